This design comes from an exercise in tuning for small area and a short achievable clock period on the open sky130 flow, not from production work. Where RTL was checked, it was by simulation tests only, not by an equivalence proof against the original. Runs are listed by start time; runs that overlapped did not see each other's results, and the first one shown may already differ from the original design. Not every run is shown, and edits may drop behaviour that the tests do not exercise. No functional check of the RTL was part of runs 1, 3 to 9 and 19. No activity file was given, so power comes from the tool's default toggle rates.

**flow/config.mk**
```make
export PLATFORM = sky130hd
export DESIGN_NAME = ec_rmw
export DESIGN_NICKNAME = ec_rmw
export VERILOG_FILES = /design/flow/design.v
export SDC_FILE = /design/flow/constraint.sdc
export NUM_CORES = 4
export LEC_CHECK = 0
export CAP_MARGIN = 20
export CORE_AREA = 5 5 425 425
export DIE_AREA = 0 0 430 430
export SLEW_MARGIN = 20
```
**flow/constraint.sdc**
```tcl
create_clock -name core_clock -period 12.0 [get_ports {clk}]
set_input_delay 2.4000 -clock core_clock [delete_from_list [all_inputs] [get_ports {clk}]]
set_output_delay 2.4000 -clock core_clock [all_outputs]
set_load 0.01 [all_outputs]
```
**flow/design.v**
```verilog
module ec_encode (
    input  wire [255:0] data,
    output reg  [31:0]  check
);
    integer j, k;
    always @* begin
        for (j = 0; j < 16; j = j + 1) begin
            check[j]      = 1'b0;
            check[16 + j] = 1'b0;
            for (k = 0; k < 16; k = k + 1) begin
                check[j]      = check[j] ^ data[16 * j + k] ^ data[16 * ((j + 15) % 16) + k];
                check[16 + j] = check[16 + j] ^ data[16 * k + j];
            end
        end
    end
endmodule
module ec_classify (
    input  wire [255:0] sdata,      
    input  wire [31:0]  scheck,     
    output wire [31:0]  synd,       
    output reg  [2:0]   cls,        
    output reg  [255:0] flip        
);
    localparam CL_CLEAN  = 3'd0;
    localparam CL_CHECK  = 3'd1;
    localparam CL_DATA   = 3'd2;
    localparam CL_POISON = 3'd3;
    localparam CL_UE     = 3'd4;
    wire [31:0] calc;
    ec_encode u_enc (.data(sdata), .check(calc));
    assign synd = scheck ^ calc;
    wire [15:0] sr = synd[15:0];
    wire [15:0] sc = synd[31:16];
    reg [4:0]  sc_weight;
    reg [5:0]  all_weight;
    reg [15:0] row_hit;       
    integer i, r, c;
    always @* begin
        sc_weight  = 5'd0;
        all_weight = 6'd0;
        for (i = 0; i < 16; i = i + 1) begin
            sc_weight  = sc_weight + {4'd0, sc[i]};
            all_weight = all_weight + {5'd0, sc[i]} + {5'd0, sr[i]};
        end
        for (r = 0; r < 16; r = r + 1)
            row_hit[r] = (sr == ((16'd1 << r) | (16'd1 << ((r + 1) % 16))));
        if (synd == 32'd0)
            cls = CL_CLEAN;
        else if (sc_weight >= 5'd12)
            cls = CL_POISON;
        else if (all_weight == 6'd1)
            cls = CL_CHECK;
        else if (sc_weight == 5'd1 && row_hit != 16'd0)
            cls = CL_DATA;
        else
            cls = CL_UE;
        for (r = 0; r < 16; r = r + 1)
            for (c = 0; c < 16; c = c + 1)
                flip[16 * r + c] = (cls == CL_DATA) && row_hit[r] && sc[c];
    end
endmodule
module ec_rmw (
    input  wire         clk,
    input  wire         rst_n,
    input  wire         in_valid,
    input  wire [1:0]   in_op,        
    input  wire [31:0]  in_mask,      
    input  wire [255:0] in_wdata,     
    input  wire [31:0]  in_wpoison,   
    input  wire [255:0] in_sdata,     
    input  wire [31:0]  in_scheck,    
    output reg          out_valid,
    output reg  [2:0]   out_class,
    output reg  [31:0]  out_synd,
    output reg  [255:0] out_rdata,
    output reg          out_poison,
    output reg          out_wb,
    output reg  [255:0] out_wdata,
    output reg  [31:0]  out_wcheck,
    output reg          out_ev_ce,
    output reg          out_ev_ue,
    output reg          out_ev_pw
);
    localparam OP_READ  = 2'd0;
    localparam OP_WRITE = 2'd1;
    localparam OP_SCRUB = 2'd2;
    localparam CL_CLEAN  = 3'd0;
    localparam CL_CHECK  = 3'd1;
    localparam CL_DATA   = 3'd2;
    localparam CL_POISON = 3'd3;
    localparam CL_UE     = 3'd4;
    reg         q_valid;
    reg [1:0]   q_op;
    reg [31:0]  q_mask;
    reg [255:0] q_wdata;
    reg [31:0]  q_wpoison;
    reg [255:0] q_sdata;
    reg [31:0]  q_scheck;
    always @(posedge clk) begin
        if (!rst_n)
            q_valid <= 1'b0;
        else
            q_valid <= in_valid;
        q_op      <= in_op;
        q_mask    <= in_mask;
        q_wdata   <= in_wdata;
        q_wpoison <= in_wpoison;
        q_sdata   <= in_sdata;
        q_scheck  <= in_scheck;
    end
    wire [31:0]  synd;
    wire [2:0]   cls;
    wire [255:0] flip;
    ec_classify u_cls (.sdata(q_sdata), .scheck(q_scheck), .synd(synd), .cls(cls), .flip(flip));
    wire corrected = (cls == CL_CHECK) || (cls == CL_DATA);
    wire bad       = (cls == CL_POISON) || (cls == CL_UE);
    wire full      = (q_mask == 32'hFFFF_FFFF);
    wire [255:0] rdata = q_sdata ^ flip;
    reg [255:0] merged;
    integer b;
    always @* begin
        for (b = 0; b < 32; b = b + 1)
            merged[8 * b +: 8] = q_mask[b] ? q_wdata[8 * b +: 8] : rdata[8 * b +: 8];
    end
    wire wr_poison = (|(q_wpoison & q_mask)) || (!full && bad);
    reg [255:0] wb_data;
    reg         wb_poison;
    reg         wb;
    reg         poison;
    reg         ev_ce, ev_ue, ev_pw;
    always @* begin
        wb_data   = rdata;
        wb_poison = 1'b0;
        wb        = 1'b0;
        poison    = bad;
        ev_ce     = corrected;
        ev_ue     = (cls == CL_UE);
        ev_pw     = 1'b0;
        case (q_op)
            OP_WRITE: begin
                wb        = 1'b1;
                wb_data   = merged;
                wb_poison = wr_poison;
                poison    = wr_poison;
                ev_ce     = corrected && !full;
                ev_ue     = (cls == CL_UE) && !full;
                ev_pw     = wr_poison;
            end
            OP_SCRUB: begin
                wb        = corrected || (cls == CL_UE);
                wb_poison = (cls == CL_UE);
                ev_pw     = (cls == CL_UE);
            end
            default: ;
        endcase
    end
    wire [31:0] wb_calc;
    ec_encode u_wenc (.data(wb_data), .check(wb_calc));
    always @(posedge clk) begin
        if (!rst_n)
            out_valid <= 1'b0;
        else
            out_valid <= q_valid;
        out_class  <= cls;
        out_synd   <= synd;
        out_rdata  <= rdata;
        out_poison <= poison;
        out_wb     <= wb;
        out_wdata  <= wb_data;
        out_wcheck <= wb_calc ^ {wb_poison ? 16'hFFFF : 16'h0000, 16'h0000};
        out_ev_ce  <= ev_ce;
        out_ev_ue  <= ev_ue;
        out_ev_pw  <= ev_pw;
    end
endmodule
```
**flow/run.sh**
```bash
#!/bin/bash
# synth_recipe.tcl (not shown) runs the flow's synth.tcl, then flattens the netlist and writes it again
# the make line also repeats each setting of config.mk as NAME=value (left out here)
make -C /OpenROAD-flow-scripts/flow DESIGN_CONFIG=/design/flow/config.mk WORK_HOME=/design/flow/orfs CLKGATE_MAP_FILE= SYNTH_SCRIPT=/design/flow/synth_recipe.tcl finish
```
==> flow_summary.ini, run 1 <==
[detailed_routing]
drt_iter0_markers = 2535
ant_nets = 0
viasPerCell = 4.40
wire_per_inst_um = 37.7
drc = 0
drt-total-wl_mm = 284
drt_pass1_iterations = 5
vias = 33100

[final_layout]
final_util_pct = 36.7
nets = 5695
drive_gt1_share_pct = 9.30
multiInputGateArea_um2 = 18900
fillCellCount = 17400
final_cell_mix = clkdlybuf4s50_1 (1197), dfxtp_1 (1196), xnor2_1 (876)
syn_to_final_growth_pct = 46.9
final_common_cell = clkdlybuf4s50_1
ff_latch_area_um2 = 23900

[synthesis]
synth.area.top_cells = dfxtp_1 (55%), xnor2_1 (18%), xor2_1 (5.2%)
synth.yosys.warnings = 3
synth_top_area_cell = dfxtp_1
yosysUniqueCellTypes = 79
ys_seq_area_share_pct = 54.6
synth_edf_count = 0
synth_flop_cell = dfxtp_1
synthCells = 3656
synth.avg_cell_area_um2 = 12.0
synthArstFlopShare_pct = 0
synth-seq-cells = 1196
syn_area_um2 = 43900
yosysTopAreaCellShare_pct = 54.6
synth_fp_nets = 4319

[power_and_ir_drop]
p_int_uw = 12600
switching_power_uw = 13100
pwr_density_cell_nw_per_um2 = 398
clockPowerShare_pct = 18.2
p_seq_share_pct = 18.1
swShare_pct = 50.8
p_leak_uw = 0.0262
p_comb_share_pct = 63.7
peakVddDrop_mv = 0.815

[run_status]
status = timing/DRC/antenna clean

[run]
max-cap-violations = 0

[worst_setup_path]
path_max_fanout = 16
critical_path_class = flip-flop to flip-flop
arrival_ps = 12280
reg2reg_setup_slack_ps = 430
max_stage_delay_ps = 730
critPathCaptureType = flip-flop
cp-start-kind = flip-flop
crit_required_ps = 12710
cp_slowest_cell = nand2_1
cp_num_buf_inv = 3
critPathTopFamily = XOR/XNOR gates

[timing]
max_freq_ghz = 0.0865
tns_ps = 0
setup_viol = 0
maxSlewViolCount = 0
finalHoldViolations = 0
slew_headroom_pct = 25.4
min_period_ps = 11570
finalClockSkew_ps = 34.2
grt_setup_unrepaired = no
worst_pin_slew_ps = 1090
layout_setup_ws_ps = 435
finalCritPeriodShare_pct = 96.4

[place]
place.gp.congestion = 0.913
place_hpwl_mm = 244
dp_slack_ps = 444
io_buffers = 1197

[floorplanning]
core-area_um2 = 176000
std_cell_rows = 154
die_y_um = 430
start_util_pct = 25.0
die_area_um2 = 185000
die_w_um = 430
ios = 1198

[global_route]
grt-ovfl-total = 0
grt_pass1_wl_mm = 357
track_usage_pct = 29.6
grt_pass1_vias = 34500
antenna_found_initial = 77
grt_max_degree = 36

[clock_tree]
cts_max_level = 4
clock_path_buffers = 3
cts_buffers = 141
clk_pin_slew_ps = 60
clock-sinks = 1196
post_cts_buffers = 0
clk_latency_ps = 810
cts-root-buf = clkbuf_16
cts_tree = done
cts_hold_repair.buffers = 0

[worst_hold_path]
hp-class = flip-flop to flip-flop
-- registers in the layout, indices dropped and copies added (netlist names), 256 cells and up --
signal,count
out_rdata,256
out_wdata,256
q_sdata,256
q_wdata,256
-- worst paths after layout --
kind,from,end,depth (start not counted)
max reg2reg,q_sdata[253],out_wcheck[3],28
min reg2reg,q_valid,out_valid,1
min,q_valid,out_valid,1
max,q_sdata[253],out_wcheck[3],28
-- synth_stat cells (7+ instances only) --
cell / count
o21ai_1: 13
fa_1: 33
a31oi_2: 10
mux2i_1: 167
o211ai_1: 8
and3_1: 8
ha_1: 17
or3_1: 42
clkbuf_1: 53
dfxtp_1: 1196
nor2_1: 98
o21ai_0: 24
xnor2_1: 879
nand3_1: 67
mux2_2: 61
a22oi_1: 16
nor4_1: 13
xnor3_1: 67
nor3_1: 86
or2_1: 7
a21oi_1: 11
inv_1: 213
and2_1: 18
nand2_1: 103
a31oi_1: 17
xor2_1: 263
buf_2: 13
nand4_1: 44
-- stage by stage --
stage          cell area (µm²)  hold slack, ps  std cells  total power (µW)
2_1_floorplan            43900             406       3656             13700
3_3_place_gp             59300             416       7227             21500
3_5_place_dp             59400             428       7229             21500
4_1_cts                  64400             451       7480             26300
5_1_grt                  64500             464       7510             27000
6_report                 64500             444       7524             25700
-- cell families (layout without fill, tap and decap cells) --
group / count (synthesis) / count (layout) / share of synthesized area [%]
compound gates: 146 / 146 / 2.58
xor+xnor: 1219 / 1219 / 26.7
fa+ha+maj: 50 / 50 / 1.99
buf+inv: 288 / 1772 / 2.56
flops: 1196 / 1196 / 54.6
mux: 229 / 229 / 5.40
other cells: 0 / 44 / 0
simple gates: 528 / 528 / 6.23
-- per-layer routing --
metal / vias to the layer above / share of wire (%) / track usage (%)
met4: 8 / 4.3 / 12.3
met3: 388 / 5.0 / 5.64
met1: 16700 / 40 / 34.8
met2: 1350 / 51 / 52.5
met5: - / 0.017 / 0
li1: 14600 / - / -
-- what timing repair did --
action | CTS | global route
endpoints found under the hold margin | 0 | 0
gates resized for setup | 0 | 2
setup endpoints to repair | 0 | 3
-- cell type report --
| class | count | area share, % |
|---|---|---|
| Antenna cell | 44 | 0.171 |
| Clock buffer | 178 | 6.10 |
| Clock inverter | 73 | 1.61 |
| Inverter | 214 | 1.25 |
| Multi-Input combinational cell | 2172 | 29.3 |
| Sequential cell | 1196 | 37.1 |
| Tap cell | 2340 | 4.54 |
| Timing Repair Buffer | 1307 | 19.9 |
-- power groups by stage --
stage | Clock, µW | Combinational (µW) | Sequential [µW]
6_report | 4660 | 16400 | 4660
5_1_grt | 4900 | 17400 | 4680
4_1_cts | 4740 | 16900 | 4660
3_5_place_dp | 0 | 16800 | 4740
3_3_place_gp | 0 | 16800 | 4740
2_1_floorplan | 0 | 8930 | 4740
==> run 2: changes to the inputs <==
==> flow/design.v (replaced) <==
module ec_encode (
    input  wire [255:0] data,
    output reg  [31:0]  check
);
    reg [15:0] rp;
    integer j, k;
    always @* begin
        for (j = 0; j < 16; j = j + 1) begin
            rp[j]         = ^data[16 * j +: 16];
            check[16 + j] = 1'b0;
            for (k = 0; k < 16; k = k + 1)
                check[16 + j] = check[16 + j] ^ data[16 * k + j];
        end
        for (j = 0; j < 16; j = j + 1)
            check[j] = rp[j] ^ rp[(j + 15) % 16];
    end
endmodule
module ec_classify (
    input  wire [31:0]  synd,       
    output reg  [2:0]   cls,
    output reg  [15:0]  row_hit,
    output reg  [15:0]  col_hit
);
    wire [15:0] sr = synd[15:0];
    wire [15:0] sc = synd[31:16];
    reg [4:0] sc_weight;
    reg [4:0] sr_weight;
    integer i, r;
    always @* begin
        sc_weight = 5'd0;
        sr_weight = 5'd0;
        for (i = 0; i < 16; i = i + 1) begin
            sc_weight = sc_weight + {4'd0, sc[i]};
            sr_weight = sr_weight + {4'd0, sr[i]};
        end
        for (r = 0; r < 16; r = r + 1) begin
            row_hit[r] = (sr == ((16'd1 << r) | (16'd1 << ((r + 1) % 16))));
            col_hit[r] = (sc == (16'd1 << r));
        end
        if (synd == 32'd0)
            cls = 3'd0;
        else if (sc_weight >= 5'd12)
            cls = 3'd3;
        else if ((sc_weight == 5'd1 && sr == 16'd0) || (sc == 16'd0 && sr_weight == 5'd1))
            cls = 3'd1;
        else if (col_hit != 16'd0 && row_hit != 16'd0)
            cls = 3'd2;
        else
            cls = 3'd4;
    end
endmodule
module ec_rmw (
    input  wire         clk,
    input  wire         rst_n,
    input  wire         in_valid,
    input  wire [1:0]   in_op,        
    input  wire [31:0]  in_mask,      
    input  wire [255:0] in_wdata,     
    input  wire [31:0]  in_wpoison,   
    input  wire [255:0] in_sdata,     
    input  wire [31:0]  in_scheck,    
    output reg          out_valid,
    output reg  [2:0]   out_class,
    output reg  [31:0]  out_synd,
    output reg  [255:0] out_rdata,
    output reg          out_poison,
    output reg          out_wb,
    output reg  [255:0] out_wdata,
    output reg  [31:0]  out_wcheck,
    output reg          out_ev_ce,
    output reg          out_ev_ue,
    output reg          out_ev_pw
);
    localparam OP_WRITE = 2'd1;
    localparam OP_SCRUB = 2'd2;
    wire [31:0] wmask = (in_op == OP_WRITE) ? in_mask : 32'd0;    
    reg [255:0] mraw;
    integer b;
    always @* begin
        for (b = 0; b < 32; b = b + 1)
            mraw[8 * b +: 8] = wmask[b] ? in_wdata[8 * b +: 8] : in_sdata[8 * b +: 8];
    end
    wire [31:0] scalc, mcalc;
    ec_encode u_senc (.data(in_sdata), .check(scalc));
    ec_encode u_menc (.data(mraw),     .check(mcalc));
    reg         q_valid;
    reg [1:0]   q_op;
    reg [31:0]  q_wmask;
    reg         q_full;
    reg         q_wpm;
    reg [255:0] q_sdata;
    reg [255:0] q_mraw;
    reg [31:0]  q_synd;
    reg [31:0]  q_mcalc;
    always @(posedge clk) begin
        if (!rst_n)
            q_valid <= 1'b0;
        else
            q_valid <= in_valid;
        q_op    <= in_op;
        q_wmask <= wmask;
        q_full  <= &in_mask;
        q_wpm   <= |(in_wpoison & in_mask);
        q_sdata <= in_sdata;
        q_mraw  <= mraw;
        q_synd  <= in_scheck ^ scalc;
        q_mcalc <= mcalc;
    end
    wire [2:0]  cls;
    wire [15:0] row_hit, col_hit;
    ec_classify u_cls (.synd(q_synd), .cls(cls), .row_hit(row_hit), .col_hit(col_hit));
    wire is_data = (cls == 3'd2);
    wire corr    = (cls == 3'd1) || is_data;
    wire ue      = (cls == 3'd4);
    wire bad     = (cls == 3'd3) || ue;
    wire wr      = (q_op == OP_WRITE);
    wire scrub   = (q_op == OP_SCRUB);
    reg [255:0] flip;
    reg [255:0] wflip;        
    reg         wfix;         
    integer r, c;
    always @* begin
        wfix = 1'b0;
        for (r = 0; r < 16; r = r + 1)
            for (c = 0; c < 16; c = c + 1) begin
                flip[16 * r + c]  = row_hit[r] & col_hit[c];
                wflip[16 * r + c] = row_hit[r] & col_hit[c] & ~q_wmask[2 * r + c / 8];
            end
        for (r = 0; r < 16; r = r + 1)
            wfix = wfix | (row_hit[r] & ((|col_hit[7:0] & ~q_wmask[2 * r]) |
                                         (|col_hit[15:8] & ~q_wmask[2 * r + 1])));
    end
    wire wpo  = q_wpm || (!q_full && bad);
    wire wb_poison = wr ? wpo : (scrub && ue);
    always @* begin
        out_valid  = q_valid;
        out_class  = cls;
        out_synd   = q_synd;
        out_rdata  = q_sdata ^ flip;
        out_poison = wr ? wpo : bad;
        out_wb     = wr || (scrub && (corr || ue));
        out_wdata  = q_mraw ^ wflip;
        out_wcheck = q_mcalc ^ (wfix ? q_synd : 32'd0) ^ {wb_poison ? 16'hFFFF : 16'h0000, 16'h0000};
        out_ev_ce  = corr && !(wr && q_full);
        out_ev_ue  = ue && !(wr && q_full);
        out_ev_pw  = wr ? wpo : (scrub && ue);
    end
endmodule
==> flow_summary.ini, run 2 <==
[run_status]
status = timing/DRC/antenna clean

[timing]
max_freq_ghz = 0.0982
slew_headroom_pct = 14.4
tns_ps = 0
finalCritPeriodShare_pct = 84.9
maxSlewViolCount = 0
finalHoldViolations = 0
min_period_ps = 10180
grt_setup_unrepaired = no
setup_viol = 0
worst_pin_slew_ps = 1270

[worst_setup_path]
max_stage_delay_ps = 860
critPathCaptureType = output pin
path_max_fanout = 14
cp-start-kind = flip-flop
crit_path_frequent_cell = fa_1
arrival_ps = 7780
critical_path_class = flip-flop to output pin
crit_path_cell_trace = fa_1 > fa_1 > fa_1 > inv_1 > fa_1 > inv_1 > fa_1 > fa_1 > or4b_2 > a2111oi_1 > buf_4 > a41o_1 > or3_1 > nor2_1 > buf_4 > or4_1 > nand3_1 > clkdlybuf4s50_1
cp_slowest_cell = dfxtp_1
crit_required_ps = 9600

[detailed_routing]
wl_met2_mm = 124
wire_per_inst_um = 35.4
drt_pass1_iterations = 6
ant_nets = 0
met3_length_mm = 24.6
viasPerCell = 4.45
drt-total-wl_mm = 269
vias = 33800
drt_iter0_markers = 3385
drc = 0
met1_length_mm = 109
top_layer = met5

[clock_tree]
cts-root-buf = clkbuf_16
clk_pin_slew_ps = 50
cts_buffers = 82
cts_tree = done
post_cts_buffers = 0
clock_path_buffers = 3
cts_resized = 0
clock-sinks = 613
cts_max_level = 3
cts_hold_repair.buffers = 0

[floorplanning]
start_util_pct = 20.6
std_cell_rows = 154
core-area_um2 = 176000
die_area_um2 = 185000
die_w_um = 430
die_y_um = 430
ios = 1198

[worst_hold_path]
hp-class = input pin to flip-flop
min_to = q_op[0]
hold_start = in_op[0]
whs_path_depth = 1

[synthesis]
synth_flop_cell = dfxtp_1
synth.yosys.warnings = 3
yosysMostFrequentCell = xnor2_1
ys_seq_area_share_pct = 34.0
synth-seq-cells = 613
synthArstFlopShare_pct = 0
yosysTopAreaCellShare_pct = 34.0
synthCells = 3939
synthTopCellsByCount = xnor2_1 (1379), dfxtp_1 (613), nand2_1 (529), inv_1 (340), mux2i_1 (257)
synth_edf_count = 0
synth.area.top_cells = dfxtp_1 (34%), xnor2_1 (33%), mux2i_1 (7.1%)
synth.avg_cell_area_um2 = 9.17
synth_fp_nets = 4595
synth_top_area_cell = dfxtp_1
yosysUniqueCellTypes = 75
syn_area_um2 = 36100

[place]
place.gp.congestion = 1.00
place_hpwl_mm = 227
dpl_cell_area_um2 = 51300
io_buffers = 1197

[global_route]
grt_max_degree = 33
grt_pass1_wl_mm = 341
grt_pass1_vias = 33800
grt-ovfl-total = 0
antenna_found_initial = 58
track_usage_pct = 27.7

[final_layout]
syn_to_final_growth_pct = 49.9
drive_gt1_share_pct = 5.43
nets = 5841
fillCellCount = 18500
final_cell_mix = xnor2_1 (1377), clkdlybuf4s50_1 (1197), dfxtp_1 (613)
multiInputGateArea_um2 = 22300
final_common_cell = xnor2_1
ff_latch_area_um2 = 12300
design_area_um2 = 54200
largestRegisters = q_mraw x256, q_sdata x256

[power_and_ir_drop]
pwr_density_cell_nw_per_um2 = 204
p_seq_share_pct = 23.5
switching_power_uw = 4700
p_total_uw = 11000
p_int_uw = 6330
swShare_pct = 42.6
p_leak_uw = 0.0212
p_comb_share_pct = 52.5
peakVddDrop_mv = 0.342
clockPowerShare_pct = 24.0

[run]
max-cap-violations = 0
run 2: final cells by class:
| class | instances | share of cell area (%) |
|---|---|---|
| diodes | 15 | 0.0693 |
| flip-flops and latches | 613 | 22.6 |
| inverters | 340 | 2.36 |
| repair buffers | 1280 | 23.3 |
| well taps | 2340 | 5.40 |
| clock inverters | 36 | 0.977 |
| multi-input cells | 2868 | 41.1 |
| clock buffers | 107 | 4.18 |
run 2: per-stage QoR:
step,hold WS [ps],std cells,setup slack (ps),utilization [%]
2_1_floorplan,2430,3939,3690,-
3_3_place_gp,2960,7436,2630,29.2
3_5_place_dp,2940,7439,2610,29.2
4_1_cts,2170,7582,1800,30.8
5_1_grt,2210,7594,1460,30.8
6_report,2260,7599,1820,30.8
run 2: worst max path at each step:
stage | endpoint | startpoint | depth (start not counted)
after floorplan | out_wcheck[20] | q_synd[0] | 20
after CTS | out_wcheck[28] | q_synd[2] | 19
after global placement | out_wcheck[28] | q_synd[1] | 21
after detailed placement | out_wcheck[28] | q_synd[16] | 22
final | out_wcheck[26] | q_synd[10] | 18
after global routing | out_wcheck[28] | q_synd[1] | 22
run 2: critical path: cells and delay by family, from the launching register on:
kind	cells	cell delay (ps)
DFF	1	860
and+or+nand+nor	5	1560
buffers and inverters	5	1250
adders and majority gates	6	2920
AOI/OAI and AO/OA	2	500
run 2: cells by family (layout without fill, tap and decap cells):
| kind of cell | after synthesis | count (layout) | share of synthesized area (%) |
|---|---|---|---|
| AOI/OAI and AO/OA | 87 | 87 | 1.85 |
| xor gates and xnor gates | 1556 | 1556 | 37.7 |
| adders and majority gates | 43 | 43 | 1.90 |
| buffers and inverters | 458 | 1763 | 5.08 |
| DFF | 613 | 613 | 34.0 |
| muxes | 257 | 257 | 7.12 |
| other | 0 | 15 | 0 |
| and+or+nand+nor | 925 | 925 | 12.4 |
run 2: power by group through the flow:
stage	sequential [µW]	clock, µW	combinational, µW
floorplan	2510	0	3100
global placement	2610	0	5730
detailed placement	2630	0	5780
CTS	2590	2710	5810
global route	2620	2780	6190
finish	2600	2650	5790
run 2: routing by layer:
metal  up-vias  track usage, %
met5         -               0
met2      1825            45.1
met4        20            10.1
met1     16800            34.5
li1      14900               -
met3       351            8.24
==> run 3: changes to the inputs <==
==> flow/design.v (replaced) <==
module ec_encode (
    input  wire [255:0] data,
    output reg  [31:0]  check
);
    reg [15:0] rp;
    integer j, k;
    always @* begin
        for (j = 0; j < 16; j = j + 1) begin
            rp[j]         = ^data[16 * j +: 16];
            check[16 + j] = 1'b0;
            for (k = 0; k < 16; k = k + 1)
                check[16 + j] = check[16 + j] ^ data[16 * k + j];
        end
        for (j = 0; j < 16; j = j + 1)
            check[j] = rp[j] ^ rp[(j + 15) % 16];
    end
endmodule
module ec_classify (
    input  wire [31:0] synd,       
    output wire        zero,       
    output wire        cbit,       
    output wire        dbit,       
    output wire        spois,      
    output wire        uerr,       
    output wire [15:0] pair        
);
    wire [15:0] sr = synd[15:0];
    wire [15:0] sc = synd[31:16];
    function [3:1] ge3_16(input [15:0] x);
        reg [3:1] a, t;
        integer g, i, k;
        begin
            a = 3'b000;
            for (g = 0; g < 4; g = g + 1) begin
                t[1] = |x[4 * g +: 4];
                t[2] = (x[4*g] & (x[4*g+1] | x[4*g+2] | x[4*g+3])) | (x[4*g+1] & (x[4*g+2] | x[4*g+3])) |
                       (x[4*g+2] & x[4*g+3]);
                t[3] = (x[4*g] & x[4*g+1] & (x[4*g+2] | x[4*g+3])) | (x[4*g+2] & x[4*g+3] & (x[4*g] | x[4*g+1]));
                a = merge3(a, t);
            end
            ge3_16 = a;
        end
    endfunction
    function [3:1] merge3(input [3:1] a, input [3:1] b);
        begin
            merge3[1] = a[1] | b[1];
            merge3[2] = a[2] | b[2] | (a[1] & b[1]);
            merge3[3] = a[3] | b[3] | (a[2] & b[1]) | (a[1] & b[2]);
        end
    endfunction
    function [5:1] ge5_4(input [3:0] x);
        begin
            ge5_4[1] = |x;
            ge5_4[2] = (x[0] & (x[1] | x[2] | x[3])) | (x[1] & (x[2] | x[3])) | (x[2] & x[3]);
            ge5_4[3] = (x[0] & x[1] & (x[2] | x[3])) | (x[2] & x[3] & (x[0] | x[1]));
            ge5_4[4] = &x;
            ge5_4[5] = 1'b0;
        end
    endfunction
    function [5:1] merge5(input [5:1] a, input [5:1] b);
        integer k, i;
        reg [5:0] ea, eb;
        begin
            ea = {a, 1'b1};
            eb = {b, 1'b1};
            for (k = 1; k <= 5; k = k + 1) begin
                merge5[k] = 1'b0;
                for (i = 0; i <= k; i = i + 1)
                    merge5[k] = merge5[k] | (ea[i] & eb[k - i]);
            end
        end
    endfunction
    wire [3:1] wr = ge3_16(sr);
    wire [3:1] wc = ge3_16(sc);
    wire [15:0] zc = ~sc;
    wire [5:1] z0 = merge5(ge5_4(zc[3:0]),  ge5_4(zc[7:4]));
    wire [5:1] z1 = merge5(ge5_4(zc[11:8]), ge5_4(zc[15:12]));
    wire [5:1] zz = merge5(z0, z1);
    genvar r;
    generate
        for (r = 0; r < 16; r = r + 1) begin : g_pair
            assign pair[r] = sr[r] & sr[(r + 1) % 16];
        end
    endgenerate
    wire sr_one = wr[1] & ~wr[2];
    wire sc_one = wc[1] & ~wc[2];
    wire sr_two = wr[2] & ~wr[3];
    assign zero  = ~wr[1] & ~wc[1];
    assign spois = ~zz[5];
    assign cbit  = (sr_one & ~wc[1]) | (sc_one & ~wr[1]);
    assign dbit  = sc_one & sr_two & (|pair);
    assign uerr  = ~zero & ~spois & ~cbit & ~dbit;
endmodule
module ec_rmw (
    input  wire         clk,
    input  wire         rst_n,
    input  wire         in_valid,
    input  wire [1:0]   in_op,        
    input  wire [31:0]  in_mask,      
    input  wire [255:0] in_wdata,     
    input  wire [31:0]  in_wpoison,   
    input  wire [255:0] in_sdata,     
    input  wire [31:0]  in_scheck,    
    output reg          out_valid,
    output reg  [2:0]   out_class,
    output reg  [31:0]  out_synd,
    output reg  [255:0] out_rdata,
    output reg          out_poison,
    output reg          out_wb,
    output reg  [255:0] out_wdata,
    output reg  [31:0]  out_wcheck,
    output reg          out_ev_ce,
    output reg          out_ev_ue,
    output reg          out_ev_pw
);
    localparam OP_WRITE = 2'd1;
    localparam OP_SCRUB = 2'd2;
    wire [31:0] wmask = (in_op == OP_WRITE) ? in_mask : 32'd0;    
    reg [255:0] mraw;
    integer b;
    always @* begin
        for (b = 0; b < 32; b = b + 1)
            mraw[8 * b +: 8] = wmask[b] ? in_wdata[8 * b +: 8] : in_sdata[8 * b +: 8];
    end
    wire [31:0] scalc, mcalc;
    ec_encode u_senc (.data(in_sdata), .check(scalc));
    ec_encode u_menc (.data(mraw),     .check(mcalc));
    reg         q_valid;
    reg [1:0]   q_op;
    reg [31:0]  q_wmask;
    reg         q_full;
    reg         q_wpm;
    reg [255:0] q_sdata;
    reg [255:0] q_mraw;
    reg [31:0]  q_synd;
    reg [31:0]  q_mcalc;
    always @(posedge clk) begin
        if (!rst_n)
            q_valid <= 1'b0;
        else
            q_valid <= in_valid;
        q_op    <= in_op;
        q_wmask <= wmask;
        q_full  <= &in_mask;
        q_wpm   <= |(in_wpoison & in_mask);
        q_sdata <= in_sdata;
        q_mraw  <= mraw;
        q_synd  <= in_scheck ^ scalc;
        q_mcalc <= mcalc;
    end
    wire        zero, cbit, dbit, spois, uerr;
    wire [15:0] pair;
    ec_classify u_cls (.synd(q_synd), .zero(zero), .cbit(cbit), .dbit(dbit), .spois(spois),
                       .uerr(uerr), .pair(pair));
    wire [15:0] sc   = q_synd[31:16];
    wire        corr = cbit | dbit;
    wire        bad  = ~zero & ~corr;             
    wire        wr   = (q_op == OP_WRITE);
    wire        scrub = (q_op == OP_SCRUB);
    wire [15:0] row_fix  = pair & {16{dbit}};
    reg  [31:0] wrow_fix;
    reg  [255:0] flip, wflip;
    integer r, c;
    always @* begin
        for (r = 0; r < 16; r = r + 1) begin
            wrow_fix[2 * r]     = row_fix[r] & ~q_wmask[2 * r];
            wrow_fix[2 * r + 1] = row_fix[r] & ~q_wmask[2 * r + 1];
        end
        for (r = 0; r < 16; r = r + 1)
            for (c = 0; c < 16; c = c + 1) begin
                flip[16 * r + c]  = row_fix[r] & sc[c];
                wflip[16 * r + c] = wrow_fix[2 * r + c / 8] & sc[c];
            end
    end
    wire wfix = |wflip;
    wire wpo       = q_wpm | (~q_full & bad);
    wire wb_poison = wr ? wpo : (scrub & uerr);
    always @* begin
        out_valid  = q_valid;
        out_class  = {uerr, dbit | spois, cbit | spois};
        out_synd   = q_synd;
        out_rdata  = q_sdata ^ flip;
        out_poison = wr ? wpo : bad;
        out_wb     = wr | (scrub & (corr | uerr));
        out_wdata  = q_mraw ^ wflip;
        out_wcheck = q_mcalc ^ (q_synd & {32{wfix}}) ^ {{16{wb_poison}}, 16'h0000};
        out_ev_ce  = corr & ~(wr & q_full);
        out_ev_ue  = uerr & ~(wr & q_full);
        out_ev_pw  = wb_poison;
    end
endmodule
==> flow_summary.ini, run 3 <==
[detailed_routing]
drt_iter0_markers = 3663
vias = 33700
wire_per_inst_um = 34.9
drt_pass1_iterations = 7
viasPerCell = 4.46
ant_nets = 0
drt-total-wl_mm = 263
drc = 0

[clock_tree]
post_cts_buffers = 0
cts_hold_repair.buffers = 0
cts-root-buf = clkbuf_16
clock-sinks = 613
clk_pin_slew_ps = 60
cts_max_level = 3
cts_tree = done
cts_buffers = 84
clock_path_buffers = 3
cts_resized = 0

[synthesis]
synth.area.top_cells = dfxtp_1 (34%), xnor2_1 (29%), xor2_1 (9.7%)
synth_edf_count = 0
synthTopCellsByCount = xnor2_1 (1189), dfxtp_1 (613), xor2_1 (396), nor2_1 (318), nand2_1 (310)
synth.yosys.warnings = 3
synthArstFlopShare_pct = 0
synth_fp_nets = 4512
ys_seq_area_share_pct = 34.2
synth_flop_cell = dfxtp_1
synthCells = 3899
yosysTopAreaCellShare_pct = 34.2
yosysUniqueCellTypes = 81
synth_top_area_cell = dfxtp_1
synth.avg_cell_area_um2 = 9.21
syn_area_um2 = 35900
synth-seq-cells = 613
yosysMostFrequentCell = xnor2_1

[power_and_ir_drop]
peakVddDrop_mv = 0.109
p_total_uw = 10200
p_leak_uw = 0.0216
pwr_density_cell_nw_per_um2 = 189

[place]
dpl_cell_area_um2 = 50800
io_buffers = 1197
dp_slack_ps = 4260
place.gp.congestion = 0.951
place_hpwl_mm = 217

[floorplanning]
std_cell_rows = 154
die_area_um2 = 185000
die_w_um = 430
die_y_um = 430
ios = 1198
start_util_pct = 20.4
core-area_um2 = 176000

[run]
max-cap-violations = 0

[global_route]
grt-ovfl-total = 0
grt_max_degree = 33
antenna_found_initial = 30
grt_pass1_wl_mm = 337
grt_pass1_vias = 34200
track_usage_pct = 27.1

[timing]
tns_ps = 0
grt_setup_unrepaired = no
worst_pin_slew_ps = 1170
maxSlewViolCount = 0
finalHoldViolations = 0
max_freq_ghz = 0.117
setup_viol = 0
slew_headroom_pct = 21.6
min_period_ps = 8570
layout_setup_ws_ps = 3430
finalCritPeriodShare_pct = 71.4

[worst_setup_path]
cp_slowest_cell = nor4_2
crit_path_frequent_cell = buf_4
arrival_ps = 6170
max_stage_delay_ps = 950
critPathCaptureType = output pin
crit_required_ps = 9600
critical_path_class = flip-flop to output pin
path_max_fanout = 25
cp-start-kind = flip-flop
crit_path_cell_trace = buf_4 > nor4_2 > and4_1 > a311oi_1 > a211oi_2 > nand4bb_4 > buf_4 > nor2_4 > nand2_1 > xnor2_1 > clkdlybuf4s50_1

[final_layout]
syn_to_final_growth_pct = 49.7
nets = 5737
final_util_pct = 30.6
design_area_um2 = 53800
largestRegisters = q_mraw x256, q_sdata x256
drive_gt1_share_pct = 5.72
final_cell_mix = clkdlybuf4s50_1 (1197), xnor2_1 (1187), dfxtp_1 (599)
final_common_cell = clkdlybuf4s50_1

[run_status]
status = timing/DRC/antenna clean

[worst_hold_path]
hp-class = input pin to flip-flop
==> run 3: cell count changes in the layout (fill, tap and decap cells not counted), sizes merged, moves of 15 or more <==
cell	before	now
xnor2	1379	1189
o22ai	2	24
ha	23	0
a2111oi	1	24
nand3b	4	26
a21oi	13	31
nand2	530	311
nand4	54	28
nand4b	19	4
inv	341	310
xor2	177	396
nor2	105	321
fa	20	0
o21ai	8	27
==> run 3: logic make-up after synthesis <==
group | Yosys count | share of synthesized area (%)
compound gates | 184 | 3.70
xor+xnor | 1585 | 38.7
fa+ha+maj | 6 | 0.167
buf+inv | 443 | 5.39
flops | 613 | 34.2
mux | 256 | 7.13
simple gates | 812 | 10.8
==> run 3: metal layers <==
metal  global-route usage, %  wire length [µm]  vias to the layer above
li1                        -                 -                    14700
met1                    34.9            111000                    16700
met2                    44.5            122000                     1881
met3                    6.31             20800                      371
met4                    9.30              9580                       10
met5                       0                74                        -
==> run 3: cell type report <==
| cell class | instances | area [µm²] |
|---|---|---|
| fill | 18500 | 122000 |
| multi-input combinational | 2843 | 21800 |
| timing repair buffer | 1275 | 12600 |
| sequential | 613 | 12300 |
| tap | 2340 | 2930 |
| clock buffer | 110 | 2330 |
| inverter | 307 | 1150 |
| clock inverter | 44 | 587 |
| antenna | 14 | 35.0 |
==> run 3: worst max-delay path: cells and delay by family, from the launching register on <==
| kind | cells | cell delay, ps |
|---|---|---|
| compound gates | 2 | 440 |
| xor+xnor | 1 | 800 |
| buf+inv | 3 | 1390 |
| flops | 1 | 310 |
| simple gates | 5 | 2460 |
==> run 3: worst paths after layout <==
path,to,start,depth (start not counted)
setup / recovery,out_rdata[107],q_synd[29],11
hold / removal,q_op[0],in_op[0],1
==> run 3: through the flow <==
stage,cells,hold slack [ps]
6_report,7546,2180
5_1_grt,7540,2150
4_1_cts,7531,2100
3_5_place_dp,7377,2910
3_3_place_gp,7372,2920
2_1_floorplan,3899,2430
==> run 3: power by group <==
part           total, µW  switching, µW  internal (µW)  leakage [µW]
sequential          2640            339           2300       0.00516
combinational       4790           3060           1720        0.0150
clock               2740           1140           1600       0.00141
==> run 4: changes to the inputs <==
==> flow/flow/run.sh (new file) <==
#!/bin/bash
# The standard layout (standard.sh, unchanged synthesis, floorplan, power
# grid, placement, CTS and routing), with the port buffers that global placement
# inserts made as buf_1 cells instead of the resizer's default pick.
# Each ORFS step writes its full log under orfs/logs/; make's own output goes to
# flow_make.log in this folder.
set -euo pipefail
export BUFFER_PORTS_ARGS="-buffer_cell sky130_fd_sc_hd__buf_1"
bash standard.sh finish > flow_make.log 2>&1
==> flow/standard.sh (new file) <==
#!/bin/bash
# synth_recipe.tcl (not shown) runs the flow's synth.tcl, then flattens the netlist and writes it again
# the make line also repeats each setting of config.mk as NAME=value (left out here)
make -C /OpenROAD-flow-scripts/flow DESIGN_CONFIG=/design/flow/config.mk WORK_HOME=/design/flow/orfs CLKGATE_MAP_FILE= SYNTH_SCRIPT=/design/flow/synth_recipe.tcl "${@:-finish}"
--- a/flow/config.mk
+++ b/flow/config.mk
@@ -7,5 +7,7 @@
 export LEC_CHECK = 0
 export CAP_MARGIN = 20
 export CORE_AREA = 5 5 425 425
+export CTS_BUF_LIST = sky130_fd_sc_hd__clkbuf_4 sky130_fd_sc_hd__clkbuf_8
 export DIE_AREA = 0 0 430 430
+export SETUP_SLACK_MARGIN = 5
 export SLEW_MARGIN = 20
removed: flow/run.sh
==> flow_summary.ini, run 4 <==
[floorplanning]
core-area_um2 = 176000
start_util_pct = 20.4
die_w_um = 430
die_y_um = 430
std_cell_rows = 154
die_area_um2 = 185000
ios = 1198

[global_route]
busiest_layer = met2
grt_pass1_vias = 35000
grt.met2_usage_pct = 42.6
antenna_found_initial = 33
track_usage_pct = 26.9
grt_use_met1_pct = 34.6
grt_max_degree = 33
grt_use_met3_pct = 7.14
grt-ovfl-total = 0
grt_pass1_wl_mm = 333

[final_layout]
syn_to_final_growth_pct = 36.2
drive_gt1_share_pct = 12.0
final_common_cell = xnor2_1
fillCellCount = 19100
final_cell_mix = xnor2_1 (1158), buf_1 (1152), dfxtp_1 (588)
layout.cells.non_filler = 7763
nets = 5919
largestRegisters = q_mraw x256, q_sdata x256
final_util_pct = 27.8

[clock_tree]
cts_buffers = 132
clock_path_buffers = 3
cts_tree = done
clk_pin_slew_ps = 70
cts_hold_repair.buffers = 0
cts_max_level = 4
clock-sinks = 613
cts-root-buf = clkbuf_8

[power_and_ir_drop]
p_seq_share_pct = 26.7
p_leak_uw = 0.0198
p_total_uw = 9950
switching_power_uw = 4680
clockPowerShare_pct = 26.1
swShare_pct = 47.0
p_comb_share_pct = 47.2
peakVddDrop_mv = 0.128
pwr_density_cell_nw_per_um2 = 203
p_int_uw = 5270

[synthesis]
synth.avg_cell_area_um2 = 9.21
synth_fp_nets = 4512
yosysMostFrequentCell = xnor2_1
synth-seq-cells = 613
synthCells = 3899
synth.yosys.warnings = 3
synth_edf_count = 0
synthArstFlopShare_pct = 0
yosysUniqueCellTypes = 81
synth.area.top_cells = dfxtp_1 (34%), xnor2_1 (29%), xor2_1 (9.7%)
ys_seq_area_share_pct = 34.2
yosysTopAreaCellShare_pct = 34.2
synthTopCellsByCount = xnor2_1 (1189), dfxtp_1 (613), xor2_1 (396), nor2_1 (318), nand2_1 (310)
synth_flop_cell = dfxtp_1
syn_area_um2 = 35900
synth_top_area_cell = dfxtp_1

[place]
place.gp.congestion = 0.990
place_hpwl_mm = 211
io_buffers = 1197
dp_cells = 7377

[worst_setup_path]
arrival_ps = 4490
crit_required_ps = 9600
critical_path_class = flip-flop to output pin
critPathCaptureType = output pin
cp-start-kind = flip-flop
path_max_fanout = 17

[run_status]
status = timing/DRC/antenna clean

[timing]
finalHoldViolations = 0
finalCritPeriodShare_pct = 57.4
tns_ps = 0
worst_pin_slew_ps = 1140
setup_viol = 0
min_period_ps = 6890
max_freq_ghz = 0.145
maxSlewViolCount = 0
slew_headroom_pct = 23.5
grt_setup_unrepaired = yes

[worst_hold_path]
whs_path_depth = 1
hp-class = input pin to flip-flop

[detailed_routing]
drt_iter0_markers = 3664
viasPerCell = 4.47
drt-total-wl_mm = 260
wire_per_inst_um = 33.5
drc = 0
ant_nets = 0
vias = 34700
drt_pass1_iterations = 5

[run]
max-cap-violations = 0
==> run 4: changes by cell type in the layout (fill, tap and decap cells not counted), moves of 53 or more <==
cell / before / now
buf_1: 0 / 1152
buf_12: 0 / 55
buf_4: 72 / 125
clkdlybuf4s50_1: 1197 / 0
clkbuf_16: 84 / 0
clkbuf_8: 13 / 174
==> run 4: power by group through the flow <==
stage	clock [µW]	sequential (µW)	combinational, µW
after detailed placement	0	2740	4320
final	2600	2660	4690
after CTS	2680	2650	4620
after floorplan	0	2480	2370
after global routing	2760	2680	4900
after global placement	0	2740	4310
==> run 4: final cells by class <==
| type | count | area, µm² | share of cell area [%] |
|---|---|---|---|
| antenna | 16 | 40.0 | 0.0818 |
| timing repair buffer | 1409 | 6990 | 14.3 |
| multi-input combinational | 2843 | 22600 | 46.1 |
| clock buffer | 198 | 2570 | 5.25 |
| sequential | 613 | 12300 | 25.2 |
| tap | 2340 | 2930 | 5.98 |
| clock inverter | 37 | 343 | 0.701 |
| inverter | 307 | 1160 | 2.37 |
==> run 4: worst paths after layout <==
check / startpoint / to / slack [ps]
setup / recovery: q_synd[21] / out_wcheck[30] / 5110
hold / removal: in_op[0] / q_op[0] / 1640
==> run 4: per-stage QoR <==
step / hold WS [ps] / instance area [µm²] / worst slack (ps)
after floorplan: 2430 / 35900 / 6820
after global routing: 1520 / 48900 / 4980
after global placement: 2560 / 43200 / 3630
after CTS: 1480 / 48500 / 4960
after detailed placement: 2560 / 43400 / 4440
final: 1640 / 48900 / 5110
==> run 4: per-layer routing <==
metal	routed length [µm]	vias to the layer above
li1	-	15100
met4	11700	0
met1	109000	17100
met2	118000	2007
met5	0	-
met3	22200	461
==> run 4: cell families after synthesis <==
group | after synthesis | synth area share [%]
xor gates and xnor gates | 1585 | 38.7
and+or+nand+nor | 812 | 10.8
DFF | 613 | 34.2
buffers and inverters | 443 | 5.39
muxes | 256 | 7.13
AOI/OAI and AO/OA | 184 | 3.70
adders and majority gates | 6 | 0.167
==> run 4: critical path, cell delays in order (launching register included) <==
cell	delay [ps]
dfxtp_4	590
buf_6	360
clkinvlp_4	370
o21a_1	270
a41o_1	210
nand4_1	120
nor4_4	60
buf_6	150
buf_12	150
a2111oi_4	550
xnor2_2	230
xnor2_4	290
buf_1	190
==> run 4: what timing repair did <==
action,in CTS,in global routing
cloned,1,0
pin swaps,42,8
setup buffers,126,8
endpoints found under the hold margin,0,0
endpoints found under the setup margin,552,315
resized for setup,164,59
==> run 5: changes to the inputs <==
--- a/flow/design.v
+++ b/flow/design.v
@@ -115,7 +115,9 @@
 );
     localparam OP_WRITE = 2'd1;
     localparam OP_SCRUB = 2'd2;
-    wire [31:0] wmask = (in_op == OP_WRITE) ? in_mask : 32'd0;    
+    wire        wr    = (in_op == OP_WRITE);
+    wire        scrub = (in_op == OP_SCRUB);
+    wire [31:0] wmask = wr ? in_mask : 32'd0;    
     reg [255:0] mraw;
     integer b;
     always @* begin
@@ -125,67 +127,75 @@
     wire [31:0] scalc, mcalc;
     ec_encode u_senc (.data(in_sdata), .check(scalc));
     ec_encode u_menc (.data(mraw),     .check(mcalc));
+    wire [31:0] synd = in_scheck ^ scalc;
+    wire [15:0] sc   = synd[31:16];
+    wire        zero, cbit, dbit, spois, uerr;
+    wire [15:0] pair;
+    ec_classify u_cls (.synd(synd), .zero(zero), .cbit(cbit), .dbit(dbit), .spois(spois),
+                       .uerr(uerr), .pair(pair));
+    wire corr = cbit | dbit;
+    wire bad  = ~zero & ~corr;                   
+    wire full = &in_mask;
+    wire [15:0] row_fix = pair & {16{dbit}};
+    reg  [31:0] wrow_fix;
+    integer r;
+    always @* begin
+        for (r = 0; r < 16; r = r + 1) begin
+            wrow_fix[2 * r]     = row_fix[r] & ~wmask[2 * r];
+            wrow_fix[2 * r + 1] = row_fix[r] & ~wmask[2 * r + 1];
+        end
+    end
+    wire wfix = (|(wrow_fix & 32'h5555_5555) & |sc[7:0]) |
+                (|(wrow_fix & 32'hAAAA_AAAA) & |sc[15:8]);
+    wire wpo       = |(in_wpoison & in_mask) | (~full & bad);
+    wire wb_poison = wr ? wpo : (scrub & uerr);
     reg         q_valid;
-    reg [1:0]   q_op;
-    reg [31:0]  q_wmask;
-    reg         q_full;
-    reg         q_wpm;
     reg [255:0] q_sdata;
-    reg [255:0] q_mraw;
+    reg [255:0] q_mraw_n;    
     reg [31:0]  q_synd;
-    reg [31:0]  q_mcalc;
+    reg [15:0]  q_row_fix;
+    reg [31:0]  q_wrow_fix;
+    reg [2:0]   q_class;
+    reg [31:0]  q_wcheck;
+    reg         q_poison, q_wb, q_ev_ce, q_ev_ue, q_ev_pw;
     always @(posedge clk) begin
         if (!rst_n)
             q_valid <= 1'b0;
         else
             q_valid <= in_valid;
-        q_op    <= in_op;
-        q_wmask <= wmask;
-        q_full  <= &in_mask;
-        q_wpm   <= |(in_wpoison & in_mask);
-        q_sdata <= in_sdata;
-        q_mraw  <= mraw;
-        q_synd  <= in_scheck ^ scalc;
-        q_mcalc <= mcalc;
-    end
-    wire        zero, cbit, dbit, spois, uerr;
-    wire [15:0] pair;
-    ec_classify u_cls (.synd(q_synd), .zero(zero), .cbit(cbit), .dbit(dbit), .spois(spois),
-                       .uerr(uerr), .pair(pair));
-    wire [15:0] sc   = q_synd[31:16];
-    wire        corr = cbit | dbit;
-    wire        bad  = ~zero & ~corr;             
-    wire        wr   = (q_op == OP_WRITE);
-    wire        scrub = (q_op == OP_SCRUB);
-    wire [15:0] row_fix  = pair & {16{dbit}};
-    reg  [31:0] wrow_fix;
-    reg  [255:0] flip, wflip;
-    integer r, c;
-    always @* begin
-        for (r = 0; r < 16; r = r + 1) begin
-            wrow_fix[2 * r]     = row_fix[r] & ~q_wmask[2 * r];
-            wrow_fix[2 * r + 1] = row_fix[r] & ~q_wmask[2 * r + 1];
-        end
-        for (r = 0; r < 16; r = r + 1)
+        q_sdata    <= in_sdata;
+        q_mraw_n   <= ~mraw;
+        q_synd     <= synd;
+        q_row_fix  <= row_fix;
+        q_wrow_fix <= wrow_fix;
+        q_class    <= {uerr, dbit | spois, cbit | spois};
+        q_wcheck   <= mcalc ^ (synd & {32{wfix}}) ^ {{16{wb_poison}}, 16'h0000};
+        q_poison   <= wr ? wpo : bad;
+        q_wb       <= wr | (scrub & (corr | uerr));
+        q_ev_ce    <= corr & ~(wr & full);
+        q_ev_ue    <= uerr & ~(wr & full);
+        q_ev_pw    <= wb_poison;
+    end
+    reg [255:0] flip, wflip;
+    integer rr, c;
+    always @* begin
+        for (rr = 0; rr < 16; rr = rr + 1)
             for (c = 0; c < 16; c = c + 1) begin
-                flip[16 * r + c]  = row_fix[r] & sc[c];
-                wflip[16 * r + c] = wrow_fix[2 * r + c / 8] & sc[c];
+                flip[16 * rr + c]  = q_row_fix[rr] & q_synd[16 + c];
+                wflip[16 * rr + c] = q_wrow_fix[2 * rr + c / 8] & q_synd[16 + c];
             end
     end
-    wire wfix = |wflip;
-    wire wpo       = q_wpm | (~q_full & bad);
-    wire wb_poison = wr ? wpo : (scrub & uerr);
     always @* begin
         out_valid  = q_valid;
-        out_class  = {uerr, dbit | spois, cbit | spois};
+        out_class  = q_class;
         out_synd   = q_synd;
         out_rdata  = q_sdata ^ flip;
-        out_poison = wr ? wpo : bad;
-        out_wb     = wr | (scrub & (corr | uerr));
-        out_wdata  = q_mraw ^ wflip;
-        out_wcheck = q_mcalc ^ (q_synd & {32{wfix}}) ^ {{16{wb_poison}}, 16'h0000};
-        out_ev_ce  = corr & ~(wr & q_full);
-        out_ev_ue  = uerr & ~(wr & q_full);
-        out_ev_pw  = wb_poison;
+        out_poison = q_poison;
+        out_wb     = q_wb;
+        out_wdata  = ~q_mraw_n ^ wflip;
+        out_wcheck = q_wcheck;
+        out_ev_ce  = q_ev_ce;
+        out_ev_ue  = q_ev_ue;
+        out_ev_pw  = q_ev_pw;
     end
 endmodule
==> flow_summary.ini, run 5 <==
[synthesis]
yosysTopAreaCellShare_pct = 36.1
synth.avg_cell_area_um2 = 9.70
synth_fp_nets = 4234
synth_edf_count = 0
yosysMostFrequentCell = xnor2_1
synthTopCellsByCount = xnor2_1 (1163), dfxtp_1 (633), nand2_1 (588), xor2_1 (375), mux2i_1 (270)
syn_area_um2 = 35100
ys_seq_area_share_pct = 36.1
synth_top_area_cell = dfxtp_1
synthArstFlopShare_pct = 0
yosysUniqueCellTypes = 69
synth-seq-cells = 633
synth.area.top_cells = dfxtp_1 (36%), xnor2_1 (29%), xor2_1 (9.4%)
synth_flop_cell = dfxtp_1
synth.yosys.warnings = 3
synthCells = 3621

[final_layout]
largestRegisters = q_mraw_n x256, q_sdata x256
drive_gt1_share_pct = 7.96
syn_to_final_growth_pct = 31.0
final_common_cell = buf_1
nets = 5535
final_cell_mix = buf_1 (1196), xnor2_1 (1155), dfxtp_1 (619)
final_util_pct = 26.2

[power_and_ir_drop]
pwr_density_cell_nw_per_um2 = 227
p_leak_uw = 0.0168
peakVddDrop_mv = 0.132

[place]
place_hpwl_mm = 233
place.gp.congestion = 0.971
io_buffers = 1197

[global_route]
antenna_found_initial = 68
track_usage_pct = 28.8
grt_pass1_vias = 33000
grt_pass1_wl_mm = 349
grt_max_degree = 36
grt-ovfl-total = 0

[worst_setup_path]
critPathCaptureType = flip-flop
cp-start-kind = input pin
arrival_ps = 7670
max_stage_delay_ps = 730
crit_required_ps = 12720
critical_path_class = input pin to flip-flop
path_max_fanout = 25
cp_slowest_cell = xnor2_1
crit_path_cell_trace = buf_1 > xnor2_1 > xnor2_1 > xnor2_1 > xnor2_1 > xnor2_1 > mux2i_1 > o2111ai_1 > or4_1 > nor2_1 > nor4_4 > nand2_4 > a31o_2 > xnor2_1
crit_path_frequent_cell = xnor2_1

[floorplanning]
die_y_um = 430
ios = 1198
die_area_um2 = 185000
core-area_um2 = 176000
start_util_pct = 20.0
std_cell_rows = 154
die_w_um = 430

[detailed_routing]
wire_per_inst_um = 37.7
viasPerCell = 4.48
vias = 33100
drt-total-wl_mm = 279
drt_iter0_markers = 3041
ant_nets = 0
drt_pass1_iterations = 5
drc = 0

[run_status]
status = timing/DRC/antenna clean

[worst_hold_path]
min_to = q_sdata[97]
whs_path_depth = 1
hp-class = input pin to flip-flop
hold_start = in_sdata[97]

[clock_tree]
clock-sinks = 633
clk_pin_slew_ps = 60
cts_buffers = 134
clock_path_buffers = 3
cts-root-buf = clkbuf_8
cts_max_level = 4
cts_tree = done

[run]
max-cap-violations = 0

[timing]
setup_viol = 0
grt_setup_unrepaired = no
min_period_ps = 6950
worst_pin_slew_ps = 1210
maxSlewViolCount = 0
slew_headroom_pct = 17.2
finalCritPeriodShare_pct = 57.9
max_freq_ghz = 0.144
finalHoldViolations = 0
tns_ps = 0
[run 5: cell count changes after synthesis, sizes merged, moves of 22 or more]
| cell | delta |
|---|---|
| xnor3 | +33 |
| clkbuf | +91 |
| nand3b | -23 |
| and2 | +33 |
| xnor2 | -22 |
| nor2 | -269 |
| inv | -277 |
| buf | -85 |
| nand2 | +278 |
[run 5: cells by family (layout without fill, tap and decap cells)]
| kind of cell | after synthesis | after routing | synth area share (%) |
|---|---|---|---|
| XOR/XNOR | 1581 | 1581 | 41.1 |
| AND/OR/NAND/NOR | 802 | 802 | 9.73 |
| AO/OA/AOI/OAI | 153 | 153 | 3.15 |
| multiplexers | 276 | 276 | 7.89 |
| flip-flops | 633 | 633 | 36.1 |
| adder cells (fa/ha/maj) | 5 | 5 | 0.143 |
| other | 0 | 31 | 0 |
| buffers and inverters | 171 | 1574 | 1.90 |
[run 5: timing repair]
action	in CTS	in global routing
setup endpoints to repair	77	10
setup buffers	4	0
hold buffers	0	0
pin swaps	2	0
gates resized for setup	13	2
cloned	0	0
[run 5: how the worst max path moves through the flow]
| stage | cells past startpoint | endpoint | slack, ps | from |
|---|---|---|---|---|
| 2_1_floorplan | 15 | q_wcheck[22] | 5900 | in_sdata[49] |
| 3_3_place_gp | 14 | q_wcheck[25] | 3090 | in_sdata[179] |
| 3_5_place_dp | 14 | q_wcheck[28] | 3030 | in_sdata[179] |
| 4_1_cts | 17 | q_wcheck[10] | 5070 | in_sdata[215] |
| 5_1_grt | 14 | q_wcheck[19] | 5060 | in_sdata[252] |
| 6_report | 14 | q_wcheck[19] | 5050 | in_sdata[170] |
[run 5: where the power goes]
part | switching, µW | leakage (µW) | total [µW] | internal (µW)
sequential | 282 | 0.00532 | 2640 | 2360
clock | 1160 | 0.00156 | 2670 | 1510
combinational | 3460 | 0.00996 | 5130 | 1660
[run 5: per-layer routing]
layer,part of all wire (%),GRT usage [%],vias up
met5,0.037,0,-
met4,3.9,10.2,14
met3,7.9,7.26,377
met2,45,46.0,1884
met1,43,37.7,16600
li1,-,-,14300
[run 5: final cells by class]
class / count / area (µm²)
timing repair buffer: 1307 / 5340
inverter: 29 / 109
clock inverter: 31 / 315
fill: 19300 / 130000
tap: 2340 / 2930
multi-input combinational: 2817 / 21900
sequential: 633 / 12700
clock buffer: 207 / 2640
antenna: 31 / 77.6
[run 5: critical path: cells and delay by family]
kind	cells	cell delay, ps
mux	1	610
buf+inv	1	320
simple gates	4	1220
compound gates	2	910
xor+xnor	6	2180
[run 5: stage by stage]
stage	worst slack, ps	power, µW	hold WS, ps	instances	instance area (µm²)
final	5050	10400	1690	7395	46000
after detailed placement	3030	7760	2610	7122	42900
after global placement	3090	7770	2600	7120	42800
after floorplan	5900	5420	2430	3621	35100
after global routing	5060	10800	1610	7382	46000
after CTS	5070	10500	1570	7364	45900
==> run 6: changes to the inputs <==
--- a/flow/config.mk
+++ b/flow/config.mk
@@ -9,5 +9,5 @@
 export CORE_AREA = 5 5 425 425
 export CTS_BUF_LIST = sky130_fd_sc_hd__clkbuf_4 sky130_fd_sc_hd__clkbuf_8
 export DIE_AREA = 0 0 430 430
-export SETUP_SLACK_MARGIN = 5
+export SETUP_SLACK_MARGIN = 3
 export SLEW_MARGIN = 20
==> flow_summary.ini, run 6 <==
[worst_hold_path]
hp-class = input pin to flip-flop
min_to = q_sdata[97]
whs_path_depth = 1
hold_start = in_sdata[97]

[timing]
worst_pin_slew_ps = 1340
finalHoldViolations = 0
whs_ps = 1690
grt_setup_unrepaired = no
maxSlewViolCount = 0
finalCritPeriodShare_pct = 66.5
tns_ps = 0
max_freq_ghz = 0.125
slew_headroom_pct = 8.41
min_period_ps = 7990
setup_viol = 0

[final_layout]
layout.cells.non_filler = 7386
largestRegisters = q_mraw_n x256, q_sdata x256
fillCellCount = 19300
final_common_cell = buf_1
syn_to_final_growth_pct = 30.7
nets = 5531
drive_gt1_share_pct = 7.69
final_cell_mix = buf_1 (1197), xnor2_1 (1163), dfxtp_1 (619)
final_util_pct = 26.1

[synthesis]
ys_seq_area_share_pct = 36.1
synth_top_area_cell = dfxtp_1
syn_area_um2 = 35100
synth.yosys.warnings = 3
synthCells = 3621
synthMuxAreaShare_pct = 7.89
synth_comb_area_leader = XOR/XNOR gates
synth-simple-area-share_pct = 9.73
synth_flop_cell = dfxtp_1
synth_edf_count = 0
yosysMostFrequentCell = xnor2_1
synth-seq-cells = 633
synth-xor-area-share_pct = 41.1
yosysTopAreaCellShare_pct = 36.1
synth.avg_cell_area_um2 = 9.70
synthTopCellsByCount = xnor2_1 (1163), dfxtp_1 (633), nand2_1 (588), xor2_1 (375), mux2i_1 (270)
synthArstFlopShare_pct = 0
yosysUniqueCellTypes = 69
synth_fp_nets = 4234
synth_compound_area_share_pct = 3.15
synth.area.top_cells = dfxtp_1 (36%), xnor2_1 (29%), xor2_1 (9.4%)
synth_fa_ha_area_share_pct = 0.143

[place]
io_buffers = 1197
place_hpwl_mm = 233
dp_cells = 7122
place.gp.congestion = 0.971

[worst_setup_path]
crit_required_ps = 12830
critPathCaptureType = flip-flop
arrival_ps = 8820
path_max_fanout = 25
critical_path_class = input pin to flip-flop
cp-start-kind = input pin

[global_route]
grt_max_degree = 36
antenna_found_initial = 66
grt_pass1_wl_mm = 349
grt-ovfl-total = 0
track_usage_pct = 28.8
grt_pass1_vias = 33000

[detailed_routing]
wire_per_inst_um = 37.8
viasPerCell = 4.48
drt-total-wl_mm = 279
drc = 0
drt_iter0_markers = 3354
ant_nets = 0
vias = 33100
drt_pass1_iterations = 5

[floorplanning]
die_y_um = 430
start_util_pct = 20.0
die_area_um2 = 185000
die_w_um = 430
core-area_um2 = 176000
std_cell_rows = 154
ios = 1198

[run]
max-cap-violations = 0

[clock_tree]
cts_resized = 0
cts_tree = done
cts_hold_repair.buffers = 0
cts_buffers = 134
cts_max_level = 4
post_cts_buffers = 0
clock-sinks = 633
clk_pin_slew_ps = 60
clock_path_buffers = 3
cts-root-buf = clkbuf_8

[power_and_ir_drop]
peakVddDrop_mv = 0.132
pwr_density_cell_nw_per_um2 = 227
p_total_uw = 10400
p_leak_uw = 0.0168

[run_status]
status = timing/DRC/antenna clean
[run 6: cell counts after synthesis]
No cell type changed its count.
[run 6: how the worst max path moves through the flow]
stage	slack [ps]	cells after the start	to	start
3_5_place_dp	3030	14	q_wcheck[28]	in_sdata[179]
4_1_cts	3990	14	q_wcheck[19]	in_sdata[179]
2_1_floorplan	5900	15	q_wcheck[22]	in_sdata[49]
6_report	4010	14	q_wrow_fix[30]	in_sdata[215]
3_3_place_gp	3090	14	q_wcheck[25]	in_sdata[179]
5_1_grt	3950	14	q_wcheck[19]	in_sdata[179]
[run 6: cell families after synthesis]
kind of cell    count (synthesis)
simple gates                  802
mux                           276
buf+inv                       171
flops                         633
compound gates                153
xor+xnor                     1581
fa+ha+maj                       5
[run 6: layout make-up]
| type | count | area (µm²) | area share (%) |
|---|---|---|---|
| Clock buffer | 207 | 2640 | 5.75 |
| Antenna cell | 26 | 65.1 | 0.142 |
| Timing Repair Buffer | 1303 | 5310 | 11.6 |
| Clock inverter | 31 | 315 | 0.687 |
| Sequential cell | 633 | 12700 | 27.7 |
| Tap cell | 2340 | 2930 | 6.38 |
| Multi-Input combinational cell | 2817 | 21800 | 47.6 |
| Inverter | 29 | 109 | 0.237 |
[run 6: per-layer routing]
layer / GRT usage, % / vias up / part of all wire (%) / wire length (µm)
li1: - / 14300 / - / -
met1: 37.7 / 16600 / 43 / 119000
met2: 46.0 / 1900 / 45 / 127000
met3: 7.23 / 397 / 7.9 / 22100
met4: 9.96 / 12 / 3.8 / 10500
met5: 0 / - / 0.027 / 76
[run 6: through the flow]
stage          instance area, µm²  worst slack, ps
2_1_floorplan               35100             5900
3_3_place_gp                42800             3090
3_5_place_dp                42900             3030
4_1_cts                     45800             3990
5_1_grt                     45900             3950
6_report                    45900             4010
[run 6: power breakdown]
group / total [µW] / internal, µW / switching, µW
clock: 2660 / 1510 / 1160
sequential: 2650 / 2360 / 286
combinational: 5100 / 1650 / 3450
total: 10400 / 5520 / 4890
[run 6: worst max-delay path, stage by stage]
cell and delay, ps:
buf_1 550, xnor2_1 180, xnor2_1 540, xnor2_1 340, xnor2_1 950, nand2b_1 240
nand4_1 160, o211ai_1 150, o21ai_0 790, o211ai_1 250, nor4_4 680, nand2_2 580
nor2_1 730, and2_1 230
==> run 7: changes to the inputs <==
==> flow/flow/run.sh (replaced) <==
#!/bin/bash
set -euo pipefail
export BUFFER_PORTS_ARGS="-buffer_cell sky130_fd_sc_hd__buf_1"
export SETUP_SLACK_MARGIN=7
bash standard.sh finish > flow_make.log 2>&1
--- a/flow/config.mk
+++ b/flow/config.mk
@@ -9,5 +9,4 @@
 export CORE_AREA = 5 5 425 425
 export CTS_BUF_LIST = sky130_fd_sc_hd__clkbuf_4 sky130_fd_sc_hd__clkbuf_8
 export DIE_AREA = 0 0 430 430
-export SETUP_SLACK_MARGIN = 3
 export SLEW_MARGIN = 20
==> flow_summary.ini, run 7 <==
[detailed_routing]
vias = 34800
viasPerCell = 4.61
drt_pass1_iterations = 5
ant_nets = 0
drt_iter0_markers = 3537
wire_per_inst_um = 38.1
drc = 0
drt-total-wl_mm = 288

[worst_setup_path]
arrival_ps = 6330
path_max_fanout = 15
crit_required_ps = 12760
max_stage_delay_ps = 560
cp-start-kind = input pin
crit_path_frequent_cell = xnor2_2
critical_path_class = input pin to flip-flop
crit_path_cell_trace = buf_1 > xnor2_1 > xnor2_2 > xnor2_1 > xnor2_1 > buf_4 > xnor2_2 > nor2_1 > nor3_1 > or4_1 > o211ai_1 > nor4_4 > buf_4 > nand4_1 > xnor2_2 > xnor2_2
cp_slowest_cell = xnor2_2
critPathCaptureType = flip-flop

[final_layout]
nets = 5685
multiInputGateArea_um2 = 25000
largestRegisters = q_mraw_n x256, q_sdata x256
syn_to_final_growth_pct = 46.4
design_area_um2 = 51400
layout.cells.non_filler = 7546
fillCellCount = 18700
ff_latch_area_um2 = 12700
drive_gt1_share_pct = 20.6
final_cell_mix = buf_1 (1053), xnor2_1 (977), dfxtp_1 (609)
final_common_cell = buf_1

[timing]
finalCritPeriodShare_pct = 46.4
tns_ps = 0
worst_pin_slew_ps = 1110
setup_viol = 0
layout_setup_ws_ps = 6430
finalHoldViolations = 0
min_period_ps = 5570
maxSlewViolCount = 0
slew_headroom_pct = 23.9
max_freq_ghz = 0.180
grt_setup_unrepaired = yes

[run]
max-cap-violations = 0

[run_status]
status = timing/DRC/antenna clean

[worst_hold_path]
hp-class = input pin to flip-flop

[floorplanning]
die_w_um = 430
die_y_um = 430
ios = 1198
die_area_um2 = 185000
core-area_um2 = 176000
start_util_pct = 20.0
std_cell_rows = 154

[synthesis]
synth.avg_cell_area_um2 = 9.70
syn_area_um2 = 35100
yosysUniqueCellTypes = 69
synthTopCellsByCount = xnor2_1 (1163), dfxtp_1 (633), nand2_1 (588), xor2_1 (375), mux2i_1 (270)
synth_top_area_cell = dfxtp_1
synth_edf_count = 0
yosysMostFrequentCell = xnor2_1
yosysTopAreaCellShare_pct = 36.1
synthArstFlopShare_pct = 0
synth.yosys.warnings = 3
synth-seq-cells = 633
synth_fp_nets = 4234
synth_flop_cell = dfxtp_1
synthCells = 3621
synth.area.top_cells = dfxtp_1 (36%), xnor2_1 (29%), xor2_1 (9.4%)
ys_seq_area_share_pct = 36.1

[clock_tree]
clock-sinks = 633
cts-root-buf = clkbuf_8
cts_max_level = 4
clock_path_buffers = 3
cts_buffers = 131
clk_pin_slew_ps = 60
cts_tree = done

[global_route]
track_usage_pct = 29.8
grt_pass1_vias = 34100
grt_max_degree = 49
grt_pass1_wl_mm = 360
grt-ovfl-total = 0
antenna_found_initial = 72

[place]
dp_cells = 7118
io_buffers = 1197
place.gp.congestion = 1.04
place_hpwl_mm = 235
dpl_cell_area_um2 = 43000
dp_slack_ps = 3320

[power_and_ir_drop]
pwr_density_cell_nw_per_um2 = 241
p_total_uw = 12400
p_leak_uw = 0.0193
peakVddDrop_mv = 0.197
[run 7: changes by cell type in the layout (fill, tap and decap cells not counted), sizes merged]
cell,delta
a31o,+2
inv,+3
clkinv,+2
clkbuf,+14
buf,+120
nand2,+2
diode,+6
bufinv,+10
clkinvlp,+1
[run 7: worst paths after layout]
| path | from | end | slack, ps | depth (start not counted) |
|---|---|---|---|---|
| hold / removal | in_sdata[183] | q_sdata[183] | 1630 | 1 |
| setup / recovery | in_sdata[40] | q_wcheck[19] | 6430 | 16 |
[run 7: cells by family after synthesis]
family | Yosys count | synth area share [%]
xor+xnor | 1581 | 41.1
simple gates | 802 | 9.73
flops | 633 | 36.1
mux | 276 | 7.89
buf+inv | 171 | 1.90
compound gates | 153 | 3.15
fa+ha+maj | 5 | 0.143
[run 7: power by group]
| part | total [µW] | switching (µW) | internal [µW] | leakage [µW] |
|---|---|---|---|---|
| sequential | 2550 | 185 | 2360 | 0.00533 |
| clock | 2800 | 1180 | 1620 | 0.00160 |
| combinational | 7020 | 4390 | 2630 | 0.0124 |
| total | 12400 | 5750 | 6620 | 0.0193 |
[run 7: routing by layer]
layer	wire, µm	share of wire, %	GRT usage, %
met1	117000	41	37.8
met4	15200	5.3	14.0
met2	126000	44	45.6
met5	138	0.048	0
met3	28900	10	9.69
[run 7: cell type report]
class	count	area share, %
diodes	32	0.156
clock buffers	188	4.66
clock inverters	47	1.35
inverters	29	0.212
multi-input cells	2821	48.7
flip-flops and latches	633	24.8
well taps	2340	5.70
repair buffers	1456	14.5
[run 7: metrics by stage]
stage / util (%) / hold WS, ps
floorplan: - / 2430
global placement: 24.5 / 2600
detailed placement: 24.5 / 2600
CTS: 28.4 / 1550
global route: 29.2 / 1560
finish: 29.3 / 1630
[run 7: timing repair]
action | in CTS | in global routing
endpoints found under the hold margin | 0 | 0
cloned | 8 | 0
hold buffers | 0 | 0
pin swaps | 88 | 83
resized for setup | 532 | 237
setup endpoints to repair | 307 | 98
setup buffers | 115 | 38
[run 7: worst max-delay path: cells and delay by family]
| family | cells | cell delay [ps] |
|---|---|---|
| buf+inv | 3 | 750 |
| xor+xnor | 7 | 1810 |
| simple gates | 5 | 1170 |
| compound gates | 1 | 160 |
==> run 8: changes to the inputs <==
--- a/flow/design.v
+++ b/flow/design.v
@@ -133,9 +133,8 @@
     wire [15:0] pair;
     ec_classify u_cls (.synd(synd), .zero(zero), .cbit(cbit), .dbit(dbit), .spois(spois),
                        .uerr(uerr), .pair(pair));
-    wire corr = cbit | dbit;
-    wire bad  = ~zero & ~corr;                   
     wire full = &in_mask;
+    wire wpm  = |(in_wpoison & in_mask);
     wire [15:0] row_fix = pair & {16{dbit}};
     reg  [31:0] wrow_fix;
     integer r;
@@ -147,34 +146,37 @@
     end
     wire wfix = (|(wrow_fix & 32'h5555_5555) & |sc[7:0]) |
                 (|(wrow_fix & 32'hAAAA_AAAA) & |sc[15:8]);
-    wire wpo       = |(in_wpoison & in_mask) | (~full & bad);
-    wire wb_poison = wr ? wpo : (scrub & uerr);
     reg         q_valid;
+    reg         q_wr, q_scrub, q_full, q_wpm;
     reg [255:0] q_sdata;
     reg [255:0] q_mraw_n;    
     reg [31:0]  q_synd;
+    reg [31:0]  q_mcalc;
     reg [15:0]  q_row_fix;
     reg [31:0]  q_wrow_fix;
-    reg [2:0]   q_class;
-    reg [31:0]  q_wcheck;
-    reg         q_poison, q_wb, q_ev_ce, q_ev_ue, q_ev_pw;
+    reg         q_wfix;
+    reg         q_zero, q_cbit, q_dbit, q_spois, q_uerr;
     always @(posedge clk) begin
         if (!rst_n)
             q_valid <= 1'b0;
         else
             q_valid <= in_valid;
+        q_wr       <= wr;
+        q_scrub    <= scrub;
+        q_full     <= full;
+        q_wpm      <= wpm;
         q_sdata    <= in_sdata;
         q_mraw_n   <= ~mraw;
         q_synd     <= synd;
+        q_mcalc    <= mcalc;
         q_row_fix  <= row_fix;
         q_wrow_fix <= wrow_fix;
-        q_class    <= {uerr, dbit | spois, cbit | spois};
-        q_wcheck   <= mcalc ^ (synd & {32{wfix}}) ^ {{16{wb_poison}}, 16'h0000};
-        q_poison   <= wr ? wpo : bad;
-        q_wb       <= wr | (scrub & (corr | uerr));
-        q_ev_ce    <= corr & ~(wr & full);
-        q_ev_ue    <= uerr & ~(wr & full);
-        q_ev_pw    <= wb_poison;
+        q_wfix     <= wfix;
+        q_zero     <= zero;
+        q_cbit     <= cbit;
+        q_dbit     <= dbit;
+        q_spois    <= spois;
+        q_uerr     <= uerr;
     end
     reg [255:0] flip, wflip;
     integer rr, c;
@@ -185,17 +187,21 @@
                 wflip[16 * rr + c] = q_wrow_fix[2 * rr + c / 8] & q_synd[16 + c];
             end
     end
+    wire corr      = q_cbit | q_dbit;
+    wire bad       = ~q_zero & ~corr;              
+    wire wpo       = q_wpm | (~q_full & bad);
+    wire wb_poison = q_wr ? wpo : (q_scrub & q_uerr);
     always @* begin
         out_valid  = q_valid;
-        out_class  = q_class;
+        out_class  = {q_uerr, q_dbit | q_spois, q_cbit | q_spois};
         out_synd   = q_synd;
         out_rdata  = q_sdata ^ flip;
-        out_poison = q_poison;
-        out_wb     = q_wb;
+        out_poison = q_wr ? wpo : bad;
+        out_wb     = q_wr | (q_scrub & (corr | q_uerr));
         out_wdata  = ~q_mraw_n ^ wflip;
-        out_wcheck = q_wcheck;
-        out_ev_ce  = q_ev_ce;
-        out_ev_ue  = q_ev_ue;
-        out_ev_pw  = q_ev_pw;
+        out_wcheck = q_mcalc ^ (q_synd & {32{q_wfix}}) ^ {{16{wb_poison}}, 16'h0000};
+        out_ev_ce  = corr & ~(q_wr & q_full);
+        out_ev_ue  = q_uerr & ~(q_wr & q_full);
+        out_ev_pw  = wb_poison;
     end
 endmodule
==> flow_summary.ini, run 8 <==
[global_route]
antenna_found_initial = 54
grt_max_degree = 64
grt_pass1_vias = 32300
grt-ovfl-total = 0
track_usage_pct = 25.7
grt_pass1_wl_mm = 318

[floorplanning]
start_util_pct = 19.8
die_w_um = 430
die_area_um2 = 185000
die_y_um = 430
core-area_um2 = 176000
ios = 1198
std_cell_rows = 154

[worst_setup_path]
max_stage_delay_ps = 520
critPathCaptureType = flip-flop
critPathLaunch = in_sdata[176]
cp_slowest_cell = xnor2_2
critical_path_class = input pin to flip-flop
cp-start-kind = input pin
crit_required_ps = 12800
arrival_ps = 6130
crit_path_end = q_wrow_fix[26]
crit_path_cell_trace = buf_1 > xor2_1 > xnor2_1 > xnor2_2 > xnor2_4 > or4_4 > or2_4 > mux2i_1 > mux2i_1 > nor4_2 > o2111a_2 > nand4_4 > buf_12 > buf_12 > buf_16 > nor3b_2
path_max_fanout = 6

[final_layout]
final_common_cell = buf_1
largestRegisters = q_mraw_n x256, q_sdata x256
nets = 5485
final_cell_mix = buf_1 (1013), xnor2_1 (964), dfxtp_1 (610)
ff_latch_area_um2 = 12800
drive_gt1_share_pct = 20.4
multiInputGateArea_um2 = 24400
syn_to_final_growth_pct = 43.2
fillCellCount = 18800
layout.cells.non_filler = 7344

[timing]
grt_setup_unrepaired = yes
finalHoldViolations = 0
maxSlewViolCount = 0
finalCritPeriodShare_pct = 44.5
min_period_ps = 5330
worst_pin_slew_ps = 1250
setup_viol = 0
layout_setup_ws_ps = 6670
slew_headroom_pct = 16.3
whs_ps = 1630
max_freq_ghz = 0.187
tns_ps = 0

[detailed_routing]
wire_per_inst_um = 33.9
ant_nets = 0
viasPerCell = 4.42
drc = 0
vias = 32500
drt_iter0_markers = 2977
drt_pass1_iterations = 5
drt-total-wl_mm = 249

[clock_tree]
clock-sinks = 635
clock_path_buffers = 3
cts-root-buf = clkbuf_8
cts_hold_repair.buffers = 0
cts_buffers = 133
cts_max_level = 4
cts_tree = done
clk_pin_slew_ps = 60

[synthesis]
synth.yosys.warnings = 3
ys_seq_area_share_pct = 36.6
synth_edf_count = 0
synth.area.top_cells = dfxtp_1 (37%), xnor2_1 (29%), xor2_1 (9.5%)
yosysUniqueCellTypes = 63
synthCells = 3553
synth-seq-cells = 635
synth_top_area_cell = dfxtp_1
synthTopCellsByCount = xnor2_1 (1162), dfxtp_1 (635), nand2_1 (596), xor2_1 (376), mux2i_1 (272)
yosysMostFrequentCell = xnor2_1
synth.avg_cell_area_um2 = 9.77
synth_flop_cell = dfxtp_1
syn_area_um2 = 34700
synthArstFlopShare_pct = 0
synth_fp_nets = 4166
yosysTopAreaCellShare_pct = 36.6

[power_and_ir_drop]
p_total_uw = 10800
pwr_density_cell_nw_per_um2 = 218
peakVddDrop_mv = 0.126
p_leak_uw = 0.0185

[worst_hold_path]
hp-class = input pin to flip-flop

[run]
max-cap-violations = 0

[run_status]
status = timing/DRC/antenna clean

[place]
place.gp.congestion = 0.985
place_hpwl_mm = 205
dp_slack_ps = 4440
io_buffers = 1197
dp_cells = 7001
## run 8: changes by cell type in the layout (fill, tap and decap cells not counted), sizes merged, moves of 25 or more
| cell | previous run | this run |
|---|---|---|
| nor3b | 3 | 31 |
| nand4 | 45 | 17 |
| and2 | 38 | 13 |
| buf | 1423 | 1281 |
| clkbuf | 221 | 247 |
| a21oi | 24 | 49 |
## run 8: metal layers
metal | GRT usage (%) | up-vias | wire (µm)
met5 | 0 | - | 99
met2 | 42.6 | 1875 | 117000
met4 | 8.97 | 14 | 10400
li1 | - | 14000 | -
met1 | 32.4 | 16200 | 101000
met3 | 6.35 | 418 | 20500
## run 8: worst min path at each step
stage / slack, ps / start / endpoint / cells past startpoint
finish: 1630 / in_sdata[72] / q_sdata[72] / 1
floorplan: 2430 / in_sdata[0] / q_sdata[0] / 0
detailed placement: 2600 / in_valid / q_valid / 2
global route: 1510 / in_sdata[72] / q_sdata[72] / 1
CTS: 1490 / in_sdata[72] / q_sdata[72] / 1
global placement: 2600 / in_valid / q_valid / 2
## run 8: cell families after synthesis
family,share of synthesized area [%]
fa+ha+maj,0.173
flops,36.6
mux,8.07
compound gates,2.25
buf+inv,1.88
xor+xnor,41.2
simple gates,9.77
## run 8: area by class of cell
type	count	share of cell area (%)
timing repair buffer	1336	12.9
clock buffer	192	4.88
sequential	635	25.7
multi-input combinational	2753	49.1
clock inverter	46	1.27
tap	2340	5.89
antenna	29	0.146
inverter	13	0.0982
## run 8: worst max-delay path: cells and delay by family
family / cells / cell delay (ps)
AO/OA/AOI/OAI: 1 / 300
XOR/XNOR: 4 / 1130
buffers and inverters: 4 / 670
AND/OR/NAND/NOR: 5 / 1360
multiplexers: 2 / 250
## run 8: through the flow
stage | utilization [%] | cell area (µm²)
after detailed placement | 24.0 | 42200
after global routing | 28.3 | 49700
after floorplan | - | 34900
after CTS | 27.6 | 48500
final | 28.3 | 49700
after global placement | 24.0 | 42200
## run 8: where the power goes
group	internal, µW	total (µW)	switching, µW
clock	1560	2730	1170
combinational	2000	5550	3550
sequential	2370	2530	165
total	5930	10800	4890
## run 8: repair_timing
| item | 4_1_cts | 5_1_grt |
|---|---|---|
| endpoints found under the setup margin | 214 | 91 |
| gates cloned | 7 | 1 |
| resized for setup | 549 | 225 |
| pin swaps | 80 | 86 |
| setup buffers | 41 | 27 |
==> run 9: changes to the inputs <==
==> flow/flow/run.sh (replaced) <==
#!/bin/bash
set -euo pipefail
export BUFFER_PORTS_ARGS="-buffer_cell sky130_fd_sc_hd__buf_1"
export SETUP_SLACK_MARGIN=8
bash standard.sh finish > flow_make.log 2>&1
--- a/flow/config.mk
+++ b/flow/config.mk
@@ -8,5 +8,7 @@
 export CAP_MARGIN = 20
 export CORE_AREA = 5 5 425 425
 export CTS_BUF_LIST = sky130_fd_sc_hd__clkbuf_4 sky130_fd_sc_hd__clkbuf_8
+export CTS_CLUSTER_DIAMETER = 50
+export CTS_CLUSTER_SIZE = 12
 export DIE_AREA = 0 0 430 430
 export SLEW_MARGIN = 20
==> flow_summary.ini, run 9 <==
[run_status]
status = timing/DRC/antenna clean

[final_layout]
final_common_cell = xnor2_1
nets = 5965
design_area_um2 = 69700
largestRegisters = q_mraw_n x256, q_sdata x256
final_cell_mix = xnor2_1 (605), dfxtp_1 (553), buf_2 (514)
drive_gt1_share_pct = 60.1
syn_to_final_growth_pct = 101

[synthesis]
synth-seq-cells = 635
synth-xor-area-share_pct = 41.2
synthCells = 3553
yosysTopAreaCellShare_pct = 36.6
synth.area.top_cells = dfxtp_1 (37%), xnor2_1 (29%), xor2_1 (9.5%)
synthMuxAreaShare_pct = 8.07
synth_compound_area_share_pct = 2.25
synthArstFlopShare_pct = 0
ys_seq_area_share_pct = 36.6
synth.yosys.warnings = 3
synth_edf_count = 0
syn_area_um2 = 34700
synth_comb_area_leader = XOR/XNOR gates
synth-simple-area-share_pct = 9.77
synth_fp_nets = 4166
synth_top_area_cell = dfxtp_1
synthTopCellsByCount = xnor2_1 (1162), dfxtp_1 (635), nand2_1 (596), xor2_1 (376), mux2i_1 (272)
synth_flop_cell = dfxtp_1
synth.avg_cell_area_um2 = 9.77
yosysUniqueCellTypes = 63
yosysMostFrequentCell = xnor2_1
synth_fa_ha_area_share_pct = 0.173

[timing]
grt_setup_unrepaired = yes
worst_pin_slew_ps = 1080
finalCritPeriodShare_pct = 43.4
max_freq_ghz = 0.192
slew_headroom_pct = 28.0
finalHoldViolations = 0
maxSlewViolCount = 0
tns_ps = 0
setup_viol = 0
whs_ps = 1630
min_period_ps = 5200
layout_setup_ws_ps = 6800

[worst_hold_path]
whs_path_depth = 1
hp-class = input pin to flip-flop
min_to = q_sdata[73]
hold_start = in_sdata[73]

[detailed_routing]
drc = 0
wire_per_inst_um = 36.2
viasPerCell = 4.59
drt_iter0_markers = 3066
drt_pass1_iterations = 5
drt-total-wl_mm = 283
ant_nets = 0
vias = 35900

[power_and_ir_drop]
switching_power_uw = 6440
pwr_density_cell_nw_per_um2 = 204
swShare_pct = 45.4
clockPowerShare_pct = 18.5
peakVddDrop_mv = 0.146
p_int_uw = 7740
p_leak_uw = 0.0297
p_seq_share_pct = 18.5
p_comb_share_pct = 63.1

[clock_tree]
cts_buffers = 111
cts_tree = done
cts-root-buf = clkbuf_8
clock-sinks = 635
clk_pin_slew_ps = 70
cts_hold_repair.buffers = 0
clock_path_buffers = 3
cts_max_level = 3

[floorplanning]
core-area_um2 = 176000
std_cell_rows = 154
die_w_um = 430
die_area_um2 = 185000
start_util_pct = 19.8
die_y_um = 430
ios = 1198

[global_route]
grt-ovfl-total = 0
antenna_found_initial = 52
track_usage_pct = 28.3
grt_pass1_vias = 35400
grt_pass1_wl_mm = 348
grt_max_degree = 18

[worst_setup_path]
arrival_ps = 5990
critPathLaunch = in_sdata[124]
path_depth = 17
cp-start-kind = input pin
crit_required_ps = 12790
crit_path_cell_trace = buf_2 > xor2_1 > xnor2_1 > xnor2_2 > buf_4 > buf_4 > xnor3_2 > maj3_1 > mux2i_1 > a22oi_1 > mux2i_2 > and3_1 > o22a_1 > nand4_4 > buf_12 > buf_16 > nor3b_2
path_max_fanout = 7
critical_path_class = input pin to flip-flop
max_stage_delay_ps = 380
crit_path_frequent_cell = buf_4
cp_num_buf_inv = 5
critPathTopFamily = XOR/XNOR gates
cp_slowest_cell = maj3_1
critPathCaptureType = flip-flop

[place]
dp_slack_ps = 3830
dpl_cell_area_um2 = 44400
place.gp.congestion = 0.979
io_buffers = 1197
place_hpwl_mm = 205

[run]
max-cap-violations = 0
run 9: changes by cell type in the layout (fill, tap and decap cells not counted), moves of 302 or more:
cell     delta
buf_1     -574
buf_2     +413
nand2_1   -486
nand2_4   +403
xnor2_1   -359
xnor2_2   +302
run 9: kinds of logic (layout without fill, tap and decap cells):
group / count (synthesis) / after routing
other: 0 / 26
AO/OA/AOI/OAI: 121 / 121
AND/OR/NAND/NOR: 771 / 781
buffers and inverters: 165 / 2051
flip-flops: 635 / 635
multiplexers: 279 / 279
XOR/XNOR: 1576 / 1576
adder cells (fa/ha/maj): 6 / 6
run 9: how the worst max path moves through the flow:
stage	endpoint
3_3_place_gp	q_uerr
3_5_place_dp	q_uerr
4_1_cts	q_wrow_fix[28]
5_1_grt	q_wrow_fix[28]
2_1_floorplan	q_wrow_fix[0]
6_report	q_wrow_fix[27]
run 9: metal layers:
layer / up-vias / global-route usage [%] / part of all wire [%] / wire length [µm]
met2: 2114 / 46.7 / 47 / 134000
li1: 15000 / - / - / -
met3: 589 / 7.83 / 9.2 / 26200
met1: 18100 / 35.2 / 39 / 109000
met5: - / 0 / 0.018 / 51
met4: 8 / 10.6 / 5.0 / 14300
run 9: per-stage QoR:
step / total power (µW) / std cells / utilization (%)
floorplan: 5170 / 3553 / -
global placement: 7430 / 7006 / 25.3
detailed placement: 7430 / 7007 / 25.3
CTS: 13100 / 7594 / 35.4
global route: 14600 / 7810 / 39.6
finish: 14200 / 7815 / 39.6
run 9: what timing repair did:
| item | CTS | global route |
|---|---|---|
| pin swaps | 441 | 523 |
| setup endpoints to repair | 693 | 651 |
| setup buffers | 320 | 178 |
| resized for setup | 2572 | 1058 |
| gates cloned | 57 | 17 |
run 9: layout make-up:
| type | count | area (µm²) |
|---|---|---|
| antenna | 26 | 65.1 |
| clock buffer | 128 | 1720 |
| clock inverter | 82 | 1080 |
| fill | 16600 | 106000 |
| inverter | 13 | 48.8 |
| multi-input combinational | 2763 | 35600 |
| sequential | 635 | 13000 |
| tap | 2340 | 2930 |
| timing repair buffer | 1828 | 15300 |
run 9: power by group through the flow:
stage | Sequential [µW] | Combinational [µW] | Clock [µW]
after floorplan | 2520 | 2650 | 0
final | 2620 | 8950 | 2620
after detailed placement | 2660 | 4770 | 0
after global routing | 2640 | 9200 | 2750
after global placement | 2660 | 4760 | 0
after CTS | 2590 | 7870 | 2660
==> run 10: changes to the inputs <==
--- a/flow/design.v
+++ b/flow/design.v
@@ -117,12 +117,12 @@
     localparam OP_SCRUB = 2'd2;
     wire        wr    = (in_op == OP_WRITE);
     wire        scrub = (in_op == OP_SCRUB);
-    wire [31:0] wmask = wr ? in_mask : 32'd0;    
+    wire [31:0] keep  = ~(in_mask & {32{wr}});    
     reg [255:0] mraw;
     integer b;
     always @* begin
         for (b = 0; b < 32; b = b + 1)
-            mraw[8 * b +: 8] = wmask[b] ? in_wdata[8 * b +: 8] : in_sdata[8 * b +: 8];
+            mraw[8 * b +: 8] = keep[b] ? in_sdata[8 * b +: 8] : in_wdata[8 * b +: 8];
     end
     wire [31:0] scalc, mcalc;
     ec_encode u_senc (.data(in_sdata), .check(scalc));
@@ -133,29 +133,23 @@
     wire [15:0] pair;
     ec_classify u_cls (.synd(synd), .zero(zero), .cbit(cbit), .dbit(dbit), .spois(spois),
                        .uerr(uerr), .pair(pair));
-    wire full = &in_mask;
-    wire wpm  = |(in_wpoison & in_mask);
-    wire [15:0] row_fix = pair & {16{dbit}};
-    reg  [31:0] wrow_fix;
+    reg wfix_pre;
     integer r;
     always @* begin
-        for (r = 0; r < 16; r = r + 1) begin
-            wrow_fix[2 * r]     = row_fix[r] & ~wmask[2 * r];
-            wrow_fix[2 * r + 1] = row_fix[r] & ~wmask[2 * r + 1];
-        end
-    end
-    wire wfix = (|(wrow_fix & 32'h5555_5555) & |sc[7:0]) |
-                (|(wrow_fix & 32'hAAAA_AAAA) & |sc[15:8]);
+        wfix_pre = 1'b0;
+        for (r = 0; r < 16; r = r + 1)
+            wfix_pre = wfix_pre | (pair[r] & ((keep[2 * r] & |sc[7:0]) | (keep[2 * r + 1] & |sc[15:8])));
+    end
     reg         q_valid;
     reg         q_wr, q_scrub, q_full, q_wpm;
     reg [255:0] q_sdata;
     reg [255:0] q_mraw_n;    
     reg [31:0]  q_synd;
     reg [31:0]  q_mcalc;
-    reg [15:0]  q_row_fix;
-    reg [31:0]  q_wrow_fix;
-    reg         q_wfix;
-    reg         q_zero, q_cbit, q_dbit, q_spois, q_uerr;
+    reg [15:0]  q_pair;
+    reg [31:0]  q_keep;
+    reg         q_wfix_pre;
+    reg         q_zero, q_cbit, q_dbit, q_spois;
     always @(posedge clk) begin
         if (!rst_n)
             q_valid <= 1'b0;
@@ -163,45 +157,52 @@
             q_valid <= in_valid;
         q_wr       <= wr;
         q_scrub    <= scrub;
-        q_full     <= full;
-        q_wpm      <= wpm;
+        q_full     <= &in_mask;
+        q_wpm      <= |(in_wpoison & in_mask);
         q_sdata    <= in_sdata;
         q_mraw_n   <= ~mraw;
         q_synd     <= synd;
         q_mcalc    <= mcalc;
-        q_row_fix  <= row_fix;
-        q_wrow_fix <= wrow_fix;
-        q_wfix     <= wfix;
+        q_pair     <= pair;
+        q_keep     <= keep;
+        q_wfix_pre <= wfix_pre;
         q_zero     <= zero;
         q_cbit     <= cbit;
         q_dbit     <= dbit;
         q_spois    <= spois;
-        q_uerr     <= uerr;
-    end
-    reg [255:0] flip, wflip;
+    end
+    wire [15:0] row_fix = q_pair & {16{q_dbit}};
+    reg  [31:0] wrow_fix;      
+    reg  [255:0] flip, wflip;
     integer rr, c;
     always @* begin
+        for (rr = 0; rr < 16; rr = rr + 1) begin
+            wrow_fix[2 * rr]     = row_fix[rr] & q_keep[2 * rr];
+            wrow_fix[2 * rr + 1] = row_fix[rr] & q_keep[2 * rr + 1];
+        end
         for (rr = 0; rr < 16; rr = rr + 1)
             for (c = 0; c < 16; c = c + 1) begin
-                flip[16 * rr + c]  = q_row_fix[rr] & q_synd[16 + c];
-                wflip[16 * rr + c] = q_wrow_fix[2 * rr + c / 8] & q_synd[16 + c];
+                flip[16 * rr + c]  = row_fix[rr] & q_synd[16 + c];
+                wflip[16 * rr + c] = wrow_fix[2 * rr + c / 8] & q_synd[16 + c];
             end
     end
+    wire wfix      = q_wfix_pre & q_dbit;
+    wire uerr2     = ~q_zero & ~q_spois & ~q_cbit & ~q_dbit;
     wire corr      = q_cbit | q_dbit;
     wire bad       = ~q_zero & ~corr;              
     wire wpo       = q_wpm | (~q_full & bad);
-    wire wb_poison = q_wr ? wpo : (q_scrub & q_uerr);
+    wire wb_poison = q_wr ? wpo : (q_scrub & uerr2);
     always @* begin
         out_valid  = q_valid;
-        out_class  = {q_uerr, q_dbit | q_spois, q_cbit | q_spois};
+        out_class  = {uerr2, q_dbit | q_spois, q_cbit | q_spois};
         out_synd   = q_synd;
         out_rdata  = q_sdata ^ flip;
         out_poison = q_wr ? wpo : bad;
-        out_wb     = q_wr | (q_scrub & (corr | q_uerr));
+        out_wb     = q_wr | (q_scrub & (corr | uerr2));
         out_wdata  = ~q_mraw_n ^ wflip;
-        out_wcheck = q_mcalc ^ (q_synd & {32{q_wfix}}) ^ {{16{wb_poison}}, 16'h0000};
+        out_wcheck = q_mcalc ^ (q_synd & {32{wfix}}) ^ {{16{wb_poison}}, 16'h0000};
         out_ev_ce  = corr & ~(q_wr & q_full);
-        out_ev_ue  = q_uerr & ~(q_wr & q_full);
+        out_ev_ue  = uerr2 & ~(q_wr & q_full);
         out_ev_pw  = wb_poison;
     end
 endmodule
==> flow/flow/run.sh (replaced) <==
#!/bin/bash
set -euo pipefail
export BUFFER_PORTS_ARGS="-buffer_cell sky130_fd_sc_hd__buf_1"
export SETUP_SLACK_MARGIN=7
bash standard.sh finish > flow_make.log 2>&1
==> flow/config.mk (replaced) <==
export PLATFORM = sky130hd
export DESIGN_NAME = ec_rmw
export DESIGN_NICKNAME = ec_rmw
export VERILOG_FILES = /design/flow/design.v
export SDC_FILE = /design/flow/constraint.sdc
export NUM_CORES = 4
export LEC_CHECK = 0
export CAP_MARGIN = 20
export CORE_AREA = 5 5 355 355
export CTS_BUF_LIST = sky130_fd_sc_hd__clkbuf_4 sky130_fd_sc_hd__clkbuf_8
export DIE_AREA = 0 0 360 360
export SLEW_MARGIN = 20
==> flow_summary.ini, run 10 <==
[synthesis]
yosysMostFrequentCell = xnor2_1
synthCells = 3465
synth-seq-cells = 634
synth-simple-area-share_pct = 8.95
synthTopCellsByCount = xnor2_1 (1158), dfxtp_1 (634), nand2_1 (588), xor2_1 (373), mux2i_1 (257)
synth_edf_count = 0
yosysTopAreaCellShare_pct = 37.3
yosysUniqueCellTypes = 64
synth.yosys.warnings = 3
synth_compound_area_share_pct = 2.45
synthMuxAreaShare_pct = 7.56
synth_top_area_cell = dfxtp_1
synth_comb_area_leader = XOR/XNOR gates
synth_fa_ha_area_share_pct = 0.176
synth.avg_cell_area_um2 = 9.82
synth-xor-area-share_pct = 41.6
ys_seq_area_share_pct = 37.3
synth_fp_nets = 4078
synthArstFlopShare_pct = 0
synth_flop_cell = dfxtp_1
synth.area.top_cells = dfxtp_1 (37%), xnor2_1 (30%), xor2_1 (9.6%)
syn_area_um2 = 34000

[final_layout]
final_cell_mix = buf_1 (1115), xnor2_1 (1064), dfxtp_1 (621)
drive_gt1_share_pct = 12.4
largestRegisters = q_mraw_n x256, q_sdata x256
final_common_cell = buf_1
syn_to_final_growth_pct = 31.9
fillCellCount = 12600
nets = 5319

[worst_setup_path]
arrival_ps = 5860
critical_path_class = input pin to flip-flop
cp-start-kind = input pin
crit_required_ps = 12670
critPathCaptureType = flip-flop
crit_path_frequent_cell = xnor2_1
max_stage_delay_ps = 540
crit_path_cell_trace = buf_1 > xor2_1 > xnor2_1 > xnor2_1 > xnor3_1 > xor2_2 > nand2b_1 > nand4_1 > or4bb_1 > o211ai_1 > a2111oi_2
cp_slowest_cell = xnor2_1
path_max_fanout = 5

[detailed_routing]
drt_iter0_markers = 2907
ant_nets = 0
vias = 30700
viasPerCell = 4.77
drt_pass1_iterations = 5
wire_per_inst_um = 31.5
drt-total-wl_mm = 203
drc = 0

[timing]
worst_pin_slew_ps = 1150
layout_setup_ws_ps = 6810
min_period_ps = 5190
setup_viol = 0
max_freq_ghz = 0.193
finalCritPeriodShare_pct = 43.2
finalHoldViolations = 0
maxSlewViolCount = 0
grt_setup_unrepaired = yes
tns_ps = 0
slew_headroom_pct = 23.2

[place]
place_hpwl_mm = 167
place.gp.congestion = 0.991
dp_slack_ps = 5100
io_buffers = 1197

[clock_tree]
clock-sinks = 634
cts_buffers = 115
cts-root-buf = clkbuf_8
clock_path_buffers = 3
cts_max_level = 3
cts_tree = done
clk_pin_slew_ps = 60

[global_route]
grt_max_degree = 35
grt-ovfl-total = 0
grt_pass1_vias = 30300
antenna_found_initial = 33
grt_pass1_wl_mm = 263
track_usage_pct = 29.5

[run_status]
status = timing/DRC/antenna clean

[power_and_ir_drop]
p_int_uw = 5220
pwr_density_cell_nw_per_um2 = 207
p_seq_share_pct = 29.3
clockPowerShare_pct = 25.2
switching_power_uw = 4090
swShare_pct = 43.9
p_comb_share_pct = 45.5
peakVddDrop_mv = 0.124
p_leak_uw = 0.0169

[floorplanning]
std_cell_rows = 128
die_w_um = 360
die_area_um2 = 130000
ios = 1198
start_util_pct = 28.0
die_y_um = 360
core-area_um2 = 122000

[run]
max-cap-violations = 0

[worst_hold_path]
hp-class = input pin to flip-flop
whs_path_depth = 2
run 10: metrics by stage:
step	hold WS (ps)	total power, µW	std cells	utilization, %	area (µm²)
after floorplan	2430	4880	3465	-	34100
after global placement	2600	6660	6191	33.2	40500
after detailed placement	2600	6680	6192	33.3	40500
after CTS	1650	9220	6416	36.4	44300
after global routing	1720	9620	6422	36.9	44900
final	1780	9310	6435	36.9	44900
run 10: kinds of logic (layout without fill, tap and decap cells):
group / Yosys count / after routing
AOI/OAI and AO/OA: 110 / 110
DFF: 634 / 634
and+or+nand+nor: 724 / 725
buffers and inverters: 169 / 1499
xor gates and xnor gates: 1565 / 1565
other: 0 / 14
muxes: 257 / 257
adders and majority gates: 6 / 6
run 10: worst paths after layout:
| check | start | endpoint |
|---|---|---|
| setup / recovery | in_sdata[208] | q_dbit |
| hold / removal | in_valid | q_valid |
run 10: timing repair:
action,4_1_cts,5_1_grt
pin swaps,22,18
setup buffers,15,4
resized for setup,261,96
gates cloned,2,1
hold buffers,0,0
endpoints found under the setup margin,556,43
run 10: final cells by class:
cell class	count	area (µm²)	area share, %
Tap cell	1625	2030	4.53
Sequential cell	634	12700	28.3
Timing Repair Buffer	1273	5480	12.2
Clock inverter	27	273	0.607
Clock buffer	180	2310	5.16
Inverter	19	71.3	0.159
Multi-Input combinational cell	2663	22000	49.0
Antenna cell	14	35.0	0.0780
run 10: metal layers:
| layer | global-route usage [%] | vias up | share of wire, % |
|---|---|---|---|
| met5 | 0 | - | 0.040 |
| met3 | 5.39 | 361 | 7.5 |
| met4 | 11.6 | 10 | 4.6 |
| li1 | - | 13500 | - |
| met2 | 49.5 | 1769 | 47 |
| met1 | 37.8 | 15100 | 41 |
run 10: power by group through the flow:
stage | Clock [µW] | Sequential [µW] | Combinational, µW
after CTS | 2390 | 2720 | 4110
after detailed placement | 0 | 2750 | 3920
after global routing | 2480 | 2730 | 4410
final | 2350 | 2720 | 4240
after floorplan | 0 | 2560 | 2330
after global placement | 0 | 2770 | 3890
run 10: critical path, delay by kind of cell:
family / cells / cell delay (ps)
XOR/XNOR: 5 / 1750
AND/OR/NAND/NOR: 3 / 930
buffers and inverters: 1 / 460
AO/OA/AOI/OAI: 2 / 330
==> run 11: changes to the inputs <==
--- a/flow/config.mk
+++ b/flow/config.mk
@@ -6,7 +6,7 @@
 export NUM_CORES = 4
 export LEC_CHECK = 0
 export CAP_MARGIN = 20
-export CORE_AREA = 5 5 355 355
+export CORE_AREA = 5 5 425 425
 export CTS_BUF_LIST = sky130_fd_sc_hd__clkbuf_4 sky130_fd_sc_hd__clkbuf_8
-export DIE_AREA = 0 0 360 360
+export DIE_AREA = 0 0 430 430
 export SLEW_MARGIN = 20
==> flow_summary.ini, run 11 <==
[run_status]
status = timing/DRC/antenna clean

[power_and_ir_drop]
swShare_pct = 44.8
p_comb_share_pct = 45.7
peakVddDrop_mv = 0.143
pwr_density_cell_nw_per_um2 = 204
p_int_uw = 5560
p_leak_uw = 0.0192
p_seq_share_pct = 27.4
switching_power_uw = 4510
clockPowerShare_pct = 26.9

[floorplanning]
core-area_um2 = 176000
die_y_um = 430
die_area_um2 = 185000
std_cell_rows = 154
ios = 1198
die_w_um = 430
start_util_pct = 19.4

[clock_tree]
cts_buffers = 133
clk_pin_slew_ps = 60
clock_path_buffers = 3
cts_tree = done
cts_hold_repair.buffers = 0
cts-root-buf = clkbuf_8
cts_max_level = 4
clock-sinks = 634

[detailed_routing]
drc = 0
vias = 32200
ant_nets = 0
drt-total-wl_mm = 246
viasPerCell = 4.41
wire_per_inst_um = 33.7
drt_pass1_iterations = 6
drt_iter0_markers = 3047

[timing]
setup_viol = 0
finalHoldViolations = 0
maxSlewViolCount = 0
slew_headroom_pct = 21.6
worst_pin_slew_ps = 1170
max_freq_ghz = 0.195
finalCritPeriodShare_pct = 42.8
tns_ps = 0
grt_setup_unrepaired = yes
min_period_ps = 5140

[worst_setup_path]
max_stage_delay_ps = 660
critical_path_class = input pin to flip-flop
crit_required_ps = 12760
cp-start-kind = input pin
crit_path_cell_trace = buf_1 > xnor2_4 > xnor2_1 > xnor3_2 > xnor2_2 > or4_4 > or2_4 > or3_1 > a21oi_2 > o211ai_1 > a2111oi_2
cp_slowest_cell = or4_4
critPathCaptureType = flip-flop
arrival_ps = 5900
path_max_fanout = 17

[run]
max-cap-violations = 0

[synthesis]
synth_top_area_cell = dfxtp_1
synthTopCellsByCount = xnor2_1 (1158), dfxtp_1 (634), nand2_1 (588), xor2_1 (373), mux2i_1 (257)
ys_seq_area_share_pct = 37.3
yosysMostFrequentCell = xnor2_1
synth-seq-cells = 634
synth_flop_cell = dfxtp_1
syn_area_um2 = 34000
synth_edf_count = 0
synth.avg_cell_area_um2 = 9.82
yosysUniqueCellTypes = 64
synth.yosys.warnings = 3
yosysTopAreaCellShare_pct = 37.3
synthArstFlopShare_pct = 0
synthCells = 3465
synth.area.top_cells = dfxtp_1 (37%), xnor2_1 (30%), xor2_1 (9.6%)
synth_fp_nets = 4078

[final_layout]
largestRegisters = q_mraw_n x256, q_sdata x256
final_cell_mix = xnor2_1 (988), buf_1 (953), dfxtp_1 (622)
final_common_cell = xnor2_1
drive_gt1_share_pct = 21.9
nets = 5440
design_area_um2 = 49400
syn_to_final_growth_pct = 45.1

[global_route]
track_usage_pct = 25.2
grt_pass1_wl_mm = 311
grt_pass1_vias = 32500
grt-ovfl-total = 0
grt_max_degree = 35
antenna_found_initial = 40

[place]
io_buffers = 1197
dpl_cell_area_um2 = 41700
place_hpwl_mm = 200
place.gp.congestion = 1.04

[worst_hold_path]
hp-class = input pin to flip-flop
run 11: changes by cell type in the layout (fill, tap and decap cells not counted), sizes merged:
cell           delta
bufinv            +5
clkbuf           +28
buf              +87
diode            +10
clkdlybuf4s15     +1
or2               -1
inv               +4
clkinvlp          +1
clkinv            +6
run 11: power groups by stage:
stage | logic [µW] | registers [µW] | clock network (µW)
floorplan | 2330 | 2560 | 0
global placement | 4230 | 2760 | 0
detailed placement | 4220 | 2760 | 0
CTS | 4500 | 2750 | 2780
global route | 4800 | 2780 | 2860
finish | 4600 | 2760 | 2710
run 11: final cells by class:
type,instances,area (µm²)
sequential,634,12700
tap,2340,2930
fill,18800,126000
timing repair buffer,1377,7210
inverter,19,71.3
multi-input combinational,2662,23400
clock buffer,192,2480
antenna,24,60.1
clock inverter,43,558
run 11: final timing paths:
check | startpoint | to | slack (ps) | cells past startpoint
min | in_sdata[197] | q_sdata[197] | 1710 | 1
max | in_sdata[191] | q_dbit | 6860 | 11
run 11: critical path: cells and delay by family:
| family | cells | cell delay, ps |
|---|---|---|
| AOI/OAI and AO/OA | 3 | 530 |
| xor gates and xnor gates | 4 | 1110 |
| buffers and inverters | 1 | 420 |
| and+or+nand+nor | 3 | 1430 |
run 11: kinds of logic after synthesis:
family | after synthesis | synth area share, %
simple gates | 724 | 8.95
mux | 257 | 7.56
compound gates | 110 | 2.45
xor+xnor | 1565 | 41.6
buf+inv | 169 | 1.97
flops | 634 | 37.3
fa+ha+maj | 6 | 0.176
run 11: layer usage:
| layer | track usage [%] | part of all wire [%] |
|---|---|---|
| met1 | 29.1 | 37 |
| met5 | 0 | 0.019 |
| met2 | 43.1 | 48 |
| met3 | 6.27 | 8.4 |
| met4 | 13.3 | 6.2 |
run 11: what timing repair did:
item / CTS / global route
pin swaps: 71 / 103
resized for setup: 590 / 319
endpoints found under the setup margin: 573 / 171
gates cloned: 11 / 1
setup buffers: 63 / 12
run 11: per-stage QoR:
step | cells | hold slack (ps) | setup slack [ps] | total power, µW | util [%]
after floorplan | 3465 | 2430 | 6810 | 4880 | -
after global placement | 6945 | 2610 | 4780 | 6990 | 23.7
after detailed placement | 6945 | 2600 | 4790 | 6980 | 23.7
after CTS | 7254 | 1560 | 6780 | 10000 | 27.3
after global routing | 7282 | 1640 | 6810 | 10400 | 28.1
final | 7291 | 1710 | 6860 | 10100 | 28.1
==> run 12: changes to the inputs <==
==> flow/flow/run.sh (replaced) <==
#!/bin/bash
set -euo pipefail
export BUFFER_PORTS_ARGS="-buffer_cell sky130_fd_sc_hd__buf_1"
export SETUP_SLACK_MARGIN=7
export PLACE_PINS_ARGS="-min_distance 1 -min_distance_in_tracks"
bash standard.sh finish > flow_make.log 2>&1
--- a/flow/config.mk
+++ b/flow/config.mk
@@ -6,7 +6,7 @@
 export NUM_CORES = 4
 export LEC_CHECK = 0
 export CAP_MARGIN = 20
-export CORE_AREA = 5 5 425 425
+export CORE_AREA = 5 5 315 315
 export CTS_BUF_LIST = sky130_fd_sc_hd__clkbuf_4 sky130_fd_sc_hd__clkbuf_8
-export DIE_AREA = 0 0 430 430
+export DIE_AREA = 0 0 320 320
 export SLEW_MARGIN = 20
==> flow_summary.ini, run 12 <==
[timing]
grt_setup_unrepaired = yes
finalHoldViolations = 0
max_freq_ghz = 0.197
setup_viol = 0
worst_pin_slew_ps = 1040
finalCritPeriodShare_pct = 42.3
maxSlewViolCount = 0
tns_ps = 0
slew_headroom_pct = 30.2
min_period_ps = 5070
whs_ps = 1810

[power_and_ir_drop]
p_leak_uw = 0.0164
p_total_uw = 8880
pwr_density_cell_nw_per_um2 = 204
peakVddDrop_mv = 0.115

[clock_tree]
cts_max_level = 3
cts_tree = done
clock-sinks = 634
cts_buffers = 116
clk_pin_slew_ps = 60
clock_path_buffers = 3
cts-root-buf = clkbuf_8

[synthesis]
synth.avg_cell_area_um2 = 9.82
synth-seq-cells = 634
synthArstFlopShare_pct = 0
syn_area_um2 = 34000
synth.yosys.warnings = 3
synth_fp_nets = 4078
synth_top_area_cell = dfxtp_1
synth_edf_count = 0
synth.area.top_cells = dfxtp_1 (37%), xnor2_1 (30%), xor2_1 (9.6%)
ys_seq_area_share_pct = 37.3
synthTopCellsByCount = xnor2_1 (1158), dfxtp_1 (634), nand2_1 (588), xor2_1 (373), mux2i_1 (257)
synth_flop_cell = dfxtp_1
yosysUniqueCellTypes = 64
synthCells = 3465
yosysMostFrequentCell = xnor2_1
yosysTopAreaCellShare_pct = 37.3

[worst_setup_path]
max_stage_delay_ps = 600
cp_slowest_cell = or4_4
cp_num_buf_inv = 1
path_max_fanout = 17
critPathCaptureType = flip-flop
critPathTopFamily = simple AND/OR/NAND/NOR gates
crit_required_ps = 12670
critical_path_class = input pin to flip-flop
cp-start-kind = input pin
crit_path_frequent_cell = xnor2_1
arrival_ps = 5740
crit_path_cell_trace = buf_1 > xnor2_1 > xnor2_1 > xnor3_1 > xnor2_1 > or4_4 > or2_4 > or3_1 > a21oi_2 > o211ai_1 > a2111oi_2
path_depth = 11

[worst_hold_path]
whs_path_depth = 1
hp-class = input pin to flip-flop

[global_route]
grt_max_degree = 35
grt_pass1_wl_mm = 227
grt_pass1_vias = 30100
track_usage_pct = 30.9
antenna_found_initial = 40
grt-ovfl-total = 0

[final_layout]
final_cell_mix = buf_1 (1161), xnor2_1 (1114), dfxtp_1 (628)
drive_gt1_share_pct = 9.04
final_common_cell = buf_1
syn_to_final_growth_pct = 28.0
nets = 5296
largestRegisters = q_mraw_n x256, q_sdata x256

[floorplanning]
ios = 1198
die_area_um2 = 102000
std_cell_rows = 113
die_y_um = 320
core-area_um2 = 95200
start_util_pct = 35.8
die_w_um = 320

[detailed_routing]
viasPerCell = 4.89
wire_per_inst_um = 27.8
wl_met2_mm = 75.9
drt_iter0_markers = 2132
drt-total-wl_mm = 169
vias = 29800
met1_length_mm = 68.5
drt_pass1_iterations = 6
top_layer = met5
ant_nets = 0
drc = 0
met3_length_mm = 14.0

[place]
place.gp.congestion = 0.982
io_buffers = 1197
place_hpwl_mm = 136

[run_status]
status = timing/DRC/antenna clean

[run]
max-cap-violations = 0
==> run 12: logic make-up after synthesis <==
family,count (synthesis),synth area share (%)
AOI/OAI and AO/OA,110,2.45
xor gates and xnor gates,1565,41.6
adders and majority gates,6,0.176
buffers and inverters,169,1.97
DFF,634,37.3
muxes,257,7.56
and+or+nand+nor,724,8.95
==> run 12: layer usage <==
metal | track usage [%] | vias to the layer above
li1 | - | 13500
met1 | 38.6 | 14200
met2 | 49.4 | 1628
met3 | 7.83 | 459
met4 | 16.2 | 12
met5 | 0 | -
==> run 12: report_power, final <==
part | switching [µW] | internal, µW
clock network | 1000 | 1360
logic | 2450 | 1410
registers | 260 | 2400
total | 3710 | 5170
==> run 12: final cells by class <==
class	count	area, µm²
tap	1265	1580
clock inverter	24	304
multi-input combinational	2663	21300
inverter	19	71.3
timing repair buffer	1249	5180
sequential	634	12700
clock buffer	189	2340
antenna	38	95.1
fill	9470	51600
==> run 12: through the flow <==
stage	worst slack [ps]	std cells	utilization [%]	cell area, µm²
6_report	6930	6081	45.8	43600
2_1_floorplan	6810	3465	-	34100
5_1_grt	6880	6074	45.8	43600
3_5_place_dp	5290	5809	41.9	39800
3_3_place_gp	5330	5808	41.9	39800
4_1_cts	6960	6038	45.3	43100
==> run 12: what timing repair did <==
item	in CTS	in global routing
pin swaps	11	9
hold buffers	0	0
endpoints found under the setup margin	550	126
cloned	4	0
setup buffers	12	5
gates resized for setup	107	77
==> run 12: worst paths after layout <==
kind	from	to
worst min-delay path	in_sdata[230]	q_sdata[230]
worst max-delay path	in_sdata[121]	q_dbit
==> run 13: changes to the inputs <==
--- a/flow/design.v
+++ b/flow/design.v
@@ -146,8 +146,6 @@
     reg [255:0] q_mraw_n;    
     reg [31:0]  q_synd;
     reg [31:0]  q_mcalc;
-    reg [15:0]  q_pair;
-    reg [31:0]  q_keep;
     reg         q_wfix_pre;
     reg         q_zero, q_cbit, q_dbit, q_spois;
     always @(posedge clk) begin
@@ -163,30 +161,27 @@
         q_mraw_n   <= ~mraw;
         q_synd     <= synd;
         q_mcalc    <= mcalc;
-        q_pair     <= pair;
-        q_keep     <= keep;
         q_wfix_pre <= wfix_pre;
         q_zero     <= zero;
         q_cbit     <= cbit;
         q_dbit     <= dbit;
         q_spois    <= spois;
     end
-    wire [15:0] row_fix = q_pair & {16{q_dbit}};
-    reg  [31:0] wrow_fix;      
+    wire wfix = q_wfix_pre & q_dbit;              
+    reg  [15:0]  row_fix, wrow_fix;
     reg  [255:0] flip, wflip;
     integer rr, c;
     always @* begin
         for (rr = 0; rr < 16; rr = rr + 1) begin
-            wrow_fix[2 * rr]     = row_fix[rr] & q_keep[2 * rr];
-            wrow_fix[2 * rr + 1] = row_fix[rr] & q_keep[2 * rr + 1];
+            row_fix[rr]  = q_synd[rr] & q_synd[(rr + 1) % 16] & q_dbit;
+            wrow_fix[rr] = q_synd[rr] & q_synd[(rr + 1) % 16] & wfix;
         end
         for (rr = 0; rr < 16; rr = rr + 1)
             for (c = 0; c < 16; c = c + 1) begin
                 flip[16 * rr + c]  = row_fix[rr] & q_synd[16 + c];
-                wflip[16 * rr + c] = wrow_fix[2 * rr + c / 8] & q_synd[16 + c];
+                wflip[16 * rr + c] = wrow_fix[rr] & q_synd[16 + c];
             end
     end
-    wire wfix      = q_wfix_pre & q_dbit;
     wire uerr2     = ~q_zero & ~q_spois & ~q_cbit & ~q_dbit;
     wire corr      = q_cbit | q_dbit;
     wire bad       = ~q_zero & ~corr;              
--- a/flow/flow/run.sh
+++ b/flow/flow/run.sh
@@ -1,4 +1,9 @@
 #!/bin/bash
+# The standard layout (standard.sh: unchanged synthesis, floorplan, power
+# grid, placement, CTS and routing) with these changes to how it is made:
+#  - the port buffers that global placement inserts are buf_1 cells instead of
+#    the resizer's default pick;
+#  - pins may sit on adjacent routing tracks, so the ports fit a smaller die;
 set -euo pipefail
 export BUFFER_PORTS_ARGS="-buffer_cell sky130_fd_sc_hd__buf_1"
 export SETUP_SLACK_MARGIN=7
--- a/flow/config.mk
+++ b/flow/config.mk
@@ -6,7 +6,7 @@
 export NUM_CORES = 4
 export LEC_CHECK = 0
 export CAP_MARGIN = 20
-export CORE_AREA = 5 5 315 315
+export CORE_AREA = 5 5 290 290
 export CTS_BUF_LIST = sky130_fd_sc_hd__clkbuf_4 sky130_fd_sc_hd__clkbuf_8
-export DIE_AREA = 0 0 320 320
+export DIE_AREA = 0 0 295 295
 export SLEW_MARGIN = 20
==> flow_summary.ini, run 13 <==
[detailed_routing]
top_layer = met5
vias = 29900
drt_pass1_iterations = 7
wire_per_inst_um = 28.6
ant_nets = 0
met3_length_mm = 18.8
drc = 0
wl_met2_mm = 71.8
viasPerCell = 5.13
drt-total-wl_mm = 166
met1_length_mm = 66.2
drt_iter0_markers = 2557

[synthesis]
synth.area.top_cells = xnor2_1 (37%), dfxtp_1 (35%), mux2i_1 (7.8%)
synth-seq-cells = 586
synth_edf_count = 0
yosysUniqueCellTypes = 69
synthArstFlopShare_pct = 0
yosysTopAreaCellShare_pct = 36.7
synth_flop_cell = dfxtp_1
synthTopCellsByCount = xnor2_1 (1388), dfxtp_1 (586), nand2_1 (352), nor2_1 (274), mux2i_1 (258)
synth_fp_nets = 4029
synthCells = 3416
yosysMostFrequentCell = xnor2_1
syn_area_um2 = 33100
synth.yosys.warnings = 3
ys_seq_area_share_pct = 35.5
synth.avg_cell_area_um2 = 9.68
synth_top_area_cell = xnor2_1

[place]
dpl_cell_area_um2 = 38800
place_hpwl_mm = 134
place.gp.congestion = 1.02
io_buffers = 1197

[clock_tree]
clock-sinks = 586
clock_path_buffers = 3
cts_buffers = 105
cts_hold_repair.buffers = 0
clk_pin_slew_ps = 70
cts-root-buf = clkbuf_8
cts_tree = done
cts_max_level = 3

[final_layout]
final_util_pct = 52.1
nets = 5269
final_cell_mix = xnor2_1 (1354), buf_1 (1161), dfxtp_1 (579)
final_common_cell = xnor2_1
fillCellCount = 7836
largestRegisters = q_mraw_n x256, q_sdata x256
drive_gt1_share_pct = 8.70
ff_latch_area_um2 = 11700
design_area_um2 = 42000
multiInputGateArea_um2 = 21500
syn_to_final_growth_pct = 26.9

[worst_setup_path]
cp_slowest_cell = nand2_1
arrival_ps = 5600
critPathCaptureType = flip-flop
max_stage_delay_ps = 600
path_max_fanout = 33
crit_path_frequent_cell = xnor2_1
crit_path_cell_trace = buf_1 > nor2b_2 > buf_4 > nand2_1 > mux2i_1 > xnor2_1 > xnor2_1 > xnor2_1 > xnor2_1 > xor2_1
cp_num_buf_inv = 2
critical_path_class = input pin to flip-flop
crit_required_ps = 12560
cp-start-kind = input pin
critPathTopFamily = XOR/XNOR gates

[power_and_ir_drop]
p_leak_uw = 0.0158
p_comb_share_pct = 48.8
swShare_pct = 44.8
p_total_uw = 8690
pwr_density_cell_nw_per_um2 = 207
p_int_uw = 4800
peakVddDrop_mv = 0.110
clockPowerShare_pct = 23.5
p_seq_share_pct = 27.7
switching_power_uw = 3890

[global_route]
grt-ovfl-total = 0
track_usage_pct = 35.9
grt_pass1_wl_mm = 223
antenna_found_initial = 34
grt_max_degree = 34
grt_pass1_vias = 29500

[timing]
whs_ps = 1870
tns_ps = 0
finalCritPeriodShare_pct = 42.0
worst_pin_slew_ps = 940
max_freq_ghz = 0.199
min_period_ps = 5040
setup_viol = 0
slew_headroom_pct = 37.2
grt_setup_unrepaired = yes
maxSlewViolCount = 0
finalHoldViolations = 0

[worst_hold_path]
whs_path_depth = 2
hp-class = input pin to flip-flop
hold_start = in_valid
min_to = q_valid

[floorplanning]
die_area_um2 = 87000
start_util_pct = 41.1
core-area_um2 = 80500
ios = 1198
die_w_um = 295
std_cell_rows = 104
die_y_um = 295

[run_status]
status = timing/DRC/antenna clean

[run]
max-cap-violations = 0
==> run 13: cell types whose count changed after synthesis, sizes merged, moves of 15 or more <==
cell	delta
and3	-16
and2	-15
nand3	+26
clkbuf	-42
xnor2	+230
nand2	-236
xor2	-231
dfxtp	-48
nor2	+261
==> run 13: layer usage <==
metal  vias to the layer above  global-route usage (%)
li1                      13400                       -
met1                     14200                    45.7
met2                      1854                    54.8
met3                       432                    11.9
met4                        16                    18.0
met5                         -                       0
==> run 13: cell families (layout without fill, tap and decap cells) <==
group / after synthesis / count (layout) / share of synthesized area, %
compound gates: 109 / 109 / 2.47
xor+xnor: 1566 / 1566 / 43.0
fa+ha+maj: 8 / 8 / 0.242
buf+inv: 144 / 1463 / 1.69
flops: 586 / 586 / 35.5
mux: 259 / 259 / 7.84
other cells: 0 / 33 / 0
simple gates: 744 / 744 / 9.33
==> run 13: worst max-delay path by stage <==
stage / from / endpoint / slack (ps) / cells past startpoint
floorplan: in_sdata[102] / q_wfix_pre / 6980 / 12
global placement: in_sdata[125] / q_dbit / 5830 / 12
detailed placement: in_sdata[125] / q_wfix_pre / 5820 / 12
CTS: q_synd[10] / out_wdata[147] / 6830 / 4
global route: in_sdata[167] / q_cbit / 6920 / 11
finish: in_op[0] / q_mcalc[8] / 6960 / 10
==> run 13: what timing repair did <==
| action | in CTS | in global routing |
|---|---|---|
| pin swaps | 3 | 7 |
| endpoints found under the hold margin | 0 | 0 |
| setup buffers | 5 | 18 |
| resized for setup | 109 | 73 |
| cloned | 0 | 0 |
| setup endpoints to repair | 555 | 248 |
==> run 13: power by group through the flow <==
stage	registers (µW)	logic, µW	clock network (µW)
finish	2410	4240	2040
global route	2430	4420	2150
CTS	2390	4110	2060
detailed placement	2410	4050	0
global placement	2410	4040	0
floorplan	2370	2480	0
==> run 13: per-stage QoR <==
stage	cells	worst slack (ps)
floorplan	3416	6980
global placement	5585	5830
detailed placement	5586	5820
CTS	5777	6830
global route	5817	6920
finish	5828	6960
==> run 13: cell type report <==
type                       instances  area share (%)
multi-input combinational       2686            51.3
inverter                          28           0.250
clock inverter                    20           0.426
antenna                           33           0.197
tap                             1060            3.16
timing repair buffer            1249            11.8
clock buffer                     166            4.90
sequential                       586            28.0
==> run 14: changes to the inputs <==
--- a/flow/flow/run.sh
+++ b/flow/flow/run.sh
@@ -6,6 +6,6 @@
 #  - pins may sit on adjacent routing tracks, so the ports fit a smaller die;
 set -euo pipefail
 export BUFFER_PORTS_ARGS="-buffer_cell sky130_fd_sc_hd__buf_1"
-export SETUP_SLACK_MARGIN=7
+export SETUP_SLACK_MARGIN=7.3
 export PLACE_PINS_ARGS="-min_distance 1 -min_distance_in_tracks"
 bash standard.sh finish > flow_make.log 2>&1
--- a/flow/config.mk
+++ b/flow/config.mk
@@ -6,7 +6,7 @@
 export NUM_CORES = 4
 export LEC_CHECK = 0
 export CAP_MARGIN = 20
-export CORE_AREA = 5 5 290 290
+export CORE_AREA = 5 5 260 260
 export CTS_BUF_LIST = sky130_fd_sc_hd__clkbuf_4 sky130_fd_sc_hd__clkbuf_8
-export DIE_AREA = 0 0 295 295
+export DIE_AREA = 0 0 265 265
 export SLEW_MARGIN = 20
==> flow_summary.ini, run 14 <==
[clock_tree]
cts_tree = done
cts-root-buf = clkbuf_8
clock_path_buffers = 3
cts_hold_repair.buffers = 0
clk_pin_slew_ps = 60
clock-sinks = 586
cts_max_level = 3
cts_buffers = 103

[place]
io_buffers = 1197
place.gp.congestion = 1.03
place_hpwl_mm = 125
dpl_cell_area_um2 = 38500

[worst_setup_path]
critPathCaptureType = flip-flop
critical_path_class = input pin to flip-flop
cp_slowest_cell = mux2i_1
critPathTopFamily = XOR/XNOR gates
crit_path_frequent_cell = xnor2_1
crit_path_cell_trace = buf_1 > nor2b_2 > buf_4 > nand2_1 > mux2i_1 > xnor2_1 > xnor2_1 > xnor2_1 > xnor2_1 > xor2_1
max_stage_delay_ps = 570
arrival_ps = 5430
cp_num_buf_inv = 2
crit_required_ps = 12590
path_max_fanout = 33
cp-start-kind = input pin

[global_route]
grt_pass1_wl_mm = 214
grt_pass1_vias = 29600
grt-ovfl-total = 0
track_usage_pct = 42.0
antenna_found_initial = 42
grt_max_degree = 34

[synthesis]
synth.avg_cell_area_um2 = 9.68
yosysMostFrequentCell = xnor2_1
synth-seq-cells = 586
synth.area.top_cells = xnor2_1 (37%), dfxtp_1 (35%), mux2i_1 (7.8%)
synth_flop_cell = dfxtp_1
ys_seq_area_share_pct = 35.5
synthArstFlopShare_pct = 0
yosysTopAreaCellShare_pct = 36.7
syn_area_um2 = 33100
yosysUniqueCellTypes = 69
synth_top_area_cell = xnor2_1
synthTopCellsByCount = xnor2_1 (1388), dfxtp_1 (586), nand2_1 (352), nor2_1 (274), mux2i_1 (258)
synth_edf_count = 0
synthCells = 3416
synth.yosys.warnings = 3
synth_fp_nets = 4029

[detailed_routing]
wire_per_inst_um = 28.4
vias = 31100
drt-total-wl_mm = 163
drc = 0
ant_nets = 0
drt_pass1_iterations = 6
drt_iter0_markers = 3187
viasPerCell = 5.43

[timing]
finalCritPeriodShare_pct = 40.3
maxSlewViolCount = 0
worst_pin_slew_ps = 823
whs_ps = 1820
setup_viol = 0
min_period_ps = 4830
finalHoldViolations = 0
tns_ps = 0
grt_setup_unrepaired = yes
slew_headroom_pct = 45.0
max_freq_ghz = 0.207

[final_layout]
drive_gt1_share_pct = 21.0
design_area_um2 = 45500
largestRegisters = q_mraw_n x256, q_sdata x256
syn_to_final_growth_pct = 37.6
final_cell_mix = xnor2_1 (1219), buf_1 (917), dfxtp_1 (566)
nets = 5365
final_util_pct = 70.6
final_common_cell = xnor2_1

[worst_hold_path]
hp-class = input pin to flip-flop
min_to = q_sdata[54]
whs_path_depth = 1
hold_start = in_sdata[54]

[floorplanning]
std_cell_rows = 93
die_area_um2 = 70200
ios = 1198
die_w_um = 265
die_y_um = 265
core-area_um2 = 64500
start_util_pct = 51.3

[power_and_ir_drop]
peakVddDrop_mv = 0.154
p_leak_uw = 0.0182
pwr_density_cell_nw_per_um2 = 203

[run]
max-cap-violations = 0

[run_status]
status = timing/DRC/antenna clean
## run 14: cell counts after synthesis
No cell type changed its count.
## run 14: through the flow
step           worst slack, ps  total power, µW  instances
4_1_cts                   7150             8640       5595
6_report                  7170             9230       5722
3_5_place_dp              5820             6290       5366
3_3_place_gp              5890             6280       5366
5_1_grt                   7060             9450       5718
2_1_floorplan             6980             4860       3416
## run 14: report_power, final
| part | switching (µW) | total, µW | internal, µW |
|---|---|---|---|
| Combinational | 2820 | 4570 | 1740 |
| Clock | 908 | 2130 | 1220 |
| Sequential | 325 | 2540 | 2220 |
## run 14: logic make-up (layout without fill, tap and decap cells)
kind of cell | after synthesis | after routing | synth area share, %
compound gates | 109 | 109 | 2.47
xor+xnor | 1566 | 1566 | 43.0
fa+ha+maj | 8 | 8 | 0.242
buf+inv | 144 | 1551 | 1.69
flops | 586 | 586 | 35.5
mux | 259 | 259 | 7.84
other cells | 0 | 35 | 0
simple gates | 744 | 753 | 9.33
## run 14: worst max path at each step
| stage | from | endpoint | slack [ps] | depth (start not counted) |
|---|---|---|---|---|
| 2_1_floorplan | in_sdata[102] | q_wfix_pre | 6980 | 11 |
| 3_3_place_gp | in_sdata[125] | q_wfix_pre | 5890 | 12 |
| 3_5_place_dp | in_sdata[125] | q_wfix_pre | 5820 | 12 |
| 4_1_cts | q_synd[5] | out_wdata[70] | 7150 | 4 |
| 5_1_grt | in_op[0] | q_mcalc[15] | 7060 | 10 |
| 6_report | in_op[0] | q_mcalc[0] | 7170 | 10 |
## run 14: routing by layer
layer	global-route usage [%]	share of wire, %
met1	52.8	38
met2	63.4	43
met3	14.1	12
met4	24.0	6.9
met5	0	0.063
## run 14: repair_timing
action | CTS | global route
cloned | 2 | 11
setup buffers | 42 | 81
pin swaps | 40 | 129
setup endpoints to repair | 562 | 390
resized for setup | 277 | 597
## run 14: cell type report
cell class              count  area (µm²)
multi-input cells        2695       23400
fillers                  5258       18900
well taps                 855        1070
repair buffers           1338        6680
clock buffers             163        2060
clock inverters            22         284
inverters                  28         105
flip-flops and latches    586       11800
diodes                     35        87.6
==> run 15: changes to the inputs <==
--- a/flow/flow/run.sh
+++ b/flow/flow/run.sh
@@ -6,6 +6,6 @@
 #  - pins may sit on adjacent routing tracks, so the ports fit a smaller die;
 set -euo pipefail
 export BUFFER_PORTS_ARGS="-buffer_cell sky130_fd_sc_hd__buf_1"
-export SETUP_SLACK_MARGIN=7.3
+export SETUP_SLACK_MARGIN=7
 export PLACE_PINS_ARGS="-min_distance 1 -min_distance_in_tracks"
 bash standard.sh finish > flow_make.log 2>&1
--- a/flow/config.mk
+++ b/flow/config.mk
@@ -5,6 +5,7 @@
 export SDC_FILE = /design/flow/constraint.sdc
 export NUM_CORES = 4
 export LEC_CHECK = 0
+export ABC_AREA = 1
 export CAP_MARGIN = 20
 export CORE_AREA = 5 5 260 260
 export CTS_BUF_LIST = sky130_fd_sc_hd__clkbuf_4 sky130_fd_sc_hd__clkbuf_8
==> flow_summary.ini, run 15 <==
[detailed_routing]
wire_per_inst_um = 23.5
vias = 42900
drt_iter0_markers = 5017
drc = 0
ant_nets = 0
drt-total-wl_mm = 183
drt_pass1_iterations = 8
viasPerCell = 5.49

[final_layout]
design_area_um2 = 46500
final_common_cell = nand2_1
largestRegisters = q_mraw_n x256, q_sdata x256
nets = 7446
final_cell_mix = nand2_1 (2208), buf_1 (1187), xnor2_1 (993)
drive_gt1_share_pct = 5.13
multiInputGateArea_um2 = 24600
ff_latch_area_um2 = 11700
final_util_pct = 72.1
fillCellCount = 5493
syn_to_final_growth_pct = 21.2

[floorplanning]
start_util_pct = 59.5
die_w_um = 265
std_cell_rows = 93
die_y_um = 265
die_area_um2 = 70200
ios = 1198
core-area_um2 = 64500

[synthesis]
syn_area_um2 = 38300
synth-xor-area-share_pct = 29.0
yosysUniqueCellTypes = 36
synthCells = 5642
synth_top_area_cell = dfxtp_1
synth-seq-cells = 586
yosysTopAreaCellShare_pct = 30.6
synth-simple-area-share_pct = 29.4
ys_seq_area_share_pct = 30.6
synthMuxAreaShare_pct = 1.50
synth_comb_area_leader = simple AND/OR/NAND/NOR gates
synth_flop_cell = dfxtp_1
synth_fa_ha_area_share_pct = 0
synth_fp_nets = 6255
synth_edf_count = 0
synthArstFlopShare_pct = 0
synth.avg_cell_area_um2 = 6.80
yosysMostFrequentCell = nand2_1
synthTopCellsByCount = nand2_1 (2242), xnor2_1 (994), dfxtp_1 (586), nor2_1 (449), inv_1 (446)
synth.area.top_cells = dfxtp_1 (31%), xnor2_1 (23%), nand2_1 (22%)
synth.yosys.warnings = 3
synth_compound_area_share_pct = 3.30

[clock_tree]
cts_tree = done
cts_hold_repair.buffers = 0
cts_buffers = 103
cts-root-buf = clkbuf_8
cts_max_level = 3
clock-sinks = 586
clock_path_buffers = 3
clk_pin_slew_ps = 60

[global_route]
grt-ovfl-total = 0
track_usage_pct = 48.9
grt_pass1_vias = 40300
antenna_found_initial = 38
grt_max_degree = 34
grt_pass1_wl_mm = 255

[timing]
setup_viol = 0
finalHoldViolations = 0
grt_setup_unrepaired = yes
maxSlewViolCount = 0
min_period_ps = 5000
slew_headroom_pct = 27.2
layout_setup_ws_ps = 7000
max_freq_ghz = 0.200
worst_pin_slew_ps = 1080
tns_ps = 0
finalCritPeriodShare_pct = 41.6

[worst_setup_path]
arrival_ps = 5650
cp-start-kind = input pin
crit_required_ps = 12660
critPathLaunch = in_op[0]
path_max_fanout = 33
critPathCaptureType = flip-flop
critical_path_class = input pin to flip-flop

[worst_hold_path]
hp-class = input pin to flip-flop
hold_start = in_valid

[power_and_ir_drop]
swShare_pct = 41.2
switching_power_uw = 3040
pwr_density_cell_nw_per_um2 = 159
p_seq_share_pct = 32.2
p_comb_share_pct = 38.3
p_leak_uw = 0.0216
p_int_uw = 4330
peakVddDrop_mv = 0.138
clockPowerShare_pct = 29.5

[place]
dpl_cell_area_um2 = 43500
place_hpwl_mm = 147
place.gp.congestion = 1.12
dp_slack_ps = 6140
io_buffers = 1197

[run]
max-cap-violations = 0

[run_status]
status = timing/DRC/antenna clean
## run 15: what timing repair did
| action | in CTS | in global routing |
|---|---|---|
| gates resized for setup | 79 | 35 |
| gates cloned | 1 | 0 |
| setup buffers | 8 | 2 |
| pin swaps | 7 | 2 |
| endpoints found under the setup margin | 530 | 71 |
## run 15: cell type report
class / instances / area share [%]
Antenna cell: 30 / 0.162
Clock inverter: 28 / 0.730
Clock buffer: 163 / 4.48
Timing Repair Buffer: 1244 / 10.6
Multi-Input combinational cell: 4450 / 52.8
Sequential cell: 586 / 25.3
Inverter: 448 / 3.63
Tap cell: 855 / 2.30
## run 15: worst max-delay path, stage by stage
cell	delay [ps]
buf_1	90
inv_1	70
nor2_4	70
buf_4	450
nand2_1	560
o21ai_1	620
xnor2_1	200
xor2_1	280
xor2_1	310
xor2_1	400
xor2_1	170
## run 15: final timing paths
path  cells after the start         end  slack [ps]
min                       3     q_valid        1850
max                      11  q_mcalc[6]        7000
## run 15: power by group through the flow
stage / clock [µW] / combinational, µW / sequential, µW
2_1_floorplan: 0 / 1700 / 2310
3_3_place_gp: 0 / 2620 / 2370
3_5_place_dp: 0 / 2650 / 2380
4_1_cts: 2170 / 2680 / 2350
5_1_grt: 2270 / 2950 / 2380
6_report: 2180 / 2820 / 2370
## run 15: metrics by stage
| step | hold slack, ps | std cells | power, µW |
|---|---|---|---|
| 6_report | 1850 | 7804 | 7370 |
| 5_1_grt | 1860 | 7797 | 7600 |
| 3_3_place_gp | 2570 | 7571 | 4990 |
| 4_1_cts | 1810 | 7771 | 7190 |
| 3_5_place_dp | 2580 | 7571 | 5020 |
| 2_1_floorplan | 2430 | 5642 | 4010 |
## run 15: kinds of logic (layout without fill, tap and decap cells)
family,after synthesis,in the layout
AO/OA/AOI/OAI,231,231
AND/OR/NAND/NOR,2897,2897
buffers and inverters,606,1883
multiplexers,52,52
other,0,30
XOR/XNOR,1270,1270
flip-flops,586,586
## run 15: metal layers
layer  track usage (%)  wire (µm)  vias up
met5              3.11        132        -
met4              46.1      21800       18
met3              16.8      26000      902
met2              72.0      74500     3308
met1              54.7      60600    19200
li1                  -          -    19400
==> run 16: changes to the inputs <==
--- a/flow/flow/run.sh
+++ b/flow/flow/run.sh
@@ -6,6 +6,6 @@
 #  - pins may sit on adjacent routing tracks, so the ports fit a smaller die;
 set -euo pipefail
 export BUFFER_PORTS_ARGS="-buffer_cell sky130_fd_sc_hd__buf_1"
-export SETUP_SLACK_MARGIN=7
+export SETUP_SLACK_MARGIN=6.7
 export PLACE_PINS_ARGS="-min_distance 1 -min_distance_in_tracks"
 bash standard.sh finish > flow_make.log 2>&1
--- a/flow/config.mk
+++ b/flow/config.mk
@@ -5,7 +5,6 @@
 export SDC_FILE = /design/flow/constraint.sdc
 export NUM_CORES = 4
 export LEC_CHECK = 0
-export ABC_AREA = 1
 export CAP_MARGIN = 20
 export CORE_AREA = 5 5 260 260
 export CTS_BUF_LIST = sky130_fd_sc_hd__clkbuf_4 sky130_fd_sc_hd__clkbuf_8
==> flow_summary.ini, run 16 <==
[worst_setup_path]
arrival_ps = 5830
critPathCaptureType = flip-flop
path_max_fanout = 18
critPathLaunch = in_sdata[7]
critical_path_class = input pin to flip-flop
cp_slowest_cell = or4_1
cp-start-kind = input pin
crit_required_ps = 12590
crit_path_cell_trace = buf_1 > xor2_1 > xnor2_1 > xnor3_1 > xnor2_1 > or4_1 > or2_2 > a22o_1 > a32o_1 > a211oi_2 > o2111ai_1
crit_path_frequent_cell = xnor2_1
max_stage_delay_ps = 660

[synthesis]
ys_seq_area_share_pct = 35.5
synthTopCellsByCount = xnor2_1 (1388), dfxtp_1 (586), nand2_1 (352), nor2_1 (274), mux2i_1 (258)
synth_flop_cell = dfxtp_1
synth.area.top_cells = xnor2_1 (37%), dfxtp_1 (35%), mux2i_1 (7.8%)
synth_top_area_cell = xnor2_1
synth.avg_cell_area_um2 = 9.68
synthCells = 3416
synth.yosys.warnings = 3
synthArstFlopShare_pct = 0
syn_area_um2 = 33100
yosysMostFrequentCell = xnor2_1
synth_fp_nets = 4029
yosysTopAreaCellShare_pct = 36.7
yosysUniqueCellTypes = 69
synth_edf_count = 0
synth-seq-cells = 586

[power_and_ir_drop]
p_leak_uw = 0.0155
swShare_pct = 44.0
clockPowerShare_pct = 24.8
p_seq_share_pct = 28.9
pwr_density_cell_nw_per_um2 = 208
p_int_uw = 4760
switching_power_uw = 3740
p_total_uw = 8510
p_comb_share_pct = 46.3
peakVddDrop_mv = 0.126

[floorplanning]
core-area_um2 = 64500
std_cell_rows = 93
ios = 1198
die_y_um = 265
die_area_um2 = 70200
start_util_pct = 51.3
die_w_um = 265

[detailed_routing]
drt-total-wl_mm = 158
viasPerCell = 5.36
drt_iter0_markers = 2960
drc = 0
drt_pass1_iterations = 5
met1_length_mm = 60.4
ant_nets = 0
met3_length_mm = 18.9
vias = 30000
wl_met2_mm = 68.4
top_layer = met5
wire_per_inst_um = 28.3

[timing]
worst_pin_slew_ps = 992
tns_ps = 0
max_freq_ghz = 0.191
layout_setup_ws_ps = 6760
slew_headroom_pct = 33.4
finalCritPeriodShare_pct = 43.7
setup_viol = 0
finalHoldViolations = 0
min_period_ps = 5240
maxSlewViolCount = 0
grt_setup_unrepaired = no

[final_layout]
drive_gt1_share_pct = 5.90
final_cell_mix = xnor2_1 (1383), buf_1 (1192), dfxtp_1 (579)
syn_to_final_growth_pct = 23.8
largestRegisters = q_mraw_n x256, q_sdata x256
final_util_pct = 63.5
final_common_cell = xnor2_1
nets = 5231

[place]
place.gp.congestion = 1.04
place_hpwl_mm = 127
dp_slack_ps = 5870
io_buffers = 1197

[clock_tree]
cts_tree = done
cts_buffers = 104
cts_max_level = 3
cts-root-buf = clkbuf_8
clock-sinks = 586
clock_path_buffers = 3
clk_pin_slew_ps = 60

[worst_hold_path]
hp-class = input pin to flip-flop
hold_start = in_sdata[181]

[global_route]
grt-ovfl-total = 0
track_usage_pct = 42.4
antenna_found_initial = 56
grt_max_degree = 37
grt_pass1_wl_mm = 216
grt_pass1_vias = 29900

[run]
max-cap-violations = 0

[run_status]
status = timing/DRC/antenna clean
run 16: cell count changes in the layout (fill, tap and decap cells not counted), moves of 29 or more:
cell     change
nand2_1   -1866
inv_1      -419
xnor2_1    +390
mux2i_1    +216
o21ai_1    -174
nor2_1     -168
xor2_1     -133
nand3_1    -111
nand2_4     -30
buf_4       -29
run 16: path summary, 6_finish.rpt:
kind / slack (ps) / to / cells after the start
max: 6760 / q_wfix_pre / 11
min: 1870 / q_sdata[181] / 1
run 16: what timing repair did:
item                                    4_1_cts  5_1_grt
setup buffers                                 0        1
gates resized for setup                      47       19
endpoints found under the setup margin      540       78
hold buffers                                  0        0
run 16: power groups by stage:
stage / Combinational, µW / Sequential, µW / Clock, µW
2_1_floorplan: 2440 / 2370 / 0
3_3_place_gp: 3800 / 2460 / 0
3_5_place_dp: 3790 / 2470 / 0
4_1_cts: 3820 / 2440 / 2110
5_1_grt: 4080 / 2470 / 2200
6_report: 3940 / 2460 / 2110
run 16: logic make-up (layout without fill, tap and decap cells):
group / Yosys count / after routing / synth area share (%)
XOR/XNOR: 1566 / 1566 / 43.0
AND/OR/NAND/NOR: 744 / 744 / 9.33
flip-flops: 586 / 586 / 35.5
multiplexers: 259 / 259 / 7.84
buffers and inverters: 144 / 1423 / 1.69
AO/OA/AOI/OAI: 109 / 109 / 2.47
adder cells (fa/ha/maj): 8 / 8 / 0.242
other: 0 / 43 / 0
run 16: through the flow:
| stage | hold WS, ps | instances | instance area (µm²) |
|---|---|---|---|
| after floorplan | 2430 | 3416 | 33100 |
| after global placement | 2590 | 5366 | 38300 |
| after detailed placement | 2600 | 5366 | 38300 |
| after CTS | 1840 | 5549 | 40800 |
| after global routing | 1840 | 5587 | 40900 |
| final | 1870 | 5593 | 40900 |
run 16: layout make-up:
type | count | area (µm²)
fill | 5913 | 23500
antenna | 43 | 108
tap | 855 | 1070
timing repair buffer | 1212 | 4630
inverter | 28 | 105
clock inverter | 28 | 314
clock buffer | 155 | 2010
multi-input combinational | 2686 | 21000
sequential | 586 | 11700
run 16: worst max-delay path, delay by kind of cell:
kind / cells / cell delay [ps]
compound gates: 4 / 860
simple gates: 2 / 1120
xor+xnor: 4 / 1240
buf+inv: 1 / 200
run 16: per-layer routing:
metal | vias to the layer above | global-route usage (%)
li1 | 13300 | -
met1 | 14200 | 52.4
met2 | 1983 | 64.3
met3 | 477 | 15.5
met4 | 28 | 23.3
met5 | - | 0.878
==> run 17: changes to the inputs <==
--- a/flow/flow/run.sh
+++ b/flow/flow/run.sh
@@ -6,6 +6,6 @@
 #  - pins may sit on adjacent routing tracks, so the ports fit a smaller die;
 set -euo pipefail
 export BUFFER_PORTS_ARGS="-buffer_cell sky130_fd_sc_hd__buf_1"
-export SETUP_SLACK_MARGIN=6.7
+export SETUP_SLACK_MARGIN=7
 export PLACE_PINS_ARGS="-min_distance 1 -min_distance_in_tracks"
 bash standard.sh finish > flow_make.log 2>&1
--- a/flow/config.mk
+++ b/flow/config.mk
@@ -8,5 +8,7 @@
 export CAP_MARGIN = 20
 export CORE_AREA = 5 5 260 260
 export CTS_BUF_LIST = sky130_fd_sc_hd__clkbuf_4 sky130_fd_sc_hd__clkbuf_8
+export CTS_CLUSTER_DIAMETER = 50
+export CTS_CLUSTER_SIZE = 12
 export DIE_AREA = 0 0 265 265
 export SLEW_MARGIN = 20
==> flow_summary.ini, run 17 <==
[run_status]
status = timing/DRC/antenna clean

[power_and_ir_drop]
peakVddDrop_mv = 0.144
clockPowerShare_pct = 21.6
swShare_pct = 45.4
p_leak_uw = 0.0155
p_seq_share_pct = 29.1
pwr_density_cell_nw_per_um2 = 202
switching_power_uw = 3780
p_int_uw = 4540
p_comb_share_pct = 49.2

[clock_tree]
clock-sinks = 586
cts_max_level = 3
cts-root-buf = clkbuf_8
clock_path_buffers = 3
clk_pin_slew_ps = 80
cts_hold_repair.buffers = 0
cts_buffers = 81
cts_tree = done

[synthesis]
synthCells = 3416
synthMuxAreaShare_pct = 7.84
synthTopCellsByCount = xnor2_1 (1388), dfxtp_1 (586), nand2_1 (352), nor2_1 (274), mux2i_1 (258)
synth_comb_area_leader = XOR/XNOR gates
synth.avg_cell_area_um2 = 9.68
synth-seq-cells = 586
synth-xor-area-share_pct = 43.0
synth_edf_count = 0
synth_compound_area_share_pct = 2.47
synth.area.top_cells = xnor2_1 (37%), dfxtp_1 (35%), mux2i_1 (7.8%)
syn_area_um2 = 33100
yosysUniqueCellTypes = 69
synth_fp_nets = 4029
ys_seq_area_share_pct = 35.5
yosysMostFrequentCell = xnor2_1
synth-simple-area-share_pct = 9.33
synthArstFlopShare_pct = 0
yosysTopAreaCellShare_pct = 36.7
synth_top_area_cell = xnor2_1
synth_fa_ha_area_share_pct = 0.242
synth.yosys.warnings = 3
synth_flop_cell = dfxtp_1

[detailed_routing]
ant_nets = 0
drt_iter0_markers = 3210
drt-total-wl_mm = 155
wire_per_inst_um = 27.8
vias = 29900
viasPerCell = 5.36
drt_pass1_iterations = 6
drc = 0

[final_layout]
design_area_um2 = 41100
nets = 5225
largestRegisters = q_mraw_n x256, q_sdata x256
final_cell_mix = xnor2_1 (1354), buf_1 (1171), dfxtp_1 (582)
drive_gt1_share_pct = 7.10
final_util_pct = 63.8
syn_to_final_growth_pct = 24.3
final_common_cell = xnor2_1

[floorplanning]
ios = 1198
die_w_um = 265
std_cell_rows = 93
start_util_pct = 51.3
die_area_um2 = 70200
die_y_um = 265
core-area_um2 = 64500

[timing]
max_freq_ghz = 0.199
layout_setup_ws_ps = 6970
min_period_ps = 5030
maxSlewViolCount = 0
grt_setup_unrepaired = yes
whs_ps = 1880
tns_ps = 0
finalCritPeriodShare_pct = 41.9
finalHoldViolations = 0
setup_viol = 0
worst_pin_slew_ps = 790
slew_headroom_pct = 45.8

[global_route]
grt_pass1_wl_mm = 212
track_usage_pct = 41.5
antenna_found_initial = 50
grt_pass1_vias = 29400
grt_max_degree = 34
grt-ovfl-total = 0

[place]
dpl_cell_area_um2 = 38500
dp_slack_ps = 5890
place.gp.congestion = 1.04
io_buffers = 1197
place_hpwl_mm = 124

[worst_setup_path]
critPathCaptureType = flip-flop
critical_path_class = input pin to flip-flop
path_max_fanout = 19
crit_required_ps = 12580
cp-start-kind = input pin
arrival_ps = 5620

[worst_hold_path]
hp-class = input pin to flip-flop

[run]
max-cap-violations = 0
-- run 17: cell counts after synthesis --
No cell type changed its count.
-- run 17: worst paths after layout --
check,start,endpoint,slack (ps),depth (start not counted)
max,in_sdata[205],q_dbit,6970,12
min,in_sdata[214],q_sdata[214],1880,1
-- run 17: metal layers --
layer	vias up	part of all wire, %	wire length (µm)	GRT usage, %
li1	13300	-	-	-
met2	2056	43	67000	63.2
met1	14100	39	59800	52.5
met5	-	0.075	117	1.08
met4	12	6.4	9910	23.0
met3	436	12	18200	12.7
-- run 17: cell families after synthesis --
logic type,after synthesis
buf+inv,144
mux,259
xor+xnor,1566
compound gates,109
simple gates,744
fa+ha+maj,8
flops,586
-- run 17: power groups by stage --
stage          Combinational, µW  Sequential (µW)  Clock, µW
4_1_cts                     3950             2410       1800
5_1_grt                     4260             2440       1880
3_5_place_dp                3890             2420          0
6_report                    4100             2420       1800
3_3_place_gp                3890             2420          0
2_1_floorplan               2480             2370          0
-- run 17: timing repair --
item                                    CTS  global route
resized for setup                        91            53
gates cloned                              2             0
pin swaps                                 1             6
setup buffers                             4             5
endpoints found under the setup margin  549            40
-- run 17: final cells by class --
cell class | count | area, µm²
diodes | 47 | 118
clock buffers | 98 | 1290
clock inverters | 47 | 520
fillers | 5976 | 23300
inverters | 28 | 105
multi-input cells | 2686 | 21400
flip-flops and latches | 586 | 11700
well taps | 855 | 1070
repair buffers | 1229 | 4840
-- run 17: critical path, stage by stage --
cell and delay (ps):
buf_1 140, xnor2_1 420, xnor2_1 190, xnor2_1 250
xor3_1 220, inv_1 90, or4_4 560, or2_2 470
nor3_1 250, o31a_1 220, nand4_1 120, nor4_1 280
-- run 17: per-stage QoR --
step | power (µW) | instances
CTS | 8160 | 5524
global placement | 6310 | 5373
detailed placement | 6320 | 5373
floorplan | 4850 | 3416
finish | 8320 | 5576
global route | 8580 | 5569
==> run 18: changes to the inputs <==
==> flow/config.mk (replaced) <==
export PLATFORM = sky130hd
export DESIGN_NAME = ec_rmw
export DESIGN_NICKNAME = ec_rmw
export VERILOG_FILES = /design/flow/design.v
export SDC_FILE = /design/flow/constraint.sdc
export NUM_CORES = 4
export LEC_CHECK = 0
export CAP_MARGIN = 5
export CORE_AREA = 5 5 260 260
export CTS_BUF_LIST = sky130_fd_sc_hd__clkbuf_4 sky130_fd_sc_hd__clkbuf_8
export DIE_AREA = 0 0 265 265
export SLEW_MARGIN = 5
==> flow_summary.ini, run 18 <==
[run_status]
status = timing/DRC/antenna clean

[timing]
slew_headroom_pct = 41.3
finalCritPeriodShare_pct = 42.1
max_freq_ghz = 0.198
worst_pin_slew_ps = 856
maxSlewViolCount = 0
finalHoldViolations = 0
layout_setup_ws_ps = 6950
grt_setup_unrepaired = yes
tns_ps = 0
setup_viol = 0
whs_ps = 1880
min_period_ps = 5050

[detailed_routing]
viasPerCell = 5.32
drt-total-wl_mm = 155
drt_pass1_iterations = 6
drc = 0
wire_per_inst_um = 27.6
vias = 29800
ant_nets = 0
drt_iter0_markers = 3018

[clock_tree]
cts_max_level = 3
cts_tree = done
cts-root-buf = clkbuf_8
clock_path_buffers = 3
clock-sinks = 586
clk_pin_slew_ps = 70
cts_buffers = 102

[floorplanning]
die_area_um2 = 70200
std_cell_rows = 93
start_util_pct = 51.3
core-area_um2 = 64500
ios = 1198
die_y_um = 265
die_w_um = 265

[final_layout]
drive_gt1_share_pct = 7.52
nets = 5246
syn_to_final_growth_pct = 24.9
multiInputGateArea_um2 = 21300
final_cell_mix = xnor2_1 (1359), buf_1 (1176), dfxtp_1 (582)
fillCellCount = 5942
design_area_um2 = 41300
ff_latch_area_um2 = 11700
final_common_cell = xnor2_1
largestRegisters = q_mraw_n x256, q_sdata x256
layout.cells.non_filler = 5612

[synthesis]
synthTopCellsByCount = xnor2_1 (1388), dfxtp_1 (586), nand2_1 (352), nor2_1 (274), mux2i_1 (258)
synth_fp_nets = 4029
synth_top_area_cell = xnor2_1
yosysMostFrequentCell = xnor2_1
yosysUniqueCellTypes = 69
synth.area.top_cells = xnor2_1 (37%), dfxtp_1 (35%), mux2i_1 (7.8%)
synth-seq-cells = 586
synth_flop_cell = dfxtp_1
ys_seq_area_share_pct = 35.5
syn_area_um2 = 33100
synthCells = 3416
synth.avg_cell_area_um2 = 9.68
yosysTopAreaCellShare_pct = 36.7
synth_edf_count = 0
synth.yosys.warnings = 3
synthArstFlopShare_pct = 0

[power_and_ir_drop]
pwr_density_cell_nw_per_um2 = 205
p_leak_uw = 0.0157
peakVddDrop_mv = 0.121

[run]
max-cap-violations = 0

[worst_setup_path]
crit_required_ps = 9600
cp_num_buf_inv = 1
cp_slowest_cell = dfxtp_1
critPathTopFamily = simple AND/OR/NAND/NOR gates
max_stage_delay_ps = 620
arrival_ps = 2650
crit_path_cell_trace = nand3_2 > nor2_1 > xnor2_1 > buf_1
critical_path_class = flip-flop to output pin
critPathLaunch = q_synd[12]
path_max_fanout = 17
critPathCaptureType = output pin
cp-start-kind = flip-flop

[worst_hold_path]
hold_start = in_valid
hp-class = input pin to flip-flop

[place]
dp_cells = 5373
place.gp.congestion = 1.04
io_buffers = 1197
dp_slack_ps = 5890
place_hpwl_mm = 124
dpl_cell_area_um2 = 38500

[global_route]
grt_pass1_wl_mm = 212
track_usage_pct = 41.5
grt-ovfl-total = 0
antenna_found_initial = 52
grt_max_degree = 34
grt_pass1_vias = 29600
[run 18: changes by cell type in the layout (fill, tap and decap cells not counted), moves of 6 or more]
| cell | change |
|---|---|
| nand3_2 | +7 |
| clkbuf_2 | -9 |
| nand3_4 | -7 |
| clkinv_4 | -9 |
| inv_6 | -9 |
| clkbuf_4 | +19 |
| clkbuf_8 | +37 |
| bufinv_16 | -6 |
| clkinv_2 | +10 |
[run 18: final timing paths]
check             slack (ps)              to  cells after the start
setup / recovery        6950  out_wdata[207]                      4
hold / removal          1880         q_valid                      2
[run 18: layer usage]
metal	wire length (µm)	GRT usage [%]	part of all wire [%]
met1	59200	52.2	38
met2	67100	63.4	43
met3	18900	13.6	12
met4	9880	22.6	6.4
met5	107	0	0.069
[run 18: cell type report]
type	instances	area share [%]
Sequential cell	586	28.4
Clock buffer	154	4.71
Multi-Input combinational cell	2686	51.6
Clock inverter	27	0.457
Antenna cell	47	0.285
Tap cell	855	2.59
Timing Repair Buffer	1229	11.7
Inverter	28	0.254
[run 18: kinds of logic after synthesis]
family	synth area share [%]
AND/OR/NAND/NOR	9.33
XOR/XNOR	43.0
AO/OA/AOI/OAI	2.47
multiplexers	7.84
adder cells (fa/ha/maj)	0.242
flip-flops	35.5
buffers and inverters	1.69
[run 18: metrics by stage]
stage | total power [µW] | utilization [%]
final | 8470 | 64.1
after global routing | 8740 | 64.1
after CTS | 8300 | 63.5
after detailed placement | 6320 | 59.7
after global placement | 6310 | 59.7
after floorplan | 4850 | -
[run 18: repair_timing]
| action | 4_1_cts | 5_1_grt |
|---|---|---|
| cloned | 1 | 0 |
| setup endpoints to repair | 548 | 28 |
| hold buffers | 0 | 0 |
| hold endpoints to repair | 0 | 0 |
| resized for setup | 86 | 37 |
| pin swaps | 1 | 6 |
| setup buffers | 2 | 8 |
[run 18: report_power, final]
group	switching [µW]	internal, µW	total [µW]
sequential	201	2200	2400
clock	890	1060	1950
combinational	2670	1450	4120
==> run 19: changes to the inputs <==
--- a/flow/design.v
+++ b/flow/design.v
@@ -1,8 +1,8 @@
 module ec_encode (
     input  wire [255:0] data,
-    output reg  [31:0]  check
+    output reg  [31:0]  check,
+    output reg  [15:0]  rp
 );
-    reg [15:0] rp;
     integer j, k;
     always @* begin
         for (j = 0; j < 16; j = j + 1) begin
@@ -17,18 +17,20 @@
 endmodule
 module ec_classify (
     input  wire [31:0] synd,       
-    output wire        zero,       
-    output wire        cbit,       
-    output wire        dbit,       
+    output wire        sr_any,     
+    output wire        sc_any,     
+    output wire        sr_one,     
+    output wire        sc_one,     
+    output wire        sr_two,     
+    output wire        any_pair,   
     output wire        spois,      
-    output wire        uerr,       
     output wire [15:0] pair        
 );
     wire [15:0] sr = synd[15:0];
     wire [15:0] sc = synd[31:16];
     function [3:1] ge3_16(input [15:0] x);
         reg [3:1] a, t;
-        integer g, i, k;
+        integer g;
         begin
             a = 3'b000;
             for (g = 0; g < 4; g = g + 1) begin
@@ -82,14 +84,13 @@
             assign pair[r] = sr[r] & sr[(r + 1) % 16];
         end
     endgenerate
-    wire sr_one = wr[1] & ~wr[2];
-    wire sc_one = wc[1] & ~wc[2];
-    wire sr_two = wr[2] & ~wr[3];
-    assign zero  = ~wr[1] & ~wc[1];
-    assign spois = ~zz[5];
-    assign cbit  = (sr_one & ~wc[1]) | (sc_one & ~wr[1]);
-    assign dbit  = sc_one & sr_two & (|pair);
-    assign uerr  = ~zero & ~spois & ~cbit & ~dbit;
+    assign sr_any   = wr[1];
+    assign sc_any   = wc[1];
+    assign sr_one   = wr[1] & ~wr[2];
+    assign sc_one   = wc[1] & ~wc[2];
+    assign sr_two   = wr[2] & ~wr[3];
+    assign any_pair = |pair;
+    assign spois    = ~zz[5];
 endmodule
 module ec_rmw (
     input  wire         clk,
@@ -125,14 +126,16 @@
             mraw[8 * b +: 8] = keep[b] ? in_sdata[8 * b +: 8] : in_wdata[8 * b +: 8];
     end
     wire [31:0] scalc, mcalc;
-    ec_encode u_senc (.data(in_sdata), .check(scalc));
-    ec_encode u_menc (.data(mraw),     .check(mcalc));
+    wire [15:0] srp_unused, mrp;
+    ec_encode u_senc (.data(in_sdata), .check(scalc), .rp(srp_unused));
+    ec_encode u_menc (.data(mraw),     .check(mcalc), .rp(mrp));
     wire [31:0] synd = in_scheck ^ scalc;
     wire [15:0] sc   = synd[31:16];
-    wire        zero, cbit, dbit, spois, uerr;
+    wire        sr_any, sc_any, sr_one, sc_one, sr_two, any_pair, spois;
     wire [15:0] pair;
-    ec_classify u_cls (.synd(synd), .zero(zero), .cbit(cbit), .dbit(dbit), .spois(spois),
-                       .uerr(uerr), .pair(pair));
+    ec_classify u_cls (.synd(synd), .sr_any(sr_any), .sc_any(sc_any), .sr_one(sr_one),
+                       .sc_one(sc_one), .sr_two(sr_two), .any_pair(any_pair), .spois(spois),
+                       .pair(pair));
     reg wfix_pre;
     integer r;
     always @* begin
@@ -145,9 +148,10 @@
     reg [255:0] q_sdata;
     reg [255:0] q_mraw_n;    
     reg [31:0]  q_synd;
-    reg [31:0]  q_mcalc;
+    reg [15:0]  q_mrp;       
+    reg [15:0]  q_mcol;      
     reg         q_wfix_pre;
-    reg         q_zero, q_cbit, q_dbit, q_spois;
+    reg         q_sr_any, q_sc_any, q_sr_one, q_sc_one, q_sr_two, q_any_pair, q_spois;
     always @(posedge clk) begin
         if (!rst_n)
             q_valid <= 1'b0;
@@ -160,20 +164,35 @@
         q_sdata    <= in_sdata;
         q_mraw_n   <= ~mraw;
         q_synd     <= synd;
-        q_mcalc    <= mcalc;
+        q_mrp      <= mrp;
+        q_mcol     <= mcalc[31:16];
         q_wfix_pre <= wfix_pre;
-        q_zero     <= zero;
-        q_cbit     <= cbit;
-        q_dbit     <= dbit;
+        q_sr_any   <= sr_any;
+        q_sc_any   <= sc_any;
+        q_sr_one   <= sr_one;
+        q_sc_one   <= sc_one;
+        q_sr_two   <= sr_two;
+        q_any_pair <= any_pair;
         q_spois    <= spois;
     end
-    wire wfix = q_wfix_pre & q_dbit;              
+    wire zero   = ~q_sr_any & ~q_sc_any;
+    wire cbit   = (q_sr_one & ~q_sc_any) | (q_sc_one & ~q_sr_any);
+    wire dsel   = q_sc_one & q_sr_two;              
+    wire dbit   = dsel & q_any_pair;
+    wire wfix   = q_wfix_pre & dsel;                
+    reg  [15:0] mrow;                                
+    integer j;
+    always @* begin
+        for (j = 0; j < 16; j = j + 1)
+            mrow[j] = q_mrp[j] ^ q_mrp[(j + 15) % 16];
+    end
+    wire [31:0] mcheck = {q_mcol, mrow};
     reg  [15:0]  row_fix, wrow_fix;
     reg  [255:0] flip, wflip;
     integer rr, c;
     always @* begin
         for (rr = 0; rr < 16; rr = rr + 1) begin
-            row_fix[rr]  = q_synd[rr] & q_synd[(rr + 1) % 16] & q_dbit;
+            row_fix[rr]  = q_synd[rr] & q_synd[(rr + 1) % 16] & dsel;
             wrow_fix[rr] = q_synd[rr] & q_synd[(rr + 1) % 16] & wfix;
         end
         for (rr = 0; rr < 16; rr = rr + 1)
@@ -182,20 +201,20 @@
                 wflip[16 * rr + c] = wrow_fix[rr] & q_synd[16 + c];
             end
     end
-    wire uerr2     = ~q_zero & ~q_spois & ~q_cbit & ~q_dbit;
-    wire corr      = q_cbit | q_dbit;
-    wire bad       = ~q_zero & ~corr;              
+    wire uerr2     = ~zero & ~q_spois & ~cbit & ~dbit;
+    wire corr      = cbit | dbit;
+    wire bad       = ~zero & ~corr;                
     wire wpo       = q_wpm | (~q_full & bad);
     wire wb_poison = q_wr ? wpo : (q_scrub & uerr2);
     always @* begin
         out_valid  = q_valid;
-        out_class  = {uerr2, q_dbit | q_spois, q_cbit | q_spois};
+        out_class  = {uerr2, dbit | q_spois, cbit | q_spois};
         out_synd   = q_synd;
         out_rdata  = q_sdata ^ flip;
         out_poison = q_wr ? wpo : bad;
         out_wb     = q_wr | (q_scrub & (corr | uerr2));
         out_wdata  = ~q_mraw_n ^ wflip;
-        out_wcheck = q_mcalc ^ (q_synd & {32{wfix}}) ^ {{16{wb_poison}}, 16'h0000};
+        out_wcheck = mcheck ^ (q_synd & {32{wfix}}) ^ {{16{wb_poison}}, 16'h0000};
         out_ev_ce  = corr & ~(q_wr & q_full);
         out_ev_ue  = uerr2 & ~(q_wr & q_full);
         out_ev_pw  = wb_poison;
--- a/flow/config.mk
+++ b/flow/config.mk
@@ -5,8 +5,8 @@
 export SDC_FILE = /design/flow/constraint.sdc
 export NUM_CORES = 4
 export LEC_CHECK = 0
-export CAP_MARGIN = 5
+export CAP_MARGIN = 20
 export CORE_AREA = 5 5 260 260
 export CTS_BUF_LIST = sky130_fd_sc_hd__clkbuf_4 sky130_fd_sc_hd__clkbuf_8
 export DIE_AREA = 0 0 265 265
-export SLEW_MARGIN = 5
+export SLEW_MARGIN = 20
==> flow_summary.ini, run 19 <==
[final_layout]
fillCellCount = 5828
ff_latch_area_um2 = 11800
largestRegisters = q_mraw_n x256, q_sdata x256, q_synd x32
final_cell_mix = xnor2_1 (1384), buf_1 (1184), dfxtp_1 (585)
layout.cells.non_filler = 5601
syn_to_final_growth_pct = 27.3
multiInputGateArea_um2 = 21300
final_util_pct = 64.9
nets = 5239
drive_gt1_share_pct = 8.06
final_common_cell = xnor2_1

[timing]
tns_ps = 0
finalCritPeriodShare_pct = 42.4
finalHoldViolations = 0
worst_pin_slew_ps = 966
setup_viol = 0
max_freq_ghz = 0.197
maxSlewViolCount = 0
grt_setup_unrepaired = yes
min_period_ps = 5090
slew_headroom_pct = 35.4

[synthesis]
synthTopCellsByCount = xnor2_1 (1424), dfxtp_1 (589), nand2_1 (359), nor2_1 (265), mux2i_1 (257)
synth.avg_cell_area_um2 = 9.73
synthCells = 3376
synth.yosys.warnings = 3
synth_top_area_cell = xnor2_1
synth-seq-cells = 589
synth.area.top_cells = xnor2_1 (38%), dfxtp_1 (36%), mux2i_1 (7.8%)
synth_edf_count = 0
yosysMostFrequentCell = xnor2_1
yosysUniqueCellTypes = 62
synthArstFlopShare_pct = 0
synth_fp_nets = 3989
syn_area_um2 = 32800
yosysTopAreaCellShare_pct = 38.0
ys_seq_area_share_pct = 35.9
synth_flop_cell = dfxtp_1

[global_route]
grt_max_degree = 34
track_usage_pct = 42.5
grt_pass1_vias = 29400
grt-ovfl-total = 0
antenna_found_initial = 55
grt_pass1_wl_mm = 215

[power_and_ir_drop]
pwr_density_cell_nw_per_um2 = 203
p_comb_share_pct = 47.3
p_int_uw = 4700
clockPowerShare_pct = 23.6
p_leak_uw = 0.0158
peakVddDrop_mv = 0.147
swShare_pct = 44.5
p_seq_share_pct = 29.1
switching_power_uw = 3770

[floorplanning]
ios = 1198
die_area_um2 = 70200
start_util_pct = 50.9
std_cell_rows = 93
die_y_um = 265
core-area_um2 = 64500
die_w_um = 265

[worst_setup_path]
crit_path_end = q_spois
crit_required_ps = 12580
cp-start-kind = input pin
critical_path_class = input pin to flip-flop
critPathCaptureType = flip-flop
critPathLaunch = in_sdata[113]
path_max_fanout = 6
arrival_ps = 5660

[clock_tree]
cts_hold_repair.buffers = 0
cts_max_level = 3
cts_buffers = 103
cts_tree = done
clk_pin_slew_ps = 60
clock_path_buffers = 3
cts-root-buf = clkbuf_8
clock-sinks = 589

[run_status]
status = timing/DRC/antenna clean

[detailed_routing]
vias = 30000
drt_pass1_iterations = 10
drt_iter0_markers = 3166
drc = 0
wire_per_inst_um = 28.6
viasPerCell = 5.36
ant_nets = 0
drt-total-wl_mm = 160

[place]
dp_cells = 5329
io_buffers = 1197
place_hpwl_mm = 129
place.gp.congestion = 1.02

[run]
max-cap-violations = 0

[worst_hold_path]
hp-class = input pin to flip-flop
==> run 19: cell type report <==
cell class / count / area share (%)
multi-input combinational: 2661 / 51.0
sequential: 589 / 28.2
timing repair buffer: 1259 / 12.6
clock buffer: 169 / 4.98
tap: 855 / 2.56
clock inverter: 14 / 0.284
antenna: 42 / 0.251
inverter: 12 / 0.108
==> run 19: cell families (layout without fill, tap and decap cells) <==
family / Yosys count / after routing / synth area share [%]
simple gates: 729 / 731 / 9.18
fa+ha+maj: 7 / 7 / 0.213
other cells: 0 / 42 / 0
flops: 589 / 589 / 35.9
compound gates: 104 / 104 / 2.32
xor+xnor: 1562 / 1562 / 43.0
buf+inv: 128 / 1454 / 1.52
mux: 257 / 257 / 7.83
==> run 19: critical path, cell delays in order <==
cell       delay, ps
buf_1            270
xnor2_1          180
xnor2_2          360
xnor3_1          390
xnor2_1          550
maj3_1           310
a21oi_1          200
a211oi_1         320
a22o_1           170
o21ai_0           80
a2111oi_0        420
==> run 19: worst min path at each step <==
stage                            start           to  cells past startpoint
after floorplan            in_sdata[0]   q_sdata[0]                      0
after global placement        in_op[0]      q_scrub                      2
after detailed placement      in_op[0]      q_scrub                      2
after CTS                     in_op[0]      q_scrub                      2
after global routing      in_sdata[26]  q_sdata[26]                      1
final                         in_valid      q_valid                      2
==> run 19: stage by stage <==
stage / area (µm²) / total power [µW] / worst slack (ps) / hold slack, ps
3_3_place_gp: 38100 / 6150 / 5630 / 2580
4_1_cts: 41200 / 8260 / 6850 / 1810
5_1_grt: 41800 / 8700 / 6850 / 1830
6_report: 41800 / 8480 / 6910 / 1850
2_1_floorplan: 32800 / 4720 / 7000 / 2430
3_5_place_dp: 38100 / 6180 / 5640 / 2580
==> run 19: power by group through the flow <==
stage	combinational, µW	clock (µW)	sequential [µW]
final	4010	2000	2460
after global routing	4120	2100	2480
after CTS	3800	2000	2460
after detailed placement	3720	0	2450
after global placement	3710	0	2450
after floorplan	2340	0	2390
==> run 19: metal layers <==
metal | global-route usage (%) | share of wire [%] | vias to the layer above
met5 | 0.135 | 0.14 | -
met4 | 24.4 | 7.0 | 32
met3 | 17.3 | 14 | 481
met2 | 63.5 | 42 | 2114
met1 | 52.0 | 37 | 14100
li1 | - | - | 13300
==> run 19: repair_timing <==
| action | 4_1_cts | 5_1_grt |
|---|---|---|
| pin swaps | 2 | 4 |
| resized for setup | 114 | 56 |
| cloned | 0 | 3 |
| setup buffers | 31 | 13 |
| endpoints found under the setup margin | 547 | 329 |
==> run 20: changes to the inputs <==
==> flow/design.v: back to that of run 13 <==
--- a/flow/config.mk
+++ b/flow/config.mk
@@ -6,7 +6,8 @@
 export NUM_CORES = 4
 export LEC_CHECK = 0
 export CAP_MARGIN = 20
-export CORE_AREA = 5 5 260 260
+export CORE_AREA = 5 5 245 245
 export CTS_BUF_LIST = sky130_fd_sc_hd__clkbuf_4 sky130_fd_sc_hd__clkbuf_8
-export DIE_AREA = 0 0 265 265
+export DIE_AREA = 0 0 250 250
+export PLACE_DENSITY = 0.72
 export SLEW_MARGIN = 20
==> flow_summary.ini, run 20 <==
[synthesis]
synth.avg_cell_area_um2 = 9.68
syn_area_um2 = 33100
synth.area.top_cells = xnor2_1 (37%), dfxtp_1 (35%), mux2i_1 (7.8%)
yosysUniqueCellTypes = 69
synthTopCellsByCount = xnor2_1 (1388), dfxtp_1 (586), nand2_1 (352), nor2_1 (274), mux2i_1 (258)
ys_seq_area_share_pct = 35.5
synthArstFlopShare_pct = 0
synth-seq-cells = 586
synth_edf_count = 0
yosysTopAreaCellShare_pct = 36.7
synth_fp_nets = 4029
synth_flop_cell = dfxtp_1
synth.yosys.warnings = 3
yosysMostFrequentCell = xnor2_1
synthCells = 3416
synth_top_area_cell = xnor2_1

[floorplanning]
die_y_um = 250
die_area_um2 = 62500
std_cell_rows = 88
ios = 1198
core-area_um2 = 57400
start_util_pct = 57.7
die_w_um = 250

[clock_tree]
cts-root-buf = clkbuf_8
cts_buffers = 101
cts_max_level = 3
clock-sinks = 586
cts_hold_repair.buffers = 0
cts_tree = done
clk_pin_slew_ps = 70
clock_path_buffers = 3

[final_layout]
final_cell_mix = xnor2_1 (1360), buf_1 (1162), dfxtp_1 (576)
syn_to_final_growth_pct = 25.2
ff_latch_area_um2 = 11800
final_common_cell = xnor2_1
multiInputGateArea_um2 = 21400
drive_gt1_share_pct = 7.85
layout.cells.non_filler = 5520
design_area_um2 = 41400
fillCellCount = 4637
largestRegisters = q_mraw_n x256, q_sdata x256
nets = 5245

[detailed_routing]
viasPerCell = 5.62
ant_nets = 0
drt_pass1_iterations = 5
drt_iter0_markers = 3337
vias = 31000
wire_per_inst_um = 28.2
drt-total-wl_mm = 155
drc = 0

[timing]
layout_setup_ws_ps = 6890
maxSlewViolCount = 0
finalCritPeriodShare_pct = 42.6
finalHoldViolations = 0
min_period_ps = 5110
tns_ps = 0
worst_pin_slew_ps = 875
grt_setup_unrepaired = yes
max_freq_ghz = 0.196
setup_viol = 0
slew_headroom_pct = 40.0

[place]
dp_slack_ps = 6000
io_buffers = 1197
dp_cells = 5276
dpl_cell_area_um2 = 38300
place.gp.congestion = 1.05
place_hpwl_mm = 123

[global_route]
grt_pass1_wl_mm = 211
antenna_found_initial = 50
grt-ovfl-total = 0
grt_use_met3_pct = 19.4
grt.met2_usage_pct = 68.7
track_usage_pct = 46.2
busiest_layer = met2
grt_pass1_vias = 30000
grt_use_met1_pct = 54.9
grt_max_degree = 34

[worst_hold_path]
hold_start = in_valid
hp-class = input pin to flip-flop

[worst_setup_path]
cp-start-kind = flip-flop
arrival_ps = 2710
critPathLaunch = q_dbit
crit_required_ps = 9600
critical_path_class = flip-flop to output pin
path_max_fanout = 18
critPathCaptureType = output pin

[power_and_ir_drop]
p_leak_uw = 0.0157
peakVddDrop_mv = 0.141
pwr_density_cell_nw_per_um2 = 206

[run_status]
status = timing/DRC/antenna clean

[run]
max-cap-violations = 0
==> run 20: final timing paths <==
path / slack, ps / endpoint / cells past startpoint
setup / recovery: 6890 / out_wdata[143] / 5
hold / removal: 1870 / q_valid / 2
==> run 20: stage by stage <==
| stage | total power, µW | utilization, % | hold slack, ps |
|---|---|---|---|
| after global routing | 8760 | 72.2 | 1880 |
| after CTS | 8300 | 71.2 | 1830 |
| after floorplan | 4850 | - | 2430 |
| final | 8550 | 72.2 | 1870 |
| after detailed placement | 6260 | 66.8 | 2600 |
| after global placement | 6250 | 66.8 | 2590 |
==> run 20: cell type report <==
type,instances,share of cell area (%)
clock inverters,20,0.369
well taps,765,2.31
clock buffers,166,5.03
diodes,40,0.242
flip-flops and latches,586,28.4
multi-input cells,2686,51.7
inverters,28,0.254
repair buffers,1229,11.7
==> run 20: cell families (layout without fill, tap and decap cells) <==
logic type               count (synthesis)  in the layout  synth area share [%]
other                                    0             40                     0
multiplexers                           259            259                  7.84
flip-flops                             586            586                  35.5
XOR/XNOR                              1566           1566                  43.0
AND/OR/NAND/NOR                        744            744                  9.33
AO/OA/AOI/OAI                          109            109                  2.47
buffers and inverters                  144           1443                  1.69
adder cells (fa/ha/maj)                  8              8                 0.242
==> run 20: power by group <==
group	total, µW	switching, µW	internal [µW]	leakage (µW)
clock	2020	897	1120	0.00119
combinational	4020	2590	1440	0.00961
sequential	2510	300	2210	0.00494
==> run 20: critical path: stages (launching register included) <==
cell and delay [ps]:
dfxtp_4 480, buf_8 280, nand3_2 480, nor2_1 300
xnor2_1 150, buf_1 280
==> run 20: timing repair <==
item                                    4_1_cts  5_1_grt
pin swaps                                     0        5
setup buffers                                 1       15
endpoints found under the setup margin      548      207
resized for setup                            94       65
cloned                                        0        2
==> run 20: layer usage <==
| metal | vias up | wire length (µm) |
|---|---|---|
| li1 | 13400 | - |
| met1 | 14500 | 54800 |
| met2 | 2512 | 65200 |
| met3 | 616 | 23000 |
| met4 | 24 | 12300 |
| met5 | - | 221 |
==> run 21: changes to the inputs <==
--- a/flow/config.mk
+++ b/flow/config.mk
@@ -6,8 +6,8 @@
 export NUM_CORES = 4
 export LEC_CHECK = 0
 export CAP_MARGIN = 20
-export CORE_AREA = 5 5 245 245
+export CORE_AREA = 5 5 260 260
 export CTS_BUF_LIST = sky130_fd_sc_hd__clkbuf_4 sky130_fd_sc_hd__clkbuf_8
-export DIE_AREA = 0 0 250 250
-export PLACE_DENSITY = 0.72
+export DIE_AREA = 0 0 265 265
+export PLACE_DENSITY = 0.7
 export SLEW_MARGIN = 20
==> flow_summary.ini, run 21 <==
[floorplanning]
core-area_um2 = 64500
die_y_um = 265
die_w_um = 265
die_area_um2 = 70200
std_cell_rows = 93
start_util_pct = 51.3
ios = 1198

[run]
max-cap-violations = 0

[final_layout]
nets = 5257
drive_gt1_share_pct = 8.10
syn_to_final_growth_pct = 26.0
final_cell_mix = xnor2_1 (1349), buf_1 (1170), dfxtp_1 (578)
largestRegisters = q_mraw_n x256, q_sdata x256
final_common_cell = xnor2_1

[detailed_routing]
ant_nets = 0
met1_length_mm = 58.8
wire_per_inst_um = 28.2
viasPerCell = 5.42
wl_met2_mm = 68.5
drt_iter0_markers = 3257
met3_length_mm = 20.5
vias = 30400
drt-total-wl_mm = 158
drc = 0
top_layer = met5
drt_pass1_iterations = 5

[synthesis]
synth_flop_cell = dfxtp_1
synth.avg_cell_area_um2 = 9.68
synthTopCellsByCount = xnor2_1 (1388), dfxtp_1 (586), nand2_1 (352), nor2_1 (274), mux2i_1 (258)
synth_top_area_cell = xnor2_1
synthArstFlopShare_pct = 0
yosysUniqueCellTypes = 69
ys_seq_area_share_pct = 35.5
syn_area_um2 = 33100
synth-seq-cells = 586
synth.area.top_cells = xnor2_1 (37%), dfxtp_1 (35%), mux2i_1 (7.8%)
yosysTopAreaCellShare_pct = 36.7
synth_fp_nets = 4029
yosysMostFrequentCell = xnor2_1
synthCells = 3416
synth.yosys.warnings = 3
synth_edf_count = 0

[worst_setup_path]
arrival_ps = 2710
path_max_fanout = 16
crit_required_ps = 9600
cp-start-kind = flip-flop
critPathCaptureType = output pin
critical_path_class = flip-flop to output pin

[power_and_ir_drop]
p_seq_share_pct = 29.0
pwr_density_cell_nw_per_um2 = 207
switching_power_uw = 3810
peakVddDrop_mv = 0.152
p_comb_share_pct = 47.3
p_int_uw = 4800
p_leak_uw = 0.0159
p_total_uw = 8610
clockPowerShare_pct = 23.8
swShare_pct = 44.3

[global_route]
track_usage_pct = 42.0
antenna_found_initial = 35
grt-ovfl-total = 0
grt_max_degree = 34
grt_pass1_wl_mm = 214
grt_pass1_vias = 29900

[timing]
tns_ps = 0
max_freq_ghz = 0.196
finalCritPeriodShare_pct = 42.6
min_period_ps = 5110
maxSlewViolCount = 0
slew_headroom_pct = 29.8
finalHoldViolations = 0
worst_pin_slew_ps = 1020
setup_viol = 0
grt_setup_unrepaired = yes

[clock_tree]
cts_max_level = 3
cts_tree = done
clk_pin_slew_ps = 70
cts-root-buf = clkbuf_8
clock-sinks = 586
clock_path_buffers = 3
cts_buffers = 101
cts_hold_repair.buffers = 0

[place]
place.gp.congestion = 1.05
place_hpwl_mm = 126
io_buffers = 1197

[run_status]
status = timing/DRC/antenna clean

[worst_hold_path]
hp-class = input pin to flip-flop
-- run 21: cell counts after synthesis --
No cell type changed its count.
-- run 21: per-stage QoR --
stage          instance area [µm²]  hold WS (ps)  worst slack (ps)  utilization, %  std cells
4_1_cts                      41200          1820              6790            63.9       5568
3_3_place_gp                 38500          2600              5980            59.7       5368
3_5_place_dp                 38500          2610              5930            59.7       5368
2_1_floorplan                33200          2430              6980               -       3416
5_1_grt                      41700          1860              6770            64.7       5604
6_report                     41700          1860              6890            64.7       5608
-- run 21: routing by layer --
layer,vias to the layer above,global-route usage [%]
li1,13400,-
met1,14300,51.4
met2,2194,63.9
met3,511,15.4
met4,20,23.9
met5,-,0.270
-- run 21: worst paths after layout --
| check | from | endpoint | slack (ps) | cells past startpoint |
|---|---|---|---|---|
| min | in_sdata[79] | q_sdata[79] | 1860 | 1 |
| max | q_dbit | out_rdata[254] | 6890 | 7 |
-- run 21: power groups by stage --
| stage | clock, µW | sequential, µW | combinational [µW] |
|---|---|---|---|
| floorplan | 0 | 2370 | 2480 |
| global placement | 0 | 2480 | 3830 |
| detailed placement | 0 | 2480 | 3810 |
| CTS | 2050 | 2460 | 3880 |
| global route | 2140 | 2510 | 4200 |
| finish | 2050 | 2500 | 4070 |
-- run 21: logic make-up after synthesis --
family	share of synthesized area, %
XOR/XNOR	43.0
AND/OR/NAND/NOR	9.33
flip-flops	35.5
multiplexers	7.84
buffers and inverters	1.69
AO/OA/AOI/OAI	2.47
adder cells (fa/ha/maj)	0.242
-- run 21: layout make-up --
cell class,instances,area [µm²]
fill,5628,22800
sequential,586,11700
antenna,27,67.6
timing repair buffer,1240,4960
multi-input combinational,2687,21500
clock buffer,167,2090
tap,855,1070
inverter,28,105
clock inverter,18,174
-- run 21: timing repair --
item / in CTS / in global routing
setup endpoints to repair: 548 / 142
cloned: 1 / 1
gates resized for setup: 92 / 65
setup buffers: 14 / 12
pin swaps: 2 / 9
-- run 21: critical path: stages, from the launching register on --
cell     delay [ps]
dfxtp_4         360
buf_6           100
buf_16          110
buf_4           200
and3_2          590
nand2_1         140
xnor2_1         160
buf_1           310
==> run 22: changes to the inputs <==
--- a/flow/config.mk
+++ b/flow/config.mk
@@ -9,5 +9,5 @@
 export CORE_AREA = 5 5 260 260
 export CTS_BUF_LIST = sky130_fd_sc_hd__clkbuf_4 sky130_fd_sc_hd__clkbuf_8
 export DIE_AREA = 0 0 265 265
-export PLACE_DENSITY = 0.7
+export GPL_ROUTABILITY_DRIVEN = 0
 export SLEW_MARGIN = 20
==> flow_summary.ini, run 22 <==
[floorplanning]
die_w_um = 265
core-area_um2 = 64500
start_util_pct = 51.3
die_area_um2 = 70200
ios = 1198
die_y_um = 265
std_cell_rows = 93

[final_layout]
ff_latch_area_um2 = 11700
multiInputGateArea_um2 = 21300
syn_to_final_growth_pct = 24.8
final_common_cell = xnor2_1
largestRegisters = q_mraw_n x256, q_sdata x256
fillCellCount = 5981
final_cell_mix = xnor2_1 (1359), buf_1 (1165), dfxtp_1 (579)
drive_gt1_share_pct = 7.39
nets = 5243

[timing]
setup_viol = 0
finalHoldViolations = 0
maxSlewViolCount = 0
max_freq_ghz = 0.198
worst_pin_slew_ps = 900
slew_headroom_pct = 39.3
finalCritPeriodShare_pct = 42.1
tns_ps = 0
grt_setup_unrepaired = yes
min_period_ps = 5050

[worst_setup_path]
path_max_fanout = 16
crit_required_ps = 9600
cp_slowest_cell = dfxtp_1
arrival_ps = 2650
cp-start-kind = flip-flop
critical_path_class = flip-flop to output pin
critPathCaptureType = output pin
max_stage_delay_ps = 640
crit_path_cell_trace = nand3_2 > nor2_1 > xnor2_1 > buf_1

[global_route]
grt_use_met1_pct = 51.7
grt_pass1_wl_mm = 211
track_usage_pct = 41.3
antenna_found_initial = 57
grt_use_met3_pct = 14.2
grt_max_degree = 34
grt_pass1_vias = 29400
grt-ovfl-total = 0
grt.met2_usage_pct = 62.2
busiest_layer = met2

[power_and_ir_drop]
p_leak_uw = 0.0156
peakVddDrop_mv = 0.130
p_total_uw = 8430
pwr_density_cell_nw_per_um2 = 204

[detailed_routing]
ant_nets = 0
drc = 0
wire_per_inst_um = 27.7
drt_iter0_markers = 3035
viasPerCell = 5.34
drt_pass1_iterations = 6
drt-total-wl_mm = 155
vias = 29900

[run]
max-cap-violations = 0

[synthesis]
synthCells = 3416
synth-xor-area-share_pct = 43.0
synth_edf_count = 0
yosysUniqueCellTypes = 69
synth_top_area_cell = xnor2_1
synth.avg_cell_area_um2 = 9.68
synth_compound_area_share_pct = 2.47
synth.area.top_cells = xnor2_1 (37%), dfxtp_1 (35%), mux2i_1 (7.8%)
ys_seq_area_share_pct = 35.5
yosysTopAreaCellShare_pct = 36.7
synth-seq-cells = 586
synthTopCellsByCount = xnor2_1 (1388), dfxtp_1 (586), nand2_1 (352), nor2_1 (274), mux2i_1 (258)
synthMuxAreaShare_pct = 7.84
synth_comb_area_leader = XOR/XNOR gates
synth-simple-area-share_pct = 9.33
synthArstFlopShare_pct = 0
synth_fp_nets = 4029
yosysMostFrequentCell = xnor2_1
synth_fa_ha_area_share_pct = 0.242
synth.yosys.warnings = 3
synth_flop_cell = dfxtp_1
syn_area_um2 = 33100

[clock_tree]
clk_pin_slew_ps = 70
cts_max_level = 3
cts_buffers = 103
cts_hold_repair.buffers = 0
clock_path_buffers = 3
clock-sinks = 586
cts-root-buf = clkbuf_8
cts_tree = done

[worst_hold_path]
hp-class = input pin to flip-flop
whs_path_depth = 1

[run_status]
status = timing/DRC/antenna clean

[place]
place_hpwl_mm = 124
io_buffers = 1197
-- run 22: cell count changes in the layout (fill, tap and decap cells not counted), sizes merged, moves of 2 or more --
cell,change
buf,-29
bufinv,-2
clkbuf,+7
clkinv,-3
diode,+19
inv,-2
-- run 22: what timing repair did --
item / 4_1_cts / 5_1_grt
endpoints found under the setup margin: 549 / 63
resized for setup: 83 / 58
pin swaps: 1 / 1
setup buffers: 9 / 1
cloned: 1 / 0
-- run 22: path summary, 6_finish.rpt --
check / start / end / slack, ps
setup / recovery: q_synd[0] / out_wdata[248] / 6950
hold / removal: in_sdata[232] / q_sdata[232] / 1870
-- run 22: per-layer routing --
layer	routed length, µm	vias up	part of all wire (%)
met5	148	-	0.096
met4	10000	26	6.5
met3	18500	448	12
met2	66300	2004	43
met1	59900	14100	39
li1	-	13300	-
-- run 22: area by class of cell --
type,count,area share (%)
antenna,46,0.279
timing repair buffer,1225,11.7
clock buffer,160,4.88
inverter,28,0.255
clock inverter,12,0.173
tap,855,2.59
multi-input combinational,2686,51.7
sequential,586,28.4
-- run 22: metrics by stage --
stage	worst slack [ps]	hold slack [ps]	std cells	utilization [%]	cell area, µm²
global placement	5910	2590	5368	59.7	38500
CTS	6800	1830	5551	63.5	41000
floorplan	6980	2430	3416	-	33200
finish	6950	1870	5598	64.1	41300
global route	6860	1850	5592	64.0	41300
detailed placement	5860	2600	5369	59.7	38500
-- run 22: critical path: cells and delay by family, from the launching register on --
| kind | cells | cell delay, ps |
|---|---|---|
| buffers and inverters | 1 | 330 |
| DFF | 1 | 640 |
| xor gates and xnor gates | 1 | 160 |
| and+or+nand+nor | 2 | 790 |
-- run 22: logic make-up (layout without fill, tap and decap cells) --
logic type	count (synthesis)	count (layout)
XOR/XNOR	1566	1566
AND/OR/NAND/NOR	744	744
flip-flops	586	586
multiplexers	259	259
buffers and inverters	144	1425
AO/OA/AOI/OAI	109	109
adder cells (fa/ha/maj)	8	8
other	0	46
-- run 22: power breakdown --
group | leakage (µW) | switching (µW) | internal (µW) | total (µW)
combinational | 0.00959 | 2600 | 1430 | 4030
sequential | 0.00494 | 265 | 2200 | 2470
clock | 0.00111 | 877 | 1050 | 1930
total | 0.0156 | 3750 | 4690 | 8430
==> run 23: changes to the inputs <==
--- a/flow/config.mk
+++ b/flow/config.mk
@@ -9,5 +9,4 @@
 export CORE_AREA = 5 5 260 260
 export CTS_BUF_LIST = sky130_fd_sc_hd__clkbuf_4 sky130_fd_sc_hd__clkbuf_8
 export DIE_AREA = 0 0 265 265
-export GPL_ROUTABILITY_DRIVEN = 0
 export SLEW_MARGIN = 20
==> flow_summary.ini, run 23 <==
[synthesis]
synth_edf_count = 0
syn_area_um2 = 33100
synthTopCellsByCount = xnor2_1 (1388), dfxtp_1 (586), nand2_1 (352), nor2_1 (274), mux2i_1 (258)
synth_top_area_cell = xnor2_1
synth.avg_cell_area_um2 = 9.68
synth-seq-cells = 586
synthArstFlopShare_pct = 0
synth.yosys.warnings = 3
yosysMostFrequentCell = xnor2_1
synth_fp_nets = 4029
yosysTopAreaCellShare_pct = 36.7
synth_flop_cell = dfxtp_1
synth.area.top_cells = xnor2_1 (37%), dfxtp_1 (35%), mux2i_1 (7.8%)
synthCells = 3416
yosysUniqueCellTypes = 69
ys_seq_area_share_pct = 35.5

[worst_setup_path]
path_max_fanout = 17
cp-start-kind = flip-flop
crit_required_ps = 9600
crit_path_cell_trace = nand3_2 > nor2_1 > xnor2_1 > buf_1
max_stage_delay_ps = 620
critical_path_class = flip-flop to output pin
critPathTopFamily = simple AND/OR/NAND/NOR gates
critPathCaptureType = output pin
cp_num_buf_inv = 1
cp_slowest_cell = dfxtp_1
arrival_ps = 2650

[timing]
max_freq_ghz = 0.198
min_period_ps = 5050
grt_setup_unrepaired = yes
tns_ps = 0
finalCritPeriodShare_pct = 42.1
finalHoldViolations = 0
worst_pin_slew_ps = 856
layout_setup_ws_ps = 6950
setup_viol = 0
slew_headroom_pct = 41.3
maxSlewViolCount = 0

[power_and_ir_drop]
p_leak_uw = 0.0157
peakVddDrop_mv = 0.121
pwr_density_cell_nw_per_um2 = 205

[detailed_routing]
ant_nets = 0
drt_iter0_markers = 3018
drt_pass1_iterations = 6
vias = 29800
viasPerCell = 5.32
wire_per_inst_um = 27.6
drc = 0
drt-total-wl_mm = 155

[global_route]
grt-ovfl-total = 0
grt_pass1_wl_mm = 212
antenna_found_initial = 52
grt_pass1_vias = 29600
track_usage_pct = 41.5
grt_max_degree = 34

[place]
dp_slack_ps = 5890
place_hpwl_mm = 124
place.gp.congestion = 1.04
io_buffers = 1197

[final_layout]
ff_latch_area_um2 = 11700
largestRegisters = q_mraw_n x256, q_sdata x256
final_cell_mix = xnor2_1 (1359), buf_1 (1176), dfxtp_1 (582)
nets = 5246
multiInputGateArea_um2 = 21300
final_common_cell = xnor2_1
drive_gt1_share_pct = 7.52
fillCellCount = 5942
syn_to_final_growth_pct = 24.9

[floorplanning]
core-area_um2 = 64500
ios = 1198
std_cell_rows = 93
die_w_um = 265
start_util_pct = 51.3
die_area_um2 = 70200
die_y_um = 265

[worst_hold_path]
hp-class = input pin to flip-flop

[run]
max-cap-violations = 0

[clock_tree]
cts_tree = done
cts_buffers = 102
cts_max_level = 3
clock_path_buffers = 3
cts-root-buf = clkbuf_8
clock-sinks = 586
clk_pin_slew_ps = 70
cts_hold_repair.buffers = 0

[run_status]
status = timing/DRC/antenna clean
-- run 23: cell counts after synthesis --
No cell type changed its count.
-- run 23: final cells by class --
| cell class | instances | share of cell area (%) |
|---|---|---|
| inverter | 28 | 0.254 |
| tap | 855 | 2.59 |
| sequential | 586 | 28.4 |
| antenna | 47 | 0.285 |
| clock inverter | 27 | 0.457 |
| multi-input combinational | 2686 | 51.6 |
| timing repair buffer | 1229 | 11.7 |
| clock buffer | 154 | 4.71 |
-- run 23: what timing repair did --
item | CTS | global route
setup buffers | 2 | 8
endpoints found under the setup margin | 548 | 28
resized for setup | 86 | 37
cloned | 1 | 0
pin swaps | 1 | 6
-- run 23: final timing paths --
path | start | end | slack (ps) | depth (start not counted)
worst min-delay path | in_valid | q_valid | 1880 | 2
worst max-delay path | q_synd[12] | out_wdata[207] | 6950 | 4
-- run 23: metrics by stage --
| stage | util [%] | instances | hold slack [ps] | instance area (µm²) | total power [µW] |
|---|---|---|---|---|---|
| 2_1_floorplan | - | 3416 | 2430 | 33200 | 4850 |
| 3_3_place_gp | 59.7 | 5373 | 2590 | 38500 | 6310 |
| 3_5_place_dp | 59.7 | 5373 | 2600 | 38500 | 6320 |
| 4_1_cts | 63.5 | 5557 | 1840 | 40900 | 8300 |
| 5_1_grt | 64.1 | 5603 | 1870 | 41300 | 8740 |
| 6_report | 64.1 | 5612 | 1880 | 41300 | 8470 |
-- run 23: cell families (layout without fill, tap and decap cells) --
family	after synthesis	in the layout	share of synthesized area, %
XOR/XNOR	1566	1566	43.0
AND/OR/NAND/NOR	744	744	9.33
flip-flops	586	586	35.5
multiplexers	259	259	7.84
buffers and inverters	144	1438	1.69
AO/OA/AOI/OAI	109	109	2.47
adder cells (fa/ha/maj)	8	8	0.242
other	0	47	0
-- run 23: power breakdown --
part,internal [µW],leakage [µW],switching [µW]
sequential,2200,0.00494,201
combinational,1450,0.00957,2670
clock,1060,0.00114,890
-- run 23: per-layer routing --
layer | share of wire, % | global-route usage, % | vias to the layer above | wire [µm]
met5 | 0.069 | 0 | - | 107
met4 | 6.4 | 22.6 | 16 | 9880
met3 | 12 | 13.6 | 425 | 18900
met2 | 43 | 63.4 | 1987 | 67100
met1 | 38 | 52.2 | 14100 | 59200
li1 | - | - | 13400 | -
==> run 24: changes to the inputs <==
--- a/flow/config.mk
+++ b/flow/config.mk
@@ -7,6 +7,6 @@
 export LEC_CHECK = 0
 export CAP_MARGIN = 20
 export CORE_AREA = 5 5 260 260
-export CTS_BUF_LIST = sky130_fd_sc_hd__clkbuf_4 sky130_fd_sc_hd__clkbuf_8
+export CTS_BUF_LIST = sky130_fd_sc_hd__clkbuf_2 sky130_fd_sc_hd__clkbuf_4
 export DIE_AREA = 0 0 265 265
 export SLEW_MARGIN = 20
==> flow_summary.ini, run 24 <==
[power_and_ir_drop]
p_leak_uw = 0.0164
pwr_density_cell_nw_per_um2 = 201
p_total_uw = 8570
peakVddDrop_mv = 0.186

[worst_setup_path]
path_depth = 4
critPathCaptureType = output pin
cp_num_buf_inv = 1
cp-start-kind = flip-flop
max_stage_delay_ps = 550
critical_path_class = flip-flop to output pin
crit_path_cell_trace = nand3_2 > nor2_1 > xnor2_1 > buf_1
path_max_fanout = 16
critPathLaunch = q_synd[5]
arrival_ps = 2740
crit_required_ps = 9600
critPathTopFamily = simple AND/OR/NAND/NOR gates
crit_path_end = out_wdata[79]
cp_slowest_cell = dfxtp_1

[place]
io_buffers = 1197
place_hpwl_mm = 124
dp_cells = 5373
place.gp.congestion = 1.04
dpl_cell_area_um2 = 38500

[global_route]
track_usage_pct = 41.8
grt_max_degree = 34
grt_pass1_wl_mm = 213
antenna_found_initial = 47
grt_pass1_vias = 30100
grt-ovfl-total = 0

[final_layout]
nets = 5361
design_area_um2 = 42600
fillCellCount = 5768
final_common_cell = xnor2_1
drive_gt1_share_pct = 11.6
layout.cells.non_filler = 5749
syn_to_final_growth_pct = 28.8
largestRegisters = q_mraw_n x256, q_sdata x256
final_cell_mix = xnor2_1 (1343), buf_1 (1131), dfxtp_1 (570)

[timing]
grt_setup_unrepaired = yes
maxSlewViolCount = 0
min_period_ps = 5140
max_freq_ghz = 0.195
tns_ps = 0
worst_pin_slew_ps = 923
whs_ps = 1570
setup_viol = 0
finalHoldViolations = 0
slew_headroom_pct = 38.3
finalCritPeriodShare_pct = 42.8

[synthesis]
synth.area.top_cells = xnor2_1 (37%), dfxtp_1 (35%), mux2i_1 (7.8%)
synth_fp_nets = 4029
synth.avg_cell_area_um2 = 9.68
yosysMostFrequentCell = xnor2_1
yosysUniqueCellTypes = 69
synth_top_area_cell = xnor2_1
synth_flop_cell = dfxtp_1
synthCells = 3416
ys_seq_area_share_pct = 35.5
syn_area_um2 = 33100
synthArstFlopShare_pct = 0
yosysTopAreaCellShare_pct = 36.7
synth-seq-cells = 586
synthTopCellsByCount = xnor2_1 (1388), dfxtp_1 (586), nand2_1 (352), nor2_1 (274), mux2i_1 (258)
synth_edf_count = 0
synth.yosys.warnings = 3

[worst_hold_path]
hp-class = input pin to flip-flop
whs_path_depth = 2

[detailed_routing]
drc = 0
ant_nets = 0
drt_iter0_markers = 3074
drt_pass1_iterations = 5
wire_per_inst_um = 27.6
vias = 30800
drt-total-wl_mm = 159
viasPerCell = 5.35

[run_status]
status = timing/DRC/antenna clean

[floorplanning]
die_w_um = 265
die_y_um = 265
core-area_um2 = 64500
start_util_pct = 51.3
ios = 1198
die_area_um2 = 70200
std_cell_rows = 93

[clock_tree]
clock_path_buffers = 3
cts_max_level = 4
clock-sinks = 586
cts-root-buf = clkbuf_4
clk_pin_slew_ps = 60
cts_tree = done
cts_buffers = 162

[run]
max-cap-violations = 0
run 24: cell types whose count changed in the layout (fill, tap and decap cells not counted), sizes merged, moves of 2 or more:
cell / before / now
clkbuf: 160 / 285
buf: 1223 / 1235
diode: 47 / 43
and3: 17 / 20
bufinv: 1 / 4
clkinvlp: 4 / 2
run 24: report_power, final:
part           internal (µW)  switching (µW)
Sequential              2210             248
Clock                    989             892
Combinational           1520            2710
run 24: final cells by class:
type / count / area, µm² / area share [%]
Inverter: 28 / 105 / 0.247
Clock inverter: 27 / 223 / 0.523
Tap cell: 855 / 1070 / 2.51
Timing Repair Buffer: 1280 / 5770 / 13.5
Clock buffer: 240 / 1800 / 4.23
Sequential cell: 586 / 11800 / 27.6
Antenna cell: 43 / 108 / 0.252
Multi-Input combinational cell: 2690 / 21800 / 51.1
run 24: through the flow:
stage               util [%]  setup WS, ps
global route            66.1          6780
CTS                     64.1          6840
global placement        59.7          5900
finish                  66.1          6860
detailed placement      59.7          5890
floorplan                  -          6980
run 24: layer usage:
metal	GRT usage, %	routed length, µm	vias up
met5	0.608	84	-
met2	63.2	68500	2119
met1	52.0	60600	14500
li1	-	-	13700
met3	14.3	19300	479
met4	24.1	10400	14
run 24: cells by family (layout without fill, tap and decap cells):
logic type                 count (synthesis)  in the layout  synth area share [%]
other                                      0             43                     0
and+or+nand+nor                          744            748                  9.33
AOI/OAI and AO/OA                        109            109                  2.47
adders and majority gates                  8              8                 0.242
muxes                                    259            259                  7.84
DFF                                      586            586                  35.5
xor gates and xnor gates                1566           1566                  43.0
buffers and inverters                    144           1575                  1.69
run 24: worst min-delay path by stage:
stage          slack (ps)           end     startpoint
2_1_floorplan        2430    q_sdata[0]    in_sdata[0]
3_3_place_gp         2590       q_valid       in_valid
3_5_place_dp         2600  q_sdata[133]  in_sdata[133]
4_1_cts              1500       q_valid       in_valid
5_1_grt              1540   q_sdata[51]   in_sdata[51]
6_report             1570       q_valid       in_valid
run 24: repair_timing:
item | CTS | global route
pin swaps | 10 | 23
setup buffers | 18 | 37
endpoints found under the setup margin | 553 | 260
gates resized for setup | 150 | 145
hold buffers | 0 | 0
cloned | 1 | 10
==> run 25: changes to the inputs <==
--- a/flow/flow/run.sh
+++ b/flow/flow/run.sh
@@ -6,6 +6,6 @@
 #  - pins may sit on adjacent routing tracks, so the ports fit a smaller die;
 set -euo pipefail
 export BUFFER_PORTS_ARGS="-buffer_cell sky130_fd_sc_hd__buf_1"
-export SETUP_SLACK_MARGIN=7
+export SETUP_SLACK_MARGIN=7.1
 export PLACE_PINS_ARGS="-min_distance 1 -min_distance_in_tracks"
 bash standard.sh finish > flow_make.log 2>&1
--- a/flow/config.mk
+++ b/flow/config.mk
@@ -7,6 +7,6 @@
 export LEC_CHECK = 0
 export CAP_MARGIN = 20
 export CORE_AREA = 5 5 260 260
-export CTS_BUF_LIST = sky130_fd_sc_hd__clkbuf_2 sky130_fd_sc_hd__clkbuf_4
+export CTS_BUF_LIST = sky130_fd_sc_hd__clkbuf_4 sky130_fd_sc_hd__clkbuf_8
 export DIE_AREA = 0 0 265 265
 export SLEW_MARGIN = 20
==> flow_summary.ini, run 25 <==
[clock_tree]
cts_buffers = 103
clock_path_buffers = 3
cts_hold_repair.buffers = 0
cts_max_level = 3
clock-sinks = 586
clk_pin_slew_ps = 60
cts_tree = done
cts-root-buf = clkbuf_8

[detailed_routing]
drt-total-wl_mm = 156
drt_iter0_markers = 3104
drc = 0
viasPerCell = 5.35
vias = 30100
ant_nets = 0
wire_per_inst_um = 27.8
drt_pass1_iterations = 6

[floorplanning]
die_y_um = 265
core-area_um2 = 64500
die_w_um = 265
std_cell_rows = 93
die_area_um2 = 70200
start_util_pct = 51.3
ios = 1198

[timing]
tns_ps = 0
layout_setup_ws_ps = 7090
maxSlewViolCount = 0
grt_setup_unrepaired = yes
worst_pin_slew_ps = 856
finalHoldViolations = 0
finalCritPeriodShare_pct = 40.9
max_freq_ghz = 0.204
min_period_ps = 4910
setup_viol = 0
slew_headroom_pct = 42.8

[place]
io_buffers = 1197
dp_slack_ps = 5820
place.gp.congestion = 1.03
place_hpwl_mm = 125

[global_route]
grt-ovfl-total = 0
grt_max_degree = 34
grt_pass1_wl_mm = 211
track_usage_pct = 41.5
antenna_found_initial = 43
grt_pass1_vias = 29200

[synthesis]
synth.area.top_cells = xnor2_1 (37%), dfxtp_1 (35%), mux2i_1 (7.8%)
synth-seq-cells = 586
yosysTopAreaCellShare_pct = 36.7
synth-xor-area-share_pct = 43.0
synth_top_area_cell = xnor2_1
synthArstFlopShare_pct = 0
synth_fa_ha_area_share_pct = 0.242
synth.yosys.warnings = 3
synth_edf_count = 0
synth_fp_nets = 4029
yosysMostFrequentCell = xnor2_1
yosysUniqueCellTypes = 69
synthTopCellsByCount = xnor2_1 (1388), dfxtp_1 (586), nand2_1 (352), nor2_1 (274), mux2i_1 (258)
synthMuxAreaShare_pct = 7.84
ys_seq_area_share_pct = 35.5
synthCells = 3416
synth-simple-area-share_pct = 9.33
synth_comb_area_leader = XOR/XNOR gates
synth.avg_cell_area_um2 = 9.68
synth_compound_area_share_pct = 2.47
synth_flop_cell = dfxtp_1
syn_area_um2 = 33100

[worst_setup_path]
cp_num_buf_inv = 1
crit_required_ps = 9600
critPathTopFamily = simple AND/OR/NAND/NOR gates
arrival_ps = 2510
cp-start-kind = flip-flop
path_max_fanout = 16
cp_slowest_cell = and3_2
crit_path_cell_trace = and3_2 > nand2_1 > xnor2_1 > buf_1
max_stage_delay_ps = 630
critical_path_class = flip-flop to output pin
critPathCaptureType = output pin

[power_and_ir_drop]
p_leak_uw = 0.0160
p_total_uw = 8670
peakVddDrop_mv = 0.150
pwr_density_cell_nw_per_um2 = 206

[final_layout]
final_cell_mix = xnor2_1 (1344), buf_1 (1154), dfxtp_1 (577)
largestRegisters = q_mraw_n x256, q_sdata x256
syn_to_final_growth_pct = 27.2
fillCellCount = 5748
drive_gt1_share_pct = 8.99
nets = 5263
final_common_cell = xnor2_1

[run_status]
status = timing/DRC/antenna clean

[run]
max-cap-violations = 0

[worst_hold_path]
hp-class = input pin to flip-flop
## run 25: changes by cell type in the layout (fill, tap and decap cells not counted), moves of 8 or more
cell / before / now
buf_1: 1131 / 1154
buf_12: 27 / 15
buf_2: 11 / 25
buf_4: 49 / 31
buf_6: 15 / 0
clkbuf_2: 39 / 18
clkbuf_4: 240 / 29
clkbuf_8: 0 / 134
clkinv_1: 16 / 0
nand2_4: 12 / 4
## run 25: logic make-up (layout without fill, tap and decap cells)
kind of cell | count (synthesis) | in the layout
simple gates | 744 | 745
compound gates | 109 | 109
buf+inv | 144 | 1457
fa+ha+maj | 8 | 8
other cells | 0 | 38
flops | 586 | 586
xor+xnor | 1566 | 1566
mux | 259 | 259
## run 25: where the power goes
part	total, µW	internal (µW)	switching (µW)	leakage, µW
clock	2130	1220	908	0.00124
sequential	2480	2210	277	0.00494
combinational	4060	1450	2610	0.00982
total	8670	4880	3790	0.0160
## run 25: layer usage
metal  routed length [µm]  GRT usage (%)  vias up
met2                67100           62.8     2021
met5                  111              0        -
met4                10400           23.2       16
met3                19100           13.8      492
met1                59400           52.3    14100
li1                     -              -    13400
## run 25: timing repair
action	CTS	global route
endpoints found under the setup margin	549	398
gates resized for setup	117	87
pin swaps	1	7
setup buffers	5	28
gates cloned	0	1
## run 25: area by class of cell
cell class | count | area [µm²] | area share [%]
Timing Repair Buffer | 1244 | 5090 | 12.1
Clock inverter | 22 | 284 | 0.675
Sequential cell | 586 | 11800 | 27.9
Clock buffer | 163 | 2060 | 4.90
Tap cell | 855 | 1070 | 2.54
Multi-Input combinational cell | 2687 | 21600 | 51.4
Antenna cell | 38 | 95.1 | 0.226
Inverter | 28 | 105 | 0.250
## run 25: path summary, 6_finish.rpt
check        from        endpoint  cells after the start  slack [ps]
min      in_valid         q_valid                      2        1850
max    q_synd[14]  out_rdata[238]                      4        7090
## run 25: metrics by stage
stage / cells / instance area [µm²] / utilization (%) / hold slack, ps
global route: 5619 / 42100 / 65.3 / 1840
global placement: 5366 / 38500 / 59.6 / 2600
CTS: 5556 / 41200 / 64.0 / 1820
detailed placement: 5366 / 38500 / 59.6 / 2600
floorplan: 3416 / 33200 / - / 2430
finish: 5623 / 42100 / 65.3 / 1850
==> run 26: changes to the inputs <==
--- a/flow/flow/run.sh
+++ b/flow/flow/run.sh
@@ -6,6 +6,6 @@
 #  - pins may sit on adjacent routing tracks, so the ports fit a smaller die;
 set -euo pipefail
 export BUFFER_PORTS_ARGS="-buffer_cell sky130_fd_sc_hd__buf_1"
-export SETUP_SLACK_MARGIN=7.1
+export SETUP_SLACK_MARGIN=7.2
 export PLACE_PINS_ARGS="-min_distance 1 -min_distance_in_tracks"
 bash standard.sh finish > flow_make.log 2>&1
==> flow_summary.ini, run 26 <==
[worst_setup_path]
critical_path_class = input pin to flip-flop
critPathCaptureType = flip-flop
crit_path_cell_trace = buf_1 > nor2b_2 > buf_4 > nand2_1 > mux2i_1 > xnor2_1 > xnor2_1 > xnor2_1 > xnor2_1 > xor2_1
critPathTopFamily = XOR/XNOR gates
cp_num_buf_inv = 2
max_stage_delay_ps = 630
path_max_fanout = 33
cp-start-kind = input pin
cp_slowest_cell = mux2i_1
arrival_ps = 5550
crit_required_ps = 12600
crit_path_frequent_cell = xnor2_1

[global_route]
grt_max_degree = 34
grt-ovfl-total = 0
antenna_found_initial = 42
grt_pass1_wl_mm = 213
grt_pass1_vias = 29500
track_usage_pct = 41.9

[place]
io_buffers = 1197
place.gp.congestion = 1.03
dpl_cell_area_um2 = 38500
place_hpwl_mm = 125

[timing]
tns_ps = 0
slew_headroom_pct = 43.3
max_freq_ghz = 0.202
maxSlewViolCount = 0
worst_pin_slew_ps = 848
finalCritPeriodShare_pct = 41.2
setup_viol = 0
grt_setup_unrepaired = yes
min_period_ps = 4940
whs_ps = 1850
finalHoldViolations = 0

[floorplanning]
std_cell_rows = 93
core-area_um2 = 64500
ios = 1198
die_w_um = 265
die_y_um = 265
start_util_pct = 51.3
die_area_um2 = 70200

[synthesis]
synth_fp_nets = 4029
synth-seq-cells = 586
yosysUniqueCellTypes = 69
synthCells = 3416
syn_area_um2 = 33100
synth.yosys.warnings = 3
synthArstFlopShare_pct = 0
synth.avg_cell_area_um2 = 9.68
yosysMostFrequentCell = xnor2_1
synth_edf_count = 0
synthTopCellsByCount = xnor2_1 (1388), dfxtp_1 (586), nand2_1 (352), nor2_1 (274), mux2i_1 (258)
synth_flop_cell = dfxtp_1
synth.area.top_cells = xnor2_1 (37%), dfxtp_1 (35%), mux2i_1 (7.8%)
yosysTopAreaCellShare_pct = 36.7
ys_seq_area_share_pct = 35.5
synth_top_area_cell = xnor2_1

[power_and_ir_drop]
pwr_density_cell_nw_per_um2 = 206
p_leak_uw = 0.0164
p_total_uw = 8850
peakVddDrop_mv = 0.145

[clock_tree]
clk_pin_slew_ps = 60
clock-sinks = 586
cts-root-buf = clkbuf_8
cts_max_level = 3
cts_buffers = 103
cts_tree = done
clock_path_buffers = 3

[final_layout]
syn_to_final_growth_pct = 29.8
final_common_cell = xnor2_1
final_cell_mix = xnor2_1 (1312), buf_1 (1119), dfxtp_1 (570)
final_util_pct = 66.6
nets = 5276
drive_gt1_share_pct = 11.2
design_area_um2 = 42900
largestRegisters = q_mraw_n x256, q_sdata x256

[detailed_routing]
drc = 0
drt_iter0_markers = 2816
drt_pass1_iterations = 5
viasPerCell = 5.37
vias = 30200
ant_nets = 0
drt-total-wl_mm = 158
wire_per_inst_um = 28.1

[worst_hold_path]
min_to = q_valid
hp-class = input pin to flip-flop
hold_start = in_valid
whs_path_depth = 2

[run_status]
status = timing/DRC/antenna clean

[run]
max-cap-violations = 0
-- run 26: cell counts after synthesis --
Identical to the previous run, type by type.
-- run 26: repair_timing --
action                                  CTS  global route
gates resized for setup                 215           141
hold buffers                              0             0
pin swaps                                19            29
setup buffers                            24            19
hold endpoints to repair                  0             0
cloned                                    3             1
endpoints found under the setup margin  557           163
-- run 26: worst max-delay path by stage --
stage,from,endpoint,slack (ps),cells past startpoint
floorplan,in_sdata[102],q_wfix_pre,6980,11
global placement,in_sdata[125],q_wfix_pre,5890,12
detailed placement,in_sdata[125],q_wfix_pre,5820,12
CTS,q_synd[0],out_wdata[0],7140,4
global route,in_sdata[52],q_cbit,7060,11
finish,in_op[0],q_mcalc[12],7060,10
-- run 26: metal layers --
metal	GRT usage, %	share of wire, %	vias to the layer above	wire length (µm)
met4	23.6	6.6	14	10500
li1	-	-	13400	-
met1	52.8	38	14300	60100
met3	13.6	12	464	19100
met2	63.4	43	2022	68300
met5	0	0.061	-	96
-- run 26: metrics by stage --
| step | std cells | worst slack, ps |
|---|---|---|
| after floorplan | 3416 | 6980 |
| after global placement | 5366 | 5890 |
| after detailed placement | 5366 | 5820 |
| after CTS | 5578 | 7140 |
| after global routing | 5631 | 7060 |
| final | 5634 | 7060 |
-- run 26: cell type report --
type,count,area (µm²)
Sequential cell,586,11800
Clock inverter,22,284
Clock buffer,163,2060
Tap cell,855,1070
Timing Repair Buffer,1257,5410
Fill cell,5631,21500
Antenna cell,36,90.1
Multi-Input combinational cell,2687,22100
Inverter,28,105
-- run 26: logic make-up after synthesis --
logic type	count (synthesis)	synth area share, %
mux	259	7.84
buf+inv	144	1.69
simple gates	744	9.33
compound gates	109	2.47
fa+ha+maj	8	0.242
xor+xnor	1566	43.0
flops	586	35.5
-- run 26: power breakdown --
group          internal [µW]  total (µW)  switching [µW]
Combinational           1560        4230            2670
Sequential              2210        2500             287
Clock                   1220        2120             905
==> run 27: changes to the inputs <==
--- a/flow/flow/run.sh
+++ b/flow/flow/run.sh
@@ -6,6 +6,6 @@
 #  - pins may sit on adjacent routing tracks, so the ports fit a smaller die;
 set -euo pipefail
 export BUFFER_PORTS_ARGS="-buffer_cell sky130_fd_sc_hd__buf_1"
-export SETUP_SLACK_MARGIN=7.2
+export SETUP_SLACK_MARGIN=7.1
 export PLACE_PINS_ARGS="-min_distance 1 -min_distance_in_tracks"
 bash standard.sh finish > flow_make.log 2>&1
--- a/flow/config.mk
+++ b/flow/config.mk
@@ -6,7 +6,7 @@
 export NUM_CORES = 4
 export LEC_CHECK = 0
 export CAP_MARGIN = 20
-export CORE_AREA = 5 5 260 260
+export CORE_AREA = 5 5 270 270
 export CTS_BUF_LIST = sky130_fd_sc_hd__clkbuf_4 sky130_fd_sc_hd__clkbuf_8
-export DIE_AREA = 0 0 265 265
+export DIE_AREA = 0 0 275 275
 export SLEW_MARGIN = 20
==> flow_summary.ini, run 27 <==
[detailed_routing]
viasPerCell = 5.30
drc = 0
vias = 30200
drt_iter0_markers = 3070
drt_pass1_iterations = 8
drt-total-wl_mm = 161
ant_nets = 0
wire_per_inst_um = 28.3

[run]
max-cap-violations = 0

[place]
dpl_cell_area_um2 = 38600
io_buffers = 1197
dp_cells = 5456
place_hpwl_mm = 129
place.gp.congestion = 1.04
dp_slack_ps = 5870

[timing]
tns_ps = 0
max_freq_ghz = 0.199
finalCritPeriodShare_pct = 41.9
slew_headroom_pct = 41.3
grt_setup_unrepaired = yes
maxSlewViolCount = 0
whs_ps = 1860
layout_setup_ws_ps = 6970
min_period_ps = 5030
setup_viol = 0
finalHoldViolations = 0
worst_pin_slew_ps = 878

[run_status]
status = timing/DRC/antenna clean

[global_route]
track_usage_pct = 39.8
grt-ovfl-total = 0
grt_pass1_vias = 29300
grt_pass1_wl_mm = 215
grt_max_degree = 34
antenna_found_initial = 32

[floorplanning]
core-area_um2 = 69800
die_area_um2 = 75600
die_y_um = 275
ios = 1198
die_w_um = 275
std_cell_rows = 97
start_util_pct = 47.4

[synthesis]
synth-seq-cells = 586
yosysMostFrequentCell = xnor2_1
synthTopCellsByCount = xnor2_1 (1388), dfxtp_1 (586), nand2_1 (352), nor2_1 (274), mux2i_1 (258)
synth_edf_count = 0
synth.yosys.warnings = 3
synth_flop_cell = dfxtp_1
synth_fp_nets = 4029
synth.avg_cell_area_um2 = 9.68
synthArstFlopShare_pct = 0
syn_area_um2 = 33100
ys_seq_area_share_pct = 35.5
yosysTopAreaCellShare_pct = 36.7
synth_top_area_cell = xnor2_1
synth.area.top_cells = xnor2_1 (37%), dfxtp_1 (35%), mux2i_1 (7.8%)
yosysUniqueCellTypes = 69
synthCells = 3416

[worst_setup_path]
max_stage_delay_ps = 640
critPathTopFamily = simple AND/OR/NAND/NOR gates
path_depth = 4
critPathLaunch = q_synd[8]
path_max_fanout = 16
cp_slowest_cell = dfxtp_1
crit_required_ps = 9600
cp-start-kind = flip-flop
crit_path_end = out_wdata[133]
critical_path_class = flip-flop to output pin
arrival_ps = 2630
critPathCaptureType = output pin
crit_path_cell_trace = nand3_2 > nor2_1 > xnor2_1 > buf_1
cp_num_buf_inv = 1

[clock_tree]
clock-sinks = 586
cts_max_level = 3
cts_buffers = 104
clock_path_buffers = 3
cts_hold_repair.buffers = 0
cts-root-buf = clkbuf_8
cts_tree = done
clk_pin_slew_ps = 60

[power_and_ir_drop]
swShare_pct = 44.6
p_seq_share_pct = 28.5
pwr_density_cell_nw_per_um2 = 205
clockPowerShare_pct = 23.2
switching_power_uw = 3860
p_int_uw = 4790
peakVddDrop_mv = 0.149
p_comb_share_pct = 48.3
p_leak_uw = 0.0160

[final_layout]
largestRegisters = q_mraw_n x256, q_sdata x256
multiInputGateArea_um2 = 21700
drive_gt1_share_pct = 9.07
final_common_cell = xnor2_1
final_cell_mix = xnor2_1 (1335), buf_1 (1155), dfxtp_1 (578)
layout.cells.non_filler = 5692
design_area_um2 = 42100
fillCellCount = 6433
ff_latch_area_um2 = 11800
nets = 5269
syn_to_final_growth_pct = 27.3

[worst_hold_path]
hp-class = input pin to flip-flop
-- run 27: cell counts after synthesis --
Identical to the previous run, type by type.
-- run 27: routing by layer --
metal,vias up,global-route usage [%],routed length (µm)
li1,13400,-,-
met1,14300,50.3,63200
met2,2033,60.5,69100
met3,460,14.1,19300
met4,20,19.2,9350
met5,-,0,129
-- run 27: stage by stage --
step | utilization (%) | power, µW
finish | 60.4 | 8640
global route | 60.3 | 8900
global placement | 55.3 | 6350
CTS | 59.6 | 8450
floorplan | - | 4860
detailed placement | 55.3 | 6370
-- run 27: power groups by stage --
| stage | clock [µW] | combinational, µW | sequential, µW |
|---|---|---|---|
| after CTS | 2010 | 4000 | 2440 |
| after global routing | 2090 | 4330 | 2480 |
| after floorplan | 0 | 2480 | 2370 |
| final | 2000 | 4170 | 2470 |
| after detailed placement | 0 | 3910 | 2460 |
| after global placement | 0 | 3900 | 2450 |
-- run 27: timing repair --
item,4_1_cts,5_1_grt
setup buffers,23,8
endpoints found under the setup margin,548,354
resized for setup,121,95
pin swaps,2,8
gates cloned,1,2
-- run 27: area by class of cell --
cell class	instances	area share [%]
Clock inverter	13	0.273
Sequential cell	586	27.9
Timing Repair Buffer	1249	12.2
Inverter	28	0.249
Clock buffer	166	4.92
Tap cell	940	2.79
Multi-Input combinational cell	2687	51.5
Antenna cell	23	0.137
-- run 27: cell families (layout without fill, tap and decap cells) --
family                   after synthesis  count (layout)  synth area share [%]
buffers and inverters                144            1456                  1.69
AO/OA/AOI/OAI                        109             109                  2.47
adder cells (fa/ha/maj)                8               8                 0.242
XOR/XNOR                            1566            1566                  43.0
multiplexers                         259             259                  7.84
AND/OR/NAND/NOR                      744             745                  9.33
flip-flops                           586             586                  35.5
other                                  0              23                     0
-- run 27: how the worst min path moves through the flow --
stage                     slack [ps]          start            to  cells past startpoint
after floorplan                 2430    in_sdata[0]    q_sdata[0]                      0
after global placement          2590       in_valid       q_valid                      2
after detailed placement        2600       in_valid       q_valid                      2
after CTS                       1810       in_valid       q_valid                      2
after global routing            1850  in_sdata[189]  q_sdata[189]                      1
final                           1860       in_valid       q_valid                      2
==> run 28: changes to the inputs <==
--- a/flow/config.mk
+++ b/flow/config.mk
@@ -6,7 +6,8 @@
 export NUM_CORES = 4
 export LEC_CHECK = 0
 export CAP_MARGIN = 20
-export CORE_AREA = 5 5 270 270
+export CORE_AREA = 5 5 250 250
 export CTS_BUF_LIST = sky130_fd_sc_hd__clkbuf_4 sky130_fd_sc_hd__clkbuf_8
-export DIE_AREA = 0 0 275 275
+export DIE_AREA = 0 0 255 255
+export PLACE_DENSITY = 0.68
 export SLEW_MARGIN = 20
==> flow_summary.ini, run 28 <==
[final_layout]
nets = 5251
multiInputGateArea_um2 = 21600
final_common_cell = xnor2_1
largestRegisters = q_mraw_n x256, q_sdata x256
layout.cells.non_filler = 5518
fillCellCount = 5017
syn_to_final_growth_pct = 25.8
final_cell_mix = xnor2_1 (1342), buf_1 (1161), dfxtp_1 (580)
drive_gt1_share_pct = 8.58
ff_latch_area_um2 = 11700

[detailed_routing]
wire_per_inst_um = 28.2
drc = 0
ant_nets = 0
vias = 30700
drt_iter0_markers = 3041
drt_pass1_iterations = 6
wl_met2_mm = 65.3
viasPerCell = 5.57
met1_length_mm = 57.0
top_layer = met5
drt-total-wl_mm = 155
met3_length_mm = 21.1

[timing]
slew_headroom_pct = 45.1
layout_setup_ws_ps = 7070
min_period_ps = 4930
whs_ps = 1880
tns_ps = 0
maxSlewViolCount = 0
worst_pin_slew_ps = 822
grt_setup_unrepaired = yes
setup_viol = 0
finalHoldViolations = 0
max_freq_ghz = 0.203
finalCritPeriodShare_pct = 41.1

[clock_tree]
cts_tree = done
cts_buffers = 102
cts-root-buf = clkbuf_8
clock-sinks = 586
cts_max_level = 3
clk_pin_slew_ps = 70
clock_path_buffers = 3
cts_hold_repair.buffers = 0

[synthesis]
synthCells = 3416
yosysTopAreaCellShare_pct = 36.7
syn_area_um2 = 33100
synth.area.top_cells = xnor2_1 (37%), dfxtp_1 (35%), mux2i_1 (7.8%)
synth-seq-cells = 586
synthTopCellsByCount = xnor2_1 (1388), dfxtp_1 (586), nand2_1 (352), nor2_1 (274), mux2i_1 (258)
synthArstFlopShare_pct = 0
synth.avg_cell_area_um2 = 9.68
synth_flop_cell = dfxtp_1
synth_top_area_cell = xnor2_1
yosysMostFrequentCell = xnor2_1
ys_seq_area_share_pct = 35.5
synth.yosys.warnings = 3
synth_fp_nets = 4029
synth_edf_count = 0
yosysUniqueCellTypes = 69

[worst_hold_path]
hold_start = in_sdata[47]
hp-class = input pin to flip-flop

[run]
max-cap-violations = 0

[worst_setup_path]
critPathLaunch = q_synd[9]
crit_path_end = out_rdata[140]
critical_path_class = flip-flop to output pin
critPathCaptureType = output pin
path_max_fanout = 16
arrival_ps = 2530
cp-start-kind = flip-flop
crit_required_ps = 9600

[run_status]
status = timing/DRC/antenna clean

[global_route]
grt_pass1_wl_mm = 208
track_usage_pct = 44.4
grt_pass1_vias = 29700
antenna_found_initial = 45
grt_max_degree = 34
grt-ovfl-total = 0

[power_and_ir_drop]
p_total_uw = 8610
pwr_density_cell_nw_per_um2 = 207
p_leak_uw = 0.0158
peakVddDrop_mv = 0.132

[floorplanning]
start_util_pct = 55.8
die_w_um = 255
core-area_um2 = 59200
std_cell_rows = 89
ios = 1198
die_y_um = 255
die_area_um2 = 65000

[place]
place_hpwl_mm = 124
dp_slack_ps = 5910
dp_cells = 5287
place.gp.congestion = 1.05
io_buffers = 1197
[run 28: cell families (layout without fill, tap and decap cells)]
| group | count (synthesis) | in the layout | share of synthesized area (%) |
|---|---|---|---|
| xor+xnor | 1566 | 1566 | 43.0 |
| simple gates | 744 | 744 | 9.33 |
| flops | 586 | 586 | 35.5 |
| mux | 259 | 259 | 7.84 |
| buf+inv | 144 | 1435 | 1.69 |
| compound gates | 109 | 109 | 2.47 |
| fa+ha+maj | 8 | 8 | 0.242 |
| other cells | 0 | 38 | 0 |
[run 28: through the flow]
step | util, % | cell area [µm²]
after floorplan | - | 33200
after global placement | 64.8 | 38400
after detailed placement | 64.8 | 38400
after CTS | 69.3 | 41000
after global routing | 70.2 | 41600
final | 70.3 | 41600
[run 28: how the worst min path moves through the flow]
stage                   end  slack (ps)  cells after the start
2_1_floorplan    q_sdata[0]        2430                      0
5_1_grt         q_sdata[61]        1880                      1
3_3_place_gp        q_valid        2600                      2
3_5_place_dp   q_sdata[192]        2600                      1
6_report        q_sdata[47]        1880                      1
4_1_cts        q_sdata[119]        1850                      1
[run 28: worst max-delay path: stages (launching register included)]
cell,delay [ps]
dfxtp_1,600
and3_2,660
nand2_1,160
xnor2_1,220
buf_1,180
[run 28: layout make-up]
cell class	instances	share of cell area (%)
multi-input combinational	2686	51.9
sequential	586	28.2
timing repair buffer	1234	11.8
clock buffer	162	4.89
tap	773	2.32
clock inverter	11	0.337
inverter	28	0.252
antenna	38	0.228
[run 28: power breakdown]
group          switching, µW  total, µW  leakage (µW)  internal (µW)
clock                    866       2000       0.00116           1130
sequential               242       2450       0.00494           2200
combinational           2670       4170       0.00971           1500
[run 28: timing repair]
item,CTS,global route
setup endpoints to repair,551,88
cloned,1,0
setup buffers,8,11
pin swaps,2,10
resized for setup,119,84
[run 28: per-layer routing]
metal	GRT usage, %	up-vias
met2	66.4	2282
met4	26.8	24
met1	55.6	14500
met3	15.0	537
met5	0.952	-
li1	-	13400

[port drivers added, routing unchanged]
The flow's constraints put no driver on any port. The routed layouts listed below were extracted and timed again, unchanged, in two steps. Step 1: set_driving_cell puts a clkbuf_16 on clk and a buf_2 on each other input, an assumption about the parent block. Step 2 times the ports against the registers' clock, not the clock port: input delays grow and output delays shrink by t, the midpoint of the rising clock arrivals with the driver on. Slacks: ideal / step 1 / step 2; pairs: ideal / step 1.
run | t (ns) | setup slack, ns | hold slack, ns | worst slew at a driven data input, ns | pins driven straight from the clock port
run 1 | 0.882 | 0.435 / 0.435 / 0.435 | 0.444 / 0.444 / 0.444 | 0.23 | 1
run 2 | 0.757 | 1.817 / 1.744 / 2.501 | 2.264 / 2.239 / 2.996 | 0.29 | 1
run 3 | 0.789 | 3.433 / 3.360 / 4.149 | 2.178 / 2.179 / 2.968 | 0.25 | 1
run 4 | 0.956 | 5.107 / 5.035 / 5.230 | 1.637 / 1.643 / 2.599 | 0.25 | 1
run 5 | 0.973 | 5.054 / 5.105 / 4.132 | 1.688 / 1.638 / 2.611 | 0.27 | 1
run 6 | 0.971 | 4.014 / 4.062 / 3.091 | 1.693 / 1.639 / 2.610 | 0.27 | 1
run 7 | 0.976 | 6.433 / 6.460 / 5.484 | 1.625 / 1.619 / 2.595 | 0.29 | 1
run 8 | 0.961 | 6.666 / 6.704 / 5.743 | 1.626 / 1.615 / 2.576 | 0.26 | 1
run 9 | 0.980 | 6.798 / 6.855 / 5.875 | 1.625 / 1.575 / 2.555 | 0.20 | 1
run 10 | 0.865 | 6.810 / 6.849 / 5.984 | 1.783 / 1.741 / 2.606 | 0.25 | 1
run 11 | 0.971 | 6.859 / 6.835 / 5.947 | 1.708 / 1.649 / 2.620 | 0.38 | 1
run 12 | 0.838 | 6.930 / 6.936 / 6.124 | 1.811 / 1.780 / 2.618 | 0.17 | 1
run 13 | 0.777 | 6.964 / 6.922 / 6.224 | 1.871 / 1.829 / 2.606 | 0.15 | 1
run 14 | 0.791 | 7.165 / 7.102 / 6.397 | 1.817 / 1.800 / 2.591 | 0.19 | 1
run 15 | 0.786 | 7.004 / 6.964 / 6.255 | 1.847 / 1.809 / 2.595 | 0.22 | 1
run 16 | 0.778 | 6.757 / 6.733 / 6.012 | 1.869 / 1.834 / 2.612 | 0.20 | 1
run 17 | 0.764 | 6.968 / 6.919 / 6.241 | 1.883 / 1.848 / 2.612 | 0.15 | 1
run 18 | 0.766 | 6.953 / 6.889 / 6.242 | 1.877 / 1.838 / 2.603 | 0.18 | 1
run 19 | 0.787 | 6.914 / 6.941 / 6.154 | 1.854 / 1.817 / 2.604 | 0.18 | 1
run 20 | 0.784 | 6.889 / 6.822 / 6.276 | 1.866 / 1.828 / 2.611 | 0.18 | 1
run 21 | 0.780 | 6.894 / 6.830 / 6.209 | 1.858 / 1.829 / 2.608 | 0.22 | 1
run 22 | 0.768 | 6.949 / 6.893 / 6.212 | 1.867 / 1.850 / 2.618 | 0.15 | 1
run 23 | 0.766 | 6.953 / 6.889 / 6.242 | 1.877 / 1.838 / 2.603 | 0.18 | 1
run 24 | 1.054 | 6.864 / 6.798 / 6.016 | 1.567 / 1.529 / 2.583 | 0.18 | 1
run 25 | 0.788 | 7.095 / 7.028 / 6.371 | 1.850 / 1.814 / 2.603 | 0.18 | 1
run 26 | 0.790 | 7.057 / 7.049 / 6.259 | 1.849 / 1.814 / 2.604 | 0.21 | 1
run 27 | 0.778 | 6.967 / 6.901 / 6.291 | 1.859 / 1.821 / 2.599 | 0.19 | 1
run 28 | 0.768 | 7.067 / 7.005 / 6.337 | 1.876 / 1.840 / 2.608 | 0.18 | 1
After both steps setup and hold are still met in every run listed. The setup slack of run 7, which loses most, moves by +0.027 ns with the drivers and by -0.949 ns with both steps.
